This is an optimization exercise on Yosys and OpenROAD, whose aim is small area, a short achievable clock period and few clock cycles per item, not a production implementation. Where RTL was checked, it was by simulation tests only, not by an equivalence proof against the original. Runs are listed by start time; runs that overlapped did not see each other's results, and the first one shown may already differ from the original design. Not every run is shown, and edits may drop behaviour that the tests do not exercise. Only the layout flow was run in runs 2 to 5 and 7 to 9; the RTL was not checked for function there.

<file path="design/flow/config.mk">
export PLATFORM = sky130hd
export DESIGN_NAME = crc_unit
export DESIGN_NICKNAME = crc_unit
export VERILOG_FILES = /design/flow/design.v
export SDC_FILE = /design/flow/constraint.sdc
export NUM_CORES = 4
export LEC_CHECK = 0
export CAP_MARGIN = 20
export CORE_MARGIN = 2
export CORE_UTILIZATION = 40
export SLEW_MARGIN = 20
</file>
<file path="design/flow/constraint.sdc">
create_clock -name core_clock -period 30.0 [get_ports {clk}]
set_input_delay 6.0000 -clock core_clock [delete_from_list [all_inputs] [get_ports {clk}]]
set_output_delay 6.0000 -clock core_clock [all_outputs]
set_load 0.01 [all_outputs]
</file>
<file path="design/flow/design.v">
module crc_unit (
    input  wire        clk,
    input  wire        rst,           
    input  wire        bus_valid,
    input  wire        bus_we,
    input  wire [7:2]  bus_addr,
    input  wire [31:0] bus_wdata,
    input  wire [7:0]  bus_master,
    output wire        bus_ready,
    output reg  [31:0] bus_rdata,
    output wire        mem_req,
    output wire [31:2] mem_addr,
    input  wire        mem_gnt,
    input  wire        mem_rvalid,
    input  wire [31:0] mem_rdata,
    input  wire        mem_rerr
);
    localparam [5:0] A_CTRL    = 6'h01;   
    localparam [5:0] A_STAT    = 6'h02;   
    localparam [5:0] A_EVT     = 6'h03;   
    localparam [5:0] A_CFG     = 6'h10;   
    localparam [5:0] A_POLY    = 6'h11;   
    localparam [5:0] A_INIT    = 6'h12;   
    localparam [5:0] A_XOROUT  = 6'h13;   
    localparam [5:0] A_CMD     = 6'h14;   
    localparam [5:0] A_SRC     = 6'h15;   
    localparam [5:0] A_LEN     = 6'h16;   
    localparam [5:0] A_DIN     = 6'h17;   
    localparam [5:0] A_DINB    = 6'h18;   
    localparam [5:0] A_RUN     = 6'h19;   
    localparam [5:0] A_RESULT  = 6'h1A;   
    localparam [5:0] A_EXP     = 6'h1B;   
    localparam [5:0] A_CMP     = 6'h1C;   
    localparam [5:0] A_CLAIM   = 6'h1D;   
    localparam [5:0] A_BYTES   = 6'h1E;   
    localparam [7:0] CMD_INIT  = 8'h01;
    localparam [7:0] CMD_START = 8'h02;
    localparam [7:0] CMD_ABORT = 8'h03;
    localparam [7:0] CMD_CHECK = 8'h04;
    localparam [2:0] S_IDLE = 3'd0;
    localparam [2:0] S_REQ  = 3'd1;
    localparam [2:0] S_WAIT = 3'd2;
    localparam [2:0] S_FEED = 3'd3;
    localparam [2:0] S_FIN  = 3'd4;
    reg        en;
    reg [4:0]  cfg_width;      
    reg        cfg_refout;
    reg        cfg_refin;
    reg [2:0]  cfg_preset;
    reg [31:0] poly_r;
    reg [31:0] init_r;
    reg [31:0] xorout_r;
    reg [31:0] src_r;
    reg [23:0] len_r;
    reg [31:0] run_r;
    reg [31:0] exp_r;
    reg        cmp_auto;
    reg        claim_held;
    reg [7:0]  claim_master;
    reg [31:0] bytes_r;
    reg        busy;
    reg        st_match;
    reg        st_cmp_valid;
    reg        st_err;
    reg        ev_access_err;
    reg        ev_cmd_refused;
    reg        ev_mismatch;
    reg        ev_dma_err;
    reg        ev_aborted;
    reg        ev_done;
    reg [31:0] din_buf;
    reg [2:0]  din_cnt;
    reg [2:0]  dma_state;
    reg [31:0] dma_addr;
    reg [23:0] dma_left;
    reg [31:0] dma_word;
    reg        dma_drop;       
    reg [4:0]  p_wm1;
    reg [31:0] p_poly;
    reg [31:0] p_init;
    reg [31:0] p_xorout;
    reg        p_refin;
    reg        p_refout;
    always @* begin
        case (cfg_preset)
            3'd1: begin
                p_wm1 = 5'd31; p_poly = 32'h04C11DB7; p_init = 32'hFFFFFFFF;
                p_xorout = 32'hFFFFFFFF; p_refin = 1'b1; p_refout = 1'b1;
            end
            3'd2: begin
                p_wm1 = 5'd31; p_poly = 32'h1EDC6F41; p_init = 32'hFFFFFFFF;
                p_xorout = 32'hFFFFFFFF; p_refin = 1'b1; p_refout = 1'b1;
            end
            3'd3: begin
                p_wm1 = 5'd15; p_poly = 32'h00001021; p_init = 32'h0000FFFF;
                p_xorout = 32'h00000000; p_refin = 1'b0; p_refout = 1'b0;
            end
            3'd4: begin
                p_wm1 = 5'd7; p_poly = 32'h0000002F; p_init = 32'h000000FF;
                p_xorout = 32'h000000FF; p_refin = 1'b0; p_refout = 1'b0;
            end
            default: begin
                p_wm1 = cfg_width; p_poly = poly_r; p_init = init_r;
                p_xorout = xorout_r; p_refin = cfg_refin; p_refout = cfg_refout;
            end
        endcase
    end
    wire [4:0]  lshift = 5'd31 - p_wm1;
    wire [31:0] wmask  = 32'hFFFFFFFF >> lshift;
    function [31:0] rev32(input [31:0] x);
        integer i;
        begin
            for (i = 0; i < 32; i = i + 1)
                rev32[i] = x[31-i];
        end
    endfunction
    wire [31:0] poly_m   = p_poly & wmask;
    wire [31:0] poly_rev = rev32(poly_m) >> lshift;
    wire [31:0] init_m   = p_init & wmask;
    wire [31:0] init_eff = p_refin ? (rev32(init_m) >> lshift) : init_m;
    wire [31:0] run_m    = run_r & wmask;
    wire [31:0] run_rev  = rev32(run_m) >> lshift;
    wire [31:0] result   = ((p_refout != p_refin) ? run_rev : run_m) ^ (p_xorout & wmask);
    wire        cmp_eq   = (result == (exp_r & wmask));
    reg        feed_en;
    reg [7:0]  feed_byte;
    reg [31:0] crc_next;
    reg [31:0] c_r;
    reg [31:0] c_pl;
    reg        c_fb;
    integer    k;
    always @* begin
        c_pl = poly_m << lshift;
        if (p_refin) begin
            c_r = run_m;
            for (k = 0; k < 8; k = k + 1) begin
                c_fb = c_r[0] ^ feed_byte[k];
                c_r  = c_r >> 1;
                if (c_fb) c_r = c_r ^ poly_rev;
            end
            crc_next = c_r;
        end else begin
            c_r  = run_m << lshift;
            for (k = 7; k >= 0; k = k - 1) begin
                c_fb = c_r[31] ^ feed_byte[k];
                c_r  = c_r << 1;
                if (c_fb) c_r = c_r ^ c_pl;
            end
            crc_next = c_r >> lshift;
        end
    end
    assign bus_ready = (din_cnt == 3'd0);
    wire acc     = bus_valid && bus_ready;
    wire wr      = acc && bus_we;
    wire in_blk  = (bus_addr >= A_CFG) && (bus_addr <= A_BYTES);
    wire foreign = claim_held && (bus_master != claim_master);
    wire locked  = foreign && (in_blk || bus_addr == A_CTRL);
    wire wr_ok   = wr && !locked;
    wire [7:0] cmd_code  = bus_wdata[7:0];
    wire       cmd_wr    = wr_ok && bus_addr == A_CMD;
    wire       cmd_init  = cmd_wr && en && !busy && cmd_code == CMD_INIT;
    wire       cmd_start = cmd_wr && en && !busy && cmd_code == CMD_START;
    wire       cmd_abort = cmd_wr && en &&  busy && cmd_code == CMD_ABORT;
    wire       cmd_check = cmd_wr && en && !busy && cmd_code == CMD_CHECK;
    wire       cmd_ref   = cmd_wr && !(cmd_init || cmd_start || cmd_abort || cmd_check);
    wire cfg_addr = (bus_addr == A_CFG) || (bus_addr == A_POLY) || (bus_addr == A_INIT) ||
                    (bus_addr == A_XOROUT) || (bus_addr == A_SRC) || (bus_addr == A_LEN) ||
                    (bus_addr == A_RUN);
    wire din_addr = (bus_addr == A_DIN) || (bus_addr == A_DINB);
    wire acc_err = wr && (locked ||
                          (cfg_addr && busy) ||
                          (din_addr && (busy || !en)) ||
                          (bus_addr == A_CTRL && busy && !bus_wdata[0]));
    wire wr_cfg  = wr_ok && !busy;
    wire din_go  = wr_ok && din_addr && en && !busy;
    always @* begin
        bus_rdata = 32'h0;
        case (bus_addr)
            A_CTRL:   bus_rdata = {31'h0, en};
            A_STAT:   bus_rdata = {27'h0, st_match, st_cmp_valid, st_err, claim_held, busy};
            A_EVT:    bus_rdata = {ev_access_err, 26'h0, ev_cmd_refused, ev_mismatch,
                                   ev_dma_err, ev_aborted, ev_done};
            A_CFG:    bus_rdata = {3'h0, cfg_width, 5'h0, cfg_refout, cfg_refin, 14'h0, cfg_preset};
            A_POLY:   bus_rdata = poly_r;
            A_INIT:   bus_rdata = init_r;
            A_XOROUT: bus_rdata = xorout_r;
            A_SRC:    bus_rdata = src_r;
            A_LEN:    bus_rdata = {8'h0, len_r};
            A_RUN:    bus_rdata = run_m;
            A_RESULT: bus_rdata = result;
            A_EXP:    bus_rdata = exp_r;
            A_CMP:    bus_rdata = {31'h0, cmp_auto};
            A_CLAIM:  bus_rdata = {16'h0, claim_master, 7'h0, claim_held};
            A_BYTES:  bus_rdata = bytes_r;
            default:  bus_rdata = 32'h0;
        endcase
    end
    assign mem_req  = (dma_state == S_REQ) && !dma_drop;
    assign mem_addr = dma_addr[31:2];
    wire dma_feed = (dma_state == S_FEED);
    wire dma_last = dma_feed && (dma_left == 24'd1);
    always @* begin
        feed_en   = 1'b0;
        feed_byte = 8'h00;
        if (din_cnt != 3'd0) begin
            feed_en   = 1'b1;
            feed_byte = din_buf[7:0];
        end else if (dma_feed && !cmd_abort) begin
            feed_en   = 1'b1;
            case (dma_addr[1:0])
                2'd0: feed_byte = dma_word[7:0];
                2'd1: feed_byte = dma_word[15:8];
                2'd2: feed_byte = dma_word[23:16];
                default: feed_byte = dma_word[31:24];
            endcase
        end
    end
    always @(posedge clk) begin
        if (rst) begin
            en             <= 1'b0;
            cfg_width      <= 5'd31;
            cfg_refout     <= 1'b0;
            cfg_refin      <= 1'b0;
            cfg_preset     <= 3'd0;
            poly_r         <= 32'h0;
            init_r         <= 32'h0;
            xorout_r       <= 32'h0;
            src_r          <= 32'h0;
            len_r          <= 24'h0;
            run_r          <= 32'h0;
            exp_r          <= 32'h0;
            cmp_auto       <= 1'b0;
            claim_held     <= 1'b0;
            claim_master   <= 8'h0;
            bytes_r        <= 32'h0;
            busy           <= 1'b0;
            st_match       <= 1'b0;
            st_cmp_valid   <= 1'b0;
            st_err         <= 1'b0;
            ev_access_err  <= 1'b0;
            ev_cmd_refused <= 1'b0;
            ev_mismatch    <= 1'b0;
            ev_dma_err     <= 1'b0;
            ev_aborted     <= 1'b0;
            ev_done        <= 1'b0;
            din_buf        <= 32'h0;
            din_cnt        <= 3'd0;
            dma_state      <= S_IDLE;
            dma_addr       <= 32'h0;
            dma_left       <= 24'h0;
            dma_word       <= 32'h0;
            dma_drop       <= 1'b0;
        end else begin
            if (wr && bus_addr == A_EVT) begin
                if (bus_wdata[31]) ev_access_err  <= 1'b0;
                if (bus_wdata[4])  ev_cmd_refused <= 1'b0;
                if (bus_wdata[3])  ev_mismatch    <= 1'b0;
                if (bus_wdata[2])  ev_dma_err     <= 1'b0;
                if (bus_wdata[1])  ev_aborted     <= 1'b0;
                if (bus_wdata[0])  ev_done        <= 1'b0;
            end
            if (acc_err) ev_access_err  <= 1'b1;
            if (cmd_ref) ev_cmd_refused <= 1'b1;
            if (wr_ok && bus_addr == A_CTRL && !(busy && !bus_wdata[0]))
                en <= bus_wdata[0];
            if (wr_cfg && bus_addr == A_CFG) begin
                cfg_width  <= bus_wdata[28:24];
                cfg_refout <= bus_wdata[18];
                cfg_refin  <= bus_wdata[17];
                cfg_preset <= bus_wdata[2:0];
            end
            if (wr_cfg && bus_addr == A_POLY)   poly_r   <= bus_wdata;
            if (wr_cfg && bus_addr == A_INIT)   init_r   <= bus_wdata;
            if (wr_cfg && bus_addr == A_XOROUT) xorout_r <= bus_wdata;
            if (wr_cfg && bus_addr == A_SRC)    src_r    <= bus_wdata;
            if (wr_cfg && bus_addr == A_LEN)    len_r    <= bus_wdata[23:0];
            if (wr_ok && bus_addr == A_EXP)     exp_r    <= bus_wdata;
            if (wr_ok && bus_addr == A_CMP)     cmp_auto <= bus_wdata[0];
            if (wr_ok && bus_addr == A_CLAIM) begin
                if (bus_wdata[0] && !claim_held) begin
                    claim_held   <= 1'b1;
                    claim_master <= bus_master;
                end else if (!bus_wdata[0] && claim_held) begin
                    claim_held   <= 1'b0;
                    claim_master <= 8'h0;
                end
            end
            if (feed_en) begin
                run_r   <= crc_next;
                bytes_r <= bytes_r + 32'd1;
            end
            if (wr_cfg && bus_addr == A_RUN)
                run_r <= bus_wdata & wmask;
            if (cmd_init) begin
                run_r        <= init_eff;
                bytes_r      <= 32'h0;
                st_cmp_valid <= 1'b0;
                st_err       <= 1'b0;
            end
            if (cmd_check) begin
                st_cmp_valid <= 1'b1;
                st_match     <= cmp_eq;
                if (!cmp_eq) ev_mismatch <= 1'b1;
            end
            if (din_go) begin
                din_buf <= bus_wdata;
                din_cnt <= (bus_addr == A_DIN) ? 3'd4 : 3'd1;
            end else if (din_cnt != 3'd0) begin
                din_buf <= din_buf >> 8;
                din_cnt <= din_cnt - 3'd1;
            end
            if (dma_drop && mem_rvalid)
                dma_drop <= 1'b0;
            if (cmd_start) begin
                if (len_r == 24'd0) begin
                    ev_done <= 1'b1;
                    if (cmp_auto) begin
                        st_cmp_valid <= 1'b1;
                        st_match     <= cmp_eq;
                        if (!cmp_eq) ev_mismatch <= 1'b1;
                    end
                end else begin
                    busy      <= 1'b1;
                    dma_state <= S_REQ;
                    dma_addr  <= src_r;
                    dma_left  <= len_r;
                end
            end else if (cmd_abort) begin
                busy       <= 1'b0;
                ev_aborted <= 1'b1;
                dma_state  <= S_IDLE;
                if ((dma_state == S_WAIT && !mem_rvalid) || (mem_req && mem_gnt))
                    dma_drop <= 1'b1;
            end else begin
                case (dma_state)
                    S_REQ: begin
                        if (mem_req && mem_gnt)
                            dma_state <= S_WAIT;
                    end
                    S_WAIT: begin
                        if (mem_rvalid) begin
                            if (mem_rerr) begin
                                busy       <= 1'b0;
                                st_err     <= 1'b1;
                                ev_dma_err <= 1'b1;
                                dma_state  <= S_IDLE;
                            end else begin
                                dma_word  <= mem_rdata;
                                dma_state <= S_FEED;
                            end
                        end
                    end
                    S_FEED: begin
                        dma_addr <= dma_addr + 32'd1;
                        dma_left <= dma_left - 24'd1;
                        if (dma_last)
                            dma_state <= S_FIN;
                        else if (dma_addr[1:0] == 2'd3)
                            dma_state <= S_REQ;
                    end
                    S_FIN: begin
                        busy      <= 1'b0;
                        ev_done   <= 1'b1;
                        dma_state <= S_IDLE;
                        if (cmp_auto) begin
                            st_cmp_valid <= 1'b1;
                            st_match     <= cmp_eq;
                            if (!cmp_eq) ev_mismatch <= 1'b1;
                        end
                    end
                    default: dma_state <= S_IDLE;
                endcase
            end
        end
    end
endmodule
</file>
<file path="design/flow/run.sh">
#!/bin/bash
# synth_recipe.tcl (not shown) runs the flow's synth.tcl, then flattens the netlist and writes it again
# the make line also repeats each setting of config.mk as NAME=value (left out here)
make -C /OpenROAD-flow-scripts/flow DESIGN_CONFIG=/design/flow/config.mk WORK_HOME=/design/flow/orfs CLKGATE_MAP_FILE= SYNTH_SCRIPT=/design/flow/synth_recipe.tcl finish
</file>
==> results of run 1 <==
[worst max-delay path by stage]
stage | slack [ns] | end
after floorplan | 16.06 | bus_rdata[14]
after global placement | 14.14 | run_r[17]$_SDFFE_PP0P_
after detailed placement | 13.99 | run_r[17]$_SDFFE_PP0P_
after CTS | 14.33 | bus_rdata[0]
after global routing | 13.75 | run_r[28]$_SDFFE_PP0P_
final | 13.92 | run_r[17]$_SDFFE_PP0P_
[final cells by class]
| type | instances | area [µm²] |
|---|---|---|
| diodes | 18 | 45.0 |
| clock buffers | 67 | 1370 |
| clock inverters | 19 | 186 |
| fillers | 10968 | 57700 |
| inverters | 49 | 184 |
| multi-input cells | 5253 | 31300 |
| flip-flops and latches | 406 | 8130 |
| well taps | 1380 | 1730 |
| repair buffers | 380 | 3260 |
[cell families after synthesis]
| family | Yosys count | synth area share (%) |
|---|---|---|
| xor+xnor | 488 | 10.4 |
| compound gates | 2160 | 33.9 |
| mux | 141 | 3.43 |
| buf+inv | 676 | 6.99 |
| fa+ha+maj | 11 | 0.321 |
| flops | 406 | 19.3 |
| simple gates | 2453 | 25.7 |
[layout by cell type (no fill, tap or decap), types with 54 or more instances in the layout]
| master | count |
|---|---|
| xnor2_1 | 386 |
| nor4_1 | 66 |
| mux2i_1 | 113 |
| dfxtp_1 | 405 |
| buf_4 | 228 |
| nor2_1 | 544 |
| o21ai_0 | 434 |
| clkdlybuf4s50_1 | 147 |
| o22ai_1 | 66 |
| o211ai_1 | 112 |
| nor3_1 | 117 |
| a21oi_1 | 661 |
| and3_1 | 63 |
| a31oi_1 | 54 |
| nand2_1 | 1195 |
| xor2_1 | 90 |
| nand3_1 | 165 |
| a211oi_1 | 99 |
| a22oi_1 | 102 |
[worst reg2reg max path, delay by kind of cell, from the launching register on]
kind	cells	cell delay, ns
xor gates and xnor gates	1	0.25
AOI/OAI and AO/OA	15	5.41
buffers and inverters	7	3.33
DFF	1	0.62
muxes	1	0.94
and+or+nand+nor	6	1.71
[through the flow]
stage | instance area [µm²] | hold WS [ns]
5_1_grt | 46200 | 0.470
6_report | 46200 | 0.453
2_1_floorplan | 42100 | 0.431
3_5_place_dp | 44600 | 0.444
3_3_place_gp | 44600 | 0.440
4_1_cts | 46100 | 0.452
[sequential cells by signal, indices dropped and copies added, names as in the netlist, 3 cells and up]
| signal | cells |
|---|---|
| dma_state | 3 |
| src_r | 32 |
| dma_left | 24 |
| exp_r | 32 |
| dma_addr | 32 |
| poly_r | 32 |
| xorout_r | 32 |
| din_buf | 32 |
| cfg_width | 5 |
| claim_master | 8 |
| cfg_preset | 3 |
| len_r | 24 |
| dma_word | 32 |
| run_r | 32 |
| din_cnt | 3 |
| bytes_r | 32 |
| init_r | 32 |
[metal layers]
metal,global-route usage [%],share of wire [%]
met1,56.7,36
met5,0,0.027
met4,41.9,11
met2,67.8,40
met3,15.4,13
==> results.sh, run 1 <==
export IMPL_synth_edf_count=0
export IMPL_synth_common_cells="1199 x nand2_1, 663 x a21oi_1, 553 x nor2_1"
export IMPL_synthArstFlopShare_pct=0
export IMPL_grt_usage_pct=47.5
export IMPL_ys_flop_type="dfxtp_1"
export IMPL_ys_ff_latch=406
export IMPL_grt_max_degree=109
export IMPL_drv_cap=0
export IMPL_r2r_cells=30
export IMPL_fin_crit_sh_pct=53.6
export IMPL_post_drt_wl_per_cell_um=35.1
export IMPL_worst_pin_slew_ns=1.35
export IMPL_crit_family="compound AO/OA/AOI/OAI gates"
export IMPL_post_route_util_pct=44.5
export IMPL_fp_dieW_um=328
export IMPL_rows=118
export IMPL_num_vias=53508
export IMPL_min_path_cells=2
export IMPL_path_clk_slew_ns=0.06
export IMPL_h_tree_depth=2
export IMPL_crit_fanout=41
export IMPL_status="complete, no violations"
export IMPL_nNetsFinal=6232
export IMPL_slowest_delay_ns=0.93
export IMPL_grt_overflow_total=0
export IMPL_seq_area_frac_synth_pct=19.3
export IMPL_setup_worst_path_start="bus_addr[4]"
export IMPL_slew_viol_final=0
export IMPL_finClkSkew_ns=0.0241
export IMPL_drc=0
export IMPL_rr_startpoint="cfg_preset[0]$_SDFFE_PP0P_"
export IMPL_post_route_min_period_ns=16.08
export IMPL_grt_pass1_wl_um=372000
export IMPL_antenna_found_initial=22
export IMPL_holdCritPathClass="flip-flop to flip-flop"
export IMPL_core_area_um2=104000
export IMPL_cts_sinks=406
export IMPL_rrSetupSlack_ns=17.73
export IMPL_critPathLaunchType="input port"
export IMPL_r2r_end="run_r[17]$_SDFFE_PP0P_"
export IMPL_whs_endpoint="dma_word[30]$_SDFFE_PP0P_"
export IMPL_finalSetupViolations=0
export IMPL_rsz0062_at_grt="no"
export IMPL_drt_total_wl_um=266000
export IMPL_die_h_um=328
export IMPL_drt_pass1_iter_count=8
export IMPL_cp_required_ns=30.57
export IMPL_dieArea_um2=108000
export IMPL_cts_buffer_depth=3
export IMPL_crit_slowest_cell="a32oi_1"
export IMPL_ys_warnings_count=1
export IMPL_grt_pass1_vias=48100
export IMPL_finalSetupTns_ns=0
export IMPL_cp_num_cells=27
export IMPL_ant_nets=0
export IMPL_initial_utilization_pct=40.5
export IMPL_setup_ws_ns=13.92
export IMPL_drive_above_1_share_pct=8.36
export IMPL_clock_latency_ns=0.63
export IMPL_pin_count=149
export IMPL_cts_tree="done"
export IMPL_yosys_area_top_type_share_pct=19.3
export IMPL_hpwl_um=194000
export IMPL_yosysMostFrequentCell="nand2_1"
export IMPL_syn_nets=6430
export IMPL_cts_made_buffers=47
export IMPL_min_from="dma_word[30]$_SDFFE_PP0P_"
export IMPL_cp_common_cell="buf_4"
export IMPL_synth_distinct_cells=127
export IMPL_synth_largest_area_cell="dfxtp_1"
export IMPL_relSlewSlack_pct=9.81
export IMPL_ctsResizeCount=0
export IMPL_vias_per_cell=7.07
export IMPL_cp_end_kind="flip-flop"
export IMPL_synth_avg_cell_area_um2=6.64
export IMPL_postCtsHoldBufs=0
export IMPL_synthCells=6335
export IMPL_clock_root_buffer="clkbuf_16"
export IMPL_final_cells=7572
export IMPL_arrival_ns=16.65
export IMPL_post_cts_buffers=0
export IMPL_portBuffers=148
export IMPL_dpl_worst_slack_ns=13.99
export IMPL_first_iter_violations=9159
export IMPL_synth_area_leaders="dfxtp_1 19%, nand2_1 11%, xnor2_1 8.1%, a21oi_1 7.9%, o21ai_0 5.3%"
export IMPL_finalHoldViolations=0
export IMPL_dp_cells=7465
export IMPL_synth_cell_area_um2=42100
export IMPL_path_buf_inv=5
export IMPL_place_congestion=1.12
export IMPL_path_class="input port to flip-flop"
export IMPL_fmax_ghz=0.0622
export IMPL_syn2layout_area_growth_pct=9.84
Testbench counts, summed over its fixed seeds: cycles 229,140, bytes 151,119.
Power of run 1 is not shown: the default activity estimate is doubtful for this run.
==> inputs of run 2 (changes only) <==
==> design/flow/design.v (replaced) <==
module crc_unit (
    input  wire        clk,
    input  wire        rst,           
    input  wire        bus_valid,
    input  wire        bus_we,
    input  wire [7:2]  bus_addr,
    input  wire [31:0] bus_wdata,
    input  wire [7:0]  bus_master,
    output wire        bus_ready,
    output wire [31:0] bus_rdata,
    output wire        mem_req,
    output wire [31:2] mem_addr,
    input  wire        mem_gnt,
    input  wire        mem_rvalid,
    input  wire [31:0] mem_rdata,
    input  wire        mem_rerr
);
    localparam [5:0] A_CTRL    = 6'h01;   
    localparam [5:0] A_STAT    = 6'h02;   
    localparam [5:0] A_EVT     = 6'h03;   
    localparam [5:0] A_CFG     = 6'h10;   
    localparam [5:0] A_POLY    = 6'h11;   
    localparam [5:0] A_INIT    = 6'h12;   
    localparam [5:0] A_XOROUT  = 6'h13;   
    localparam [5:0] A_CMD     = 6'h14;   
    localparam [5:0] A_SRC     = 6'h15;   
    localparam [5:0] A_LEN     = 6'h16;   
    localparam [5:0] A_DIN     = 6'h17;   
    localparam [5:0] A_DINB    = 6'h18;   
    localparam [5:0] A_RUN     = 6'h19;   
    localparam [5:0] A_RESULT  = 6'h1A;   
    localparam [5:0] A_EXP     = 6'h1B;   
    localparam [5:0] A_CMP     = 6'h1C;   
    localparam [5:0] A_CLAIM   = 6'h1D;   
    localparam [5:0] A_BYTES   = 6'h1E;   
    localparam [7:0] CMD_INIT  = 8'h01;
    localparam [7:0] CMD_START = 8'h02;
    localparam [7:0] CMD_ABORT = 8'h03;
    localparam [7:0] CMD_CHECK = 8'h04;
    reg        en;
    reg [4:0]  cfg_width;      
    reg        cfg_refout;
    reg        cfg_refin;
    reg [2:0]  cfg_preset;
    reg [31:0] poly_r;
    reg [31:0] init_r;
    reg [31:0] xorout_r;
    reg [31:0] src_r;
    reg [23:0] len_r;
    reg [31:0] exp_r;
    reg        cmp_auto;
    reg        claim_held;
    reg [7:0]  claim_master;
    reg [31:0] bytes_r;
    reg        busy;
    reg        st_match;
    reg        st_cmp_valid;
    reg        st_err;
    reg        ev_access_err;
    reg        ev_cmd_refused;
    reg        ev_mismatch;
    reg        ev_dma_err;
    reg        ev_aborted;
    reg        ev_done;
    reg [31:0] c;              
    reg        rv;             
    reg        fix_rev;        
    reg        fix_mask;       
    reg [31:0] mu_r;           
    reg [2:0]  mu_cnt;         
    reg        rdy;
    reg [1:0]  ph;             
    reg [5:0]  a_q;
    reg        we_q;
    reg [7:0]  m_q;
    reg [7:0]  wd_q;
    reg [31:0] rdata_r;
    reg [31:0] fd;
    reg        din_pend;
    reg        din_b;
    reg        rv_q;
    reg        rerr_q;
    reg [29:0] req_addr;
    reg        req_r;
    reg [1:0]  pend;           
    reg [1:0]  drop;           
    reg        feeding;        
    reg        f_first;        
    reg [23:0] f_lb;           
    reg        fin_pend;       
    reg        fin_err;
    reg [4:0]  p_wm1;
    reg [31:0] p_poly;
    reg [31:0] p_init;
    reg [31:0] p_xorout;
    reg        p_refin;
    reg        p_refout;
    always @* begin
        case (cfg_preset)
            3'd1: begin
                p_wm1 = 5'd31; p_poly = 32'h04C11DB7; p_init = 32'hFFFFFFFF;
                p_xorout = 32'hFFFFFFFF; p_refin = 1'b1; p_refout = 1'b1;
            end
            3'd2: begin
                p_wm1 = 5'd31; p_poly = 32'h1EDC6F41; p_init = 32'hFFFFFFFF;
                p_xorout = 32'hFFFFFFFF; p_refin = 1'b1; p_refout = 1'b1;
            end
            3'd3: begin
                p_wm1 = 5'd15; p_poly = 32'h00001021; p_init = 32'h0000FFFF;
                p_xorout = 32'h00000000; p_refin = 1'b0; p_refout = 1'b0;
            end
            3'd4: begin
                p_wm1 = 5'd7; p_poly = 32'h0000002F; p_init = 32'h000000FF;
                p_xorout = 32'h000000FF; p_refin = 1'b0; p_refout = 1'b0;
            end
            default: begin
                p_wm1 = cfg_width; p_poly = poly_r; p_init = init_r;
                p_xorout = xorout_r; p_refin = cfg_refin; p_refout = cfg_refout;
            end
        endcase
    end
    wire [4:0]  lshift = ~p_wm1;                   
    wire [31:0] wmask  = 32'hFFFFFFFF >> lshift;
    wire [31:0] p_al   = p_poly << lshift;         
    function [31:0] rev32(input [31:0] x);
        integer i;
        begin
            for (i = 0; i < 32; i = i + 1)
                rev32[i] = x[31-i];
        end
    endfunction
    wire [31:0] c_revw  = rev32(c) >> lshift;
    wire [31:0] c_m     = c & wmask;
    wire [31:0] c_hi    = c & ~wmask;     
    wire [31:0] run_val = rv ? c_revw : c_m;
    wire        sel_rev = rv ^ (p_refout != p_refin);
    wire [31:0] result  = (sel_rev ? c_revw : c_m) ^ (p_xorout & wmask);
    wire        cmp_eq  = (result == (exp_r & wmask));
    assign bus_ready = rdy;
    assign bus_rdata = rdata_r;
    wire wr      = rdy && we_q;           
    wire in_blk  = (a_q >= A_CFG) && (a_q <= A_BYTES);
    wire foreign = claim_held && (m_q != claim_master);
    wire locked  = foreign && (in_blk || a_q == A_CTRL);
    wire wr_ok   = wr && !locked;
    wire       cmd_wr    = wr_ok && a_q == A_CMD;
    wire       cmd_init  = cmd_wr && en && !busy && wd_q == CMD_INIT;
    wire       cmd_start = cmd_wr && en && !busy && wd_q == CMD_START;
    wire       cmd_abort = cmd_wr && en &&  busy && wd_q == CMD_ABORT;
    wire       cmd_check = cmd_wr && en && !busy && wd_q == CMD_CHECK;
    wire       cmd_ref   = cmd_wr && !(cmd_init || cmd_start || cmd_abort || cmd_check);
    wire cfg_addr = (a_q == A_CFG) || (a_q == A_POLY) || (a_q == A_INIT) ||
                    (a_q == A_XOROUT) || (a_q == A_SRC) || (a_q == A_LEN) ||
                    (a_q == A_RUN);
    wire din_addr = (a_q == A_DIN) || (a_q == A_DINB);
    wire acc_err = wr && (locked ||
                          (cfg_addr && busy) ||
                          (din_addr && (busy || !en)) ||
                          (a_q == A_CTRL && busy && !wd_q[0]));
    wire wr_cfg  = wr_ok && !busy;
    wire din_acc = wr_ok && din_addr && en && !busy;
    wire run_wr  = wr_cfg && a_q == A_RUN;
    wire poly_wr = wr_cfg && (a_q == A_CFG || a_q == A_POLY);
    wire cfgw    = wr_cfg && a_q == A_CFG;
    wire go_run  = cmd_start && (len_r != 24'd0);
    reg [31:0] rmux;
    always @* begin
        case (a_q)
            A_CTRL:   rmux = {31'h0, en};
            A_STAT:   rmux = {27'h0, st_match, st_cmp_valid, st_err, claim_held, busy};
            A_EVT:    rmux = {ev_access_err, 26'h0, ev_cmd_refused, ev_mismatch,
                              ev_dma_err, ev_aborted, ev_done};
            A_CFG:    rmux = {3'h0, cfg_width, 5'h0, cfg_refout, cfg_refin, 14'h0, cfg_preset};
            A_POLY:   rmux = poly_r;
            A_INIT:   rmux = init_r;
            A_XOROUT: rmux = xorout_r;
            A_SRC:    rmux = src_r;
            A_LEN:    rmux = {8'h0, len_r};
            A_RUN:    rmux = run_val;
            A_RESULT: rmux = result;
            A_EXP:    rmux = exp_r;
            A_CMP:    rmux = {31'h0, cmp_auto};
            A_CLAIM:  rmux = {16'h0, claim_master, 7'h0, claim_held};
            A_BYTES:  rmux = bytes_r;
            default:  rmux = 32'h0;
        endcase
    end
    wire cap = (ph == 2'd1) && !we_q && !din_pend;
    wire mu_ok    = (mu_cnt == 3'd0);
    wire newton   = !mu_ok;
    wire feed_din = din_pend && mu_ok;
    wire resp_act = rv_q && (drop == 2'd0) && feeding;
    wire feed_dma = resp_act && !rerr_q;
    wire dma_err  = resp_act && rerr_q;
    wire feed     = feed_din || feed_dma;
    wire [1:0] dlo   = f_first ? src_r[1:0] : 2'd0;
    wire [2:0] d4    = 3'd4 - {1'b0, dlo};
    wire       dlast = (f_lb[23:3] == 21'd0) && (f_lb[2:0] <= d4);
    wire [2:0] dn    = dlast ? f_lb[2:0] : d4;
    wire [1:0] f_lo  = din_pend ? 2'd0 : dlo;
    wire [2:0] f_n   = din_pend ? (din_b ? 3'd1 : 3'd4) : dn;
    wire [2:0] f_hi  = {1'b0, f_lo} + f_n;
    reg  [31:0] w_o;
    integer     bi;
    always @* begin
        for (bi = 0; bi < 32; bi = bi + 1)
            w_o[bi] = p_refin ? fd[bi] : fd[(bi & ~7) + 7 - (bi & 7)];
    end
    wire [31:0] w_lm = w_o & (32'hFFFFFFFF << {f_lo, 3'b000});
    reg  [31:0] d_al;            
    reg  [31:0] c_sh;            
    reg  [31:0] c_tl;            
    always @* begin
        case (f_hi[1:0])
            2'd0:    d_al = w_lm;               
            2'd3:    d_al = w_lm << 8;
            2'd2:    d_al = w_lm << 16;
            default: d_al = w_lm << 24;
        endcase
        case (f_n[1:0])
            2'd0:    begin c_sh = c_m;        c_tl = 32'h0;      end
            2'd3:    begin c_sh = c_m << 8;   c_tl = c_m >> 24;  end
            2'd2:    begin c_sh = c_m << 16;  c_tl = c_m >> 16;  end
            default: begin c_sh = c_m << 24;  c_tl = c_m >> 8;   end
        endcase
    end
    reg [31:0] nt_a;
    integer    ni;
    always @* begin
        nt_a = 32'h8000_0000;
        for (ni = 1; ni < 16; ni = ni + 1)
            nt_a[31-2*ni] = mu_r[32-ni];
    end
    wire [31:0] e_a   = newton ? nt_a : rev32(c_sh ^ d_al);
    wire [31:0] e_mu  = newton ? {p_al[30:0], 1'b0} : mu_r;
    wire        e_usea = newton ? p_al[31] : 1'b1;
    reg [63:0] e_t;
    reg [31:0] e_q;
    reg [63:0] e_u;
    integer    ei;
    always @* begin
        e_t = 64'h0;
        for (ei = 0; ei < 32; ei = ei + 1)
            if (e_mu[ei]) e_t = e_t ^ ({32'h0, e_a} << ei);
        e_q = (e_usea ? e_a : 32'h0) ^ e_t[63:32];
        e_u = 64'h0;
        for (ei = 0; ei < 32; ei = ei + 1)
            if (e_q[ei]) e_u = e_u ^ ({32'h0, p_al} << ei);
    end
    wire [31:0] c_feed = rev32(e_u[31:0]) ^ c_tl;
    reg [31:0] mu_nt;
    integer    mi;
    always @* begin
        for (mi = 0; mi < 32; mi = mi + 1)
            mu_nt[mi] = e_q[mi] ^ (((mi & 1) == 0) ? mu_r[16 + mi/2] : 1'b0);
    end
    assign mem_req  = req_r;
    assign mem_addr = req_addr;
    wire g       = req_r && mem_gnt;
    wire [1:0] pend_n0 = pend - {1'b0, rv_q};            
    wire [1:0] drop_n  = drop - {1'b0, rv_q && drop != 2'd0};
    wire [1:0] act0    = pend_n0 - drop_n;               
    wire [23:0] f_lb_n = f_lb - (feed_dma ? {21'h0, dn} : 24'h0);
    wire        f_first_n = f_first && !feed_dma;
    wire [4:0]  rem_lo = {1'b0, f_lb_n[3:0]} + (f_first_n ? {3'b0, src_r[1:0]} : 5'd0);
    wire more0 = (f_lb_n[23:4] != 20'd0) || (rem_lo > {1'b0, act0, 2'b00});
    wire more1 = (f_lb_n[23:4] != 20'd0) || (rem_lo > {1'b0, act0 + 2'd1, 2'b00});
    wire keep  = feeding && !dma_err && !cmd_abort &&
                 !(feed_dma && dlast);
    wire req0  = keep && mu_ok && more0 && (pend_n0 != 2'd3);
    wire req1  = keep && mu_ok && more1 && (pend_n0 != 2'd2) && (pend_n0 != 2'd3);
    always @(posedge clk) begin
        a_q    <= bus_addr;
        we_q   <= bus_we;
        m_q    <= bus_master;
        wd_q   <= bus_wdata[7:0];
        rerr_q <= mem_rerr;
        if (din_acc)
            fd <= bus_wdata;
        else if (!din_pend)
            fd <= mem_rdata;
        if (rst) begin
            en             <= 1'b0;
            cfg_width      <= 5'd31;
            cfg_refout     <= 1'b0;
            cfg_refin      <= 1'b0;
            cfg_preset     <= 3'd0;
            poly_r         <= 32'h0;
            init_r         <= 32'h0;
            xorout_r       <= 32'h0;
            src_r          <= 32'h0;
            len_r          <= 24'h0;
            exp_r          <= 32'h0;
            cmp_auto       <= 1'b0;
            claim_held     <= 1'b0;
            claim_master   <= 8'h0;
            bytes_r        <= 32'h0;
            busy           <= 1'b0;
            st_match       <= 1'b0;
            st_cmp_valid   <= 1'b0;
            st_err         <= 1'b0;
            ev_access_err  <= 1'b0;
            ev_cmd_refused <= 1'b0;
            ev_mismatch    <= 1'b0;
            ev_dma_err     <= 1'b0;
            ev_aborted     <= 1'b0;
            ev_done        <= 1'b0;
            c              <= 32'h0;
            rv             <= 1'b0;
            fix_rev        <= 1'b0;
            fix_mask       <= 1'b0;
            mu_r           <= 32'h0;
            mu_cnt         <= 3'd0;
            rdy            <= 1'b0;
            ph             <= 2'd0;
            rdata_r        <= 32'h0;
            din_pend       <= 1'b0;
            din_b          <= 1'b0;
            rv_q           <= 1'b0;
            req_addr       <= 30'h0;
            req_r          <= 1'b0;
            pend           <= 2'd0;
            drop           <= 2'd0;
            feeding        <= 1'b0;
            f_first        <= 1'b0;
            f_lb           <= 24'h0;
            fin_pend       <= 1'b0;
            fin_err        <= 1'b0;
        end else begin
            rv_q <= mem_rvalid;
            case (ph)
                2'd0: begin
                    if (bus_valid) begin
                        ph  <= 2'd1;
                        rdy <= bus_we && !(din_pend && !feed_din);
                    end
                end
                2'd1: begin
                    if (we_q) begin
                        if (rdy) begin
                            ph  <= 2'd0;
                            rdy <= 1'b0;
                        end else
                            rdy <= !(din_pend && !feed_din);
                    end else if (cap) begin
                        ph      <= 2'd2;
                        rdy     <= 1'b1;
                        rdata_r <= rmux;
                    end
                end
                default: begin
                    ph  <= 2'd0;
                    rdy <= 1'b0;
                end
            endcase
            if (wr && a_q == A_EVT) begin
                if (bus_wdata[31]) ev_access_err  <= 1'b0;
                if (bus_wdata[4])  ev_cmd_refused <= 1'b0;
                if (bus_wdata[3])  ev_mismatch    <= 1'b0;
                if (bus_wdata[2])  ev_dma_err     <= 1'b0;
                if (bus_wdata[1])  ev_aborted     <= 1'b0;
                if (bus_wdata[0])  ev_done        <= 1'b0;
            end
            if (acc_err) ev_access_err  <= 1'b1;
            if (cmd_ref) ev_cmd_refused <= 1'b1;
            if (wr_ok && a_q == A_CTRL && !(busy && !wd_q[0]))
                en <= wd_q[0];
            if (cfgw) begin
                cfg_width  <= bus_wdata[28:24];
                cfg_refout <= bus_wdata[18];
                cfg_refin  <= bus_wdata[17];
                cfg_preset <= bus_wdata[2:0];
            end
            if (wr_cfg && a_q == A_POLY)   poly_r   <= bus_wdata;
            if (wr_cfg && a_q == A_INIT)   init_r   <= bus_wdata;
            if (wr_cfg && a_q == A_XOROUT) xorout_r <= bus_wdata;
            if (wr_cfg && a_q == A_SRC)    src_r    <= bus_wdata;
            if (wr_cfg && a_q == A_LEN)    len_r    <= bus_wdata[23:0];
            if (wr_ok && a_q == A_EXP)     exp_r    <= bus_wdata;
            if (wr_ok && a_q == A_CMP)     cmp_auto <= wd_q[0];
            if (wr_ok && a_q == A_CLAIM) begin
                if (wd_q[0] && !claim_held) begin
                    claim_held   <= 1'b1;
                    claim_master <= m_q;
                end else if (!wd_q[0] && claim_held) begin
                    claim_held   <= 1'b0;
                    claim_master <= 8'h0;
                end
            end
            if (poly_wr) begin
                mu_r   <= 32'h0;
                mu_cnt <= 3'd6;
            end else if (newton) begin
                mu_r   <= mu_nt;
                mu_cnt <= mu_cnt - 3'd1;
            end
            fix_rev  <= 1'b0;
            fix_mask <= 1'b0;
            if (run_wr) begin
                c        <= bus_wdata;
                rv       <= 1'b0;
                fix_mask <= 1'b1;
            end else if (cmd_init) begin
                c        <= p_init;
                rv       <= 1'b0;
                fix_rev  <= 1'b1;
            end else if (cfgw) begin
                if (rv) c <= c_revw | c_hi;
                rv <= 1'b0;
            end else if (din_acc || go_run) begin
                if (!p_refin && !rv) c <= c_revw | c_hi;
                rv <= !p_refin;
            end else if (fix_rev) begin
                c  <= c_revw;
                rv <= !p_refin;
            end else if (fix_mask) begin
                c  <= c_m;
            end else if (feed) begin
                c  <= c_feed;
            end
            if (feed)
                bytes_r <= bytes_r + {29'h0, f_n};
            if (cmd_init) begin
                bytes_r      <= 32'h0;
                st_cmp_valid <= 1'b0;
                st_err       <= 1'b0;
            end
            if (cmd_check) begin
                st_cmp_valid <= 1'b1;
                st_match     <= cmp_eq;
                if (!cmp_eq) ev_mismatch <= 1'b1;
            end
            if (din_acc) begin
                din_pend <= 1'b1;
                din_b    <= (a_q == A_DINB);
            end else if (feed_din)
                din_pend <= 1'b0;
            pend <= pend_n0 + {1'b0, g};
            if (cmd_abort || dma_err)
                drop <= pend_n0 + {1'b0, g};
            else
                drop <= drop_n;
            if (g)
                req_addr <= req_addr + 30'd1;
            req_r <= g ? req1 : req0;
            if (feed_dma) begin
                f_lb    <= f_lb_n;
                f_first <= 1'b0;
                if (dlast) begin
                    feeding  <= 1'b0;
                    fin_pend <= 1'b1;
                    fin_err  <= 1'b0;
                end
            end
            if (dma_err) begin
                feeding  <= 1'b0;
                fin_pend <= 1'b1;
                fin_err  <= 1'b1;
            end
            if (cmd_start) begin
                if (len_r == 24'd0) begin
                    ev_done <= 1'b1;
                    if (cmp_auto) begin
                        st_cmp_valid <= 1'b1;
                        st_match     <= cmp_eq;
                        if (!cmp_eq) ev_mismatch <= 1'b1;
                    end
                end else begin
                    busy     <= 1'b1;
                    feeding  <= 1'b1;
                    f_first  <= 1'b1;
                    f_lb     <= len_r;
                    req_addr <= src_r[31:2];
                    req_r    <= mu_ok && (pend_n0 != 2'd3);
                end
            end else if (cmd_abort) begin
                busy       <= 1'b0;
                ev_aborted <= 1'b1;
                feeding    <= 1'b0;
                fin_pend   <= 1'b0;
                req_r      <= 1'b0;
            end else if (fin_pend && !cap) begin
                busy     <= 1'b0;
                fin_pend <= 1'b0;
                if (fin_err) begin
                    st_err     <= 1'b1;
                    ev_dma_err <= 1'b1;
                end else begin
                    ev_done <= 1'b1;
                    if (cmp_auto) begin
                        st_cmp_valid <= 1'b1;
                        st_match     <= cmp_eq;
                        if (!cmp_eq) ev_mismatch <= 1'b1;
                    end
                end
            end
        end
    end
endmodule
--- a/design/flow/config.mk
+++ b/design/flow/config.mk
@@ -5,6 +5,7 @@
 export SDC_FILE = /design/flow/constraint.sdc
 export NUM_CORES = 4
 export LEC_CHECK = 0
+export ABC_CLOCK_PERIOD_IN_PS = 5000
 export CAP_MARGIN = 20
 export CORE_MARGIN = 2
 export CORE_UTILIZATION = 40
==> results.sh, run 2 <==
export IMPL_cts_sinks=473
export IMPL_grt_pass1_wl_um=381000
export IMPL_initial_utilization_pct=40.2
export IMPL_dieArea_um2=121000
export IMPL_layout_commonest_cell="nand2_1"
export IMPL_place_congestion=1.06
export IMPL_r2r_end="c[3]$_SDFFE_PP0P_"
export IMPL_post_route_min_period_ns=9.55
export IMPL_core_area_um2=118000
export IMPL_synth_largest_area_cell="dfxtp_1"
export IMPL_cts_buffer_depth=3
export IMPL_drt_total_wl_um=273000
export IMPL_synth_edf_count=32
export IMPL_synthCells=6669
export IMPL_finalSetupTns_ns=0
export IMPL_r2r_cells=24
export IMPL_final_cell_mix="1281 x nand2_1, 949 x nor2_1, 664 x xnor2_1"
export IMPL_cts_tree="done"
export IMPL_drv_cap=0
export IMPL_syn2layout_area_growth_pct=12.1
export IMPL_cts_made_buffers=58
export IMPL_slew_viol_final=0
export IMPL_seq_area_frac_synth_pct=20.7
export IMPL_drive_above_1_share_pct=7.98
export IMPL_cp_num_cells=24
export IMPL_worst_pin_slew_ns=1.33
export IMPL_post_drt_wl_per_cell_um=33.3
export IMPL_vias_per_cell=6.45
export IMPL_synth_area_leaders="dfxtp_1 19%, xnor2_1 12%, nand2_1 10%, nor2_1 7.6%, xnor3_1 5.8%"
export IMPL_portBuffers=148
export IMPL_post_route_util_pct=45.1
export IMPL_dpl_worst_slack_ns=20.76
export IMPL_h_tree_depth=2
export IMPL_syn_nets=6781
export IMPL_synth_distinct_cells=102
export IMPL_ant_nets=0
export IMPL_crit_family="XOR/XNOR gates"
export IMPL_synth_avg_cell_area_um2=7.09
export IMPL_finalSetupViolations=0
export IMPL_drt_pass1_iter_count=10
export IMPL_fp_dieW_um=348
export IMPL_cp_required_ns=30.51
export IMPL_fin_crit_sh_pct=31.8
export IMPL_rows=126
export IMPL_synth_cell_area_um2=47300
export IMPL_grt_max_degree=169
export IMPL_ys_warnings_count=1
export IMPL_clock_latency_ns=0.72
export IMPL_cp_end_kind="flip-flop"
export IMPL_post_cts_buffers=0
export IMPL_path_cells="and2_0 > inv_1 > ha_1 > inv_1 > ha_1 > and3b_1 > o21ai_1 > a311oi_1 > or4_1 > or3_4 > a221oi_1 > or3_1 > nand2_2 > xnor3_1 > xnor3_1 > xnor3_1 > xnor3_2 > nor2_2 > xnor2_1 > xnor3_1 > xnor3_1 > xnor3_1 > a2111oi_0 > nor4_1"
export IMPL_path_class="flip-flop to flip-flop"
export IMPL_rsz0062_at_grt="no"
export IMPL_crit_fanout=28
export IMPL_grt_overflow_total=0
export IMPL_nNetsFinal=6730
export IMPL_grt_pass1_vias=49145
export IMPL_ctsResizeCount=0
export IMPL_ys_ff_latch=473
export IMPL_finalHoldViolations=0
export IMPL_holdCritPathClass="flip-flop to flip-flop"
export IMPL_arrival_ns=10.06
export IMPL_setup_ws_ns=20.45
export IMPL_critPathLaunchType="flip-flop"
export IMPL_grt_usage_pct=43.6
export IMPL_clock_root_buffer="clkbuf_16"
export IMPL_rr_startpoint="f_first$_SDFF_PP0_"
export IMPL_antenna_found_initial=10
export IMPL_die_h_um=348
export IMPL_relSlewSlack_pct=10.4
export IMPL_finClkSkew_ns=0.0573
export IMPL_fill_cells=12107
export IMPL_setup_worst_path_start="f_first$_SDFF_PP0_"
export IMPL_path_buf_inv=2
export IMPL_pin_count=149
export IMPL_postCtsHoldBufs=0
export IMPL_ys_flop_type="dfxtp_1"
export IMPL_yosysMostFrequentCell="nand2_1"
export IMPL_synth_common_cells="1282 x nand2_1, 958 x nor2_1, 671 x xnor2_1"
export IMPL_yosys_area_top_type_share_pct=18.7
export IMPL_first_iter_violations=9171
export IMPL_hpwl_um=198000
export IMPL_crit_slowest_cell="or4_1"
export IMPL_drc=0
export IMPL_status="complete, no violations"
export IMPL_endpoint="c[3]$_SDFFE_PP0P_"
export IMPL_synthArstFlopShare_pct=0
export IMPL_fmax_ghz=0.105
export IMPL_slowest_delay_ns=0.92
export IMPL_cp_common_cell="xnor3_1"
export IMPL_rrSetupSlack_ns=20.45
export IMPL_num_vias=52968
export IMPL_path_clk_slew_ns=0.06
run 2: cell count changes in the layout (fill, tap and decap cells not counted), sizes merged, moves of 33 or more:
cell | previous run | this run
mux2i | 114 | 168
xnor2 | 391 | 671
xnor3 | 4 | 123
nor2b | 18 | 51
dfxtp | 406 | 441
nand2 | 1201 | 1283
a21oi | 677 | 484
o21ai | 483 | 295
buf | 232 | 269
xor2 | 93 | 271
nor2 | 561 | 959
o211ai | 116 | 57
run 2: cell type report:
type | instances | area, µm² | share of cell area (%)
repair buffers | 416 | 3510 | 6.63
clock buffers | 78 | 1640 | 3.09
well taps | 1536 | 1920 | 3.63
clock inverters | 30 | 405 | 0.765
inverters | 62 | 233 | 0.439
diodes | 4 | 10.0 | 0.0189
multi-input cells | 5607 | 35500 | 67.0
flip-flops and latches | 473 | 9790 | 18.5
run 2: per-stage QoR:
stage / cell area, µm² / hold WS [ns] / instances
global route: 53000 / 0.484 / 8202
global placement: 50900 / 0.451 / 8093
detailed placement: 50900 / 0.458 / 8094
finish: 53000 / 0.464 / 8206
CTS: 53000 / 0.466 / 8202
floorplan: 47300 / 0.436 / 6669
run 2: worst min-delay path, cell delays in order (launching register included):
cell and delay [ns]:
dfxtp_1 0.32, nand2_1 0.05, a21oi_1 0.05
run 2: worst min path at each step:
stage	startpoint	to	slack, ns	depth (start not counted)
floorplan	ev_aborted$_SDFF_PP0_	ev_aborted$_SDFF_PP0_	0.44	2
global placement	rdata_r[18]$_SDFFE_PP0P_	rdata_r[18]$_SDFFE_PP0P_	0.45	2
detailed placement	rdata_r[18]$_SDFFE_PP0P_	rdata_r[18]$_SDFFE_PP0P_	0.46	2
CTS	rdata_r[18]$_SDFFE_PP0P_	rdata_r[18]$_SDFFE_PP0P_	0.47	2
global route	rdata_r[18]$_SDFFE_PP0P_	rdata_r[18]$_SDFFE_PP0P_	0.48	2
finish	rdata_r[18]$_SDFFE_PP0P_	rdata_r[18]$_SDFFE_PP0P_	0.46	2
run 2: per-layer routing:
layer	vias up	part of all wire, %	GRT usage (%)
li1	22842	-	-
met1	25068	37	54.0
met2	3968	41	63.7
met3	1078	13	12.5
met4	12	9.2	33.0
met5	-	0.029	0
run 2: kinds of logic after synthesis:
kind of cell               after synthesis  synth area share (%)
adders and majority gates               30                 0.825
DFF                                    473                  20.7
xor gates and xnor gates              1070                  23.6
buffers and inverters                  589                  4.93
AOI/OAI and AO/OA                     1431                  19.3
and+or+nand+nor                       2857                  25.5
muxes                                  219                  5.19
Power of run 2 is not shown: the default activity estimate is doubtful for this run.
==> inputs of run 3 (changes only) <==
--- a/design/flow/design.v
+++ b/design/flow/design.v
@@ -64,23 +64,29 @@
     reg        ev_done;
     reg [31:0] c;              
     reg        rv;             
-    reg        fix_rev;        
-    reg        fix_mask;       
+    reg        conv;           
     reg [31:0] mu_r;           
+    reg [31:0] p_alr;          
     reg [2:0]  mu_cnt;         
     reg        rdy;
     reg [1:0]  ph;             
     reg [5:0]  a_q;
     reg        we_q;
-    reg [7:0]  m_q;
+    reg        foreign_q;      
     reg [7:0]  wd_q;
     reg [31:0] rdata_r;
     reg [31:0] fd;
-    reg        din_pend;
-    reg        din_b;
+    reg        din_pend;       
     reg        rv_q;
     reg        rerr_q;
+    reg [3:0]  s_n;            
+    reg [9:0]  s_d;            
+    reg [3:0]  sn;             
+    reg [9:0]  sd;
+    reg        nt;             
+    reg        s_last;         
     reg [29:0] req_addr;
+    reg [29:0] req_nxt;        
     reg        req_r;
     reg [1:0]  pend;           
     reg [1:0]  drop;           
@@ -121,7 +127,6 @@
     end
     wire [4:0]  lshift = ~p_wm1;                   
     wire [31:0] wmask  = 32'hFFFFFFFF >> lshift;
-    wire [31:0] p_al   = p_poly << lshift;         
     function [31:0] rev32(input [31:0] x);
         integer i;
         begin
@@ -129,19 +134,11 @@
                 rev32[i] = x[31-i];
         end
     endfunction
-    wire [31:0] c_revw  = rev32(c) >> lshift;
-    wire [31:0] c_m     = c & wmask;
-    wire [31:0] c_hi    = c & ~wmask;     
-    wire [31:0] run_val = rv ? c_revw : c_m;
-    wire        sel_rev = rv ^ (p_refout != p_refin);
-    wire [31:0] result  = (sel_rev ? c_revw : c_m) ^ (p_xorout & wmask);
-    wire        cmp_eq  = (result == (exp_r & wmask));
     assign bus_ready = rdy;
     assign bus_rdata = rdata_r;
     wire wr      = rdy && we_q;           
     wire in_blk  = (a_q >= A_CFG) && (a_q <= A_BYTES);
-    wire foreign = claim_held && (m_q != claim_master);
-    wire locked  = foreign && (in_blk || a_q == A_CTRL);
+    wire locked  = foreign_q && (in_blk || a_q == A_CTRL);
     wire wr_ok   = wr && !locked;
     wire       cmd_wr    = wr_ok && a_q == A_CMD;
     wire       cmd_init  = cmd_wr && en && !busy && wd_q == CMD_INIT;
@@ -163,6 +160,21 @@
     wire poly_wr = wr_cfg && (a_q == A_CFG || a_q == A_POLY);
     wire cfgw    = wr_cfg && a_q == A_CFG;
     wire go_run  = cmd_start && (len_r != 24'd0);
+    wire cap = (ph == 2'd1) && !we_q && !din_pend;
+    wire mu_ok    = (mu_cnt == 3'd0);
+    wire sh_use   = (cap && (a_q == A_RUN || a_q == A_RESULT)) ||
+                    (wr && (a_q == A_CMD || a_q == A_CFG)) || conv;
+    wire nstep    = nt && !sh_use;
+    wire        sel_p   = nstep;
+    wire [31:0] sh_in   = sel_p ? p_poly : (cmd_init ? p_init : c);
+    wire [31:0] sh_out  = rev32(sh_in) >> lshift;
+    wire [31:0] p_al    = rev32(sh_out);              
+    wire [31:0] c_m     = c & wmask;
+    wire [31:0] c_hi    = c & ~wmask;     
+    wire        view_run = (ph == 2'd1) && !we_q && (a_q == A_RUN);
+    wire        v_rev    = rv ^ (!view_run && (p_refout != p_refin));
+    wire [31:0] crc_view = (v_rev ? sh_out : c_m) ^ (view_run ? 32'h0 : (p_xorout & wmask));
+    wire        cmp_eq   = (crc_view == (exp_r & wmask));
     reg [31:0] rmux;
     always @* begin
         case (a_q)
@@ -176,8 +188,8 @@
             A_XOROUT: rmux = xorout_r;
             A_SRC:    rmux = src_r;
             A_LEN:    rmux = {8'h0, len_r};
-            A_RUN:    rmux = run_val;
-            A_RESULT: rmux = result;
+            A_RUN:    rmux = crc_view;
+            A_RESULT: rmux = crc_view;
             A_EXP:    rmux = exp_r;
             A_CMP:    rmux = {31'h0, cmp_auto};
             A_CLAIM:  rmux = {16'h0, claim_master, 7'h0, claim_held};
@@ -185,45 +197,17 @@
             default:  rmux = 32'h0;
         endcase
     end
-    wire cap = (ph == 2'd1) && !we_q && !din_pend;
-    wire mu_ok    = (mu_cnt == 3'd0);
-    wire newton   = !mu_ok;
-    wire feed_din = din_pend && mu_ok;
     wire resp_act = rv_q && (drop == 2'd0) && feeding;
     wire feed_dma = resp_act && !rerr_q;
     wire dma_err  = resp_act && rerr_q;
+    wire feed_din = din_pend && mu_ok;
     wire feed     = feed_din || feed_dma;
-    wire [1:0] dlo   = f_first ? src_r[1:0] : 2'd0;
-    wire [2:0] d4    = 3'd4 - {1'b0, dlo};
-    wire       dlast = (f_lb[23:3] == 21'd0) && (f_lb[2:0] <= d4);
-    wire [2:0] dn    = dlast ? f_lb[2:0] : d4;
-    wire [1:0] f_lo  = din_pend ? 2'd0 : dlo;
-    wire [2:0] f_n   = din_pend ? (din_b ? 3'd1 : 3'd4) : dn;
-    wire [2:0] f_hi  = {1'b0, f_lo} + f_n;
     reg  [31:0] w_o;
     integer     bi;
     always @* begin
         for (bi = 0; bi < 32; bi = bi + 1)
             w_o[bi] = p_refin ? fd[bi] : fd[(bi & ~7) + 7 - (bi & 7)];
     end
-    wire [31:0] w_lm = w_o & (32'hFFFFFFFF << {f_lo, 3'b000});
-    reg  [31:0] d_al;            
-    reg  [31:0] c_sh;            
-    reg  [31:0] c_tl;            
-    always @* begin
-        case (f_hi[1:0])
-            2'd0:    d_al = w_lm;               
-            2'd3:    d_al = w_lm << 8;
-            2'd2:    d_al = w_lm << 16;
-            default: d_al = w_lm << 24;
-        endcase
-        case (f_n[1:0])
-            2'd0:    begin c_sh = c_m;        c_tl = 32'h0;      end
-            2'd3:    begin c_sh = c_m << 8;   c_tl = c_m >> 24;  end
-            2'd2:    begin c_sh = c_m << 16;  c_tl = c_m >> 16;  end
-            default: begin c_sh = c_m << 24;  c_tl = c_m >> 8;   end
-        endcase
-    end
     reg [31:0] nt_a;
     integer    ni;
     always @* begin
@@ -231,9 +215,25 @@
         for (ni = 1; ni < 16; ni = ni + 1)
             nt_a[31-2*ni] = mu_r[32-ni];
     end
-    wire [31:0] e_a   = newton ? nt_a : rev32(c_sh ^ d_al);
-    wire [31:0] e_mu  = newton ? {p_al[30:0], 1'b0} : mu_r;
-    wire        e_usea = newton ? p_al[31] : 1'b1;
+    reg  [31:0] d_al;            
+    reg  [31:0] c_sh;            
+    reg  [31:0] c_tl;            
+    always @* begin
+        d_al[7:0]   = {8{sd[0]}} & w_o[7:0];
+        d_al[15:8]  = ({8{sd[1]}} & w_o[15:8])  | ({8{sd[4]}} & w_o[7:0]);
+        d_al[23:16] = ({8{sd[2]}} & w_o[23:16]) | ({8{sd[5]}} & w_o[15:8]) |
+                      ({8{sd[7]}} & w_o[7:0]);
+        d_al[31:24] = ({8{sd[3]}} & w_o[31:24]) | ({8{sd[6]}} & w_o[23:16]) |
+                      ({8{sd[8]}} & w_o[15:8])  | ({8{sd[9]}} & w_o[7:0]);
+        c_sh = ({32{sn[3]}} & c_m)         | ({32{sn[2]}} & (c_m << 8)) |
+               ({32{sn[1]}} & (c_m << 16)) | ({32{sn[0]}} & (c_m << 24)) |
+               ({32{nt}} & rev32(nt_a));
+        c_tl = ({32{s_n[2]}} & (c_m >> 24)) | ({32{s_n[1]}} & (c_m >> 16)) |
+               ({32{s_n[0]}} & (c_m >> 8));
+    end
+    wire [31:0] e_a    = rev32(c_sh ^ d_al);
+    wire [31:0] e_mu   = nt ? {p_alr[30:0], 1'b0} : mu_r;
+    wire        e_usea = nt ? p_alr[31] : 1'b1;
     reg [63:0] e_t;
     reg [31:0] e_q;
     reg [63:0] e_u;
@@ -245,7 +245,7 @@
         e_q = (e_usea ? e_a : 32'h0) ^ e_t[63:32];
         e_u = 64'h0;
         for (ei = 0; ei < 32; ei = ei + 1)
-            if (e_q[ei]) e_u = e_u ^ ({32'h0, p_al} << ei);
+            if (e_q[ei]) e_u = e_u ^ ({32'h0, p_alr} << ei);
     end
     wire [31:0] c_feed = rev32(e_u[31:0]) ^ c_tl;
     reg [31:0] mu_nt;
@@ -254,27 +254,110 @@
         for (mi = 0; mi < 32; mi = mi + 1)
             mu_nt[mi] = e_q[mi] ^ (((mi & 1) == 0) ? mu_r[16 + mi/2] : 1'b0);
     end
+    function [14:0] shape(input [1:0] lo, input [2:0] n);
+        reg [2:0] hi;
+        reg [1:0] k;
+        reg [9:0] d;
+        integer   b;
+        begin
+            hi = {1'b0, lo} + n;           
+            k  = 3'd4 - hi;                
+            d  = 10'b0;
+            for (b = 0; b < 4; b = b + 1) begin
+                if (b >= k && (b - k) >= lo) begin
+                    case (k)
+                        2'd0: d[b] = 1'b1;
+                        2'd1: d[4 + b - 1] = 1'b1;
+                        2'd2: d[7 + b - 2] = 1'b1;
+                        default: d[9] = 1'b1;
+                    endcase
+                end
+            end
+            shape = {d, 1'b0, (n == 3'd4), (n == 3'd3), (n == 3'd2), (n == 3'd1)};
+        end
+    endfunction
     assign mem_req  = req_r;
     assign mem_addr = req_addr;
     wire g       = req_r && mem_gnt;
+    wire [2:0] s_cnt = {s_n[3], s_n[2] | s_n[1], s_n[2] | s_n[0]};       
     wire [1:0] pend_n0 = pend - {1'b0, rv_q};            
     wire [1:0] drop_n  = drop - {1'b0, rv_q && drop != 2'd0};
     wire [1:0] act0    = pend_n0 - drop_n;               
-    wire [23:0] f_lb_n = f_lb - (feed_dma ? {21'h0, dn} : 24'h0);
+    wire [23:0] f_lb_n = f_lb - (feed_dma ? {21'h0, s_cnt} : 24'h0);
     wire        f_first_n = f_first && !feed_dma;
     wire [4:0]  rem_lo = {1'b0, f_lb_n[3:0]} + (f_first_n ? {3'b0, src_r[1:0]} : 5'd0);
     wire more0 = (f_lb_n[23:4] != 20'd0) || (rem_lo > {1'b0, act0, 2'b00});
     wire more1 = (f_lb_n[23:4] != 20'd0) || (rem_lo > {1'b0, act0 + 2'd1, 2'b00});
-    wire keep  = feeding && !dma_err && !cmd_abort &&
-                 !(feed_dma && dlast);
+    wire keep  = feeding && !dma_err && !cmd_abort && !(feed_dma && s_last);
     wire req0  = keep && mu_ok && more0 && (pend_n0 != 2'd3);
     wire req1  = keep && mu_ok && more1 && (pend_n0 != 2'd2) && (pend_n0 != 2'd3);
+    wire        first_last = ({8'h0, len_r} <= (32'd4 - src_r[1:0]));
+    wire [2:0]  first_n    = first_last ? len_r[2:0] : (3'd4 - {1'b0, src_r[1:0]});
+    wire        next_last  = (f_lb_n <= 24'd4);
+    wire [2:0]  next_n     = next_last ? f_lb_n[2:0] : 3'd4;
+    always @(posedge clk) begin
+        if (nstep) begin
+            mu_r  <= mu_nt;
+            p_alr <= p_al;
+        end
+        if (go_run) begin
+            req_addr <= src_r[31:2];
+            req_nxt  <= src_r[31:2] + 30'd1;
+        end else if (g) begin
+            req_addr <= req_nxt;
+            req_nxt  <= {req_addr[29:1] + 29'd1, req_addr[0]};
+        end
+        if (go_run) begin
+            f_first <= 1'b1;
+            f_lb    <= len_r;
+        end else if (feed_dma) begin
+            f_first <= 1'b0;
+            f_lb    <= f_lb_n;
+        end
+        if (feed_dma || dma_err)
+            fin_err <= dma_err;
+        if (din_acc)
+            {s_d, s_last, s_n} <= (a_q == A_DINB) ? shape(2'd0, 3'd1) : shape(2'd0, 3'd4);
+        else if (go_run) begin
+            {s_d, s_last, s_n} <= shape(src_r[1:0], first_n);
+            s_last <= first_last;
+        end else if (feed_dma) begin
+            {s_d, s_last, s_n} <= shape(2'd0, next_n);
+            s_last <= next_last;
+        end
+    end
+    wire       nt_n = poly_wr || !(mu_cnt == 3'd0 || (mu_cnt == 3'd1 && nstep));
+    reg  [3:0] s_n_n;
+    reg  [9:0] s_d_n;
+    always @* begin
+        s_n_n = s_n;
+        s_d_n = s_d;
+        if (din_acc)
+            {s_d_n, s_n_n} = (a_q == A_DINB) ? {shape(2'd0, 3'd1)} >> 5 << 4 | shape(2'd0, 3'd1) & 15
+                                            : {shape(2'd0, 3'd4)} >> 5 << 4 | shape(2'd0, 3'd4) & 15;
+        else if (go_run)
+            {s_d_n, s_n_n} = shape(src_r[1:0], first_n) >> 5 << 4 | shape(src_r[1:0], first_n) & 15;
+        else if (feed_dma)
+            {s_d_n, s_n_n} = shape(2'd0, next_n) >> 5 << 4 | shape(2'd0, next_n) & 15;
+    end
+    always @(posedge clk) begin
+        if (rst) begin
+            nt <= 1'b1;
+            sn <= 4'b0;
+            sd <= 10'b0;
+        end else begin
+            nt <= nt_n;
+            sn <= nt_n ? 4'b0 : s_n_n;
+            sd <= nt_n ? 10'b0 : s_d_n;
+        end
+    end
     always @(posedge clk) begin
         a_q    <= bus_addr;
         we_q   <= bus_we;
-        m_q    <= bus_master;
+        foreign_q <= claim_held && (bus_master != claim_master);
         wd_q   <= bus_wdata[7:0];
         rerr_q <= mem_rerr;
+        rdata_r <= rmux;
         if (din_acc)
             fd <= bus_wdata;
         else if (!din_pend)
@@ -306,26 +389,18 @@
             ev_aborted     <= 1'b0;
             ev_done        <= 1'b0;
             c              <= 32'h0;
-            rv             <= 1'b0;
-            fix_rev        <= 1'b0;
-            fix_mask       <= 1'b0;
-            mu_r           <= 32'h0;
-            mu_cnt         <= 3'd0;
+            rv             <= 1'b1;       
+            conv           <= 1'b0;
+            mu_cnt         <= 3'd7;       
             rdy            <= 1'b0;
             ph             <= 2'd0;
-            rdata_r        <= 32'h0;
             din_pend       <= 1'b0;
-            din_b          <= 1'b0;
             rv_q           <= 1'b0;
-            req_addr       <= 30'h0;
             req_r          <= 1'b0;
             pend           <= 2'd0;
             drop           <= 2'd0;
             feeding        <= 1'b0;
-            f_first        <= 1'b0;
-            f_lb           <= 24'h0;
             fin_pend       <= 1'b0;
-            fin_err        <= 1'b0;
         end else begin
             rv_q <= mem_rvalid;
             case (ph)
@@ -343,9 +418,8 @@
                         end else
                             rdy <= !(din_pend && !feed_din);
                     end else if (cap) begin
-                        ph      <= 2'd2;
-                        rdy     <= 1'b1;
-                        rdata_r <= rmux;
+                        ph  <= 2'd2;
+                        rdy <= 1'b1;
                     end
                 end
                 default: begin
@@ -381,45 +455,38 @@
             if (wr_ok && a_q == A_CLAIM) begin
                 if (wd_q[0] && !claim_held) begin
                     claim_held   <= 1'b1;
-                    claim_master <= m_q;
+                    claim_master <= bus_master;
                 end else if (!wd_q[0] && claim_held) begin
                     claim_held   <= 1'b0;
                     claim_master <= 8'h0;
                 end
             end
             if (poly_wr) begin
-                mu_r   <= 32'h0;
-                mu_cnt <= 3'd6;
-            end else if (newton) begin
-                mu_r   <= mu_nt;
+                mu_cnt <= 3'd7;
+            end else if (nstep)
                 mu_cnt <= mu_cnt - 3'd1;
-            end
-            fix_rev  <= 1'b0;
-            fix_mask <= 1'b0;
+            conv <= 1'b0;
             if (run_wr) begin
-                c        <= bus_wdata;
-                rv       <= 1'b0;
-                fix_mask <= 1'b1;
+                c    <= bus_wdata & wmask;
+                rv   <= 1'b0;
+                conv <= 1'b1;
             end else if (cmd_init) begin
-                c        <= p_init;
-                rv       <= 1'b0;
-                fix_rev  <= 1'b1;
+                c    <= sh_out;
+                rv   <= !p_refin;
             end else if (cfgw) begin
-                if (rv) c <= c_revw | c_hi;
-                rv <= 1'b0;
-            end else if (din_acc || go_run) begin
-                if (!p_refin && !rv) c <= c_revw | c_hi;
-                rv <= !p_refin;
-            end else if (fix_rev) begin
-                c  <= c_revw;
-                rv <= !p_refin;
-            end else if (fix_mask) begin
-                c  <= c_m;
+                if (rv) c <= sh_out | c_hi;
+                rv   <= 1'b0;
+                conv <= 1'b1;
+            end else if (conv) begin
+                if (!p_refin && !rv) begin
+                    c  <= sh_out | c_hi;
+                    rv <= 1'b1;
+                end
             end else if (feed) begin
                 c  <= c_feed;
             end
             if (feed)
-                bytes_r <= bytes_r + {29'h0, f_n};
+                bytes_r <= bytes_r + {29'h0, s_cnt};
             if (cmd_init) begin
                 bytes_r      <= 32'h0;
                 st_cmp_valid <= 1'b0;
@@ -430,32 +497,23 @@
                 st_match     <= cmp_eq;
                 if (!cmp_eq) ev_mismatch <= 1'b1;
             end
-            if (din_acc) begin
+            if (din_acc)
                 din_pend <= 1'b1;
-                din_b    <= (a_q == A_DINB);
-            end else if (feed_din)
+            else if (feed_din)
                 din_pend <= 1'b0;
             pend <= pend_n0 + {1'b0, g};
             if (cmd_abort || dma_err)
                 drop <= pend_n0 + {1'b0, g};
             else
                 drop <= drop_n;
-            if (g)
-                req_addr <= req_addr + 30'd1;
             req_r <= g ? req1 : req0;
-            if (feed_dma) begin
-                f_lb    <= f_lb_n;
-                f_first <= 1'b0;
-                if (dlast) begin
-                    feeding  <= 1'b0;
-                    fin_pend <= 1'b1;
-                    fin_err  <= 1'b0;
-                end
+            if (feed_dma && s_last) begin
+                feeding  <= 1'b0;
+                fin_pend <= 1'b1;
             end
             if (dma_err) begin
                 feeding  <= 1'b0;
                 fin_pend <= 1'b1;
-                fin_err  <= 1'b1;
             end
             if (cmd_start) begin
                 if (len_r == 24'd0) begin
@@ -468,9 +526,6 @@
                 end else begin
                     busy     <= 1'b1;
                     feeding  <= 1'b1;
-                    f_first  <= 1'b1;
-                    f_lb     <= len_r;
-                    req_addr <= src_r[31:2];
                     req_r    <= mu_ok && (pend_n0 != 2'd3);
                 end
             end else if (cmd_abort) begin
==> results.sh, run 3 <==
export IMPL_crit_fanout=98
export IMPL_fmax_ghz=0.123
export IMPL_drv_cap=0
export IMPL_synth_common_cells="1495 x nand2_1, 733 x xnor2_1, 714 x nor2_1"
export IMPL_ctsResizeCount=0
export IMPL_finalHoldViolations=0
export IMPL_final_area_um2=55000
export IMPL_first_iter_violations=8498
export IMPL_path_cells="clkbuf_8 > buf_4 > buf_4 > a21oi_1"
export IMPL_drt_pass1_iter_count=7
export IMPL_grt_max_degree=99
export IMPL_synth_area_leaders="dfxtp_1 15%, xnor2_1 13%, edfxtp_1 12%, nand2_1 11%, xnor3_1 5.9%"
export IMPL_pin_count=149
export IMPL_post_cts_buffers=0
export IMPL_grt_pass1_wl_um=353000
export IMPL_final_cell_mix="1492 x nand2_1, 727 x xnor2_1, 705 x nor2_1"
export IMPL_cts_made_buffers=67
export IMPL_path_class="input port to flip-flop"
export IMPL_finalSetupTns_ns=0
export IMPL_nNetsFinal=6560
export IMPL_cts_tree="done"
export IMPL_ant_nets=0
export IMPL_syn2layout_area_growth_pct=10.6
export IMPL_clock_latency_ns=0.65
export IMPL_post_drt_wl_per_cell_um=30.7
export IMPL_ys_flop_type="dfxtp_1"
export IMPL_rows=129
export IMPL_postCtsHoldBufs=0
export IMPL_synth_cell_area_um2=49700
export IMPL_vias_per_cell=6.35
export IMPL_yosys_area_top_type_share_pct=14.5
export IMPL_clock_root_buffer="clkbuf_16"
export IMPL_worst_pin_slew_ns=1.37
export IMPL_drc=0
export IMPL_post_route_min_period_ns=8.15
export IMPL_portBuffers=148
export IMPL_cts_buffer_depth=3
export IMPL_initial_utilization_pct=40.2
export IMPL_die_h_um=356
export IMPL_status="complete, no violations"
export IMPL_fin_crit_sh_pct=27.2
export IMPL_crit_slowest_cell="buf_4"
export IMPL_slowest_delay_ns=0.98
export IMPL_hold_slack_ns=0.471
export IMPL_holdCritPathClass="flip-flop to flip-flop"
export IMPL_cp_required_ns=30.48
export IMPL_syn_nets=6663
export IMPL_finalSetupViolations=0
export IMPL_drive_above_1_share_pct=7.43
export IMPL_cp_end_kind="flip-flop"
export IMPL_cts_sinks=556
export IMPL_yosysMostFrequentCell="nand2_1"
export IMPL_cp_common_cell="buf_4"
export IMPL_drt_total_wl_um=250000
export IMPL_fill_cells=12384
export IMPL_grt_overflow_total=0
export IMPL_ys_ff_latch=556
export IMPL_h_tree_depth=3
export IMPL_rsz0062_at_grt="no"
export IMPL_synth_distinct_cells=110
export IMPL_seq_area_frac_synth_pct=26.3
export IMPL_antenna_found_initial=19
export IMPL_relSlewSlack_pct=7.63
export IMPL_ys_warnings_count=1
export IMPL_hpwl_um=178000
export IMPL_placed_area_um2=52800
export IMPL_layout_commonest_cell="nand2_1"
export IMPL_arrival_ns=8.63
export IMPL_synth_avg_cell_area_um2=7.60
export IMPL_dieArea_um2=127000
export IMPL_synth_edf_count=195
export IMPL_num_vias=51632
export IMPL_path_clk_slew_ns=0.06
export IMPL_fp_dieW_um=356
export IMPL_synth_largest_area_cell="dfxtp_1"
export IMPL_grt_pass1_vias=47603
export IMPL_grt_usage_pct=38.0
export IMPL_critPathLaunchType="input port"
export IMPL_slew_viol_final=0
export IMPL_core_area_um2=123000
export IMPL_place_congestion=1.08
export IMPL_synthCells=6538
export IMPL_finClkSkew_ns=0.0211
export IMPL_synthArstFlopShare_pct=0
## run 3: cell count changes after synthesis, sizes merged, moves of 44 or more
| cell | change |
|---|---|
| a211oi | -62 |
| dfxtp | -80 |
| buf | +44 |
| o21ai | -94 |
| edfxtp | +163 |
| nor3 | -65 |
| nor2 | -244 |
| mux2i | -78 |
| nand2 | +213 |
| xnor2 | +70 |
## run 3: final timing paths
| kind | from | end | slack [ns] | cells past startpoint |
|---|---|---|---|---|
| min | st_cmp_valid$_SDFF_PP0_ | st_cmp_valid$_SDFF_PP0_ | 0.47 | 2 |
| max | rst | exp_r[11]$_SDFFE_PP0P_ | 21.85 | 4 |
| max reg2reg | cfg_preset[0]$_SDFFE_PP0P_ | c[14]$_SDFFE_PP0P_ | 22.12 | 19 |
| min reg2reg | st_cmp_valid$_SDFF_PP0_ | st_cmp_valid$_SDFF_PP0_ | 0.47 | 2 |
## run 3: routing by layer
layer | vias to the layer above | global-route usage [%] | routed length, µm
li1 | 22260 | - | -
met1 | 24831 | 48.7 | 95200
met2 | 3665 | 57.8 | 107000
met3 | 860 | 8.71 | 28400
met4 | 16 | 23.4 | 18500
met5 | - | 0 | 138
## run 3: layout make-up
cell class	count	area [µm²]	area share, %
antenna	11	27.5	0.0501
sequential	556	13100	23.8
clock buffer	96	1890	3.44
multi-input combinational	5366	34300	62.3
inverter	75	284	0.517
tap	1637	2050	3.73
clock inverter	23	228	0.414
timing repair buffer	369	3130	5.70
## run 3: logic make-up (layout without fill, tap and decap cells)
group | count (synthesis) | after routing | share of synthesized area [%]
simple gates | 2735 | 2735 | 23.1
compound gates | 1354 | 1354 | 18.0
xor+xnor | 1116 | 1116 | 23.7
buf+inv | 616 | 563 | 5.35
flops | 556 | 556 | 26.3
mux | 119 | 119 | 2.49
fa+ha+maj | 42 | 42 | 1.09
other cells | 0 | 11 | 0
## run 3: through the flow
stage / std cells / util, % / worst slack [ns]
after floorplan: 6538 / - / 22.21
after detailed placement: 8002 / 42.8 / 21.40
after global routing: 8122 / 44.5 / 21.85
after global placement: 8001 / 42.8 / 21.42
final: 8133 / 44.5 / 21.85
after CTS: 8121 / 44.5 / 22.07
## run 3: critical path, delay by kind of cell
kind,cells,cell delay (ns)
AO/OA/AOI/OAI,1,0.13
buffers and inverters,3,2.37
Power of run 3 is not shown: the default activity estimate is doubtful for this run.
==> inputs of run 4 (changes only) <==
==> design/flow/flow/run.sh (new file) <==
#!/bin/bash
# Layout flow: the standard flow (standard synthesis, floorplan, power
# grid, placement, CTS, routing) with one change: the timing repair after CTS
# and after global routing aims for SETUP_SLACK_MARGIN ns of setup slack
# instead of 0, so that the layout reaches a shorter period than the clock's.
# The clock, its period and the I/O constraints are the standard flow's, unchanged.
set -euo pipefail
MARGIN=$(cat flow/margin.txt)
bash standard.sh SETUP_SLACK_MARGIN="$MARGIN" finish > standard_flow.log 2>&1
==> design/flow/flow/margin.txt (new file) <==
22.5
==> design/flow/standard.sh (new file) <==
#!/bin/bash
# synth_recipe.tcl (not shown) runs the flow's synth.tcl, then flattens the netlist and writes it again
# the make line also repeats each setting of config.mk as NAME=value (left out here)
make -C /OpenROAD-flow-scripts/flow DESIGN_CONFIG=/design/flow/config.mk WORK_HOME=/design/flow/orfs CLKGATE_MAP_FILE= SYNTH_SCRIPT=/design/flow/synth_recipe.tcl "${@:-finish}"
removed: design/flow/run.sh
==> results.sh, run 4 <==
export IMPL_cp_required_ns=30.52
export IMPL_ys_flop_type="dfxtp_1"
export IMPL_crit_slowest_cell="o31ai_1"
export IMPL_relSlewSlack_pct=12.4
export IMPL_synth_area_leaders="dfxtp_1 15%, xnor2_1 13%, edfxtp_1 12%, nand2_1 11%, xnor3_1 5.9%"
export IMPL_finClkSkew_ns=0.0454
export IMPL_pin_count=149
export IMPL_grt_usage_pct=38.8
export IMPL_placed_area_um2=52800
export IMPL_arrival_ns=8.10
export IMPL_path_cells="buf_4 > o21ba_2 > buf_4 > o21ai_1 > o31ai_1 > nand4_1 > a21oi_1 > xnor2_1 > xnor3_1 > xnor3_1 > xnor3_1 > xnor3_2 > buf_4 > nand2_1 > xnor2_1 > xnor3_1 > xnor3_1 > nor2_1 > o22ai_1"
export IMPL_synth_cell_area_um2=49700
export IMPL_ys_warnings_count=1
export IMPL_nNetsFinal=6579
export IMPL_syn_nets=6663
export IMPL_synth_common_cells="1495 x nand2_1, 733 x xnor2_1, 714 x nor2_1"
export IMPL_fin_crit_sh_pct=25.3
export IMPL_drt_pass1_iter_count=8
export IMPL_critPathLaunchType="flip-flop"
export IMPL_rows=129
export IMPL_cp_end_kind="flip-flop"
export IMPL_grt_max_degree=102
export IMPL_cp_common_cell="xnor3_1"
export IMPL_holdCritPathClass="flip-flop to flip-flop"
export IMPL_place_congestion=1.07
export IMPL_crit_fanout=38
export IMPL_path_clk_slew_ns=0.06
export IMPL_path_class="flip-flop to flip-flop"
export IMPL_grt_pass1_wl_um=360000
export IMPL_status="complete, no violations"
export IMPL_layout_commonest_cell="nand2_1"
export IMPL_core_area_um2=123000
export IMPL_drt_total_wl_um=255000
export IMPL_hpwl_um=181000
export IMPL_slew_viol_final=0
export IMPL_finalSetupTns_ns=0
export IMPL_num_vias=51877
export IMPL_drv_cap=0
export IMPL_synth_largest_area_cell="dfxtp_1"
export IMPL_postCtsHoldBufs=0
export IMPL_ys_ff_latch=556
export IMPL_cts_tree="done"
export IMPL_fp_dieW_um=356
export IMPL_synth_edf_count=195
export IMPL_drc=0
export IMPL_cts_buffer_depth=3
export IMPL_post_route_min_period_ns=7.58
export IMPL_ant_nets=0
export IMPL_synthArstFlopShare_pct=0
export IMPL_clock_root_buffer="clkbuf_16"
export IMPL_final_area_um2=55300
export IMPL_fmax_ghz=0.132
export IMPL_vias_per_cell=6.37
export IMPL_h_tree_depth=3
export IMPL_synth_distinct_cells=110
export IMPL_clock_latency_ns=0.68
export IMPL_die_h_um=356
export IMPL_post_drt_wl_per_cell_um=31.3
export IMPL_antenna_found_initial=17
export IMPL_cts_sinks=556
export IMPL_hold_slack_ns=0.465
export IMPL_syn2layout_area_growth_pct=11.2
export IMPL_drive_above_1_share_pct=7.99
export IMPL_grt_pass1_vias=48026
export IMPL_final_cell_mix="1489 x nand2_1, 726 x xnor2_1, 706 x nor2_1"
export IMPL_worst_pin_slew_ns=1.31
export IMPL_setup_ws_ns=22.42
export IMPL_rsz0062_at_grt="yes"
export IMPL_finalSetupViolations=0
export IMPL_grt_overflow_total=0
export IMPL_dieArea_um2=127000
export IMPL_synth_avg_cell_area_um2=7.60
export IMPL_cts_made_buffers=69
export IMPL_synthCells=6538
export IMPL_finalHoldViolations=0
export IMPL_slowest_delay_ns=0.67
export IMPL_seq_area_frac_synth_pct=26.3
export IMPL_yosysMostFrequentCell="nand2_1"
export IMPL_first_iter_violations=7796
export IMPL_yosys_area_top_type_share_pct=14.5
export IMPL_initial_utilization_pct=40.2
export IMPL_portBuffers=148
export IMPL_dpl_worst_slack_ns=21.44
## run 4: cell counts after synthesis
Identical to the previous run, type by type.
## run 4: critical path: cells and delay by family (launching register included)
kind	cells	cell delay [ns]
buffers and inverters	3	1.30
XOR/XNOR	8	2.61
flip-flops	1	0.48
AO/OA/AOI/OAI	5	1.83
AND/OR/NAND/NOR	3	1.09
## run 4: path summary, 6_finish.rpt
kind                                    from                 to  slack [ns]  depth (start not counted)
setup reg to reg  cfg_preset[1]$_SDFFE_PP0P_  c[8]$_SDFFE_PP0P_       22.42                         19
setup / recovery  cfg_preset[1]$_SDFFE_PP0P_  c[8]$_SDFFE_PP0P_       22.42                         19
hold / removal             st_err$_SDFF_PP0_  st_err$_SDFF_PP0_        0.46                          2
hold reg to reg            st_err$_SDFF_PP0_  st_err$_SDFF_PP0_        0.46                          2
## run 4: layout make-up
| class | instances | area (µm²) |
|---|---|---|
| Fill cell | 12275 | 68200 |
| Multi-Input combinational cell | 5366 | 34300 |
| Sequential cell | 556 | 13100 |
| Timing Repair Buffer | 386 | 3190 |
| Tap cell | 1637 | 2050 |
| Clock buffer | 97 | 2000 |
| Clock inverter | 25 | 310 |
| Inverter | 75 | 284 |
| Antenna cell | 6 | 15.0 |
## run 4: routing by layer
| metal | up-vias | track usage [%] | share of wire [%] |
|---|---|---|---|
| met4 | 14 | 25.1 | 7.9 |
| met5 | - | 0 | 0.037 |
| met2 | 3726 | 58.3 | 42 |
| met3 | 912 | 9.44 | 11 |
| li1 | 22303 | - | - |
| met1 | 24922 | 49.7 | 38 |
## run 4: kinds of logic (layout without fill, tap and decap cells)
family	count (synthesis)	count (layout)	share of synthesized area [%]
and+or+nand+nor	2735	2735	23.1
AOI/OAI and AO/OA	1354	1354	18.0
xor gates and xnor gates	1116	1116	23.7
buffers and inverters	616	583	5.35
DFF	556	556	26.3
muxes	119	119	2.49
adders and majority gates	42	42	1.09
other	0	6	0
## run 4: metrics by stage
step	utilization, %	std cells
after floorplan	-	6538
after global placement	42.8	8002
after detailed placement	42.8	8002
after CTS	44.7	8135
after global routing	44.7	8143
final	44.8	8148
## run 4: what timing repair did
| item | CTS | global route |
|---|---|---|
| setup endpoints to repair | 167 | 118 |
| gates resized for setup | 70 | 15 |
| setup buffers | 11 | 7 |
Power of run 4 is not shown: the default activity estimate is doubtful for this run.
==> inputs of run 5 (changes only) <==
--- a/design/flow/design.v
+++ b/design/flow/design.v
@@ -68,25 +68,24 @@
     reg [31:0] mu_r;           
     reg [31:0] p_alr;          
     reg [2:0]  mu_cnt;         
+    reg        st_al;          
+    reg        st_nt;          
     reg        rdy;
-    reg [1:0]  ph;             
+    reg        ph;             
     reg [5:0]  a_q;
     reg        we_q;
     reg        foreign_q;      
     reg [7:0]  wd_q;
     reg [31:0] rdata_r;
     reg [31:0] fd;
-    reg        din_pend;       
     reg        rv_q;
     reg        rerr_q;
     reg [3:0]  s_n;            
     reg [9:0]  s_d;            
+    reg        s_last;         
     reg [3:0]  sn;             
     reg [9:0]  sd;
-    reg        nt;             
-    reg        s_last;         
     reg [29:0] req_addr;
-    reg [29:0] req_nxt;        
     reg        req_r;
     reg [1:0]  pend;           
     reg [1:0]  drop;           
@@ -127,6 +126,13 @@
     end
     wire [4:0]  lshift = ~p_wm1;                   
     wire [31:0] wmask  = 32'hFFFFFFFF >> lshift;
+    reg  [4:0]  e_wm1;
+    reg         e_refin;
+    always @(posedge clk) begin
+        e_wm1   <= p_wm1;
+        e_refin <= p_refin;
+    end
+    wire [31:0] e_mask = 32'hFFFFFFFF >> ~e_wm1;
     function [31:0] rev32(input [31:0] x);
         integer i;
         begin
@@ -160,24 +166,17 @@
     wire poly_wr = wr_cfg && (a_q == A_CFG || a_q == A_POLY);
     wire cfgw    = wr_cfg && a_q == A_CFG;
     wire go_run  = cmd_start && (len_r != 24'd0);
-    wire cap = (ph == 2'd1) && !we_q && !din_pend;
-    wire mu_ok    = (mu_cnt == 3'd0);
-    wire sh_use   = (cap && (a_q == A_RUN || a_q == A_RESULT)) ||
-                    (wr && (a_q == A_CMD || a_q == A_CFG)) || conv;
-    wire nstep    = nt && !sh_use;
-    wire        sel_p   = nstep;
-    wire [31:0] sh_in   = sel_p ? p_poly : (cmd_init ? p_init : c);
+    wire [31:0] sh_in   = cmd_init ? p_init : c;
     wire [31:0] sh_out  = rev32(sh_in) >> lshift;
-    wire [31:0] p_al    = rev32(sh_out);              
     wire [31:0] c_m     = c & wmask;
     wire [31:0] c_hi    = c & ~wmask;     
-    wire        view_run = (ph == 2'd1) && !we_q && (a_q == A_RUN);
-    wire        v_rev    = rv ^ (!view_run && (p_refout != p_refin));
-    wire [31:0] crc_view = (v_rev ? sh_out : c_m) ^ (view_run ? 32'h0 : (p_xorout & wmask));
-    wire        cmp_eq   = (crc_view == (exp_r & wmask));
+    wire [31:0] run_val = rv ? sh_out : c_m;
+    wire        sel_rev = rv ^ (p_refout != p_refin);
+    wire [31:0] result  = (sel_rev ? sh_out : c_m) ^ (p_xorout & wmask);
+    wire        cmp_eq  = (result == (exp_r & wmask));
     reg [31:0] rmux;
     always @* begin
-        case (a_q)
+        case (bus_addr)
             A_CTRL:   rmux = {31'h0, en};
             A_STAT:   rmux = {27'h0, st_match, st_cmp_valid, st_err, claim_held, busy};
             A_EVT:    rmux = {ev_access_err, 26'h0, ev_cmd_refused, ev_mismatch,
@@ -188,8 +187,8 @@
             A_XOROUT: rmux = xorout_r;
             A_SRC:    rmux = src_r;
             A_LEN:    rmux = {8'h0, len_r};
-            A_RUN:    rmux = crc_view;
-            A_RESULT: rmux = crc_view;
+            A_RUN:    rmux = run_val;
+            A_RESULT: rmux = result;
             A_EXP:    rmux = exp_r;
             A_CMP:    rmux = {31'h0, cmp_auto};
             A_CLAIM:  rmux = {16'h0, claim_master, 7'h0, claim_held};
@@ -197,16 +196,18 @@
             default:  rmux = 32'h0;
         endcase
     end
+    wire cap = !ph && bus_valid && !bus_we;
+    wire din_in = !ph && bus_valid && bus_we && (bus_addr == A_DIN || bus_addr == A_DINB);
+    wire mu_ok    = (mu_cnt == 3'd0);
     wire resp_act = rv_q && (drop == 2'd0) && feeding;
     wire feed_dma = resp_act && !rerr_q;
     wire dma_err  = resp_act && rerr_q;
-    wire feed_din = din_pend && mu_ok;
-    wire feed     = feed_din || feed_dma;
+    wire feed     = din_acc || feed_dma;
     reg  [31:0] w_o;
     integer     bi;
     always @* begin
         for (bi = 0; bi < 32; bi = bi + 1)
-            w_o[bi] = p_refin ? fd[bi] : fd[(bi & ~7) + 7 - (bi & 7)];
+            w_o[bi] = e_refin ? fd[bi] : fd[(bi & ~7) + 7 - (bi & 7)];
     end
     reg [31:0] nt_a;
     integer    ni;
@@ -215,6 +216,13 @@
         for (ni = 1; ni < 16; ni = ni + 1)
             nt_a[31-2*ni] = mu_r[32-ni];
     end
+    reg [31:0] al_mu;
+    integer    ai;
+    always @* begin
+        for (ai = 0; ai < 32; ai = ai + 1)
+            al_mu[ai] = (ai != 0) && (lshift == 32 - ai);
+    end
+    wire [31:0] c_e = c & e_mask;
     reg  [31:0] d_al;            
     reg  [31:0] c_sh;            
     reg  [31:0] c_tl;            
@@ -225,15 +233,15 @@
                       ({8{sd[7]}} & w_o[7:0]);
         d_al[31:24] = ({8{sd[3]}} & w_o[31:24]) | ({8{sd[6]}} & w_o[23:16]) |
                       ({8{sd[8]}} & w_o[15:8])  | ({8{sd[9]}} & w_o[7:0]);
-        c_sh = ({32{sn[3]}} & c_m)         | ({32{sn[2]}} & (c_m << 8)) |
-               ({32{sn[1]}} & (c_m << 16)) | ({32{sn[0]}} & (c_m << 24)) |
-               ({32{nt}} & rev32(nt_a));
-        c_tl = ({32{s_n[2]}} & (c_m >> 24)) | ({32{s_n[1]}} & (c_m >> 16)) |
-               ({32{s_n[0]}} & (c_m >> 8));
+        c_sh = ({32{sn[3]}} & c_e)         | ({32{sn[2]}} & (c_e << 8)) |
+               ({32{sn[1]}} & (c_e << 16)) | ({32{sn[0]}} & (c_e << 24)) |
+               ({32{st_nt}} & rev32(nt_a)) | ({32{st_al}} & p_poly);
+        c_tl = ({32{s_n[2]}} & (c_e >> 24)) | ({32{s_n[1]}} & (c_e >> 16)) |
+               ({32{s_n[0]}} & (c_e >> 8));
     end
     wire [31:0] e_a    = rev32(c_sh ^ d_al);
-    wire [31:0] e_mu   = nt ? {p_alr[30:0], 1'b0} : mu_r;
-    wire        e_usea = nt ? p_alr[31] : 1'b1;
+    wire [31:0] e_mu   = st_al ? al_mu : (st_nt ? {p_alr[30:0], 1'b0} : mu_r);
+    wire        e_usea = st_al ? (lshift == 5'd0) : (st_nt ? p_alr[31] : 1'b1);
     reg [63:0] e_t;
     reg [31:0] e_q;
     reg [63:0] e_u;
@@ -254,7 +262,7 @@
         for (mi = 0; mi < 32; mi = mi + 1)
             mu_nt[mi] = e_q[mi] ^ (((mi & 1) == 0) ? mu_r[16 + mi/2] : 1'b0);
     end
-    function [14:0] shape(input [1:0] lo, input [2:0] n);
+    function [13:0] shape(input [1:0] lo, input [2:0] n);
         reg [2:0] hi;
         reg [1:0] k;
         reg [9:0] d;
@@ -273,7 +281,7 @@
                     endcase
                 end
             end
-            shape = {d, 1'b0, (n == 3'd4), (n == 3'd3), (n == 3'd2), (n == 3'd1)};
+            shape = {d, (n == 3'd4), (n == 3'd3), (n == 3'd2), (n == 3'd1)};
         end
     endfunction
     assign mem_req  = req_r;
@@ -295,18 +303,27 @@
     wire [2:0]  first_n    = first_last ? len_r[2:0] : (3'd4 - {1'b0, src_r[1:0]});
     wire        next_last  = (f_lb_n <= 24'd4);
     wire [2:0]  next_n     = next_last ? f_lb_n[2:0] : 3'd4;
+    reg  [13:0] shp_n;
+    always @* begin
+        shp_n = {s_d, s_n};
+        if (go_run)
+            shp_n = shape(src_r[1:0], first_n);
+        else if (feed_dma)
+            shp_n = shape(2'd0, next_n);
+        else if (!busy)
+            shp_n = bus_addr[5] ? shape(2'd0, 3'd1) : shape(2'd0, 3'd4);
+    end
+    wire [2:0] mu_cnt_n = poly_wr ? 3'd7 : (mu_ok ? 3'd0 : mu_cnt - 3'd1);
+    wire       busy_mu  = (mu_cnt_n != 3'd0);
     always @(posedge clk) begin
-        if (nstep) begin
+        if (st_al)
+            p_alr <= rev32(e_q);
+        if (st_nt)
             mu_r  <= mu_nt;
-            p_alr <= p_al;
-        end
-        if (go_run) begin
+        if (go_run)
             req_addr <= src_r[31:2];
-            req_nxt  <= src_r[31:2] + 30'd1;
-        end else if (g) begin
-            req_addr <= req_nxt;
-            req_nxt  <= {req_addr[29:1] + 29'd1, req_addr[0]};
-        end
+        else if (g)
+            req_addr <= req_addr + 30'd1;
         if (go_run) begin
             f_first <= 1'b1;
             f_lb    <= len_r;
@@ -316,53 +333,24 @@
         end
         if (feed_dma || dma_err)
             fin_err <= dma_err;
-        if (din_acc)
-            {s_d, s_last, s_n} <= (a_q == A_DINB) ? shape(2'd0, 3'd1) : shape(2'd0, 3'd4);
-        else if (go_run) begin
-            {s_d, s_last, s_n} <= shape(src_r[1:0], first_n);
+        {s_d, s_n} <= shp_n;
+        if (go_run)
             s_last <= first_last;
-        end else if (feed_dma) begin
-            {s_d, s_last, s_n} <= shape(2'd0, next_n);
-            s_last <= next_last;
-        end
-    end
-    wire       nt_n = poly_wr || !(mu_cnt == 3'd0 || (mu_cnt == 3'd1 && nstep));
-    reg  [3:0] s_n_n;
-    reg  [9:0] s_d_n;
-    always @* begin
-        s_n_n = s_n;
-        s_d_n = s_d;
-        if (din_acc)
-            {s_d_n, s_n_n} = (a_q == A_DINB) ? {shape(2'd0, 3'd1)} >> 5 << 4 | shape(2'd0, 3'd1) & 15
-                                            : {shape(2'd0, 3'd4)} >> 5 << 4 | shape(2'd0, 3'd4) & 15;
-        else if (go_run)
-            {s_d_n, s_n_n} = shape(src_r[1:0], first_n) >> 5 << 4 | shape(src_r[1:0], first_n) & 15;
         else if (feed_dma)
-            {s_d_n, s_n_n} = shape(2'd0, next_n) >> 5 << 4 | shape(2'd0, next_n) & 15;
-    end
-    always @(posedge clk) begin
-        if (rst) begin
-            nt <= 1'b1;
-            sn <= 4'b0;
-            sd <= 10'b0;
-        end else begin
-            nt <= nt_n;
-            sn <= nt_n ? 4'b0 : s_n_n;
-            sd <= nt_n ? 10'b0 : s_d_n;
-        end
+            s_last <= next_last;
     end
+    reg rst_q;
+    always @(posedge clk)
+        rst_q <= rst;
     always @(posedge clk) begin
-        a_q    <= bus_addr;
-        we_q   <= bus_we;
+        a_q       <= bus_addr;
+        we_q      <= bus_we;
         foreign_q <= claim_held && (bus_master != claim_master);
-        wd_q   <= bus_wdata[7:0];
-        rerr_q <= mem_rerr;
-        rdata_r <= rmux;
-        if (din_acc)
-            fd <= bus_wdata;
-        else if (!din_pend)
-            fd <= mem_rdata;
-        if (rst) begin
+        wd_q      <= bus_wdata[7:0];
+        rerr_q    <= mem_rerr;
+        rdata_r   <= rmux;
+        fd <= busy ? mem_rdata : bus_wdata;
+        if (rst_q) begin
             en             <= 1'b0;
             cfg_width      <= 5'd31;
             cfg_refout     <= 1'b0;
@@ -392,9 +380,12 @@
             rv             <= 1'b1;       
             conv           <= 1'b0;
             mu_cnt         <= 3'd7;       
+            st_al          <= 1'b1;
+            st_nt          <= 1'b0;
+            sn             <= 4'b0;
+            sd             <= 10'b0;
             rdy            <= 1'b0;
-            ph             <= 2'd0;
-            din_pend       <= 1'b0;
+            ph             <= 1'b0;
             rv_q           <= 1'b0;
             req_r          <= 1'b0;
             pend           <= 2'd0;
@@ -403,30 +394,16 @@
             fin_pend       <= 1'b0;
         end else begin
             rv_q <= mem_rvalid;
-            case (ph)
-                2'd0: begin
-                    if (bus_valid) begin
-                        ph  <= 2'd1;
-                        rdy <= bus_we && !(din_pend && !feed_din);
-                    end
+            if (!ph) begin
+                if (bus_valid) begin
+                    ph  <= 1'b1;
+                    rdy <= !(din_in && busy_mu);
                 end
-                2'd1: begin
-                    if (we_q) begin
-                        if (rdy) begin
-                            ph  <= 2'd0;
-                            rdy <= 1'b0;
-                        end else
-                            rdy <= !(din_pend && !feed_din);
-                    end else if (cap) begin
-                        ph  <= 2'd2;
-                        rdy <= 1'b1;
-                    end
-                end
-                default: begin
-                    ph  <= 2'd0;
-                    rdy <= 1'b0;
-                end
-            endcase
+            end else if (rdy) begin
+                ph  <= 1'b0;
+                rdy <= 1'b0;
+            end else
+                rdy <= !busy_mu;
             if (wr && a_q == A_EVT) begin
                 if (bus_wdata[31]) ev_access_err  <= 1'b0;
                 if (bus_wdata[4])  ev_cmd_refused <= 1'b0;
@@ -461,10 +438,11 @@
                     claim_master <= 8'h0;
                 end
             end
-            if (poly_wr) begin
-                mu_cnt <= 3'd7;
-            end else if (nstep)
-                mu_cnt <= mu_cnt - 3'd1;
+            mu_cnt <= mu_cnt_n;
+            st_al  <= (mu_cnt_n == 3'd7);
+            st_nt  <= busy_mu && (mu_cnt_n != 3'd7);
+            sn     <= busy_mu ? 4'b0  : shp_n[3:0];
+            sd     <= busy_mu ? 10'b0 : shp_n[13:4];
             conv <= 1'b0;
             if (run_wr) begin
                 c    <= bus_wdata & wmask;
@@ -497,21 +475,13 @@
                 st_match     <= cmp_eq;
                 if (!cmp_eq) ev_mismatch <= 1'b1;
             end
-            if (din_acc)
-                din_pend <= 1'b1;
-            else if (feed_din)
-                din_pend <= 1'b0;
             pend <= pend_n0 + {1'b0, g};
             if (cmd_abort || dma_err)
                 drop <= pend_n0 + {1'b0, g};
             else
                 drop <= drop_n;
             req_r <= g ? req1 : req0;
-            if (feed_dma && s_last) begin
-                feeding  <= 1'b0;
-                fin_pend <= 1'b1;
-            end
-            if (dma_err) begin
+            if ((feed_dma && s_last) || dma_err) begin
                 feeding  <= 1'b0;
                 fin_pend <= 1'b1;
             end
@@ -550,5 +520,10 @@
                 end
             end
         end
+        if (rst) begin
+            rdy   <= 1'b0;
+            ph    <= 1'b0;
+            req_r <= 1'b0;
+        end
     end
 endmodule
--- a/design/flow/config.mk
+++ b/design/flow/config.mk
@@ -5,7 +5,6 @@
 export SDC_FILE = /design/flow/constraint.sdc
 export NUM_CORES = 4
 export LEC_CHECK = 0
-export ABC_CLOCK_PERIOD_IN_PS = 5000
 export CAP_MARGIN = 20
 export CORE_MARGIN = 2
 export CORE_UTILIZATION = 40
==> results.sh, run 5 <==
export IMPL_h_tree_depth=3
export IMPL_cp_end_kind="flip-flop"
export IMPL_drt_total_wl_um=293000
export IMPL_fin_crit_sh_pct=25.4
export IMPL_synth_edf_count=119
export IMPL_cp_required_ns=30.53
export IMPL_die_h_um=353
export IMPL_fp_dieW_um=353
export IMPL_hpwl_um=212000
export IMPL_grt_pass1_wl_um=399000
export IMPL_crit_fanout=31
export IMPL_portBuffers=148
export IMPL_post_route_min_period_ns=7.61
export IMPL_dr_wl_met3_um=43600
export IMPL_rsz0062_at_grt="no"
export IMPL_worst_pin_slew_ns=1.21
export IMPL_post_drt_wl_per_cell_um=36.0
export IMPL_finalHoldViolations=0
export IMPL_yosys_area_top_type_share_pct=16.9
export IMPL_synth_avg_cell_area_um2=7.51
export IMPL_syn2layout_area_growth_pct=12.6
export IMPL_cts_tree="done"
export IMPL_path_class="flip-flop to flip-flop"
export IMPL_syn_nets=6617
export IMPL_fmax_ghz=0.131
export IMPL_synthCells=6494
export IMPL_first_iter_violations=9203
export IMPL_fill_cells=12375
export IMPL_num_vias=53791
export IMPL_wl_met2_um=115000
export IMPL_synth_area_leaders="dfxtp_1 17%, xnor2_1 13%, nand2_1 10%, edfxtp_1 7.3%, a21oi_1 5.9%"
export IMPL_ant_nets=0
export IMPL_drt_met1_wl_um=116000
export IMPL_path_clk_slew_ns=0.06
export IMPL_ys_flop_type="dfxtp_1"
export IMPL_initial_utilization_pct=40.2
export IMPL_drt_pass1_iter_count=6
export IMPL_clock_root_buffer="clkbuf_16"
export IMPL_core_area_um2=121000
export IMPL_ys_ff_latch=532
export IMPL_pin_count=149
export IMPL_arrival_ns=8.14
export IMPL_holdCritPathClass="flip-flop to flip-flop"
export IMPL_finalSetupViolations=0
export IMPL_grt_usage_pct=45.0
export IMPL_critPathLaunchType="flip-flop"
export IMPL_cts_sinks=532
export IMPL_finClkSkew_ns=0.0316
export IMPL_postCtsHoldBufs=0
export IMPL_drv_cap=0
export IMPL_drc=0
export IMPL_status="complete, no violations"
export IMPL_cts_buffer_depth=3
export IMPL_synth_distinct_cells=113
export IMPL_seq_area_frac_synth_pct=24.3
export IMPL_grt_overflow_total=0
export IMPL_finalSetupTns_ns=0
export IMPL_synthArstFlopShare_pct=0
export IMPL_relSlewSlack_pct=19.5
export IMPL_layout_commonest_cell="nand2_1"
export IMPL_yosysMostFrequentCell="nand2_1"
export IMPL_vias_per_cell=6.62
export IMPL_ys_warnings_count=1
export IMPL_final_cell_mix="1300 x nand2_1, 713 x xnor2_1, 568 x a21oi_1"
export IMPL_rows=128
export IMPL_nNetsFinal=6560
export IMPL_synth_common_cells="1304 x nand2_1, 719 x xnor2_1, 571 x a21oi_1"
export IMPL_synth_largest_area_cell="dfxtp_1"
export IMPL_dieArea_um2=125000
export IMPL_top_layer_used="met5"
export IMPL_clock_latency_ns=0.68
export IMPL_drive_above_1_share_pct=10.3
export IMPL_cts_made_buffers=67
export IMPL_place_congestion=1.08
export IMPL_grt_max_degree=122
export IMPL_slew_viol_final=0
export IMPL_grt_pass1_vias=48637
export IMPL_antenna_found_initial=29
export IMPL_synth_cell_area_um2=48800
run 5: cell types whose count changed in the layout (fill, tap and decap cells not counted), moves of 31 or more:
cell      delta
a22oi_1     +45
xor2_1      +31
dfxtp_1     +38
nor2_1     -176
buf_4       +49
mux2_2      +50
nor3_1     +140
a21oi_1     +86
edfxtp_1    -76
nand3_1     -35
nand2_1    -189
run 5: what timing repair did:
action / 4_1_cts / 5_1_grt
resized for setup: 106 / 25
setup buffers: 27 / 6
endpoints found under the setup margin: 96 / 30
pin swaps: 5 / 6
run 5: logic make-up after synthesis:
logic type / share of synthesized area, %
AOI/OAI and AO/OA: 19.9
muxes: 4.05
buffers and inverters: 5.45
and+or+nand+nor: 22.4
adders and majority gates: 1.04
DFF: 24.3
xor gates and xnor gates: 22.8
run 5: metal layers:
layer  track usage [%]  up-vias
li1                  -    22454
met2              62.2     4271
met4              23.5        8
met3              15.9      783
met1              61.1    26275
met5                 0        -
run 5: layout make-up:
cell class | count | area (µm²) | area share [%]
Sequential cell | 532 | 11900 | 21.6
Multi-Input combinational cell | 5332 | 34800 | 63.4
Clock inverter | 28 | 334 | 0.608
Clock buffer | 94 | 1920 | 3.50
Antenna cell | 14 | 35.0 | 0.0638
Timing Repair Buffer | 444 | 3690 | 6.72
Inverter | 60 | 225 | 0.410
Tap cell | 1625 | 2030 | 3.70
run 5: worst paths after layout:
kind / from / end / slack (ns) / depth (start not counted)
setup / recovery: cfg_preset[2]$_SDFFE_PP0P_ / ev_mismatch$_SDFF_PP0_ / 22.39 / 21
hold / removal: s_d[8]$_DFF_P_ / s_d[8]$_DFF_P_ / 0.46 / 2
setup reg to reg: cfg_preset[2]$_SDFFE_PP0P_ / ev_mismatch$_SDFF_PP0_ / 22.39 / 21
hold reg to reg: s_d[8]$_DFF_P_ / s_d[8]$_DFF_P_ / 0.46 / 2
run 5: stage by stage:
step / instance area [µm²] / util, % / hold WS [ns] / setup slack (ns) / instances
after global routing: 54900 / 45.2 / 0.500 / 22.50 / 8115
after detailed placement: 52300 / 43.1 / 0.442 / 20.89 / 7959
after global placement: 52200 / 43.0 / 0.436 / 20.90 / 7958
after floorplan: 48800 / - / 0.420 / 22.48 / 6494
final: 54900 / 45.2 / 0.456 / 22.39 / 8129
after CTS: 54800 / 45.1 / 0.456 / 22.42 / 8108
run 5: critical path, stage by stage, from the launching register on:
cell	delay [ns]
dfxtp_1	0.31
buf_4	0.48
or3_1	0.24
buf_4	0.35
a21oi_4	0.09
buf_4	0.31
inv_2	0.41
buf_4	0.48
mux2_2	0.38
mux2i_1	0.14
buf_4	0.18
o22ai_1	0.08
a211oi_1	0.55
a21oi_1	0.17
a22oi_1	0.92
o21ai_0	0.33
a211oi_1	0.50
nand4_1	0.14
or4_1	0.52
nor4_2	0.50
a2bb2oi_1	0.22
nor2_1	0.06
Power of run 5 is not shown: the default activity estimate is doubtful for this run.
==> inputs of run 6 (changes only) <==
--- a/design/flow/design.v
+++ b/design/flow/design.v
@@ -86,6 +86,7 @@
     reg [3:0]  sn;             
     reg [9:0]  sd;
     reg [29:0] req_addr;
+    reg [29:0] req_nxt;        
     reg        req_r;
     reg [1:0]  pend;           
     reg [1:0]  drop;           
@@ -320,10 +321,13 @@
             p_alr <= rev32(e_q);
         if (st_nt)
             mu_r  <= mu_nt;
-        if (go_run)
+        if (go_run) begin
             req_addr <= src_r[31:2];
-        else if (g)
-            req_addr <= req_addr + 30'd1;
+            req_nxt  <= src_r[31:2] + 30'd1;
+        end else if (g) begin
+            req_addr <= req_nxt;
+            req_nxt  <= {req_addr[29:1] + 29'd1, req_addr[0]};
+        end
         if (go_run) begin
             f_first <= 1'b1;
             f_lb    <= len_r;
==> design/flow/flow/margin.txt (replaced) <==
23.0
--- a/design/flow/config.mk
+++ b/design/flow/config.mk
@@ -5,6 +5,7 @@
 export SDC_FILE = /design/flow/constraint.sdc
 export NUM_CORES = 4
 export LEC_CHECK = 0
+export ABC_CLOCK_PERIOD_IN_PS = 5000
 export CAP_MARGIN = 20
 export CORE_MARGIN = 2
 export CORE_UTILIZATION = 40
==> results.sh, run 6 <==
export IMPL_area_sequential_um2=12900
export IMPL_dieArea_um2=127000
export IMPL_core_area_um2=124000
export IMPL_slew_viol_final=0
export IMPL_fp_dieW_um=357
export IMPL_path_cells="buf_2"
export IMPL_synth_common_cells="1458 x nand2_1, 750 x xnor2_1, 570 x nor2_1"
export IMPL_layout_commonest_cell="nand2_1"
export IMPL_pin_count=149
export IMPL_synth_largest_area_cell="dfxtp_1"
export IMPL_path_clk_slew_ns=0.06
export IMPL_grt_pass1_wl_um=384000
export IMPL_rows=129
export IMPL_fill_cells=12284
export IMPL_worst_pin_slew_ns=1.33
export IMPL_synth_edf_count=149
export IMPL_finalHoldViolations=0
export IMPL_synth_distinct_cells=102
export IMPL_finClkSkew_ns=0.0444
export IMPL_ys_ff_latch=562
export IMPL_fin_crit_sh_pct=24.5
export IMPL_syn_nets=6719
export IMPL_path_buf_inv=1
export IMPL_synthCells=6595
export IMPL_arrival_ns=1.34
export IMPL_cts_tree="done"
export IMPL_syn2layout_area_growth_pct=15.5
export IMPL_drv_cap=0
export IMPL_cts_sinks=562
export IMPL_hpwl_um=197000
export IMPL_post_route_min_period_ns=7.34
export IMPL_crit_family="flip-flops"
export IMPL_multi_input_area_um2=35300
export IMPL_grt_usage_pct=42.1
export IMPL_synth_avg_cell_area_um2=7.56
export IMPL_clock_latency_ns=0.71
export IMPL_finalSetupTns_ns=0
export IMPL_cp_end_kind="output port"
export IMPL_post_drt_wl_per_cell_um=33.6
export IMPL_synth_area_leaders="dfxtp_1 17%, xnor2_1 13%, nand2_1 11%, edfxtp_1 9.0%, a21oi_1 5.0%"
export IMPL_antenna_found_initial=15
export IMPL_final_cell_mix="1455 x nand2_1, 745 x xnor2_1, 558 x nor2_1"
export IMPL_yosys_area_top_type_share_pct=16.6
export IMPL_finalSetupViolations=0
export IMPL_critPathLaunchType="flip-flop"
export IMPL_vias_per_cell=6.49
export IMPL_synth_cell_area_um2=49800
export IMPL_drc=0
export IMPL_cp_required_ns=24.00
export IMPL_cts_buffer_depth=3
export IMPL_status="complete, no violations"
export IMPL_grt_max_degree=82
export IMPL_path_class="flip-flop to output port"
export IMPL_clock_root_buffer="clkbuf_16"
export IMPL_drive_above_1_share_pct=12.7
export IMPL_initial_utilization_pct=40.3
export IMPL_relSlewSlack_pct=11.2
export IMPL_yosysMostFrequentCell="nand2_1"
export IMPL_holdCritPathClass="flip-flop to flip-flop"
export IMPL_nNetsFinal=6755
export IMPL_portBuffers=148
export IMPL_slowest_delay_ns=0.46
export IMPL_ys_flop_type="dfxtp_1"
export IMPL_drt_total_wl_um=280000
export IMPL_die_h_um=357
export IMPL_place_congestion=1.06
export IMPL_fmax_ghz=0.136
export IMPL_grt_overflow_total=0
export IMPL_crit_fanout=4
export IMPL_first_iter_violations=9416
export IMPL_ant_nets=0
export IMPL_cts_made_buffers=70
export IMPL_drt_pass1_iter_count=9
export IMPL_synthArstFlopShare_pct=0
export IMPL_seq_area_frac_synth_pct=25.6
export IMPL_num_vias=54010
export IMPL_rsz0062_at_grt="yes"
export IMPL_ys_warnings_count=1
export IMPL_grt_pass1_vias=48055
export IMPL_h_tree_depth=3
export IMPL_crit_slowest_cell="edfxtp_1"
run 6: routing by layer:
metal	wire length (µm)	global-route usage, %	vias up
met2	111000	58.9	4248
met5	79	0.148	-
li1	-	-	22825
met3	40800	13.7	830
met1	111000	57.7	26101
met4	17200	21.0	6
run 6: path summary, 6_finish.rpt:
path,start,slack (ns),endpoint,cells past startpoint
max,req_addr[4]$_DFFE_PP_,22.66,mem_addr[6],1
min,s_d[8]$_DFF_P_,0.45,s_d[8]$_DFF_P_,2
max reg2reg,a_q[1]$_DFF_P_,22.84,ev_mismatch$_SDFF_PP0_,19
min reg2reg,s_d[8]$_DFF_P_,0.45,s_d[8]$_DFF_P_,2
run 6: logic make-up after synthesis:
family / after synthesis / synth area share (%)
adders and majority gates: 40 / 1.04
DFF: 562 / 25.6
AOI/OAI and AO/OA: 1396 / 18.5
and+or+nand+nor: 2639 / 22.5
buffers and inverters: 623 / 5.06
muxes: 206 / 4.41
xor gates and xnor gates: 1129 / 22.8
run 6: layout make-up:
class,instances,area share [%]
clock inverters,22,0.607
multi-input cells,5414,61.4
well taps,1637,3.56
inverters,64,0.424
diodes,7,0.0304
flip-flops and latches,562,22.4
repair buffers,519,8.15
clock buffers,99,3.50
run 6: per-stage QoR:
step | area (µm²) | worst slack (ns) | hold slack, ns | std cells | util, %
5_1_grt | 57500 | 22.64 | 0.466 | 8318 | 46.5
6_report | 57500 | 22.66 | 0.449 | 8324 | 46.5
3_3_place_gp | 53400 | 21.33 | 0.429 | 8074 | 43.2
2_1_floorplan | 50100 | 22.57 | 0.417 | 6595 | -
4_1_cts | 56600 | 22.61 | 0.452 | 8257 | 45.8
3_5_place_dp | 53400 | 21.36 | 0.438 | 8074 | 43.2
run 6: what timing repair did:
item	CTS	global route
gates cloned	6	5
pin swaps	18	26
hold buffers	0	0
setup buffers	56	55
gates resized for setup	443	77
endpoints found under the setup margin	112	168
run 6: worst register-to-register path: cells and delay by family (launching register included):
family | cells | cell delay (ns)
flip-flops | 1 | 0.45
buffers and inverters | 4 | 0.96
AO/OA/AOI/OAI | 9 | 3.04
AND/OR/NAND/NOR | 5 | 1.85
multiplexers | 1 | 0.73
Testbench counts for the RTL of run 6, summed over its fixed seeds: cycles 44,224, bytes 151,119.
Power of run 6 is not shown: the default activity estimate is doubtful for this run.
==> inputs of run 7 (changes only) <==
--- a/design/flow/design.v
+++ b/design/flow/design.v
@@ -75,25 +75,25 @@
     reg [5:0]  a_q;
     reg        we_q;
     reg        foreign_q;      
-    reg [7:0]  wd_q;
+    reg        wd0_q;          
+    reg [3:0]  cmd_q;          
     reg [31:0] rdata_r;
     reg [31:0] fd;
     reg        rv_q;
     reg        rerr_q;
-    reg [3:0]  s_n;            
-    reg [9:0]  s_d;            
-    reg        s_last;         
     reg [3:0]  sn;             
-    reg [9:0]  sd;
+    reg [9:0]  sd;             
+    reg        s_last;         
     reg [29:0] req_addr;
-    reg [29:0] req_nxt;        
     reg        req_r;
     reg [1:0]  pend;           
     reg [1:0]  drop;           
     reg        feeding;        
     reg        f_first;        
     reg [23:0] f_lb;           
+    reg        fin_last;       
     reg        fin_pend;       
+    reg        cmp_eq_r;       
     reg        fin_err;
     reg [4:0]  p_wm1;
     reg [31:0] p_poly;
@@ -148,10 +148,10 @@
     wire locked  = foreign_q && (in_blk || a_q == A_CTRL);
     wire wr_ok   = wr && !locked;
     wire       cmd_wr    = wr_ok && a_q == A_CMD;
-    wire       cmd_init  = cmd_wr && en && !busy && wd_q == CMD_INIT;
-    wire       cmd_start = cmd_wr && en && !busy && wd_q == CMD_START;
-    wire       cmd_abort = cmd_wr && en &&  busy && wd_q == CMD_ABORT;
-    wire       cmd_check = cmd_wr && en && !busy && wd_q == CMD_CHECK;
+    wire       cmd_init  = cmd_wr && en && !busy && cmd_q[0];
+    wire       cmd_start = cmd_wr && en && !busy && cmd_q[1];
+    wire       cmd_abort = cmd_wr && en &&  busy && cmd_q[2];
+    wire       cmd_check = cmd_wr && en && !busy && cmd_q[3];
     wire       cmd_ref   = cmd_wr && !(cmd_init || cmd_start || cmd_abort || cmd_check);
     wire cfg_addr = (a_q == A_CFG) || (a_q == A_POLY) || (a_q == A_INIT) ||
                     (a_q == A_XOROUT) || (a_q == A_SRC) || (a_q == A_LEN) ||
@@ -160,7 +160,7 @@
     wire acc_err = wr && (locked ||
                           (cfg_addr && busy) ||
                           (din_addr && (busy || !en)) ||
-                          (a_q == A_CTRL && busy && !wd_q[0]));
+                          (a_q == A_CTRL && busy && !wd0_q));
     wire wr_cfg  = wr_ok && !busy;
     wire din_acc = wr_ok && din_addr && en && !busy;
     wire run_wr  = wr_cfg && a_q == A_RUN;
@@ -175,6 +175,8 @@
     wire        sel_rev = rv ^ (p_refout != p_refin);
     wire [31:0] result  = (sel_rev ? sh_out : c_m) ^ (p_xorout & wmask);
     wire        cmp_eq  = (result == (exp_r & wmask));
+    always @(posedge clk)
+        cmp_eq_r <= cmp_eq;
     reg [31:0] rmux;
     always @* begin
         case (bus_addr)
@@ -198,7 +200,8 @@
         endcase
     end
     wire cap = !ph && bus_valid && !bus_we;
-    wire din_in = !ph && bus_valid && bus_we && (bus_addr == A_DIN || bus_addr == A_DINB);
+    wire din_in   = !ph && bus_valid && bus_we && (bus_addr == A_DIN || bus_addr == A_DINB);
+    wire start_in = !ph && bus_valid && bus_we && bus_addr == A_CMD && bus_wdata[7:0] == CMD_START;
     wire mu_ok    = (mu_cnt == 3'd0);
     wire resp_act = rv_q && (drop == 2'd0) && feeding;
     wire feed_dma = resp_act && !rerr_q;
@@ -237,8 +240,8 @@
         c_sh = ({32{sn[3]}} & c_e)         | ({32{sn[2]}} & (c_e << 8)) |
                ({32{sn[1]}} & (c_e << 16)) | ({32{sn[0]}} & (c_e << 24)) |
                ({32{st_nt}} & rev32(nt_a)) | ({32{st_al}} & p_poly);
-        c_tl = ({32{s_n[2]}} & (c_e >> 24)) | ({32{s_n[1]}} & (c_e >> 16)) |
-               ({32{s_n[0]}} & (c_e >> 8));
+        c_tl = ({32{sn[2]}} & (c_e >> 24)) | ({32{sn[1]}} & (c_e >> 16)) |
+               ({32{sn[0]}} & (c_e >> 8));
     end
     wire [31:0] e_a    = rev32(c_sh ^ d_al);
     wire [31:0] e_mu   = st_al ? al_mu : (st_nt ? {p_alr[30:0], 1'b0} : mu_r);
@@ -288,7 +291,7 @@
     assign mem_req  = req_r;
     assign mem_addr = req_addr;
     wire g       = req_r && mem_gnt;
-    wire [2:0] s_cnt = {s_n[3], s_n[2] | s_n[1], s_n[2] | s_n[0]};       
+    wire [2:0] s_cnt = {sn[3], sn[2] | sn[1], sn[2] | sn[0]};            
     wire [1:0] pend_n0 = pend - {1'b0, rv_q};            
     wire [1:0] drop_n  = drop - {1'b0, rv_q && drop != 2'd0};
     wire [1:0] act0    = pend_n0 - drop_n;               
@@ -306,7 +309,7 @@
     wire [2:0]  next_n     = next_last ? f_lb_n[2:0] : 3'd4;
     reg  [13:0] shp_n;
     always @* begin
-        shp_n = {s_d, s_n};
+        shp_n = {sd, sn};
         if (go_run)
             shp_n = shape(src_r[1:0], first_n);
         else if (feed_dma)
@@ -321,13 +324,7 @@
             p_alr <= rev32(e_q);
         if (st_nt)
             mu_r  <= mu_nt;
-        if (go_run) begin
-            req_addr <= src_r[31:2];
-            req_nxt  <= src_r[31:2] + 30'd1;
-        end else if (g) begin
-            req_addr <= req_nxt;
-            req_nxt  <= {req_addr[29:1] + 29'd1, req_addr[0]};
-        end
+        req_addr <= go_run ? src_r[31:2] : req_addr + {29'd0, g};
         if (go_run) begin
             f_first <= 1'b1;
             f_lb    <= len_r;
@@ -337,7 +334,6 @@
         end
         if (feed_dma || dma_err)
             fin_err <= dma_err;
-        {s_d, s_n} <= shp_n;
         if (go_run)
             s_last <= first_last;
         else if (feed_dma)
@@ -346,11 +342,22 @@
     reg rst_q;
     always @(posedge clk)
         rst_q <= rst;
+    wire [31:0] wdz = bus_wdata & {32{!rst_q}};
+    always @(posedge clk) begin
+        if (rst_q || (wr_cfg && a_q == A_POLY))   poly_r   <= wdz;
+        if (rst_q || (wr_cfg && a_q == A_INIT))   init_r   <= wdz;
+        if (rst_q || (wr_cfg && a_q == A_XOROUT)) xorout_r <= wdz;
+        if (rst_q || (wr_cfg && a_q == A_SRC))    src_r    <= wdz;
+        if (rst_q || (wr_cfg && a_q == A_LEN))    len_r    <= wdz[23:0];
+        if (rst_q || (wr_ok && a_q == A_EXP))     exp_r    <= wdz;
+    end
     always @(posedge clk) begin
         a_q       <= bus_addr;
         we_q      <= bus_we;
         foreign_q <= claim_held && (bus_master != claim_master);
-        wd_q      <= bus_wdata[7:0];
+        wd0_q     <= bus_wdata[0];
+        cmd_q     <= {bus_wdata[7:0] == CMD_CHECK, bus_wdata[7:0] == CMD_ABORT,
+                      bus_wdata[7:0] == CMD_START, bus_wdata[7:0] == CMD_INIT};
         rerr_q    <= mem_rerr;
         rdata_r   <= rmux;
         fd <= busy ? mem_rdata : bus_wdata;
@@ -360,12 +367,6 @@
             cfg_refout     <= 1'b0;
             cfg_refin      <= 1'b0;
             cfg_preset     <= 3'd0;
-            poly_r         <= 32'h0;
-            init_r         <= 32'h0;
-            xorout_r       <= 32'h0;
-            src_r          <= 32'h0;
-            len_r          <= 24'h0;
-            exp_r          <= 32'h0;
             cmp_auto       <= 1'b0;
             claim_held     <= 1'b0;
             claim_master   <= 8'h0;
@@ -396,12 +397,13 @@
             drop           <= 2'd0;
             feeding        <= 1'b0;
             fin_pend       <= 1'b0;
+            fin_last       <= 1'b0;
         end else begin
             rv_q <= mem_rvalid;
             if (!ph) begin
                 if (bus_valid) begin
                     ph  <= 1'b1;
-                    rdy <= !(din_in && busy_mu);
+                    rdy <= !((din_in || start_in) && busy_mu);
                 end
             end else if (rdy) begin
                 ph  <= 1'b0;
@@ -418,26 +420,20 @@
             end
             if (acc_err) ev_access_err  <= 1'b1;
             if (cmd_ref) ev_cmd_refused <= 1'b1;
-            if (wr_ok && a_q == A_CTRL && !(busy && !wd_q[0]))
-                en <= wd_q[0];
+            if (wr_ok && a_q == A_CTRL && !(busy && !wd0_q))
+                en <= wd0_q;
             if (cfgw) begin
                 cfg_width  <= bus_wdata[28:24];
                 cfg_refout <= bus_wdata[18];
                 cfg_refin  <= bus_wdata[17];
                 cfg_preset <= bus_wdata[2:0];
             end
-            if (wr_cfg && a_q == A_POLY)   poly_r   <= bus_wdata;
-            if (wr_cfg && a_q == A_INIT)   init_r   <= bus_wdata;
-            if (wr_cfg && a_q == A_XOROUT) xorout_r <= bus_wdata;
-            if (wr_cfg && a_q == A_SRC)    src_r    <= bus_wdata;
-            if (wr_cfg && a_q == A_LEN)    len_r    <= bus_wdata[23:0];
-            if (wr_ok && a_q == A_EXP)     exp_r    <= bus_wdata;
-            if (wr_ok && a_q == A_CMP)     cmp_auto <= wd_q[0];
+            if (wr_ok && a_q == A_CMP)     cmp_auto <= wd0_q;
             if (wr_ok && a_q == A_CLAIM) begin
-                if (wd_q[0] && !claim_held) begin
+                if (wd0_q && !claim_held) begin
                     claim_held   <= 1'b1;
                     claim_master <= bus_master;
-                end else if (!wd_q[0] && claim_held) begin
+                end else if (!wd0_q && claim_held) begin
                     claim_held   <= 1'b0;
                     claim_master <= 8'h0;
                 end
@@ -476,8 +472,8 @@
             end
             if (cmd_check) begin
                 st_cmp_valid <= 1'b1;
-                st_match     <= cmp_eq;
-                if (!cmp_eq) ev_mismatch <= 1'b1;
+                st_match     <= cmp_eq_r;
+                if (!cmp_eq_r) ev_mismatch <= 1'b1;
             end
             pend <= pend_n0 + {1'b0, g};
             if (cmd_abort || dma_err)
@@ -485,17 +481,21 @@
             else
                 drop <= drop_n;
             req_r <= g ? req1 : req0;
+            if (fin_last) begin
+                fin_last <= 1'b0;
+                fin_pend <= 1'b1;
+            end
             if ((feed_dma && s_last) || dma_err) begin
                 feeding  <= 1'b0;
-                fin_pend <= 1'b1;
+                fin_last <= 1'b1;
             end
             if (cmd_start) begin
                 if (len_r == 24'd0) begin
                     ev_done <= 1'b1;
                     if (cmp_auto) begin
                         st_cmp_valid <= 1'b1;
-                        st_match     <= cmp_eq;
-                        if (!cmp_eq) ev_mismatch <= 1'b1;
+                        st_match     <= cmp_eq_r;
+                        if (!cmp_eq_r) ev_mismatch <= 1'b1;
                     end
                 end else begin
                     busy     <= 1'b1;
@@ -507,6 +507,7 @@
                 ev_aborted <= 1'b1;
                 feeding    <= 1'b0;
                 fin_pend   <= 1'b0;
+                fin_last   <= 1'b0;
                 req_r      <= 1'b0;
             end else if (fin_pend && !cap) begin
                 busy     <= 1'b0;
@@ -518,8 +519,8 @@
                     ev_done <= 1'b1;
                     if (cmp_auto) begin
                         st_cmp_valid <= 1'b1;
-                        st_match     <= cmp_eq;
-                        if (!cmp_eq) ev_mismatch <= 1'b1;
+                        st_match     <= cmp_eq_r;
+                        if (!cmp_eq_r) ev_mismatch <= 1'b1;
                     end
                 end
             end
--- a/design/flow/config.mk
+++ b/design/flow/config.mk
@@ -5,7 +5,6 @@
 export SDC_FILE = /design/flow/constraint.sdc
 export NUM_CORES = 4
 export LEC_CHECK = 0
-export ABC_CLOCK_PERIOD_IN_PS = 5000
 export CAP_MARGIN = 20
 export CORE_MARGIN = 2
 export CORE_UTILIZATION = 40
==> results.sh, run 7 <==
export IMPL_finalHoldViolations=0
export IMPL_fin_crit_sh_pct=24.5
export IMPL_ys_flop_type="edfxtp_1"
export IMPL_synth_area_leaders="edfxtp_1 18%, xnor2_1 15%, dfxtp_1 11%, nand2_1 7.4%, nor2_1 5.9%"
export IMPL_grt_pass1_vias=43290
export IMPL_final_cells=7409
export IMPL_arrival_ns=7.83
export IMPL_drive_above_1_share_pct=14.5
export IMPL_ys_warnings_count=1
export IMPL_post_route_min_period_ns=7.34
export IMPL_rr_startpoint="cfg_preset[0]$_SDFFE_PP0P_"
export IMPL_clock_latency_ns=0.67
export IMPL_post_route_util_pct=47.3
export IMPL_crit_family="simple AND/OR/NAND/NOR gates"
export IMPL_holdCritPathClass="flip-flop to flip-flop"
export IMPL_cts_sinks=517
export IMPL_nNetsFinal=5953
export IMPL_setup_worst_path_start="mem_gnt"
export IMPL_finClkSkew_ns=0.0468
export IMPL_dp_cells=7166
export IMPL_synth_edf_count=273
export IMPL_post_drt_wl_per_cell_um=33.0
export IMPL_final_cell_mix="893 x nand2_1, 796 x xnor2_1, 709 x nor2_1"
export IMPL_clock_root_buffer="clkbuf_16"
export IMPL_rsz0062_at_grt="yes"
export IMPL_antenna_found_initial=27
export IMPL_drt_total_wl_um=245000
export IMPL_finalSetupViolations=0
export IMPL_num_vias=48533
export IMPL_cp_num_cells=13
export IMPL_synth_distinct_cells=100
export IMPL_cp_end_kind="flip-flop"
export IMPL_core_area_um2=114000
export IMPL_grt_max_degree=107
export IMPL_synth_largest_area_cell="edfxtp_1"
export IMPL_first_iter_violations=9515
export IMPL_multi_input_area_um2=31800
export IMPL_syn_nets=5865
export IMPL_vias_per_cell=6.55
export IMPL_hold_slack_ns=0.473
export IMPL_rows=124
export IMPL_cts_buffer_depth=3
export IMPL_syn2layout_area_growth_pct=17.5
export IMPL_path_clk_slew_ns=0.06
export IMPL_yosys_area_top_type_share_pct=17.8
export IMPL_synthCells=5741
export IMPL_dieArea_um2=118000
export IMPL_fp_dieW_um=343
export IMPL_synth_common_cells="905 x nand2_1, 804 x xnor2_1, 722 x nor2_1"
export IMPL_crit_fanout=4
export IMPL_hpwl_um=171000
export IMPL_synth_cell_area_um2=46000
export IMPL_drt_pass1_iter_count=13
export IMPL_cts_made_buffers=66
export IMPL_grt_overflow_total=0
export IMPL_relSlewSlack_pct=10.4
export IMPL_synth_avg_cell_area_um2=8.01
export IMPL_path_class="input port to flip-flop"
export IMPL_pin_count=149
export IMPL_cp_common_cell="and3_4"
export IMPL_die_h_um=343
export IMPL_seq_area_frac_synth_pct=28.5
export IMPL_portBuffers=148
export IMPL_r2r_cells=18
export IMPL_drc=0
export IMPL_synthArstFlopShare_pct=0
export IMPL_initial_utilization_pct=40.3
export IMPL_path_cells="buf_8 > nand2_8 > inv_6 > ha_4 > ha_4 > and3_4 > and3_4 > and4_4 > and3_4 > nand3_4 > nor2b_1 > xnor2_1 > a21oi_1"
export IMPL_crit_slowest_cell="and4_4"
export IMPL_path_buf_inv=2
export IMPL_area_sequential_um2=13300
export IMPL_grt_pass1_wl_um=337000
export IMPL_slew_viol_final=0
export IMPL_worst_pin_slew_ns=1.31
export IMPL_h_tree_depth=3
export IMPL_slowest_delay_ns=0.23
export IMPL_layout_commonest_cell="nand2_1"
export IMPL_ant_nets=0
export IMPL_rrSetupSlack_ns=23.06
export IMPL_fill_cells=11023
export IMPL_postCtsHoldBufs=0
export IMPL_status="complete, no violations"
export IMPL_critPathLaunchType="input port"
export IMPL_fmax_ghz=0.136
export IMPL_cts_tree="done"
export IMPL_grt_usage_pct=39.8
export IMPL_ys_ff_latch=517
export IMPL_yosysMostFrequentCell="nand2_1"
export IMPL_finalSetupTns_ns=0
export IMPL_cp_required_ns=30.50
export IMPL_r2r_end="c[23]$_SDFFE_PP0P_"
export IMPL_place_congestion=1.08
export IMPL_drv_cap=0
export IMPL_endpoint="req_addr[22]$_DFF_P_"
-- run 7: per-stage QoR --
step / instance area, µm² / setup WS [ns]
2_1_floorplan: 46400 / 22.28
3_3_place_gp: 49600 / 21.04
3_5_place_dp: 49600 / 21.01
4_1_cts: 53400 / 22.74
5_1_grt: 54000 / 22.63
6_report: 54000 / 22.66
-- run 7: area by class of cell --
| cell class | count | share of cell area (%) |
|---|---|---|
| Multi-Input combinational cell | 4725 | 59.0 |
| Sequential cell | 517 | 24.6 |
| Timing Repair Buffer | 461 | 8.10 |
| Tap cell | 1512 | 3.50 |
| Clock buffer | 85 | 3.33 |
| Clock inverter | 37 | 1.04 |
| Inverter | 58 | 0.419 |
| Antenna cell | 14 | 0.0649 |
-- run 7: per-layer routing --
| metal | GRT usage [%] | vias to the layer above | part of all wire, % |
|---|---|---|---|
| li1 | - | 20158 | - |
| met1 | 53.7 | 23178 | 38 |
| met2 | 54.2 | 4306 | 39 |
| met3 | 15.4 | 867 | 17 |
| met4 | 20.5 | 24 | 6.4 |
| met5 | 2.40 | - | 0.23 |
-- run 7: cell families (layout without fill, tap and decap cells) --
group                    Yosys count  in the layout  synth area share (%)
AO/OA/AOI/OAI                   1194           1194                  17.3
multiplexers                     176            176                  4.06
adder cells (fa/ha/maj)           46             46                  1.26
flip-flops                       517            517                  28.5
buffers and inverters            500            641                  4.54
other                              0             14                     0
XOR/XNOR                        1130           1130                  23.9
AND/OR/NAND/NOR                 2178           2179                  20.5
-- run 7: how the worst min path moves through the flow --
stage | start | to | slack, ns | cells past startpoint
final | f_first$_SDFFE_PP1P_ | f_first$_SDFFE_PP1P_ | 0.47 | 2
after detailed placement | fin_last$_SDFF_PP0_ | fin_pend$_SDFF_PP0_ | 0.44 | 1
after global placement | fin_last$_SDFF_PP0_ | fin_pend$_SDFF_PP0_ | 0.43 | 1
after CTS | fin_last$_SDFF_PP0_ | fin_pend$_SDFF_PP0_ | 0.46 | 1
after floorplan | fin_last$_SDFF_PP0_ | fin_pend$_SDFF_PP0_ | 0.41 | 1
after global routing | fin_last$_SDFF_PP0_ | fin_pend$_SDFF_PP0_ | 0.49 | 1
-- run 7: worst reg2reg max path, delay by kind of cell, from the launching register on --
| kind | cells | cell delay [ns] |
|---|---|---|
| flops | 1 | 0.29 |
| compound gates | 5 | 2.20 |
| xor+xnor | 8 | 2.74 |
| simple gates | 3 | 1.06 |
| buf+inv | 2 | 0.55 |
-- run 7: repair_timing --
action | CTS | global route
pin swaps | 44 | 60
setup buffers | 67 | 30
endpoints found under the setup margin | 186 | 181
gates cloned | 7 | 3
gates resized for setup | 603 | 79
Power of run 7 is not shown: default switching activity piles up to over one toggle a cycle in this logic, so the estimate is an artifact.
==> inputs of run 8 (changes only) <==
--- a/design/flow/design.v
+++ b/design/flow/design.v
@@ -65,6 +65,7 @@
     reg [31:0] c;              
     reg        rv;             
     reg        conv;           
+    reg        fm;             
     reg [31:0] mu_r;           
     reg [31:0] p_alr;          
     reg [2:0]  mu_cnt;         
@@ -167,8 +168,8 @@
     wire poly_wr = wr_cfg && (a_q == A_CFG || a_q == A_POLY);
     wire cfgw    = wr_cfg && a_q == A_CFG;
     wire go_run  = cmd_start && (len_r != 24'd0);
-    wire [31:0] sh_in   = cmd_init ? p_init : c;
-    wire [31:0] sh_out  = rev32(sh_in) >> lshift;
+    wire [31:0] sh_out;
+    wire        rev_ok  = !fm && !st_al && !st_nt;
     wire [31:0] c_m     = c & wmask;
     wire [31:0] c_hi    = c & ~wmask;     
     wire [31:0] run_val = rv ? sh_out : c_m;
@@ -199,9 +200,15 @@
             default:  rmux = 32'h0;
         endcase
     end
-    wire cap = !ph && bus_valid && !bus_we;
-    wire din_in   = !ph && bus_valid && bus_we && (bus_addr == A_DIN || bus_addr == A_DINB);
-    wire start_in = !ph && bus_valid && bus_we && bus_addr == A_CMD && bus_wdata[7:0] == CMD_START;
+    wire        x_rd    = ph ? !we_q : !bus_we;
+    wire [5:0]  x_addr  = ph ? a_q : bus_addr;
+    wire        x_cmd   = x_addr == A_CMD;
+    wire        x_din   = !x_rd && (x_addr == A_DIN || x_addr == A_DINB);
+    wire        x_start = !x_rd && x_cmd && (ph ? cmd_q[1] : bus_wdata[7:0] == CMD_START);
+    wire        x_check = !x_rd && x_cmd && (ph ? cmd_q[3] : bus_wdata[7:0] == CMD_CHECK);
+    wire        x_cfg   = !x_rd && x_addr == A_CFG;
+    wire        x_on    = ph ? !rdy : bus_valid;       
+    wire cap = x_on && x_rd;
     wire mu_ok    = (mu_cnt == 3'd0);
     wire resp_act = rv_q && (drop == 2'd0) && feeding;
     wire feed_dma = resp_act && !rerr_q;
@@ -244,8 +251,8 @@
                ({32{sn[0]}} & (c_e >> 8));
     end
     wire [31:0] e_a    = rev32(c_sh ^ d_al);
-    wire [31:0] e_mu   = st_al ? al_mu : (st_nt ? {p_alr[30:0], 1'b0} : mu_r);
-    wire        e_usea = st_al ? (lshift == 5'd0) : (st_nt ? p_alr[31] : 1'b1);
+    wire [31:0] e_mu   = st_nt ? {p_alr[30:0], 1'b0} : (fm ? mu_r : al_mu);
+    wire        e_usea = st_nt ? p_alr[31] : (fm ? 1'b1 : (lshift == 5'd0));
     reg [63:0] e_t;
     reg [31:0] e_q;
     reg [63:0] e_u;
@@ -260,6 +267,7 @@
             if (e_q[ei]) e_u = e_u ^ ({32'h0, p_alr} << ei);
     end
     wire [31:0] c_feed = rev32(e_u[31:0]) ^ c_tl;
+    assign sh_out = e_q;
     reg [31:0] mu_nt;
     integer    mi;
     always @* begin
@@ -307,6 +315,21 @@
     wire [2:0]  first_n    = first_last ? len_r[2:0] : (3'd4 - {1'b0, src_r[1:0]});
     wire        next_last  = (f_lb_n <= 24'd4);
     wire [2:0]  next_n     = next_last ? f_lb_n[2:0] : 3'd4;
+    wire [2:0] mu_cnt_n = poly_wr ? 3'd7 : (mu_ok ? 3'd0 : mu_cnt - 3'd1);
+    wire       busy_mu  = (mu_cnt_n != 3'd0);
+    wire       conv_x   = conv && rev_ok;                  
+    wire st_now = st_al || st_nt;
+    wire rdy_n  = !((x_rd && st_now) ||
+                    ((x_din || x_start) && (busy_mu || (conv && !conv_x))) ||
+                    ((x_check || x_start) && st_now) ||
+                    (x_cfg && busy_mu));
+    wire ok_din = !busy && !busy_mu && !(conv && !conv_x);
+    wire din_go = ok_din &&
+                  ((!ph && bus_valid && bus_we && (bus_addr == A_DIN || bus_addr == A_DINB)) ||
+                   (ph && !rdy && we_q && din_addr));
+    wire dinb   = ph ? a_q[3] : bus_addr[5];               
+    wire keep_n = (feeding && !(feed_dma && s_last) && !dma_err && !cmd_abort) || go_run;
+    wire fm_n   = keep_n || din_go;
     reg  [13:0] shp_n;
     always @* begin
         shp_n = {sd, sn};
@@ -314,11 +337,12 @@
             shp_n = shape(src_r[1:0], first_n);
         else if (feed_dma)
             shp_n = shape(2'd0, next_n);
-        else if (!busy)
-            shp_n = bus_addr[5] ? shape(2'd0, 3'd1) : shape(2'd0, 3'd4);
+        if (!keep_n)
+            shp_n = {dinb && din_go, 5'b0, {4{din_go && !dinb}},
+                     !(dinb && din_go), 2'b0, dinb && din_go};
+        if (busy_mu)
+            shp_n = 14'b0;
     end
-    wire [2:0] mu_cnt_n = poly_wr ? 3'd7 : (mu_ok ? 3'd0 : mu_cnt - 3'd1);
-    wire       busy_mu  = (mu_cnt_n != 3'd0);
     always @(posedge clk) begin
         if (st_al)
             p_alr <= rev32(e_q);
@@ -384,6 +408,7 @@
             c              <= 32'h0;
             rv             <= 1'b1;       
             conv           <= 1'b0;
+            fm             <= 1'b0;
             mu_cnt         <= 3'd7;       
             st_al          <= 1'b1;
             st_nt          <= 1'b0;
@@ -403,13 +428,13 @@
             if (!ph) begin
                 if (bus_valid) begin
                     ph  <= 1'b1;
-                    rdy <= !((din_in || start_in) && busy_mu);
+                    rdy <= rdy_n;
                 end
             end else if (rdy) begin
                 ph  <= 1'b0;
                 rdy <= 1'b0;
             end else
-                rdy <= !busy_mu;
+                rdy <= rdy_n;
             if (wr && a_q == A_EVT) begin
                 if (bus_wdata[31]) ev_access_err  <= 1'b0;
                 if (bus_wdata[4])  ev_cmd_refused <= 1'b0;
@@ -441,24 +466,27 @@
             mu_cnt <= mu_cnt_n;
             st_al  <= (mu_cnt_n == 3'd7);
             st_nt  <= busy_mu && (mu_cnt_n != 3'd7);
-            sn     <= busy_mu ? 4'b0  : shp_n[3:0];
-            sd     <= busy_mu ? 10'b0 : shp_n[13:4];
-            conv <= 1'b0;
+            sn     <= shp_n[3:0];
+            sd     <= shp_n[13:4];
+            fm     <= fm_n && !busy_mu;
+            if (conv_x)
+                conv <= 1'b0;
             if (run_wr) begin
                 c    <= bus_wdata & wmask;
                 rv   <= 1'b0;
                 conv <= 1'b1;
             end else if (cmd_init) begin
-                c    <= sh_out;
-                rv   <= !p_refin;
+                c    <= p_init & wmask;
+                rv   <= p_refin;
+                conv <= 1'b1;
             end else if (cfgw) begin
                 if (rv) c <= sh_out | c_hi;
                 rv   <= 1'b0;
                 conv <= 1'b1;
-            end else if (conv) begin
-                if (!p_refin && !rv) begin
+            end else if (conv_x) begin
+                if (rv == p_refin) begin
                     c  <= sh_out | c_hi;
-                    rv <= 1'b1;
+                    rv <= !p_refin;
                 end
             end else if (feed) begin
                 c  <= c_feed;
==> design/flow/flow/run.sh (replaced) <==
#!/bin/bash
# Layout flow: the standard flow (standard synthesis, floorplan, power
# grid, placement, CTS, routing) with one change: its timing repairs (after
# floorplan, after CTS and after global routing) aim for SETUP_SLACK_MARGIN
# ns of setup slack instead of 0, so that the layout reaches a shorter
# period than the clock's. The clock, its period and the I/O constraints
# are the standard flow's, unchanged.
set -euo pipefail
MARGIN=$(cat flow/margin.txt)
bash standard.sh SETUP_SLACK_MARGIN="$MARGIN" finish > standard_flow.log 2>&1
==> results.sh, run 8 <==
export IMPL_cts_tree="done"
export IMPL_yosysMostFrequentCell="nand2_1"
export IMPL_synthCells=5512
export IMPL_drc=0
export IMPL_yosys_area_top_type_share_pct=18.4
export IMPL_relSlewSlack_pct=22.9
export IMPL_syn_nets=5636
export IMPL_portBuffers=148
export IMPL_grt_usage_pct=36.0
export IMPL_synthArstFlopShare_pct=0
export IMPL_drv_cap=0
export IMPL_synth_avg_cell_area_um2=8.09
export IMPL_seq_area_frac_synth_pct=29.4
export IMPL_place_congestion=1.04
export IMPL_num_vias=44577
export IMPL_finalSetupViolations=0
export IMPL_ys_flop_type="edfxtp_1"
export IMPL_nNetsFinal=5691
export IMPL_cp_end_kind="flip-flop"
export IMPL_fin_crit_sh_pct=25.3
export IMPL_final_area_um2=51800
export IMPL_hpwl_um=148000
export IMPL_ant_nets=0
export IMPL_area_sequential_um2=13300
export IMPL_status="complete, no violations"
export IMPL_post_drt_wl_per_cell_um=29.8
export IMPL_ys_ff_latch=518
export IMPL_synth_largest_area_cell="edfxtp_1"
export IMPL_drt_pass1_iter_count=9
export IMPL_initial_utilization_pct=40.3
export IMPL_r2r_cells=17
export IMPL_r2r_end="c[6]$_SDFFE_PP0P_"
export IMPL_rsz0062_at_grt="yes"
export IMPL_ys_warnings_count=1
export IMPL_finalHoldViolations=0
export IMPL_finalSetupTns_ns=0
export IMPL_rows=122
export IMPL_placed_area_um2=47800
export IMPL_synth_common_cells="1114 x nand2_1, 734 x xnor2_1, 564 x nor2_1"
export IMPL_synth_edf_count=273
export IMPL_core_area_um2=111000
export IMPL_drive_above_1_share_pct=14.1
export IMPL_grt_pass1_vias=40687
export IMPL_slew_viol_final=0
export IMPL_postCtsHoldBufs=0
export IMPL_min_path_cells=1
export IMPL_cp_required_ns=30.58
export IMPL_rrSetupSlack_ns=22.92
export IMPL_worst_pin_slew_ns=1.15
export IMPL_grt_max_degree=98
export IMPL_syn2layout_area_growth_pct=16.2
export IMPL_die_h_um=338
export IMPL_multi_input_area_um2=30500
export IMPL_synth_cell_area_um2=44600
export IMPL_path_class="input port to flip-flop"
export IMPL_crit_fanout=3
export IMPL_antenna_found_initial=23
export IMPL_clock_latency_ns=0.70
export IMPL_pin_count=149
export IMPL_critPathLaunchType="input port"
export IMPL_dieArea_um2=114000
export IMPL_path_clk_slew_ns=0.06
export IMPL_synth_distinct_cells=115
export IMPL_vias_per_cell=6.27
export IMPL_grt_pass1_wl_um=299000
export IMPL_layout_commonest_cell="nand2_1"
export IMPL_holdCritPathClass="flip-flop to flip-flop"
export IMPL_fmax_ghz=0.132
export IMPL_final_cell_mix="1108 x nand2_1, 718 x xnor2_1, 543 x nor2_1"
export IMPL_synth_area_leaders="edfxtp_1 18%, xnor2_1 14%, dfxtp_1 11%, nand2_1 9.4%, xor2_1 5.1%"
export IMPL_h_tree_depth=2
export IMPL_finClkSkew_ns=0.0490
export IMPL_whs_endpoint="fin_pend$_SDFF_PP0_"
export IMPL_grt_overflow_total=0
export IMPL_arrival_ns=8.16
export IMPL_fp_dieW_um=338
export IMPL_min_from="fin_last$_SDFF_PP0_"
export IMPL_rr_startpoint="cfg_preset[2]$_SDFFE_PP0P_"
export IMPL_drt_total_wl_um=212000
export IMPL_post_route_min_period_ns=7.59
export IMPL_clock_root_buffer="clkbuf_16"
export IMPL_cts_sinks=518
export IMPL_first_iter_violations=7458
export IMPL_cts_buffer_depth=3
export IMPL_cts_made_buffers=57
export IMPL_fill_cells=10701
[run 8: timing repair]
action / CTS / global route
endpoints found under the setup margin: 144 / 145
pin swaps: 45 / 46
resized for setup: 593 / 74
setup buffers: 63 / 41
cloned: 6 / 5
[run 8: how the worst max path moves through the flow]
stage / start / endpoint / slack, ns / depth (start not counted)
after floorplan: bus_wdata[3] / rdy$_SDFFE_PP0P_ / 22.07 / 11
after global placement: bus_addr[7] / rdata_r[29]$_DFF_P_ / 20.93 / 9
after detailed placement: bus_addr[7] / rdata_r[29]$_DFF_P_ / 20.90 / 9
after CTS: bus_wdata[3] / rdy$_SDFFE_PP0P_ / 22.47 / 12
after global routing: bus_wdata[3] / rdy$_SDFFE_PP0P_ / 22.25 / 12
final: bus_wdata[3] / rdy$_SDFFE_PP0P_ / 22.41 / 12
[run 8: logic make-up after synthesis]
family          count (synthesis)  synth area share [%]
compound gates               1081                  16.3
xor+xnor                     1097                  24.6
fa+ha+maj                      42                  1.22
buf+inv                       462                  4.45
flops                         518                  29.4
mux                           110                  2.68
simple gates                 2202                  21.4
[run 8: per-stage QoR]
stage / hold slack, ns / cells / setup slack, ns / utilization (%)
after floorplan: 0.405 / 5512 / 22.07 / -
after global placement: 0.419 / 6880 / 20.93 / 43.2
after detailed placement: 0.435 / 6881 / 20.90 / 43.2
after CTS: 0.446 / 7058 / 22.47 / 46.1
after global routing: 0.467 / 7104 / 22.25 / 46.8
final: 0.445 / 7113 / 22.41 / 46.8
[run 8: cell type report]
type	instances	area share, %
clock buffers	71	2.87
flip-flops and latches	518	25.7
clock inverters	37	0.901
repair buffers	406	7.58
inverters	50	0.369
diodes	9	0.0435
well taps	1488	3.59
multi-input cells	4534	59.0
[run 8: worst max-delay path: stages]
cell,delay [ns]
buf_8,0.10
or4_4,0.54
nor3_4,0.15
and3b_1,0.21
mux2i_1,0.10
o221ai_1,0.19
nand3_1,0.12
a21oi_2,0.19
a21oi_1,0.08
o22ai_1,0.20
o22ai_1,0.11
and3_1,0.17
[run 8: metal layers]
| layer | vias up | GRT usage, % | wire [µm] |
|---|---|---|---|
| met5 | - | 0 | 88 |
| met4 | 12 | 23.5 | 17000 |
| met3 | 745 | 9.24 | 26500 |
| met2 | 3339 | 52.6 | 88100 |
| met1 | 21368 | 46.9 | 80500 |
| li1 | 19113 | - | - |
Power of run 8 is left out for the same reason.
==> inputs of run 9 (changes only) <==
--- a/design/flow/config.mk
+++ b/design/flow/config.mk
@@ -8,4 +8,5 @@
 export CAP_MARGIN = 20
 export CORE_MARGIN = 2
 export CORE_UTILIZATION = 40
+export PLACE_DENSITY = 0.75
 export SLEW_MARGIN = 20
==> results.sh, run 9 <==
export IMPL_status="complete, no violations"
export IMPL_die_h_um=338
export IMPL_dieArea_um2=114000
export IMPL_place_congestion=1.03
export IMPL_rrSetupSlack_ns=22.82
export IMPL_yosys_area_top_type_share_pct=18.4
export IMPL_nNetsFinal=5723
export IMPL_grt_pass1_vias=41147
export IMPL_syn_nets=5636
export IMPL_pin_count=149
export IMPL_grt_overflow_total=0
export IMPL_final_cell_mix="1107 x nand2_1, 721 x xnor2_1, 541 x nor2_1"
export IMPL_ys_warnings_count=1
export IMPL_num_vias=45404
export IMPL_h_tree_depth=2
export IMPL_setup_ws_ns=22.40
export IMPL_drive_above_1_share_pct=14.8
export IMPL_antenna_found_initial=22
export IMPL_vias_per_cell=6.36
export IMPL_worst_pin_slew_ns=1.33
export IMPL_synth_common_cells="1114 x nand2_1, 734 x xnor2_1, 564 x nor2_1"
export IMPL_crit_slowest_cell="or4_4"
export IMPL_cts_tree="done"
export IMPL_arrival_ns=8.16
export IMPL_fin_crit_sh_pct=25.3
export IMPL_post_drt_wl_per_cell_um=29.8
export IMPL_synthArstFlopShare_pct=0
export IMPL_syn2layout_area_growth_pct=17.3
export IMPL_synth_avg_cell_area_um2=8.09
export IMPL_ys_ff_latch=518
export IMPL_yosysMostFrequentCell="nand2_1"
export IMPL_synth_cell_area_um2=44600
export IMPL_clock_latency_ns=0.67
export IMPL_drt_total_wl_um=213000
export IMPL_drc=0
export IMPL_initial_utilization_pct=40.3
export IMPL_finalHoldViolations=0
export IMPL_cp_end_kind="flip-flop"
export IMPL_grt_pass1_wl_um=299000
export IMPL_synth_area_leaders="edfxtp_1 18%, xnor2_1 14%, dfxtp_1 11%, nand2_1 9.4%, xor2_1 5.1%"
export IMPL_finClkSkew_ns=0.0261
export IMPL_r2r_cells=19
export IMPL_rows=122
export IMPL_slowest_delay_ns=0.55
export IMPL_hpwl_um=148000
export IMPL_cts_made_buffers=58
export IMPL_post_route_min_period_ns=7.60
export IMPL_multi_input_area_um2=30600
export IMPL_setup_worst_path_start="bus_wdata[5]"
export IMPL_cts_sinks=518
export IMPL_fp_dieW_um=338
export IMPL_drv_cap=0
export IMPL_critPathLaunchType="input port"
export IMPL_synthCells=5512
export IMPL_post_route_util_pct=47.2
export IMPL_area_sequential_um2=13300
export IMPL_rsz0062_at_grt="yes"
export IMPL_path_clk_slew_ns=0.06
export IMPL_path_cells="buf_6 > or4_4 > nor3_4 > and3b_2 > mux2i_4 > o221ai_2 > nand3_1 > a21oi_2 > a21oi_1 > o22ai_1 > o22ai_1 > and3_1"
export IMPL_holdCritPathClass="flip-flop to flip-flop"
export IMPL_first_iter_violations=7819
export IMPL_ys_flop_type="edfxtp_1"
export IMPL_crit_fanout=4
export IMPL_slew_viol_final=0
export IMPL_dpl_worst_slack_ns=20.94
export IMPL_core_area_um2=111000
export IMPL_endpoint="rdy$_SDFFE_PP0P_"
export IMPL_fill_cells=10396
export IMPL_finalSetupTns_ns=0
export IMPL_grt_usage_pct=35.9
export IMPL_cp_required_ns=30.56
export IMPL_layout_commonest_cell="nand2_1"
export IMPL_clock_root_buffer="clkbuf_16"
export IMPL_drt_pass1_iter_count=9
export IMPL_fmax_ghz=0.132
export IMPL_grt_max_degree=95
export IMPL_seq_area_frac_synth_pct=29.4
export IMPL_synth_distinct_cells=115
export IMPL_synth_edf_count=273
export IMPL_finalSetupViolations=0
export IMPL_r2r_end="c[7]$_SDFFE_PP0P_"
export IMPL_cp_common_cell="o22ai_1"
export IMPL_portBuffers=148
export IMPL_cts_buffer_depth=3
export IMPL_ant_nets=0
export IMPL_rr_startpoint="cfg_preset[2]$_SDFFE_PP0P_"
export IMPL_synth_largest_area_cell="edfxtp_1"
export IMPL_path_class="input port to flip-flop"
export IMPL_relSlewSlack_pct=10.8
[run 9: cells by family after synthesis]
| group | count (synthesis) | synth area share, % |
|---|---|---|
| xor+xnor | 1097 | 24.6 |
| fa+ha+maj | 42 | 1.22 |
| simple gates | 2202 | 21.4 |
| flops | 518 | 29.4 |
| compound gates | 1081 | 16.3 |
| buf+inv | 462 | 4.45 |
| mux | 110 | 2.68 |
[run 9: cell type report]
cell class | instances | share of cell area (%)
inverters | 50 | 0.366
multi-input cells | 4536 | 58.5
flip-flops and latches | 518 | 25.4
repair buffers | 435 | 8.11
well taps | 1488 | 3.56
clock inverters | 34 | 0.943
clock buffers | 75 | 3.05
diodes | 7 | 0.0335
[run 9: per-layer routing]
metal / track usage (%) / share of wire [%] / vias to the layer above
met2: 51.5 / 40 / 3829
li1: - / - / 19153
met3: 11.6 / 15 / 878
met4: 21.3 / 7.7 / 26
met5: 0 / 0.082 / -
met1: 47.0 / 37 / 21518
[run 9: worst min path at each step]
stage / start / to / slack, ns / cells after the start
finish: fin_last$_SDFF_PP0_ / fin_pend$_SDFF_PP0_ / 0.43 / 1
global route: fin_last$_SDFF_PP0_ / fin_pend$_SDFF_PP0_ / 0.45 / 1
CTS: fin_last$_SDFF_PP0_ / fin_pend$_SDFF_PP0_ / 0.43 / 1
detailed placement: fin_last$_SDFF_PP0_ / fin_pend$_SDFF_PP0_ / 0.42 / 1
global placement: fin_last$_SDFF_PP0_ / fin_pend$_SDFF_PP0_ / 0.41 / 1
floorplan: fin_last$_SDFF_PP0_ / fin_pend$_SDFF_PP0_ / 0.41 / 1
[run 9: critical path, delay by kind of cell]
| family | cells | cell delay, ns |
|---|---|---|
| AND/OR/NAND/NOR | 5 | 1.26 |
| multiplexers | 1 | 0.09 |
| AO/OA/AOI/OAI | 5 | 0.72 |
| buffers and inverters | 1 | 0.10 |
[run 9: through the flow]
| step | hold slack [ns] | instances | instance area [µm²] |
|---|---|---|---|
| 2_1_floorplan | 0.405 | 5512 | 45100 |
| 3_3_place_gp | 0.415 | 6886 | 47800 |
| 3_5_place_dp | 0.419 | 6886 | 47800 |
| 4_1_cts | 0.434 | 7082 | 51400 |
| 5_1_grt | 0.452 | 7136 | 52300 |
| 6_report | 0.432 | 7143 | 52300 |
[run 9: timing repair]
item | 4_1_cts | 5_1_grt
endpoints found under the hold margin | 0 | 0
pin swaps | 40 | 60
gates resized for setup | 581 | 94
endpoints found under the setup margin | 147 | 173
cloned | 10 | 3
setup buffers | 77 | 51
hold buffers | 0 | 0
Power of run 9 is left out for the same reason.
==> inputs of run 10 (changes only) <==
--- a/design/flow/design.v
+++ b/design/flow/design.v
@@ -319,10 +319,14 @@
     wire       busy_mu  = (mu_cnt_n != 3'd0);
     wire       conv_x   = conv && rev_ok;                  
     wire st_now = st_al || st_nt;
-    wire rdy_n  = !((x_rd && st_now) ||
-                    ((x_din || x_start) && (busy_mu || (conv && !conv_x))) ||
+    wire s_ds   = busy_mu || (conv && !conv_x);
+    wire rdy_w  = !(((x_din || x_start) && s_ds) ||
                     ((x_check || x_start) && st_now) ||
                     (x_cfg && busy_mu));
+    wire i_maybe = (bus_addr[3:2] == 2'b00 && (!bus_addr[4] || bus_wdata[1] || bus_wdata[2])) ||
+                   bus_addr[4:2] == 3'b111;
+    wire rdy_a   = bus_we ? !(i_maybe && (s_ds || st_now || busy_mu)) : !st_now;
+    wire rdy_n  = ph ? (x_rd ? !st_now : rdy_w) : rdy_a;
     wire ok_din = !busy && !busy_mu && !(conv && !conv_x);
     wire din_go = ok_din &&
                   ((!ph && bus_valid && bus_we && (bus_addr == A_DIN || bus_addr == A_DINB)) ||
==> design/flow/config.mk (replaced) <==
export PLATFORM = sky130hd
export DESIGN_NAME = crc_unit
export DESIGN_NICKNAME = crc_unit
export VERILOG_FILES = /design/flow/design.v
export SDC_FILE = /design/flow/constraint.sdc
export NUM_CORES = 4
export LEC_CHECK = 0
export CAP_MARGIN = 5
export CORE_MARGIN = 2
export CORE_UTILIZATION = 40
export SLEW_MARGIN = 5
==> results.sh, run 10 <==
export IMPL_yosys_area_top_type_share_pct=18.5
export IMPL_drive_above_1_share_pct=14.7
export IMPL_status="complete, no violations"
export IMPL_setup_ws_ns=22.68
export IMPL_antenna_found_initial=15
export IMPL_nNetsFinal=5682
export IMPL_synth_avg_cell_area_um2=8.09
export IMPL_fin_crit_sh_pct=24.4
export IMPL_pin_count=149
export IMPL_drc=0
export IMPL_rows=122
export IMPL_fmax_ghz=0.137
export IMPL_portBuffers=148
export IMPL_finalSetupViolations=0
export IMPL_wl_met2_um=91100
export IMPL_fill_cells=10715
export IMPL_first_iter_violations=6753
export IMPL_grt_max_degree=89
export IMPL_cp_required_ns=30.53
export IMPL_drt_total_wl_um=214000
export IMPL_syn2layout_area_growth_pct=17.1
export IMPL_num_vias=44120
export IMPL_grt_overflow_total=0
export IMPL_hpwl_um=150000
export IMPL_postCtsHoldBufs=0
export IMPL_synth_distinct_cells=104
export IMPL_fp_dieW_um=337
export IMPL_dr_wl_met3_um=25700
export IMPL_finalHoldViolations=0
export IMPL_slew_viol_final=0
export IMPL_synth_common_cells="1096 x nand2_1, 747 x xnor2_1, 572 x nor2_1"
export IMPL_synthCells=5489
export IMPL_h_tree_depth=2
export IMPL_drt_met1_wl_um=82000
export IMPL_grt_pass1_vias=40703
export IMPL_dpl_worst_slack_ns=21.14
export IMPL_drv_cap=0
export IMPL_ant_nets=0
export IMPL_crit_fanout=3
export IMPL_worst_pin_slew_ns=1.21
export IMPL_top_layer_used="met5"
export IMPL_arrival_ns=7.85
export IMPL_synth_largest_area_cell="edfxtp_1"
export IMPL_critPathLaunchType="input port"
export IMPL_drt_pass1_iter_count=9
export IMPL_cp_end_kind="flip-flop"
export IMPL_synth_edf_count=273
export IMPL_final_cell_mix="1084 x nand2_1, 735 x xnor2_1, 551 x nor2_1"
export IMPL_multi_input_area_um2=30500
export IMPL_grt_pass1_wl_um=301000
export IMPL_relSlewSlack_pct=18.5
export IMPL_ys_warnings_count=1
export IMPL_path_clk_slew_ns=0.07
export IMPL_post_route_min_period_ns=7.32
export IMPL_cts_buffer_depth=3
export IMPL_synthArstFlopShare_pct=0
export IMPL_place_congestion=1.02
export IMPL_rrSetupSlack_ns=23.06
export IMPL_finalSetupTns_ns=0
export IMPL_yosysMostFrequentCell="nand2_1"
export IMPL_dieArea_um2=114000
export IMPL_initial_utilization_pct=40.2
export IMPL_layout_commonest_cell="nand2_1"
export IMPL_seq_area_frac_synth_pct=29.5
export IMPL_path_class="input port to flip-flop"
export IMPL_ys_flop_type="edfxtp_1"
export IMPL_cts_tree="done"
export IMPL_grt_usage_pct=36.5
export IMPL_cts_made_buffers=59
export IMPL_clock_latency_ns=0.69
export IMPL_synth_cell_area_um2=44400
export IMPL_rsz0062_at_grt="yes"
export IMPL_ys_ff_latch=518
export IMPL_die_h_um=337
export IMPL_vias_per_cell=6.21
export IMPL_holdCritPathClass="flip-flop to flip-flop"
export IMPL_core_area_um2=110000
export IMPL_syn_nets=5613
export IMPL_area_sequential_um2=13300
export IMPL_clock_root_buffer="clkbuf_16"
export IMPL_finClkSkew_ns=0.0281
export IMPL_post_drt_wl_per_cell_um=30.1
export IMPL_cts_sinks=518
export IMPL_synth_area_leaders="edfxtp_1 18%, xnor2_1 15%, dfxtp_1 11%, nand2_1 9.3%, xor2_1 4.9%"
-- run 10: cell count changes in the layout (fill, tap and decap cells not counted), sizes merged, moves of 16 or more --
cell and delta:
a21oi +67, o21ai -37, a22o +20, nand2 -20
and2 -19, nor3 -16
-- run 10: logic make-up (layout without fill, tap and decap cells) --
kind of cell | after synthesis | after routing | synth area share (%)
AO/OA/AOI/OAI | 1104 | 1104 | 16.6
adder cells (fa/ha/maj) | 52 | 52 | 1.45
other | 0 | 5 | 0
multiplexers | 105 | 105 | 2.59
buffers and inverters | 477 | 595 | 4.48
XOR/XNOR | 1102 | 1102 | 24.9
AND/OR/NAND/NOR | 2131 | 2133 | 20.5
flip-flops | 518 | 518 | 29.5
-- run 10: final timing paths --
| kind | start | endpoint | cells past startpoint |
|---|---|---|---|
| max | mem_gnt | req_addr[26]$_DFF_P_ | 14 |
| min | fin_last$_SDFF_PP0_ | fin_pend$_SDFF_PP0_ | 2 |
| max reg2reg | cfg_preset[1]$_SDFFE_PP0P_ | c[9]$_SDFFE_PP0P_ | 22 |
| min reg2reg | fin_last$_SDFF_PP0_ | fin_pend$_SDFF_PP0_ | 2 |
-- run 10: layer usage --
metal | vias to the layer above | track usage [%]
met5 | - | 0
met4 | 8 | 21.9
met3 | 653 | 9.62
met2 | 3030 | 54.5
met1 | 21365 | 47.2
li1 | 19064 | -
-- run 10: final cells by class --
| class | instances | area share, % |
|---|---|---|
| multi-input cells | 4496 | 58.6 |
| flip-flops and latches | 518 | 25.5 |
| repair buffers | 424 | 7.81 |
| well taps | 1488 | 3.58 |
| clock buffers | 67 | 2.96 |
| clock inverters | 45 | 1.08 |
| inverters | 59 | 0.440 |
| diodes | 5 | 0.0241 |
-- run 10: worst max-delay path: stages --
cell and delay [ns]:
buf_8 0.08, nand2_8 0.05, inv_8 0.06, ha_4 0.16, ha_4 0.13, and3_4 0.17, and3_4 0.18, and4_4 0.22
and3_4 0.23, nand3_4 0.10, nor2_4 0.16, nand2_2 0.07, xor2_1 0.15, o21ai_1 0.07
-- run 10: timing repair --
item                       CTS  global route
setup buffers               71            40
pin swaps                   50            59
gates cloned                 5             2
setup endpoints to repair  148           135
hold endpoints to repair     0             0
resized for setup          570            87
-- run 10: stage by stage --
step / cell area (µm²) / utilization, % / hold slack (ns) / cells
final: 52000 / 47.1 / 0.481 / 7102
after global routing: 52000 / 47.1 / 0.504 / 7097
after CTS: 51300 / 46.4 / 0.480 / 7055
after detailed placement: 47800 / 43.3 / 0.464 / 6867
after global placement: 47800 / 43.3 / 0.458 / 6867
after floorplan: 45000 / - / 0.432 / 5489
Testbench counts for the RTL of run 10, summed over its fixed seeds: cycles 44,428, bytes 151,119.
Power of run 10 is left out for the same reason.
==> inputs of run 11 (changes only) <==
--- a/design/flow/config.mk
+++ b/design/flow/config.mk
@@ -5,7 +5,7 @@
 export SDC_FILE = /design/flow/constraint.sdc
 export NUM_CORES = 4
 export LEC_CHECK = 0
-export CAP_MARGIN = 5
+export CAP_MARGIN = 20
 export CORE_MARGIN = 2
 export CORE_UTILIZATION = 40
-export SLEW_MARGIN = 5
+export SLEW_MARGIN = 20
==> results.sh, run 11 <==
export IMPL_status="complete, no violations"
export IMPL_synth_edf_count=273
export IMPL_layout_commonest_cell="nand2_1"
export IMPL_h_tree_depth=2
export IMPL_ys_flop_type="edfxtp_1"
export IMPL_initial_utilization_pct=40.2
export IMPL_fmax_ghz=0.136
export IMPL_num_vias=44187
export IMPL_post_route_min_period_ns=7.33
export IMPL_drv_cap=0
export IMPL_arrival_ns=7.85
export IMPL_synth_largest_area_cell="edfxtp_1"
export IMPL_seq_area_frac_synth_pct=29.5
export IMPL_min_path_cells=2
export IMPL_drt_total_wl_um=214000
export IMPL_grt_pass1_vias=40703
export IMPL_cts_buffer_depth=3
export IMPL_drt_pass1_iter_count=8
export IMPL_crit_fanout=3
export IMPL_worst_pin_slew_ns=1.18
export IMPL_yosysMostFrequentCell="nand2_1"
export IMPL_nNetsFinal=5682
export IMPL_synth_distinct_cells=104
export IMPL_cts_sinks=518
export IMPL_grt_overflow_total=0
export IMPL_synth_avg_cell_area_um2=8.09
export IMPL_fin_crit_sh_pct=24.4
export IMPL_path_clk_slew_ns=0.07
export IMPL_finalHoldViolations=0
export IMPL_yosys_area_top_type_share_pct=18.5
export IMPL_rsz0062_at_grt="yes"
export IMPL_synth_common_cells="1096 x nand2_1, 747 x xnor2_1, 572 x nor2_1"
export IMPL_placed_area_um2=47800
export IMPL_core_area_um2=110000
export IMPL_cp_required_ns=30.53
export IMPL_relSlewSlack_pct=20.7
export IMPL_r2r_cells=22
export IMPL_syn_nets=5613
export IMPL_ys_warnings_count=1
export IMPL_grt_max_degree=89
export IMPL_endpoint="req_addr[26]$_DFF_P_"
export IMPL_cts_made_buffers=59
export IMPL_grt_pass1_wl_um=301000
export IMPL_ant_nets=0
export IMPL_clock_root_buffer="clkbuf_16"
export IMPL_first_iter_violations=6683
export IMPL_final_cell_mix="1084 x nand2_1, 735 x xnor2_1, 551 x nor2_1"
export IMPL_place_congestion=1.02
export IMPL_post_drt_wl_per_cell_um=30.2
export IMPL_drive_above_1_share_pct=14.7
export IMPL_syn2layout_area_growth_pct=17.1
export IMPL_fp_dieW_um=337
export IMPL_finalSetupTns_ns=0
export IMPL_grt_usage_pct=36.5
export IMPL_rows=122
export IMPL_postCtsHoldBufs=0
export IMPL_r2r_end="c[9]$_SDFFE_PP0P_"
export IMPL_cts_tree="done"
export IMPL_dieArea_um2=114000
export IMPL_rrSetupSlack_ns=23.05
export IMPL_setup_worst_path_start="mem_gnt"
export IMPL_drc=0
export IMPL_die_h_um=337
export IMPL_vias_per_cell=6.22
export IMPL_rr_startpoint="cfg_preset[1]$_SDFFE_PP0P_"
export IMPL_portBuffers=148
export IMPL_holdCritPathClass="flip-flop to flip-flop"
export IMPL_fill_cells=10717
export IMPL_hpwl_um=150000
export IMPL_synth_cell_area_um2=44400
export IMPL_cp_end_kind="flip-flop"
export IMPL_ys_ff_latch=518
export IMPL_synthCells=5489
export IMPL_finalSetupViolations=0
export IMPL_final_area_um2=52000
export IMPL_critPathLaunchType="input port"
export IMPL_synthArstFlopShare_pct=0
export IMPL_slew_viol_final=0
export IMPL_synth_area_leaders="edfxtp_1 18%, xnor2_1 15%, dfxtp_1 11%, nand2_1 9.3%, xor2_1 4.9%"
export IMPL_pin_count=149
export IMPL_finClkSkew_ns=0.0294
export IMPL_clock_latency_ns=0.69
export IMPL_antenna_found_initial=15
export IMPL_path_class="input port to flip-flop"
-- run 11: cells by family after synthesis --
logic type	count (synthesis)	share of synthesized area, %
XOR/XNOR	1102	24.9
flip-flops	518	29.5
AND/OR/NAND/NOR	2131	20.5
multiplexers	105	2.59
buffers and inverters	477	4.48
adder cells (fa/ha/maj)	52	1.45
AO/OA/AOI/OAI	1104	16.6
-- run 11: worst min-delay path by stage --
stage                                            from                           to  slack [ns]
after detailed placement          fin_last$_SDFF_PP0_          fin_pend$_SDFF_PP0_        0.46
after CTS                         fin_last$_SDFF_PP0_          fin_pend$_SDFF_PP0_        0.48
after floorplan           ev_cmd_refused$_SDFFE_PP0P_  ev_cmd_refused$_SDFFE_PP0P_        0.43
after global routing             f_first$_SDFFE_PP1P_         f_first$_SDFFE_PP1P_        0.50
after global placement           f_first$_SDFFE_PP1P_         f_first$_SDFFE_PP1P_        0.46
final                            f_first$_SDFFE_PP1P_         f_first$_SDFFE_PP1P_        0.48
-- run 11: per-stage QoR --
step / util (%) / cells / worst slack [ns] / hold WS [ns]
4_1_cts: 46.4 / 7055 / 22.75 / 0.480
3_5_place_dp: 43.3 / 6867 / 21.14 / 0.464
2_1_floorplan: - / 5489 / 22.17 / 0.432
6_report: 47.1 / 7102 / 22.67 / 0.483
3_3_place_gp: 43.3 / 6867 / 21.18 / 0.458
5_1_grt: 47.1 / 7097 / 22.60 / 0.504
-- run 11: worst max-delay path, cell delays in order --
cell,delay (ns)
buf_8,0.08
nand2_8,0.05
inv_8,0.06
ha_4,0.16
ha_4,0.13
and3_4,0.17
and3_4,0.18
and4_4,0.22
and3_4,0.23
nand3_4,0.10
nor2_4,0.16
nand2_2,0.07
xor2_1,0.15
o21ai_1,0.07
-- run 11: layout make-up --
cell class / instances / area (µm²) / share of cell area, %
Antenna cell: 5 / 12.5 / 0.0241
Clock buffer: 67 / 1540 / 2.96
Clock inverter: 45 / 559 / 1.08
Inverter: 59 / 229 / 0.440
Multi-Input combinational cell: 4496 / 30500 / 58.6
Sequential cell: 518 / 13300 / 25.5
Tap cell: 1488 / 1860 / 3.58
Timing Repair Buffer: 424 / 4060 / 7.81
-- run 11: routing by layer --
metal,vias up,part of all wire [%],track usage [%]
li1,19055,-,-
met1,21306,38,47.2
met2,3162,43,54.5
met3,654,12,9.62
met4,10,7.0,21.9
met5,-,0.034,0
-- run 11: timing repair --
item / in CTS / in global routing
endpoints found under the hold margin: 0 / 0
cloned: 5 / 2
gates resized for setup: 570 / 87
setup endpoints to repair: 148 / 135
pin swaps: 50 / 59
setup buffers: 71 / 40
Power of run 11 is left out for the same reason.
==> inputs of run 12 (changes only) <==
--- a/design/flow/design.v
+++ b/design/flow/design.v
@@ -299,6 +299,8 @@
     assign mem_req  = req_r;
     assign mem_addr = req_addr;
     wire g       = req_r && mem_gnt;
+    wire [29:0] req_car;
+    crc_unit_carry u_car (.a(req_addr), .t(req_car));
     wire [2:0] s_cnt = {sn[3], sn[2] | sn[1], sn[2] | sn[0]};            
     wire [1:0] pend_n0 = pend - {1'b0, rv_q};            
     wire [1:0] drop_n  = drop - {1'b0, rv_q && drop != 2'd0};
@@ -352,7 +354,7 @@
             p_alr <= rev32(e_q);
         if (st_nt)
             mu_r  <= mu_nt;
-        req_addr <= go_run ? src_r[31:2] : req_addr + {29'd0, g};
+        req_addr <= go_run ? src_r[31:2] : req_addr ^ (req_car & {30{g}});
         if (go_run) begin
             f_first <= 1'b1;
             f_lb    <= len_r;
@@ -564,3 +566,14 @@
         end
     end
 endmodule
+module crc_unit_carry (
+    input  wire [29:0] a,
+    output reg  [29:0] t
+);
+    integer k;
+    always @* begin
+        t[0] = 1'b1;
+        for (k = 1; k < 30; k = k + 1)
+            t[k] = t[k-1] & a[k-1];
+    end
+endmodule
--- a/design/flow/config.mk
+++ b/design/flow/config.mk
@@ -9,3 +9,4 @@
 export CORE_MARGIN = 2
 export CORE_UTILIZATION = 40
 export SLEW_MARGIN = 20
+export SYNTH_HIERARCHICAL = 1
==> results.sh, run 12 <==
export IMPL_status="complete, no violations"
export IMPL_wl_met2_um=90600
export IMPL_top_layer_used="met5"
export IMPL_dp_cells=6867
export IMPL_critPathLaunchType="flip-flop"
export IMPL_rrSetupSlack_ns=22.96
export IMPL_slew_viol_final=0
export IMPL_grt_pass1_vias=40679
export IMPL_pin_count=149
export IMPL_slowest_delay_ns=0.42
export IMPL_ys_ff_latch=518
export IMPL_min_path_cells=1
export IMPL_first_iter_violations=6973
export IMPL_postCtsHoldBufs=0
export IMPL_die_h_um=338
export IMPL_grt_max_degree=83
export IMPL_cts_tree="done"
export IMPL_relSlewSlack_pct=25.2
export IMPL_h_tree_depth=2
export IMPL_worst_pin_slew_ns=1.11
export IMPL_crit_fanout=1
export IMPL_whs_endpoint="fin_pend$_SDFF_PP0_"
export IMPL_place_congestion=1.02
export IMPL_synth_area_leaders="edfxtp_1 18%, xnor2_1 15%, dfxtp_1 11%, nand2_1 7.8%, xor2_1 6.0%"
export IMPL_ys_warnings_count=8
export IMPL_cp_num_cells=1
export IMPL_finalSetupTns_ns=0
export IMPL_path_buf_inv=1
export IMPL_synth_common_cells="927 x nand2_1, 753 x xnor2_1, 685 x nor2_1"
export IMPL_finalHoldViolations=0
export IMPL_cts_buffer_depth=3
export IMPL_core_area_um2=111000
export IMPL_path_class="flip-flop to output port"
export IMPL_post_route_min_period_ns=7.25
export IMPL_synth_largest_area_cell="edfxtp_1"
export IMPL_r2r_end="c[12]$_SDFFE_PP0P_"
export IMPL_synthArstFlopShare_pct=0
export IMPL_finalSetupViolations=0
export IMPL_synth_edf_count=273
export IMPL_rr_startpoint="cfg_preset[1]$_SDFFE_PP0P_"
export IMPL_final_cell_mix="921 x nand2_1, 742 x xnor2_1, 672 x nor2_1"
export IMPL_dieArea_um2=114000
export IMPL_cts_made_buffers=58
export IMPL_rsz0062_at_grt="yes"
export IMPL_path_clk_slew_ns=0.06
export IMPL_initial_utilization_pct=40.3
export IMPL_hpwl_um=149000
export IMPL_nNetsFinal=5662
export IMPL_holdCritPathClass="flip-flop to flip-flop"
export IMPL_synth_avg_cell_area_um2=8.10
export IMPL_synth_cell_area_um2=44600
export IMPL_hold_slack_ns=0.438
export IMPL_synthCells=5511
export IMPL_portBuffers=148
export IMPL_layout_commonest_cell="nand2_1"
export IMPL_min_from="fin_last$_SDFF_PP0_"
export IMPL_drv_cap=0
export IMPL_grt_usage_pct=36.6
export IMPL_cp_required_ns=24.00
export IMPL_syn2layout_area_growth_pct=15.5
export IMPL_grt_overflow_total=0
export IMPL_dr_wl_met3_um=26000
export IMPL_seq_area_frac_synth_pct=29.4
export IMPL_ys_flop_type="edfxtp_1"
export IMPL_clock_root_buffer="clkbuf_16"
export IMPL_drc=0
export IMPL_fmax_ghz=0.138
export IMPL_grt_pass1_wl_um=304000
export IMPL_antenna_found_initial=21
export IMPL_cp_end_kind="output port"
export IMPL_drt_pass1_iter_count=9
export IMPL_crit_family="flip-flops"
export IMPL_synth_distinct_cells=106
export IMPL_yosysMostFrequentCell="nand2_1"
export IMPL_post_drt_wl_per_cell_um=30.4
export IMPL_path_cells="buf_6"
export IMPL_crit_slowest_cell="dfxtp_4"
export IMPL_drive_above_1_share_pct=14.0
export IMPL_syn_nets=5633
export IMPL_num_vias=44114
export IMPL_fill_cells=10670
export IMPL_final_cells=7087
export IMPL_cts_sinks=518
export IMPL_finClkSkew_ns=0.0609
export IMPL_ant_nets=0
export IMPL_fin_crit_sh_pct=24.2
export IMPL_yosys_area_top_type_share_pct=18.4
export IMPL_vias_per_cell=6.22
export IMPL_arrival_ns=1.25
export IMPL_rows=122
export IMPL_fp_dieW_um=338
export IMPL_drt_total_wl_um=215000
export IMPL_clock_latency_ns=0.70
export IMPL_drt_met1_wl_um=82600
export IMPL_r2r_cells=20
## run 12: cell count changes after synthesis, sizes merged, moves of 10 or more
cell / change
o21ai: -60
nand2: -168
a21o: +15
nand3: +14
a222oi: +16
a21oi: +27
a211oi: -16
nor2: +118
nor3: +81
xor2: +56
a31oi: +11
buf: +23
mux2: -15
a22o: -10
## run 12: repair_timing
action | 4_1_cts | 5_1_grt
cloned | 8 | 1
setup buffers | 61 | 30
resized for setup | 562 | 81
pin swaps | 37 | 42
setup endpoints to repair | 130 | 123
## run 12: modules after synthesis (local to each module, per instance)
module / times used / cell area [µm²] / flip-flops and latches / cells inside
crc_unit: 1 / 44300 / 518 / 5452
crc_unit_carry: 1 / 364 / 0 / 59
## run 12: logic make-up (layout without fill, tap and decap cells)
| group | after synthesis | count (layout) | share of synthesized area, % |
|---|---|---|---|
| AND/OR/NAND/NOR | 2160 | 2165 | 21.0 |
| XOR/XNOR | 1161 | 1161 | 25.9 |
| AO/OA/AOI/OAI | 1042 | 1043 | 15.4 |
| flip-flops | 518 | 518 | 29.4 |
| buffers and inverters | 506 | 579 | 5.02 |
| multiplexers | 82 | 82 | 2.05 |
| adder cells (fa/ha/maj) | 41 | 41 | 1.18 |
| other | 1 | 10 | 0.00840 |
## run 12: metrics by stage
stage	utilization (%)	setup slack [ns]	cell area (µm²)
detailed placement	43.2	21.27	47800
global placement	43.2	21.30	47800
global route	46.5	22.68	51500
finish	46.6	22.75	51500
floorplan	-	22.47	45100
CTS	46.0	22.73	50900
## run 12: worst max-delay path by stage
| stage | from | to | slack, ns |
|---|---|---|---|
| finish | rdata_r[23]$_DFF_P_ | bus_rdata[23] | 22.75 |
| global route | bus_wdata[7] | rdy$_SDFFE_PP0P_ | 22.68 |
| CTS | rdata_r[23]$_DFF_P_ | bus_rdata[23] | 22.73 |
| detailed placement | bus_addr[6] | rdata_r[23]$_DFF_P_ | 21.27 |
| global placement | bus_addr[6] | rdata_r[23]$_DFF_P_ | 21.30 |
| floorplan | bus_addr[2] | sn[3]$_SDFFE_PP0P_ | 22.47 |
## run 12: area by class of cell
type	count	area, µm²	share of cell area (%)
sequential	518	13300	25.8
antenna	9	22.5	0.0437
timing repair buffer	408	3900	7.57
clock inverter	41	424	0.823
multi-input combinational	4493	30300	58.7
tap	1488	1860	3.61
inverter	61	234	0.454
clock buffer	69	1540	2.99
## run 12: metal layers
metal | vias up | track usage (%)
li1 | 18958 | -
met1 | 21210 | 48.1
met2 | 3236 | 54.3
met3 | 694 | 8.37
met4 | 16 | 23.0
met5 | - | 0
Testbench counts for the RTL of run 12, summed over its fixed seeds: cycles 44,428, bytes 151,119.
Power of run 12 is left out for the same reason.
==> inputs of run 13 (changes only) <==
==> design/flow/flow/margin.txt (replaced) <==
23.3
==> results.sh, run 13 <==
export IMPL_drv_cap=0
export IMPL_cts_tree="done"
export IMPL_synth_common_cells="927 x nand2_1, 753 x xnor2_1, 685 x nor2_1"
export IMPL_grt_max_degree=70
export IMPL_clock_latency_ns=0.69
export IMPL_drc=0
export IMPL_grt_usage_pct=36.7
export IMPL_min_from="fin_last$_SDFF_PP0_"
export IMPL_fill_cells=10595
export IMPL_finClkSkew_ns=0.0432
export IMPL_finalSetupViolations=0
export IMPL_synth_area_leaders="edfxtp_1 18%, xnor2_1 15%, dfxtp_1 11%, nand2_1 7.8%, xor2_1 6.0%"
export IMPL_finalHoldViolations=0
export IMPL_pin_count=149
export IMPL_seq_area_frac_synth_pct=29.4
export IMPL_vias_per_cell=6.25
export IMPL_synthArstFlopShare_pct=0
export IMPL_synthCells=5511
export IMPL_cp_required_ns=24.00
export IMPL_cts_buffer_depth=3
export IMPL_post_route_min_period_ns=7.23
export IMPL_place_congestion=1.01
export IMPL_yosysMostFrequentCell="nand2_1"
export IMPL_dieArea_um2=114000
export IMPL_finalSetupTns_ns=0
export IMPL_grt_overflow_total=0
export IMPL_synth_distinct_cells=106
export IMPL_drt_pass1_iter_count=9
export IMPL_h_tree_depth=2
export IMPL_syn_nets=5633
export IMPL_yosys_area_top_type_share_pct=18.4
export IMPL_arrival_ns=1.23
export IMPL_rsz0062_at_grt="yes"
export IMPL_slowest_delay_ns=0.42
export IMPL_num_vias=44592
export IMPL_rr_startpoint="cfg_width[2]$_SDFFE_PP1P_"
export IMPL_syn2layout_area_growth_pct=17.7
export IMPL_layout_commonest_cell="nand2_1"
export IMPL_fp_dieW_um=338
export IMPL_cts_made_buffers=59
export IMPL_core_area_um2=111000
export IMPL_whs_endpoint="fin_pend$_SDFF_PP0_"
export IMPL_path_cells="buf_6"
export IMPL_clock_root_buffer="clkbuf_16"
export IMPL_fin_crit_sh_pct=24.1
export IMPL_r2r_cells=16
export IMPL_critPathLaunchType="flip-flop"
export IMPL_die_h_um=338
export IMPL_initial_utilization_pct=40.3
export IMPL_cp_end_kind="output port"
export IMPL_fmax_ghz=0.138
export IMPL_cts_sinks=518
export IMPL_ys_warnings_count=8
export IMPL_crit_fanout=1
export IMPL_path_class="flip-flop to output port"
export IMPL_nNetsFinal=5708
export IMPL_grt_pass1_wl_um=304000
export IMPL_final_area_um2=52500
export IMPL_worst_pin_slew_ns=1.15
export IMPL_post_drt_wl_per_cell_um=30.4
export IMPL_placed_area_um2=47900
export IMPL_holdCritPathClass="flip-flop to flip-flop"
export IMPL_drive_above_1_share_pct=15.8
export IMPL_antenna_found_initial=18
export IMPL_path_clk_slew_ns=0.07
export IMPL_hpwl_um=147000
export IMPL_status="complete, no violations"
export IMPL_ys_ff_latch=518
export IMPL_post_route_util_pct=47.5
export IMPL_grt_pass1_vias=41008
export IMPL_crit_slowest_cell="dfxtp_4"
export IMPL_synth_avg_cell_area_um2=8.10
export IMPL_min_path_cells=1
export IMPL_synth_largest_area_cell="edfxtp_1"
export IMPL_drt_total_wl_um=217000
export IMPL_relSlewSlack_pct=22.6
export IMPL_first_iter_violations=7169
export IMPL_crit_family="flip-flops"
export IMPL_ys_flop_type="edfxtp_1"
export IMPL_ant_nets=0
export IMPL_rrSetupSlack_ns=23.30
export IMPL_r2r_end="c[1]$_SDFFE_PP0P_"
export IMPL_slew_viol_final=0
export IMPL_rows=122
export IMPL_synth_edf_count=273
export IMPL_portBuffers=148
export IMPL_synth_cell_area_um2=44600
export IMPL_final_cell_mix="890 x nand2_1, 740 x xnor2_1, 669 x nor2_1"
export IMPL_path_buf_inv=1
[run 13: cell types whose count changed in the layout (fill, tap and decap cells not counted), moves of 7 or more]
cell / change
clkinvlp_4: +7
buf_6: +17
clkdlybuf4s50_1: -23
a22oi_2: +16
nand2_2: +19
dlygate4sd2_1: +19
a22oi_1: -16
nand2_1: -31
buf_12: +8
buf_4: +13
nand2_4: +11
[run 13: cell type report]
class | count | area [µm²] | share of cell area, %
multi-input combinational | 4496 | 30600 | 58.2
sequential | 518 | 13300 | 25.3
timing repair buffer | 450 | 4450 | 8.47
tap | 1488 | 1860 | 3.54
clock buffer | 73 | 1590 | 3.03
clock inverter | 38 | 489 | 0.932
inverter | 61 | 238 | 0.453
antenna | 8 | 20.0 | 0.0381
[run 13: worst max-delay path by stage]
stage                                      to                 from  cells after the start
after global placement    rdata_r[23]$_DFF_P_          bus_addr[6]                      9
after detailed placement  rdata_r[23]$_DFF_P_          bus_addr[6]                      9
after CTS                       bus_rdata[23]  rdata_r[23]$_DFF_P_                      1
after floorplan            sn[3]$_SDFFE_PP0P_          bus_addr[2]                     11
after global routing         rdy$_SDFFE_PP0P_         bus_wdata[7]                     13
final                           bus_rdata[23]  rdata_r[23]$_DFF_P_                      1
[run 13: metrics by stage]
step	hold WS, ns	worst slack (ns)	cells
floorplan	0.405	22.47	5511
global placement	0.436	21.39	6867
detailed placement	0.427	21.32	6867
CTS	0.451	22.75	7085
global route	0.474	22.74	7126
finish	0.455	22.77	7132
[run 13: cell families after synthesis]
group                      Yosys count  share of synthesized area, %
AOI/OAI and AO/OA                 1042                          15.4
muxes                               82                          2.05
other                                1                       0.00840
xor gates and xnor gates          1161                          25.9
buffers and inverters              506                          5.02
adders and majority gates           41                          1.18
and+or+nand+nor                   2160                          21.0
DFF                                518                          29.4
[run 13: routing by layer]
layer | up-vias | wire length, µm | share of wire [%] | track usage [%]
li1 | 19055 | - | - | -
met1 | 21474 | 82300 | 38 | 48.2
met2 | 3312 | 90800 | 42 | 54.3
met3 | 739 | 26900 | 12 | 8.60
met4 | 12 | 16500 | 7.6 | 22.9
met5 | - | 77 | 0.036 | 0
[run 13: modules after synthesis, one instance, submodules excluded]
module,area [µm²],flip-flops and latches,times used,cells inside
crc_unit_carry,364,0,1,59
crc_unit,44300,518,1,5452
[run 13: timing repair]
| item | CTS | global route |
|---|---|---|
| setup buffers | 93 | 35 |
| setup endpoints to repair | 339 | 187 |
| gates resized for setup | 659 | 73 |
| pin swaps | 85 | 48 |
| hold buffers | 0 | 0 |
| gates cloned | 14 | 4 |
Power of run 13 is left out for the same reason.

==> re-timing with driven ports <==
The results above use ideal ports. As a check the final layouts listed here were re-extracted and re-timed, cells and wires unchanged.
Step 1 sets driving cells, clkbuf_16 on the clock port and buf_2 on the other inputs (assumed; they add their load-dependent delay and slew).
Step 2 adds t to the input delays and takes it off the output delays; t is the mean of the earliest and latest rising clock arrival at the registers after step 1. Input paths then give back, and output paths get back, about the clock's delay inside the block.
a / b / c = no drivers / after step 1 / after step 2; a / b = the first two.
| run | t (ns) | setup WS [ns] | hold WS [ns] | worst setup path at the end | cell pins on the clock port's net |
|---|---|---|---|---|---|
| run 1 | 0.684 | 13.920 / 13.963 / 13.279 | 0.453 / 0.453 / 0.453 | input to register | 1 |
| run 2 | 0.760 | 20.451 / 20.451 / 20.451 | 0.464 / 0.464 / 0.464 | register to register | 1 |
| run 3 | 0.716 | 21.854 / 21.767 / 21.051 | 0.471 / 0.471 / 0.471 | input to register | 1 |
| run 4 | 0.736 | 22.420 / 22.420 / 21.721 | 0.465 / 0.465 / 0.465 | input to register | 1 |
| run 5 | 0.746 | 22.387 / 22.387 / 21.867 | 0.456 / 0.456 / 0.456 | input to register | 1 |
| run 6 | 0.756 | 22.664 / 22.591 / 22.181 | 0.449 / 0.449 / 0.449 | input to register | 1 |
| run 7 | 0.732 | 22.663 / 22.679 / 21.960 | 0.473 / 0.473 / 0.473 | input to register | 1 |
| run 8 | 0.748 | 22.415 / 22.443 / 21.694 | 0.445 / 0.445 / 0.445 | input to register | 1 |
| run 9 | 0.728 | 22.400 / 22.432 / 21.704 | 0.432 / 0.432 / 0.432 | input to register | 1 |
| run 10 | 0.748 | 22.676 / 22.687 / 21.939 | 0.481 / 0.481 / 0.481 | input to register | 1 |
| run 11 | 0.749 | 22.674 / 22.685 / 21.936 | 0.483 / 0.483 / 0.483 | input to register | 1 |
| run 12 | 0.736 | 22.755 / 22.690 / 22.101 | 0.438 / 0.438 / 0.438 | input to register | 1 |
| run 13 | 0.740 | 22.772 / 22.698 / 22.140 | 0.455 / 0.455 / 0.455 | input to register | 1 |
After both steps setup and hold are still met in every run listed. The setup slack of run 3, which loses most, moves by -0.087 ns with the drivers and by -0.803 ns with both steps.
